This design comes from an exercise in tuning for small area and a short achievable clock period on the open sky130 flow, not from production work.
At most, simulation tests tie the RTL to the original design; equivalence was not proved.
Order is by start time. A run may have started before the one above it ended, and the first run may already hold edits.
The series may have gaps, and a smaller design here may also do less where the tests do not look.
Only the layout flow was run in runs 4 and 5; the RTL was not checked for function there.
No activity file was given, so power comes from the tool's default toggle rates.

[flow/design.v]
module fp_narrow (
    input  wire        clk,
    input  wire        rst,           
    input  wire        in_valid,
    input  wire [31:0] in_x,          
    input  wire [3:0]  in_fmt,        
    input  wire [2:0]  in_rmode,      
    input  wire        in_sat,        
    input  wire [15:0] in_r,          
    output reg         out_valid,
    output reg  [15:0] out_y,         
    output reg         out_ovf,       
    output reg         out_nan,       
    output reg         out_err        
);
    localparam [3:0] F_BF16 = 4'h1, F_FP16 = 4'h2, F_E4M3 = 4'h3, F_E5M2 = 4'h4,
                     F_E3M2 = 4'h7, F_E2M3 = 4'h8, F_E2M1 = 4'h9, F_INT8 = 4'hA;
    localparam [2:0] RNE = 3'd0, RTZ = 3'd1, RUP = 3'd2, RDN = 3'd3, SR = 3'd4;
    localparam [1:0] K_IEEE = 2'd0, K_E4M3 = 2'd1, K_NONE = 2'd2, K_INT = 2'd3;
    reg        v_q;
    reg [31:0] x_q;
    reg [3:0]  fmt_q;
    reg [2:0]  rm_q;
    reg        sat_q;
    reg [15:0] r_q;
    always @(posedge clk) begin
        if (rst) v_q <= 1'b0;
        else     v_q <= in_valid;
        x_q   <= in_x;
        fmt_q <= in_fmt;
        rm_q  <= in_rmode;
        sat_q <= in_sat;
        r_q   <= in_r;
    end
    reg        fmt_ok;
    reg [1:0]  kind;
    reg [3:0]  mb;         
    reg [7:0]  bias;
    reg [4:0]  spos;       
    reg [15:0] maxcode;    
    reg [15:0] infcode;    
    reg [15:0] nancode;    
    always @* begin
        fmt_ok  = 1'b1;
        kind    = K_IEEE;
        mb      = 4'd7;
        bias    = 8'd127;
        spos    = 5'd15;
        maxcode = 16'h7F7F;
        infcode = 16'h7F80;
        nancode = 16'h7FC0;
        case (fmt_q)
            F_BF16: ;
            F_FP16: begin
                mb = 4'd10; bias = 8'd15; spos = 5'd15;
                maxcode = 16'h7BFF; infcode = 16'h7C00; nancode = 16'h7E00;
            end
            F_E4M3: begin
                kind = K_E4M3; mb = 4'd3; bias = 8'd7; spos = 5'd7;
                maxcode = 16'h007E; infcode = 16'h0000; nancode = 16'h007F;
            end
            F_E5M2: begin
                mb = 4'd2; bias = 8'd15; spos = 5'd7;
                maxcode = 16'h007B; infcode = 16'h007C; nancode = 16'h007E;
            end
            F_E3M2: begin
                kind = K_NONE; mb = 4'd2; bias = 8'd3; spos = 5'd5;
                maxcode = 16'h001F; infcode = 16'h0000; nancode = 16'h0000;
            end
            F_E2M3: begin
                kind = K_NONE; mb = 4'd3; bias = 8'd1; spos = 5'd5;
                maxcode = 16'h001F; infcode = 16'h0000; nancode = 16'h0000;
            end
            F_E2M1: begin
                kind = K_NONE; mb = 4'd1; bias = 8'd1; spos = 5'd3;
                maxcode = 16'h0007; infcode = 16'h0000; nancode = 16'h0000;
            end
            F_INT8: begin
                kind = K_INT; mb = 4'd0; bias = 8'd0; spos = 5'd7;
                maxcode = 16'h007F; infcode = 16'h0000; nancode = 16'h0000;
            end
            default: fmt_ok = 1'b0;
        endcase
    end
    wire        s     = x_q[31];
    wire [7:0]  ex    = x_q[30:23];
    wire [22:0] fr    = x_q[22:0];
    wire        isnan = (ex == 8'hFF) && (fr != 23'd0);
    wire        isinf = (ex == 8'hFF) && (fr == 23'd0);
    wire        iszero = (ex == 8'h00) && (fr == 23'd0);
    wire [23:0] mant  = {ex != 8'h00, fr};
    wire [7:0]  eeff  = (ex == 8'h00) ? 8'd1 : ex;
    reg  signed [10:0] emin;      
    reg  signed [10:0] elog;      
    reg  signed [10:0] shs;
    reg         [6:0]  sh;        
    reg         [10:0] biased;
    reg                huge;      
    always @* begin
        emin  = 11'sd1 - $signed({3'd0, bias});
        elog  = $signed({3'd0, eeff}) - 11'sd127;
        huge  = 1'b0;
        if (kind == K_INT) begin
            biased = 11'd0;
            shs    = 11'sd144 - $signed({3'd0, eeff});       
            if (shs < 0) huge = 1'b1;
        end else if (ex != 8'h00 && elog >= emin) begin
            biased = elog + $signed({3'd0, bias});
            shs    = 11'sd23 - $signed({7'd0, mb});
        end else begin
            biased = 11'd0;
            shs    = emin - $signed({7'd0, mb}) + 11'sd150 - $signed({3'd0, eeff});
        end
        if (shs < 0)        sh = 7'd0;
        else if (shs > 88)  sh = 7'd88;
        else                sh = shs[6:0];
    end
    wire [87:0] wide    = {mant, 64'd0} >> sh;
    wire [23:0] lo      = wide[87:64];
    wire [63:0] rest    = wide[63:0];
    wire        inexact = (rest != 64'd0) || (lo == 24'd0);
    wire        half    = rest[63];
    wire        below   = rest[62:0] != 63'd0;    
    wire [15:0] t       = rest[63:48];
    wire [16:0] srsum   = {1'b0, r_q} + {1'b0, t};
    reg up;
    always @* begin
        case (rm_q)
            RNE:     up = half && (below || lo[0]);
            RUP:     up = !s && inexact;
            RDN:     up = s && inexact;
            SR:      up = srsum[16];
            default: up = 1'b0;
        endcase
    end
    wire [24:0] v = {1'b0, lo} + {24'd0, up};
    wire [31:0] base     = (biased == 11'd0) ? 32'd0
                                             : ({21'd0, biased - 11'd1} << mb);
    wire [31:0] code_lo  = base + {8'd0, lo};
    wire [31:0] code_v   = base + {7'd0, v};
    wire over_v  = code_v > {16'd0, maxcode};
    wire over_sr = (code_lo > {16'd0, maxcode}) ||
                   ((code_lo == {16'd0, maxcode}) && inexact);
    wire over_fin = huge || over_v ||
                    ((rm_q == SR) && (kind != K_INT) && over_sr);
    wire [15:0] sbit = {15'd0, s} << spos;
    reg [15:0] ovf_y;
    always @* begin
        if (kind == K_INT) begin
            ovf_y = s ? 16'h0081 : 16'h007F;
        end else if (kind == K_NONE || sat_q) begin
            ovf_y = sbit | maxcode;
        end else if (isinf || rm_q == RNE || rm_q == SR ||
                     (rm_q == RUP && !s) || (rm_q == RDN && s)) begin
            ovf_y = (kind == K_E4M3) ? nancode : (sbit | infcode);
        end else begin
            ovf_y = sbit | maxcode;
        end
    end
    wire [7:0]  int_mag = v[7:0];
    wire [15:0] fin_y   = (kind == K_INT) ? {8'd0, s ? (8'd0 - int_mag) : int_mag}
                                          : (sbit | code_v[15:0]);
    reg [15:0] y;
    reg        ovf, nan, err;
    always @* begin
        y = 16'd0; ovf = 1'b0; nan = 1'b0; err = 1'b0;
        if (!fmt_ok || rm_q > SR) begin
            err = 1'b1;
        end else if (isnan) begin
            y = nancode; nan = 1'b1;
        end else if (isinf) begin
            if (kind == K_IEEE && !sat_q) y = sbit | infcode;
            else begin y = ovf_y; ovf = 1'b1; end
        end else if (iszero) begin
            y = (kind == K_INT) ? 16'd0 : sbit;
        end else if (over_fin) begin
            y = ovf_y; ovf = 1'b1;
        end else begin
            y = fin_y;
        end
    end
    always @(posedge clk) begin
        if (rst) out_valid <= 1'b0;
        else     out_valid <= v_q;
        out_y   <= y;
        out_ovf <= ovf;
        out_nan <= nan;
        out_err <= err;
    end
endmodule
[flow/run.sh]
#!/bin/bash
# synth_recipe.tcl (not shown) runs the flow's synth.tcl, then flattens the netlist and writes it again
# the make line also repeats each setting of config.mk as NAME=value (left out here)
make -C /OpenROAD-flow-scripts/flow DESIGN_CONFIG=/design/flow/config.mk WORK_HOME=/design/flow/orfs CLKGATE_MAP_FILE= SYNTH_SCRIPT=/design/flow/synth_recipe.tcl finish
[flow/config.mk]
export PLATFORM = sky130hd
export DESIGN_NAME = fp_narrow
export DESIGN_NICKNAME = fp_narrow
export VERILOG_FILES = /design/flow/design.v
export SDC_FILE = /design/flow/constraint.sdc
export NUM_CORES = 4
export LEC_CHECK = 0
export CAP_MARGIN = 20
export CORE_MARGIN = 2
export CORE_UTILIZATION = 40
export SLEW_MARGIN = 20
[flow/constraint.sdc]
create_clock -name core_clock -period 14.0 [get_ports {clk}]
set_input_delay 2.8000 -clock core_clock [delete_from_list [all_inputs] [get_ports {clk}]]
set_output_delay 2.8000 -clock core_clock [all_outputs]
set_load 0.01 [all_outputs]
==> results.json, run 1 <==
{
  "routed_wl_um": 49100,
  "synth_simple_gate_area_share_pct": 26.1,
  "dp_hpwl_um": 40000,
  "synthFlopType": "dfxtp_1",
  "crit_path_start_kind": "flip-flop",
  "slowest_stage": "or4_1",
  "n_antenna_cell": 0,
  "clockBufferDepth": 2,
  "track_usage_pct": 29.6,
  "core.rowCount": 65,
  "dieArea_um2": 33200,
  "die_y_um": 182,
  "finalCritPeriodShare_pct": 95.6,
  "timing.final.crit_period_ns": 13.38,
  "grt-ovfl-total": 0,
  "io_pins": 79,
  "powerDensity_nw_per_um2": 191,
  "relSlewSlack_pct": 30.9,
  "p_leak_nw": 6.23,
  "crit_family": "compound AO/OA/AOI/OAI gates",
  "rr_worst_depth": 51,
  "syn_area_per_cell_um2": 7.12,
  "grt_max_degree": 43,
  "clk-insertion-delay-late_ns": 0.38,
  "placed_area_um2": 14200,
  "dieWidth_um": 182,
  "hold_start": "v_q$_SDFF_PP0_",
  "cts_buffers": 9,
  "cts.sinks": 94,
  "slew_viol_final": 0,
  "hold_viol_final": 0,
  "nets": 2060,
  "drc": 0,
  "synth-seq-area-share_pct": 14.8,
  "outcome": "finished clean",
  "required_ns": 14.30,
  "start_util_pct": 40.5,
  "yosys.area_share.adder_pct": 14.8,
  "avgRoutedWirePerCell_um": 21.7,
  "skew_ns": 0.00710,
  "synth_compound_area_share_pct": 29.1,
  "viasPerCell": 6.34,
  "path_depth": 51,
  "r2r-start": "bias[1]$_SDFF_PN1_",
  "core_um2": 31400,
  "synth_xor_area_share_pct": 4.62,
  "vias": 14300,
  "muxShareOfSynthArea_pct": 4.74,
  "grt_first_pass_wirelength_um": 77200,
  "ys_ff_latch": 94,
  "max_freq_mhz": 74.7,
  "hp-class": "flip-flop to flip-flop",
  "ant_nets": 0,
  "hold_depth": 1,
  "synth_comb_area_leader": "compound AO/OA/AOI/OAI gates",
  "gp_congestion": 1.02,
  "final-setup-viol-count": 0,
  "cts_tree": "built",
  "tightest_slew_ns": 1.02,
  "maxCapViolCount": 0,
  "holdPathEnd": "out_valid$_SDFF_PP0_",
  "async_flop_share_pct": 0,
  "drt_first_pass_iters": 6,
  "cp_num_buf_inv": 7,
  "cp.arrival_ns": 13.68,
  "drive_above_1_share_pct": 9.67,
  "end_kind": "flip-flop",
  "syn_to_final_growth_pct": 15.1,
  "total_power_mw": 2.80,
  "crit_path_max_incr_delay_ns": 0.65,
  "ys_types": 98,
  "dr.first_iter.drc_count": 1670,
  "rsz0062_at_grt": "no",
  "antenna_found_initial": 0,
  "ir_drop_uv": 83.6,
  "cts-root-buf": "clkbuf_16",
  "fin_area_um2": 14600,
  "crit_fanout": 13,
  "r2r-end": "out_y[3]$_SDFF_PP0_",
  "fin_hold_ws_ns": 0.444,
  "syn-num-nets": 1989,
  "synth_area_um2": 12700,
  "htreeDepth": 3,
  "ys.warnings.count": 1,
  "grt_pass1_vias": 13500,
  "setup.worst_path.class": "flip-flop to flip-flop",
  "clk_pin_slew_ns": 0.07,
  "synth_edf_count": 0,
  "cts-hold-fix-buffers": 0,
  "rrSetupSlack_ns": 0.62,
  "syn-instance-count": 1786,
  "cpMostUsedCell": "ha_1",
  "port_buffers": 78
}
## cells in the mapped netlist, types with 10 or more instances
master	n	area [um^2]
a211oi_1	26	195
a21o_1	25	188
a21oi_1	116	581
a221oi_1	12	105
a22oi_1	11	82.6
a31oi_1	20	125
and2_1	19	119
and3_1	16	100
buf_2	20	100
clkbuf_1	65	244
dfxtp_1	94	1880
fa_1	10	200
ha_1	134	1680
inv_1	88	330
mux2_2	15	169
mux2i_1	40	400
nand2_1	149	559
nand2b_1	22	138
nand3_1	69	345
nand4_1	29	181
nor2_1	197	739
nor2b_1	23	144
nor3_1	60	300
nor4_1	21	131
o211ai_1	25	188
o21a_1	19	143
o21ai_0	144	721
o21ai_1	11	55.1
o22ai_1	14	87.6
o31ai_1	13	97.6
or2_2	11	68.8
or3_1	20	125
xnor2_1	46	403
xor2_1	21	184
## state kept, by name, indices dropped and copies added (netlist names), 2 cells and up
signal,cells
nancode,5
out_y,16
mb,2
kind,2
bias,4
x_q,32
r_q,16
maxcode,5
rm_q,3
## logic make-up after synthesis
kind of cell,Yosys count
muxes,57
buffers and inverters,187
DFF,94
and+or+nand+nor,679
xor gates and xnor gates,67
AOI/OAI and AO/OA,558
adders and majority gates,144
## worst register-to-register path, delay by kind of cell (launching register included)
kind,cells,cell delay [ns]
AOI/OAI and AO/OA,20,4.90
xor gates and xnor gates,2,0.32
adders and majority gates,9,2.77
buffers and inverters,7,1.08
DFF,1,0.42
muxes,1,0.37
and+or+nand+nor,12,3.44
## report_power, final
part / internal, mW / total [mW] / switching, mW / leakage, nW
clock network: 0.161 / 0.272 / 0.111 / 0.159
registers: 0.297 / 0.327 / 0.0299 / 0.786
logic: 0.857 / 2.20 / 1.34 / 5.29
total: 1.31 / 2.80 / 1.49 / 6.23
## placed cells by master, fill, tap and decap left out, types with 8 or more instances in the layout
cell / instances
nor2_1: 195
nand2_1: 149
o21ai_0: 143
ha_1: 134
a21oi_1: 112
dfxtp_1: 94
inv_1: 88
clkdlybuf4s50_1: 78
buf_4: 78
nand3_1: 69
nor3_1: 59
xnor2_1: 46
mux2i_1: 39
nand4_1: 29
o211ai_1: 25
a21o_1: 25
a211oi_1: 24
nor2b_1: 23
nand2b_1: 22
xor2_1: 21
a31oi_1: 20
or3_1: 20
o21a_1: 18
and2_1: 18
nor4_1: 17
and3_1: 16
mux2_2: 15
o22ai_1: 14
o31ai_1: 13
o21ai_1: 12
a221oi_1: 12
or2_2: 11
a22oi_1: 11
fa_1: 10
o221ai_1: 9
clkbuf_16: 9
nor3b_1: 8
o21bai_1: 8
a21oi_2: 8
## through the flow
stage	setup slack (ns)	util, %	instances	setup TNS, ns
floorplan	1.82	-	1786	0
global placement	-0.211	45.1	2245	-1.87
detailed placement	-0.423	45.1	2245	-5.24
CTS	0.0611	46.2	2260	0
global route	0.0328	46.6	2263	0
finish	0.620	46.6	2263	0
## repair_timing
| item | 4_1_cts | 5_1_grt |
|---|---|---|
| pin swaps | 0 | 6 |
| endpoints found under the setup margin | 17 | 17 |
| setup buffers | 0 | 3 |
| resized for setup | 4 | 23 |
## per-layer routing
layer | track usage (%) | routed length [um] | up-vias
met1 | 38.5 | 20900 | 6746
met2 | 49.0 | 22600 | 718
met5 | 0 | 0 | -
li1 | - | - | 6750
met4 | 13.3 | 2170 | 0
met3 | 3.87 | 3500 | 126
## area by class of cell
cell class | instances | area (um^2)
clock inverters | 5 | 82.6
multi-input cells | 1505 | 10200
well taps | 402 | 503
inverters | 91 | 342
clock buffers | 10 | 239
repair buffers | 156 | 1370
flip-flops and latches | 94 | 1880
fillers | 3147 | 16800
## worst max-delay path by stage
stage / startpoint / to / slack [ns]
finish: bias[1]$_SDFF_PN1_ / out_y[3]$_SDFF_PP0_ / 0.62
floorplan: mb[1]$_SDFF_PP1_ / out_y[11]$_SDFF_PP0_ / 1.82
global route: bias[1]$_SDFF_PN1_ / out_y[3]$_SDFF_PP0_ / 0.03
global placement: x_q[28]$_DFF_P_ / out_y[4]$_SDFF_PP0_ / -0.21
CTS: x_q[28]$_DFF_P_ / out_y[4]$_SDFF_PP0_ / 0.06
detailed placement: x_q[28]$_DFF_P_ / out_y[4]$_SDFF_PP0_ / -0.42
==> run 2: changes to the inputs <==
==> flow/design.v (replaced) <==
module fp_narrow (
    input  wire        clk,
    input  wire        rst,           
    input  wire        in_valid,
    input  wire [31:0] in_x,          
    input  wire [3:0]  in_fmt,        
    input  wire [2:0]  in_rmode,      
    input  wire        in_sat,        
    input  wire [15:0] in_r,          
    output reg         out_valid,
    output reg  [15:0] out_y,         
    output reg         out_ovf,       
    output reg         out_nan,       
    output reg         out_err        
);
    wire a_bf  = in_fmt == 4'h1;
    wire a_h   = in_fmt == 4'h2;
    wire a_e43 = in_fmt == 4'h3;
    wire a_e52 = in_fmt == 4'h4;
    wire a_e32 = in_fmt == 4'h7;
    wire a_e23 = in_fmt == 4'h8;
    wire a_e21 = in_fmt == 4'h9;
    wire a_int = in_fmt == 4'hA;
    wire a_fok = a_bf | a_h | a_e43 | a_e52 | a_e32 | a_e23 | a_e21 | a_int;
    wire a_finf = a_bf | a_h | a_e52;             
    wire a_rne = in_rmode == 3'd0;
    wire a_rup = in_rmode == 3'd2;
    wire a_rdn = in_rmode == 3'd3;
    wire a_sr  = in_rmode == 3'd4;
    wire a_err = ~a_fok | (in_rmode > 3'd4);
    wire        a_s    = in_x[31];
    wire [7:0]  ex     = in_x[30:23];
    wire [22:0] fr     = in_x[22:0];
    wire        ex_z   = ex == 8'h00;
    wire        ex_o   = ex == 8'hFF;
    wire        fr_z   = fr == 23'd0;
    wire        a_nan  = ex_o & ~fr_z;
    wire        a_inf  = ex_o & fr_z;
    wire [7:0]  eeff   = {ex[7:1], ex[0] | ex_z};
    reg [4:0] kp;
    reg [4:0] rmin;
    reg       normal, allout;
    always @* begin
        kp = 5'd4; rmin = 5'd3; normal = 1'b1; allout = 1'b0;
        if (a_h)   begin kp = 5'd17; rmin = 5'd0; normal = eeff >= 8'd113; allout = eeff < 8'd84;  end
        if (a_e43) begin kp = 5'd0;  rmin = 5'd7; normal = eeff >= 8'd121; allout = eeff < 8'd100; end
        if (a_e52) begin kp = 5'd25; rmin = 5'd8; normal = eeff >= 8'd113; allout = eeff < 8'd92;  end
        if (a_e32) begin kp = 5'd5;  rmin = 5'd8; normal = eeff >= 8'd125; allout = eeff < 8'd104; end
        if (a_e23) begin kp = 5'd6;  rmin = 5'd7; normal = eeff >= 8'd127; allout = eeff < 8'd104; end
        if (a_e21) begin kp = 5'd8;  rmin = 5'd9; normal = eeff >= 8'd127; allout = eeff < 8'd108; end
        if (a_int) begin kp = 5'd3;  rmin = 5'd4; normal = eeff >= 8'd127; allout = eeff < 8'd104; end
    end
    wire [4:0] a_rsh = normal ? rmin : allout ? 5'd31 : (kp - eeff[4:0]);
    reg [7:0] a_bz;
    always @* begin
        a_bz = 8'd0;
        if (a_bf)          a_bz = ex;
        if (a_h | a_e52)   a_bz = {3'd0, ~ex[4], ex[3:0]};
        if (a_e43)         a_bz = {4'd0, ~ex[3], ex[2:0]};
        if (a_e32)         a_bz = {5'd0, ~ex[2], ex[1:0]};
        if (a_e23 | a_e21) a_bz = {6'd0, ~ex[1], ex[0]};
        if (a_int)         a_bz = {7'd0, ex[0]};
        if (!normal)       a_bz = 8'd0;
    end
    reg over_lo, eq_max;
    always @* begin
        over_lo = 1'b0; eq_max = 1'b0;
        if (a_bf)  begin over_lo = 1'b0;
                         eq_max  = (ex == 8'd254) & (&fr[22:16]); end
        if (a_h)   begin over_lo = ex >= 8'd143;
                         eq_max  = (ex == 8'd142) & (&fr[22:13]); end
        if (a_e43) begin over_lo = (ex >= 8'd136) | ((ex == 8'd135) & (&fr[22:20]));
                         eq_max  = (ex == 8'd135) & (fr[22:20] == 3'b110); end
        if (a_e52) begin over_lo = ex >= 8'd143;
                         eq_max  = (ex == 8'd142) & (&fr[22:21]); end
        if (a_e32) begin over_lo = ex >= 8'd132;
                         eq_max  = (ex == 8'd131) & (&fr[22:21]); end
        if (a_e23) begin over_lo = ex >= 8'd130;
                         eq_max  = (ex == 8'd129) & (&fr[22:20]); end
        if (a_e21) begin over_lo = ex >= 8'd130;
                         eq_max  = (ex == 8'd129) & fr[22]; end
        if (a_int) begin over_lo = ex >= 8'd128;
                         eq_max  = (ex == 8'd127) & (&fr[22:17]); end
    end
    wire a_infpass = a_inf & a_finf & ~in_sat;
    wire a_ovf0 = ~a_err & ~a_nan & (a_inf ? ~a_infpass : over_lo);
    wire a_dir    = (a_rup & ~a_s) | (a_rdn & a_s);
    wire a_to_inf = ~in_sat & (a_finf | a_e43) &
                    (a_inf | a_rne | a_sr | a_dir);
    reg        v_q;
    reg        s_q, nan_q, err_q, infpass_q, ovf0_q, eqmax_q, toinf_q;
    reg        rne_q, sr_q, dir_q;
    reg [3:0]  fmt_q;
    reg [4:0]  rsh_q;
    reg [7:0]  bz_q;
    reg [23:0] m_q;
    reg [15:0] r_q;
    always @(posedge clk) begin
        if (rst) v_q <= 1'b0;
        else     v_q <= in_valid;
        s_q       <= a_s;
        nan_q     <= a_nan & ~a_err;
        err_q     <= a_err;
        infpass_q <= a_infpass & ~a_err;
        ovf0_q    <= a_ovf0;
        eqmax_q   <= eq_max;
        toinf_q   <= a_to_inf;
        rne_q     <= a_rne;
        sr_q      <= a_sr;
        dir_q     <= a_dir;
        fmt_q     <= in_fmt;
        rsh_q     <= a_rsh;
        bz_q      <= a_bz;
        m_q       <= {~ex_z, fr};
        r_q       <= in_r;
    end
    wire f_bf  = fmt_q == 4'h1;
    wire f_h   = fmt_q == 4'h2;
    wire f_e43 = fmt_q == 4'h3;
    wire f_e52 = fmt_q == 4'h4;
    wire f_e32 = fmt_q == 4'h7;
    wire f_e23 = fmt_q == 4'h8;
    wire f_e21 = fmt_q == 4'h9;
    wire f_int = fmt_q == 4'hA;
    wire [26:0] mx = {m_q, 3'b000};
    wire [26:0] s4 = rsh_q[4] ? {16'd0, mx[26:16]} : mx;
    wire [26:0] s3 = rsh_q[3] ? {8'd0, s4[26:8]}   : s4;
    wire [26:0] s2 = rsh_q[2] ? {4'd0, s3[26:4]}   : s3;
    wire [26:0] s1 = rsh_q[1] ? {2'd0, s2[26:2]}   : s2;
    wire [26:0] yy = rsh_q[0] ? {1'd0, s1[26:1]}   : s1;
    wire sticky = (rsh_q[4] & (mx[15:0] != 16'd0)) | (rsh_q[3] & (s4[7:0] != 8'd0)) |
                  (rsh_q[2] & (s3[3:0] != 4'd0))   | (rsh_q[1] & (s2[1:0] != 2'd0)) |
                  (rsh_q[0] & s1[0]);
    wire [10:0] lo = yy[26:16];
    wire [15:0] t  = yy[15:0];
    wire        below   = sticky | (t[14:0] != 15'd0);
    wire        inexact = below | t[15];
    wire [15:0] add     = sr_q ? r_q : rne_q ? 16'h7FFF : {16{dir_q}};
    wire        cin     = (rne_q & (sticky | lo[0])) | (dir_q & sticky);
    wire [16:0] rsum    = {1'b0, t} + {1'b0, add} + {16'd0, cin};
    wire        up      = rsum[16];
    reg [14:0] code_lo;
    always @* begin
        code_lo = 15'd0;
        if (f_bf)          code_lo = {bz_q, lo[6:0]};
        if (f_h)           code_lo = {bz_q[4:0], lo[9:0]};
        if (f_e43 | f_e23) code_lo = {4'd0, bz_q, lo[2:0]};
        if (f_e52 | f_e32) code_lo = {5'd0, bz_q, lo[1:0]};
        if (f_e21)         code_lo = {6'd0, bz_q, lo[0]};
        if (f_int)         code_lo = {1'd0, bz_q, lo[5:0]};
    end
    wire ovf = ovf0_q | (eqmax_q & up) | (sr_q & ~f_int & eqmax_q & inexact);
    wire        neg     = s_q & f_int;
    wire [14:0] fin_mag = (code_lo ^ {15{neg}}) + {14'd0, up ^ neg};
    reg [15:0] sbit, maxc, infc, nanc;
    always @* begin
        sbit = 16'd0; maxc = 16'd0; infc = 16'd0; nanc = 16'd0;
        if (f_bf)  begin sbit = {s_q, 15'd0}; maxc = 16'h7F7F; infc = 16'h7F80; nanc = 16'h7FC0; end
        if (f_h)   begin sbit = {s_q, 15'd0}; maxc = 16'h7BFF; infc = 16'h7C00; nanc = 16'h7E00; end
        if (f_e43) begin sbit = {8'd0, s_q, 7'd0}; maxc = 16'h007E; infc = 16'h007F; nanc = 16'h007F; end
        if (f_e52) begin sbit = {8'd0, s_q, 7'd0}; maxc = 16'h007B; infc = 16'h007C; nanc = 16'h007E; end
        if (f_e32) begin sbit = {10'd0, s_q, 5'd0}; maxc = 16'h001F; end
        if (f_e23) begin sbit = {10'd0, s_q, 5'd0}; maxc = 16'h001F; end
        if (f_e21) begin sbit = {12'd0, s_q, 3'd0}; maxc = 16'h0007; end
        if (f_int) begin maxc = s_q ? 16'h0081 : 16'h007F; end
    end
    wire [15:0] ovf_y = toinf_q ? (f_e43 ? infc : (sbit | infc))
                                : (f_int ? maxc : (sbit | maxc));
    wire [15:0] fin_y = f_int ? {8'd0, fin_mag[7:0]} : (sbit | {1'b0, fin_mag});
    wire [15:0] y = err_q ? 16'd0 :
                    nan_q ? nanc :
                    (ovf | infpass_q) ? ovf_y : fin_y;
    always @(posedge clk) begin
        if (rst) out_valid <= 1'b0;
        else     out_valid <= v_q;
        out_y   <= y;
        out_ovf <= ovf & ~nan_q & ~err_q;
        out_nan <= nan_q;
        out_err <= err_q;
    end
endmodule
--- a/flow/config.mk
+++ b/flow/config.mk
@@ -6,4 +6,5 @@
 export NUM_CORES = 4
 export LEC_CHECK = 0
+export ABC_AREA = 1
 export CAP_MARGIN = 20
 export CORE_MARGIN = 2
==> results.json, run 2 <==
{
  "final_cell_count_no_fill": 1301,
  "cp.arrival_ns": 5.70,
  "finalCritPeriodShare_pct": 39.2,
  "cts-hold-fix-buffers": 0,
  "crit_fanout": 5,
  "cts_buffers": 9,
  "cts.sinks": 88,
  "ir_drop_uv": 64.6,
  "tightest_slew_ns": 0.931,
  "n_antenna_cell": 0,
  "synth_top_area_cell": "dfxtp_1",
  "required_ns": 14.21,
  "track_usage_pct": 23.8,
  "grt_first_pass_wirelength_um": 31800,
  "htreeDepth": 3,
  "netlist_top_cells_area": "dfxtp_1 (28%), nand2_1 (18%), nand3_1 (8.0%), nor2_1 (7.1%), inv_1 (6.1%)",
  "start_util_pct": 41.3,
  "rsz0062_at_grt": "no",
  "dp.cells": 1285,
  "drt_first_pass_iters": 5,
  "cts-root-buf": "clkbuf_16",
  "syn_area_per_cell_um2": 6.15,
  "slew_viol_final": 0,
  "grt_pass1_vias": 6080,
  "dr.first_iter.drc_count": 610,
  "powerDensity_nw_per_um2": 107,
  "syn-num-nets": 1110,
  "placed_area_um2": 7210,
  "ant_nets": 0,
  "cts_setup_buffers": 0,
  "yosysMostFrequentCell": "nand2_1",
  "synth_top_area_share_pct": 27.9,
  "fin_area_um2": 7480,
  "port_buffers": 78,
  "hold_viol_final": 0,
  "cts_tree": "built",
  "n_fill_cell": 1729,
  "avgRoutedWirePerCell_um": 14.9,
  "layout.cells.most_common_list": "nand2_1 (310), nor2_1 (119), inv_1 (102), nand3_1 (101), dfxtp_1 (88)",
  "route.met2.wl_um": 8600,
  "routed_wl_um": 19300,
  "netlist_top_cells_count": "nand2_1 (310), nor2_1 (119), inv_1 (102)",
  "syn-instance-count": 1027,
  "nets": 1168,
  "fin_hold_ws_ns": 0.397,
  "die_y_um": 130,
  "drive_above_1_share_pct": 3.30,
  "final_common_cell": "nand2_1",
  "met1_length_um": 9380,
  "synth_area_um2": 6320,
  "regArea_um2": 1760,
  "syn_to_final_growth_pct": 18.4,
  "skew_ns": 0.0110,
  "drc": 0,
  "outcome": "finished clean",
  "final-setup-viol-count": 0,
  "grt_max_degree": 34,
  "met3_length_um": 899,
  "end_kind": "flip-flop",
  "viasPerCell": 5.18,
  "synth-seq-area-share_pct": 27.9,
  "setup.worst_path.class": "primary input to flip-flop",
  "largestRegisters": "m_q x24, out_y x16, r_q x16",
  "async_flop_share_pct": 0,
  "synthFlopType": "dfxtp_1",
  "timing.final.crit_period_ns": 5.49,
  "largest_reg_flops": 24,
  "multi_input_area_um2": 3980,
  "max_freq_mhz": 182,
  "antenna_found_initial": 0,
  "grt-ovfl-total": 0,
  "ys_ff_latch": 88,
  "dp_hpwl_um": 15400,
  "setup_tns_ns": 0,
  "dieWidth_um": 130,
  "max_flop_register": "m_q",
  "ys_types": 48,
  "p_leak_nw": 3.48,
  "hp-class": "flip-flop to flip-flop",
  "core.rowCount": 45,
  "synth_edf_count": 0,
  "dieArea_um2": 16800,
  "ys.warnings.count": 1,
  "io_pins": 79,
  "crit_path_start_kind": "primary input",
  "vias": 6744,
  "relSlewSlack_pct": 37.5,
  "clk-insertion-delay-late_ns": 0.35,
  "top_layer": "met4",
  "maxCapViolCount": 0,
  "gp_congestion": 0.913,
  "core_um2": 15300,
  "cts_resized": 0,
  "clk_pin_slew_ns": 0.06,
  "finalCoreUtilization_pct": 48.9,
  "clockBufferDepth": 2
}
[run 2: cell count changes in the layout (fill, tap and decap cells not counted), sizes merged, moves of 40 or more]
cell	delta
nor3	-41
nand2	+161
ha	-111
a21oi	-88
o21ai	-75
nor2	-80
buf	-75
xnor2	-40
[run 2: area by class of cell]
type / count / area share [%]
flip-flops and latches: 88 / 23.5
multi-input cells: 798 / 53.2
clock buffers: 11 / 3.11
repair buffers: 81 / 10.7
inverters: 107 / 5.37
well taps: 211 / 3.53
clock inverters: 5 / 0.552
[run 2: final timing paths]
kind	startpoint	end	slack, ns	cells after the start
max reg2reg	rsh_q[4]$_SDFF_PN0_	out_y[14]$_SDFF_PP0_	9.15	34
min reg2reg	err_q$_DFF_P_	out_err$_DFF_P_	0.40	0
min	err_q$_DFF_P_	out_err$_DFF_P_	0.40	0
max	in_fmt[2]	rsh_q[4]$_SDFF_PN0_	8.51	15
[run 2: routing by layer]
layer | vias up | track usage (%)
met2 | 193 | 37.9
met3 | 32 | 3.65
met5 | - | 0
met1 | 3003 | 33.5
met4 | 0 | 6.70
li1 | 3516 | -
[run 2: worst max-delay path, stage by stage]
cell	delay (ns)
clkdlybuf4s50_1	0.49
nor2_1	0.19
inv_1	0.09
nor3_1	0.57
nor2_1	0.24
inv_1	0.15
nor3_1	0.07
ha_1	0.24
inv_1	0.08
fa_1	0.20
nand3_1	0.08
nand2_1	0.08
xor2_1	0.17
xor2_1	0.15
a31oi_1	0.09
[run 2: metrics by stage]
step / setup WS, ns / power [mW]
2_1_floorplan: 9.25 / 0.493
3_3_place_gp: 8.26 / 0.577
3_5_place_dp: 8.20 / 0.576
4_1_cts: 8.57 / 0.806
5_1_grt: 8.27 / 0.865
6_report: 8.51 / 0.802
[run 2: power by group]
group / internal [mW] / total [mW] / switching [mW]
clock network: 0.122 / 0.229 / 0.107
registers: 0.265 / 0.280 / 0.0151
logic: 0.109 / 0.292 / 0.183
total: 0.497 / 0.802 / 0.305
[run 2: kinds of logic (layout without fill, tap and decap cells)]
group | after synthesis | in the layout | share of synthesized area [%]
flip-flops | 88 | 88 | 27.9
AND/OR/NAND/NOR | 590 | 590 | 39.4
XOR/XNOR | 19 | 19 | 2.63
AO/OA/AOI/OAI | 158 | 158 | 14.9
multiplexers | 7 | 7 | 1.11
buffers and inverters | 141 | 204 | 9.18
adder cells (fa/ha/maj) | 24 | 24 | 4.87
==> run 3: changes to the inputs <==
--- a/flow/design.v
+++ b/flow/design.v
@@ -38,28 +38,14 @@
     wire        a_inf  = ex_o & fr_z;
     wire [7:0]  eeff   = {ex[7:1], ex[0] | ex_z};
-    reg [4:0] kp;
-    reg [4:0] rmin;
-    reg       normal, allout;
-    always @* begin
-        kp = 5'd4; rmin = 5'd3; normal = 1'b1; allout = 1'b0;
-        if (a_h)   begin kp = 5'd17; rmin = 5'd0; normal = eeff >= 8'd113; allout = eeff < 8'd84;  end
-        if (a_e43) begin kp = 5'd0;  rmin = 5'd7; normal = eeff >= 8'd121; allout = eeff < 8'd100; end
-        if (a_e52) begin kp = 5'd25; rmin = 5'd8; normal = eeff >= 8'd113; allout = eeff < 8'd92;  end
-        if (a_e32) begin kp = 5'd5;  rmin = 5'd8; normal = eeff >= 8'd125; allout = eeff < 8'd104; end
-        if (a_e23) begin kp = 5'd6;  rmin = 5'd7; normal = eeff >= 8'd127; allout = eeff < 8'd104; end
-        if (a_e21) begin kp = 5'd8;  rmin = 5'd9; normal = eeff >= 8'd127; allout = eeff < 8'd108; end
-        if (a_int) begin kp = 5'd3;  rmin = 5'd4; normal = eeff >= 8'd127; allout = eeff < 8'd104; end
-    end
-    wire [4:0] a_rsh = normal ? rmin : allout ? 5'd31 : (kp - eeff[4:0]);
-    reg [7:0] a_bz;
-    always @* begin
-        a_bz = 8'd0;
-        if (a_bf)          a_bz = ex;
-        if (a_h | a_e52)   a_bz = {3'd0, ~ex[4], ex[3:0]};
-        if (a_e43)         a_bz = {4'd0, ~ex[3], ex[2:0]};
-        if (a_e32)         a_bz = {5'd0, ~ex[2], ex[1:0]};
-        if (a_e23 | a_e21) a_bz = {6'd0, ~ex[1], ex[0]};
-        if (a_int)         a_bz = {7'd0, ex[0]};
-        if (!normal)       a_bz = 8'd0;
+    reg normal, allout;
+    always @* begin
+        normal = 1'b1; allout = 1'b0;
+        if (a_h)   begin normal = eeff >= 8'd113; allout = eeff < 8'd84;  end
+        if (a_e43) begin normal = eeff >= 8'd121; allout = eeff < 8'd100; end
+        if (a_e52) begin normal = eeff >= 8'd113; allout = eeff < 8'd92;  end
+        if (a_e32) begin normal = eeff >= 8'd125; allout = eeff < 8'd104; end
+        if (a_e23) begin normal = eeff >= 8'd127; allout = eeff < 8'd104; end
+        if (a_e21) begin normal = eeff >= 8'd127; allout = eeff < 8'd108; end
+        if (a_int) begin normal = eeff >= 8'd127; allout = eeff < 8'd104; end
     end
     reg over_lo, eq_max;
@@ -90,8 +76,7 @@
     reg        v_q;
     reg        s_q, nan_q, err_q, infpass_q, ovf0_q, eqmax_q, toinf_q;
-    reg        rne_q, sr_q, dir_q;
+    reg        rne_q, sr_q, dir_q, normal_q, allout_q;
     reg [3:0]  fmt_q;
-    reg [4:0]  rsh_q;
-    reg [7:0]  bz_q;
+    reg [7:0]  ex_q;
     reg [23:0] m_q;
     reg [15:0] r_q;
@@ -109,7 +94,8 @@
         sr_q      <= a_sr;
         dir_q     <= a_dir;
+        normal_q  <= normal;
+        allout_q  <= allout;
         fmt_q     <= in_fmt;
-        rsh_q     <= a_rsh;
-        bz_q      <= a_bz;
+        ex_q      <= ex;
         m_q       <= {~ex_z, fr};
         r_q       <= in_r;
@@ -123,13 +109,33 @@
     wire f_e21 = fmt_q == 4'h9;
     wire f_int = fmt_q == 4'hA;
+    reg [4:0] kq, rmin;
+    always @* begin
+        kq = 5'd5; rmin = 5'd3;
+        if (f_h)   begin kq = 5'd18; rmin = 5'd0; end
+        if (f_e43) begin kq = 5'd1;  rmin = 5'd7; end
+        if (f_e52) begin kq = 5'd26; rmin = 5'd8; end
+        if (f_e32) begin kq = 5'd6;  rmin = 5'd8; end
+        if (f_e23) begin kq = 5'd7;  rmin = 5'd7; end
+        if (f_e21) begin kq = 5'd9;  rmin = 5'd9; end
+        if (f_int) begin kq = 5'd4;  rmin = 5'd4; end
+    end
+    wire [4:0] ne = ~{ex_q[4:1], ex_q[0] | ~m_q[23]};
+    wire [4:0] sg = kq & ne, sp = kq ^ ne;
+    wire [4:0] sc;
+    assign sc[0] = 1'b0;
+    assign sc[1] = sg[0];
+    assign sc[2] = sg[1] | (sp[1] & sg[0]);
+    assign sc[3] = sg[2] | (sp[2] & sg[1]) | (sp[2] & sp[1] & sg[0]);
+    assign sc[4] = sg[3] | (sp[3] & sg[2]) | (sp[3] & sp[2] & sg[1]) | (sp[3] & sp[2] & sp[1] & sg[0]);
+    wire [4:0] rsh = normal_q ? rmin : allout_q ? 5'd31 : (sp ^ sc);
     wire [26:0] mx = {m_q, 3'b000};
-    wire [26:0] s4 = rsh_q[4] ? {16'd0, mx[26:16]} : mx;
-    wire [26:0] s3 = rsh_q[3] ? {8'd0, s4[26:8]}   : s4;
-    wire [26:0] s2 = rsh_q[2] ? {4'd0, s3[26:4]}   : s3;
-    wire [26:0] s1 = rsh_q[1] ? {2'd0, s2[26:2]}   : s2;
-    wire [26:0] yy = rsh_q[0] ? {1'd0, s1[26:1]}   : s1;
-    wire sticky = (rsh_q[4] & (mx[15:0] != 16'd0)) | (rsh_q[3] & (s4[7:0] != 8'd0)) |
-                  (rsh_q[2] & (s3[3:0] != 4'd0))   | (rsh_q[1] & (s2[1:0] != 2'd0)) |
-                  (rsh_q[0] & s1[0]);
+    wire [26:0] s0 = rsh[0] ? {1'd0, mx[26:1]}   : mx;
+    wire [26:0] s1 = rsh[1] ? {2'd0, s0[26:2]}   : s0;
+    wire [26:0] s2 = rsh[2] ? {4'd0, s1[26:4]}   : s1;
+    wire [26:0] s3 = rsh[3] ? {8'd0, s2[26:8]}   : s2;
+    wire [26:0] yy = rsh[4] ? {16'd0, s3[26:16]} : s3;
+    wire sticky = (rsh[0] & mx[0])                 | (rsh[1] & (s0[1:0] != 2'd0)) |
+                  (rsh[2] & (s1[3:0] != 4'd0))     | (rsh[3] & (s2[7:0] != 8'd0)) |
+                  (rsh[4] & (s3[15:0] != 16'd0));
     wire [10:0] lo = yy[26:16];
     wire [15:0] t  = yy[15:0];
@@ -138,19 +144,52 @@
     wire [15:0] add     = sr_q ? r_q : rne_q ? 16'h7FFF : {16{dir_q}};
     wire        cin     = (rne_q & (sticky | lo[0])) | (dir_q & sticky);
-    wire [16:0] rsum    = {1'b0, t} + {1'b0, add} + {16'd0, cin};
-    wire        up      = rsum[16];
+    wire [15:0] g0 = t & add, p0 = t | add;
+    wire [7:0]  g1, p1;
+    wire [3:0]  g2, p2;
+    wire [1:0]  g3, p3;
+    genvar gi;
+    generate
+        for (gi = 0; gi < 8; gi = gi + 1) begin : g_l1
+            assign g1[gi] = g0[2*gi+1] | (p0[2*gi+1] & g0[2*gi]);
+            assign p1[gi] = p0[2*gi+1] & p0[2*gi];
+        end
+        for (gi = 0; gi < 4; gi = gi + 1) begin : g_l2
+            assign g2[gi] = g1[2*gi+1] | (p1[2*gi+1] & g1[2*gi]);
+            assign p2[gi] = p1[2*gi+1] & p1[2*gi];
+        end
+        for (gi = 0; gi < 2; gi = gi + 1) begin : g_l3
+            assign g3[gi] = g2[2*gi+1] | (p2[2*gi+1] & g2[2*gi]);
+            assign p3[gi] = p2[2*gi+1] & p2[2*gi];
+        end
+    endgenerate
+    wire g4 = g3[1] | (p3[1] & g3[0]);
+    wire p4 = p3[1] & p3[0];
+    wire up = g4 | (p4 & cin);
+    reg [7:0] bz;
+    always @* begin
+        bz = 8'd0;
+        if (f_bf)          bz = ex_q;
+        if (f_h | f_e52)   bz = {3'd0, ~ex_q[4], ex_q[3:0]};
+        if (f_e43)         bz = {4'd0, ~ex_q[3], ex_q[2:0]};
+        if (f_e32)         bz = {5'd0, ~ex_q[2], ex_q[1:0]};
+        if (f_e23 | f_e21) bz = {6'd0, ~ex_q[1], ex_q[0]};
+        if (f_int)         bz = {7'd0, ex_q[0]};
+        if (!normal_q)     bz = 8'd0;
+    end
     reg [14:0] code_lo;
     always @* begin
         code_lo = 15'd0;
-        if (f_bf)          code_lo = {bz_q, lo[6:0]};
-        if (f_h)           code_lo = {bz_q[4:0], lo[9:0]};
-        if (f_e43 | f_e23) code_lo = {4'd0, bz_q, lo[2:0]};
-        if (f_e52 | f_e32) code_lo = {5'd0, bz_q, lo[1:0]};
-        if (f_e21)         code_lo = {6'd0, bz_q, lo[0]};
-        if (f_int)         code_lo = {1'd0, bz_q, lo[5:0]};
+        if (f_bf)          code_lo = {bz, lo[6:0]};
+        if (f_h)           code_lo = {bz[4:0], lo[9:0]};
+        if (f_e43 | f_e23) code_lo = {4'd0, bz, lo[2:0]};
+        if (f_e52 | f_e32) code_lo = {5'd0, bz, lo[1:0]};
+        if (f_e21)         code_lo = {6'd0, bz, lo[0]};
+        if (f_int)         code_lo = {1'd0, bz, lo[5:0]};
     end
     wire ovf = ovf0_q | (eqmax_q & up) | (sr_q & ~f_int & eqmax_q & inexact);
     wire        neg     = s_q & f_int;
-    wire [14:0] fin_mag = (code_lo ^ {15{neg}}) + {14'd0, up ^ neg};
+    wire [14:0] cx      = code_lo ^ {15{neg}};
+    wire [14:0] cx1     = cx + 15'd1;
+    wire [14:0] fin_mag = (up ^ neg) ? cx1 : cx;
     reg [15:0] sbit, maxc, infc, nanc;
     always @* begin
==> results.json, run 3 <==
{
  "antenna_found_initial": 0,
  "synthFlopType": "dfxtp_1",
  "cts_tree": "built",
  "hold_viol_final": 0,
  "powerDensity_nw_per_um2": 111,
  "route.met2.wl_um": 9180,
  "clk_pin_slew_ns": 0.06,
  "cts-hold-fix-buffers": 0,
  "syn-num-nets": 1162,
  "setup_tns_ns": 0,
  "ir_drop_uv": 68.9,
  "comb_power_share_pct": 41.1,
  "crit_fanout": 29,
  "clk-insertion-delay-late_ns": 0.35,
  "largest_reg_flops": 24,
  "hp-class": "flip-flop to flip-flop",
  "grt_max_degree": 36,
  "tightest_slew_ns": 1.01,
  "placed_area_um2": 7490,
  "maxCapViolCount": 0,
  "fin_area_um2": 7820,
  "ys.warnings.count": 1,
  "drive_above_1_share_pct": 6.30,
  "crit_path_start_kind": "flip-flop",
  "start_util_pct": 40.4,
  "cpMostUsedCell": "nand2_1",
  "grt-ovfl-total": 0,
  "p_leak_nw": 3.68,
  "yosysMostFrequentCell": "nand2_1",
  "vias": 7493,
  "max_flop_register": "m_q",
  "cts_setup_buffers": 0,
  "skew_ns": 0.00877,
  "largestRegisters": "m_q x24, out_y x16, r_q x16",
  "grt_first_pass_wirelength_um": 35100,
  "final_cell_count_no_fill": 1379,
  "dr.first_iter.drc_count": 714,
  "n_antenna_cell": 0,
  "ant_nets": 0,
  "syn_to_final_growth_pct": 18.1,
  "track_usage_pct": 24.5,
  "relSlewSlack_pct": 32.2,
  "setup.worst_path.class": "flip-flop to flip-flop",
  "finalCritPeriodShare_pct": 40.5,
  "synth_area_um2": 6620,
  "port_buffers": 78,
  "io_pins": 79,
  "syn-instance-count": 1097,
  "routed_wl_um": 21400,
  "viasPerCell": 5.43,
  "max_freq_mhz": 176,
  "cts.sinks": 85,
  "cp_num_buf_inv": 5,
  "swShare_pct": 39.9,
  "rrSetupSlack_ns": 8.33,
  "cp.arrival_ns": 5.95,
  "drc": 0,
  "dp_hpwl_um": 16900,
  "ys_types": 61,
  "crit_path_max_incr_delay_ns": 0.62,
  "core.rowCount": 47,
  "netlist_top_cells_area": "dfxtp_1 (26%), nand3_1 (17%), nand2_1 (15%), inv_1 (6.7%), nor2_1 (5.8%)",
  "top_layer": "met4",
  "gp_congestion": 0.943,
  "grt_pass1_vias": 6834,
  "die_y_um": 133,
  "synth_top_area_share_pct": 25.7,
  "setup_slack_ns": 8.33,
  "dieWidth_um": 133,
  "end_kind": "flip-flop",
  "synth-seq-area-share_pct": 25.7,
  "ys_ff_latch": 85,
  "syn_area_per_cell_um2": 6.04,
  "cts_buffers": 9,
  "layout.cells.most_common_list": "nand2_1 (273), nand3_1 (223), inv_1 (118), nor2_1 (102), dfxtp_1 (85)",
  "dp.cells": 1362,
  "htreeDepth": 3,
  "slew_viol_final": 0,
  "rsz0062_at_grt": "no",
  "cts_resized": 0,
  "netlist_top_cells_count": "nand2_1 (273), nand3_1 (223), inv_1 (118)",
  "drt_first_pass_iters": 6,
  "clockBufferDepth": 2,
  "met1_length_um": 10500,
  "avgRoutedWirePerCell_um": 15.5,
  "dieArea_um2": 17600,
  "async_flop_share_pct": 0,
  "final-setup-viol-count": 0,
  "power_switching_mw": 0.346,
  "timing.final.crit_period_ns": 5.67,
  "synth_top_area_cell": "dfxtp_1",
  "nets": 1219,
  "fin_hold_ws_ns": 0.403,
  "slowest_stage": "o22ai_4",
  "core_um2": 16400,
  "met3_length_um": 1290,
  "clockPowerShare_pct": 28.5,
  "cts-root-buf": "clkbuf_16",
  "pre_cts_slack_ns": 8.11,
  "crit_family": "compound AO/OA/AOI/OAI gates",
  "internal_power_mw": 0.521,
  "final_common_cell": "nand2_1",
  "required_ns": 14.28,
  "outcome": "finished clean",
  "seqPwrFrac_pct": 30.4,
  "synth_edf_count": 0
}
-- run 3: changes by cell type after synthesis, sizes merged, moves of 11 or more --
cell,change
a21oi,+23
inv,+22
ha,-18
nand3,+127
nand2,-23
nor2,-11
o21ai,-40
-- run 3: tightest hold or removal path: cells and delay by family (launching register included) --
family	cells	cell delay, ns
and+or+nand+nor	1	0.03
buffers and inverters	1	0.04
DFF	1	0.30
-- run 3: area by class of cell --
type                       instances  area [um^2]
clock buffer                      11          253
clock inverter                     5         57.6
fill                            1774         8590
inverter                         130          489
multi-input combinational        847         4240
sequential                        85         1700
tap                              220          275
timing repair buffer              81          807
-- run 3: power groups by stage --
| stage | combinational (mW) | clock [mW] | sequential [mW] |
|---|---|---|---|
| 3_5_place_dp | 0.348 | 0 | 0.269 |
| 4_1_cts | 0.349 | 0.253 | 0.263 |
| 2_1_floorplan | 0.258 | 0 | 0.267 |
| 6_report | 0.357 | 0.247 | 0.264 |
| 3_3_place_gp | 0.349 | 0 | 0.269 |
| 5_1_grt | 0.398 | 0.262 | 0.265 |
-- run 3: layer usage --
layer | up-vias | global-route usage [%]
li1 | 3783 | -
met1 | 3376 | 36.4
met2 | 295 | 36.5
met3 | 39 | 3.26
met4 | 0 | 7.95
met5 | - | 0
-- run 3: path summary, 6_finish.rpt --
path                                        from                   end  cells after the start
worst max-delay path            fmt_q[1]$_DFF_P_  out_y[14]$_SDFF_PP0_                     26
worst min-delay path              v_q$_SDFF_PP0_  out_valid$_SDFF_PP0_                      2
worst max register to register  fmt_q[1]$_DFF_P_  out_y[14]$_SDFF_PP0_                     26
worst min register to register    v_q$_SDFF_PP0_  out_valid$_SDFF_PP0_                      2
-- run 3: logic make-up after synthesis --
group | after synthesis | share of synthesized area [%]
AOI/OAI and AO/OA | 134 | 12.2
xor gates and xnor gates | 9 | 1.19
adders and majority gates | 6 | 1.25
buffers and inverters | 165 | 10.6
DFF | 85 | 25.7
and+or+nand+nor | 698 | 49.1
-- run 3: metrics by stage --
stage	utilization (%)	power (mW)
floorplan	-	0.525
global placement	45.7	0.618
detailed placement	45.7	0.616
CTS	47.5	0.866
global route	47.7	0.926
finish	47.7	0.867
==> run 4: changes to the inputs <==
--- a/flow/design.v
+++ b/flow/design.v
@@ -38,14 +38,36 @@
     wire        a_inf  = ex_o & fr_z;
     wire [7:0]  eeff   = {ex[7:1], ex[0] | ex_z};
-    reg normal, allout;
-    always @* begin
-        normal = 1'b1; allout = 1'b0;
-        if (a_h)   begin normal = eeff >= 8'd113; allout = eeff < 8'd84;  end
-        if (a_e43) begin normal = eeff >= 8'd121; allout = eeff < 8'd100; end
-        if (a_e52) begin normal = eeff >= 8'd113; allout = eeff < 8'd92;  end
-        if (a_e32) begin normal = eeff >= 8'd125; allout = eeff < 8'd104; end
-        if (a_e23) begin normal = eeff >= 8'd127; allout = eeff < 8'd104; end
-        if (a_e21) begin normal = eeff >= 8'd127; allout = eeff < 8'd108; end
-        if (a_int) begin normal = eeff >= 8'd127; allout = eeff < 8'd104; end
+    reg [4:0] kq;         
+    reg [4:0] rmin;
+    reg       normal, allout;
+    always @* begin
+        kq = 5'd5; rmin = 5'd3; normal = 1'b1; allout = 1'b0;
+        if (a_h)   begin kq = 5'd18; rmin = 5'd0; normal = eeff >= 8'd113; allout = eeff < 8'd84;  end
+        if (a_e43) begin kq = 5'd1;  rmin = 5'd7; normal = eeff >= 8'd121; allout = eeff < 8'd100; end
+        if (a_e52) begin kq = 5'd26; rmin = 5'd8; normal = eeff >= 8'd113; allout = eeff < 8'd92;  end
+        if (a_e32) begin kq = 5'd6;  rmin = 5'd8; normal = eeff >= 8'd125; allout = eeff < 8'd104; end
+        if (a_e23) begin kq = 5'd7;  rmin = 5'd7; normal = eeff >= 8'd127; allout = eeff < 8'd104; end
+        if (a_e21) begin kq = 5'd9;  rmin = 5'd9; normal = eeff >= 8'd127; allout = eeff < 8'd108; end
+        if (a_int) begin kq = 5'd4;  rmin = 5'd4; normal = eeff >= 8'd127; allout = eeff < 8'd104; end
+    end
+    wire [4:0] ne = ~eeff[4:0];
+    wire [4:0] sg = kq & ne, sp = kq ^ ne;
+    wire [4:0] sc;
+    assign sc[0] = 1'b0;
+    assign sc[1] = sg[0];
+    assign sc[2] = sg[1] | (sp[1] & sg[0]);
+    assign sc[3] = sg[2] | (sp[2] & sg[1]) | (sp[2] & sp[1] & sg[0]);
+    assign sc[4] = sg[3] | (sp[3] & sg[2]) | (sp[3] & sp[2] & sg[1]) | (sp[3] & sp[2] & sp[1] & sg[0]);
+    wire [4:0] a_rsh = normal ? rmin : allout ? 5'd31 : (sp ^ sc);
+    reg [7:0] a_bz;
+    always @* begin
+        a_bz = 8'd0;
+        if (a_bf)          a_bz = ex;
+        if (a_h | a_e52)   a_bz = {3'd0, ~ex[4], ex[3:0]};
+        if (a_e43)         a_bz = {4'd0, ~ex[3], ex[2:0]};
+        if (a_e32)         a_bz = {5'd0, ~ex[2], ex[1:0]};
+        if (a_e23 | a_e21) a_bz = {6'd0, ~ex[1], ex[0]};
+        if (a_int)         a_bz = {7'd0, ex[0]};
+        if (!normal)       a_bz = 8'd0;
     end
     reg over_lo, eq_max;
@@ -76,7 +98,8 @@
     reg        v_q;
     reg        s_q, nan_q, err_q, infpass_q, ovf0_q, eqmax_q, toinf_q;
-    reg        rne_q, sr_q, dir_q, normal_q, allout_q;
+    reg        rne_q, sr_q, dir_q;
     reg [3:0]  fmt_q;
-    reg [7:0]  ex_q;
+    reg [4:0]  rsh_q;
+    reg [7:0]  bz_q;
     reg [23:0] m_q;
     reg [15:0] r_q;
@@ -94,8 +117,7 @@
         sr_q      <= a_sr;
         dir_q     <= a_dir;
-        normal_q  <= normal;
-        allout_q  <= allout;
         fmt_q     <= in_fmt;
-        ex_q      <= ex;
+        rsh_q     <= a_rsh;
+        bz_q      <= a_bz;
         m_q       <= {~ex_z, fr};
         r_q       <= in_r;
@@ -109,33 +131,13 @@
     wire f_e21 = fmt_q == 4'h9;
     wire f_int = fmt_q == 4'hA;
-    reg [4:0] kq, rmin;
-    always @* begin
-        kq = 5'd5; rmin = 5'd3;
-        if (f_h)   begin kq = 5'd18; rmin = 5'd0; end
-        if (f_e43) begin kq = 5'd1;  rmin = 5'd7; end
-        if (f_e52) begin kq = 5'd26; rmin = 5'd8; end
-        if (f_e32) begin kq = 5'd6;  rmin = 5'd8; end
-        if (f_e23) begin kq = 5'd7;  rmin = 5'd7; end
-        if (f_e21) begin kq = 5'd9;  rmin = 5'd9; end
-        if (f_int) begin kq = 5'd4;  rmin = 5'd4; end
-    end
-    wire [4:0] ne = ~{ex_q[4:1], ex_q[0] | ~m_q[23]};
-    wire [4:0] sg = kq & ne, sp = kq ^ ne;
-    wire [4:0] sc;
-    assign sc[0] = 1'b0;
-    assign sc[1] = sg[0];
-    assign sc[2] = sg[1] | (sp[1] & sg[0]);
-    assign sc[3] = sg[2] | (sp[2] & sg[1]) | (sp[2] & sp[1] & sg[0]);
-    assign sc[4] = sg[3] | (sp[3] & sg[2]) | (sp[3] & sp[2] & sg[1]) | (sp[3] & sp[2] & sp[1] & sg[0]);
-    wire [4:0] rsh = normal_q ? rmin : allout_q ? 5'd31 : (sp ^ sc);
     wire [26:0] mx = {m_q, 3'b000};
-    wire [26:0] s0 = rsh[0] ? {1'd0, mx[26:1]}   : mx;
-    wire [26:0] s1 = rsh[1] ? {2'd0, s0[26:2]}   : s0;
-    wire [26:0] s2 = rsh[2] ? {4'd0, s1[26:4]}   : s1;
-    wire [26:0] s3 = rsh[3] ? {8'd0, s2[26:8]}   : s2;
-    wire [26:0] yy = rsh[4] ? {16'd0, s3[26:16]} : s3;
-    wire sticky = (rsh[0] & mx[0])                 | (rsh[1] & (s0[1:0] != 2'd0)) |
-                  (rsh[2] & (s1[3:0] != 4'd0))     | (rsh[3] & (s2[7:0] != 8'd0)) |
-                  (rsh[4] & (s3[15:0] != 16'd0));
+    wire [26:0] s4 = rsh_q[4] ? {16'd0, mx[26:16]} : mx;
+    wire [26:0] s3 = rsh_q[3] ? {8'd0, s4[26:8]}   : s4;
+    wire [26:0] s2 = rsh_q[2] ? {4'd0, s3[26:4]}   : s3;
+    wire [26:0] s1 = rsh_q[1] ? {2'd0, s2[26:2]}   : s2;
+    wire [26:0] yy = rsh_q[0] ? {1'd0, s1[26:1]}   : s1;
+    wire sticky = (rsh_q[4] & (mx[15:0] != 16'd0)) | (rsh_q[3] & (s4[7:0] != 8'd0)) |
+                  (rsh_q[2] & (s3[3:0] != 4'd0))   | (rsh_q[1] & (s2[1:0] != 2'd0)) |
+                  (rsh_q[0] & s1[0]);
     wire [10:0] lo = yy[26:16];
     wire [15:0] t  = yy[15:0];
@@ -166,24 +168,13 @@
     wire p4 = p3[1] & p3[0];
     wire up = g4 | (p4 & cin);
-    reg [7:0] bz;
-    always @* begin
-        bz = 8'd0;
-        if (f_bf)          bz = ex_q;
-        if (f_h | f_e52)   bz = {3'd0, ~ex_q[4], ex_q[3:0]};
-        if (f_e43)         bz = {4'd0, ~ex_q[3], ex_q[2:0]};
-        if (f_e32)         bz = {5'd0, ~ex_q[2], ex_q[1:0]};
-        if (f_e23 | f_e21) bz = {6'd0, ~ex_q[1], ex_q[0]};
-        if (f_int)         bz = {7'd0, ex_q[0]};
-        if (!normal_q)     bz = 8'd0;
-    end
     reg [14:0] code_lo;
     always @* begin
         code_lo = 15'd0;
-        if (f_bf)          code_lo = {bz, lo[6:0]};
-        if (f_h)           code_lo = {bz[4:0], lo[9:0]};
-        if (f_e43 | f_e23) code_lo = {4'd0, bz, lo[2:0]};
-        if (f_e52 | f_e32) code_lo = {5'd0, bz, lo[1:0]};
-        if (f_e21)         code_lo = {6'd0, bz, lo[0]};
-        if (f_int)         code_lo = {1'd0, bz, lo[5:0]};
+        if (f_bf)          code_lo = {bz_q, lo[6:0]};
+        if (f_h)           code_lo = {bz_q[4:0], lo[9:0]};
+        if (f_e43 | f_e23) code_lo = {4'd0, bz_q, lo[2:0]};
+        if (f_e52 | f_e32) code_lo = {5'd0, bz_q, lo[1:0]};
+        if (f_e21)         code_lo = {6'd0, bz_q, lo[0]};
+        if (f_int)         code_lo = {1'd0, bz_q, lo[5:0]};
     end
     wire ovf = ovf0_q | (eqmax_q & up) | (sr_q & ~f_int & eqmax_q & inexact);
==> flow/flow/run.sh (new file) <==
#!/bin/bash
# The standard layout, with plain buf_1 cells (not delay buffers) on the ports.
set -euo pipefail
export BUFFER_PORTS_ARGS="-buffer_cell sky130_fd_sc_hd__buf_1"
bash standard.sh > make_finish.log 2>&1
==> flow/standard.sh (new file) <==
#!/bin/bash
# synth_recipe.tcl (not shown) runs the flow's synth.tcl, then flattens the netlist and writes it again
# the make line also repeats each setting of config.mk as NAME=value (left out here)
make -C /OpenROAD-flow-scripts/flow DESIGN_CONFIG=/design/flow/config.mk WORK_HOME=/design/flow/orfs CLKGATE_MAP_FILE= SYNTH_SCRIPT=/design/flow/synth_recipe.tcl "${@:-finish}"
--- a/flow/config.mk
+++ b/flow/config.mk
@@ -10,3 +10,4 @@
 export CORE_MARGIN = 2
 export CORE_UTILIZATION = 40
+export CTS_BUF_LIST = sky130_fd_sc_hd__clkbuf_8
 export SLEW_MARGIN = 20
removed: flow/run.sh
==> results.json, run 4 <==
{
  "outcome": "finished clean",
  "track_usage_pct": 23.7,
  "die_y_um": 132,
  "drt_first_pass_iters": 8,
  "grt_pass1_vias": 6575,
  "timing.final.crit_period_ns": 5.01,
  "swShare_pct": 40.4,
  "max_flop_register": "m_q",
  "max_freq_mhz": 200,
  "ys_ff_latch": 88,
  "drive_above_1_share_pct": 5.14,
  "drc": 0,
  "final_common_cell": "nand2_1",
  "ys_types": 50,
  "ys.warnings.count": 1,
  "hp-class": "flip-flop to flip-flop",
  "relSlewSlack_pct": 33.9,
  "syn_area_per_cell_um2": 5.95,
  "grt_first_pass_wirelength_um": 33600,
  "synth_edf_count": 0,
  "route.met2.wl_um": 8760,
  "rr_worst_depth": 20,
  "clk-insertion-delay-late_ns": 0.39,
  "required_ns": 14.27,
  "avgRoutedWirePerCell_um": 14.9,
  "r2r-start": "rsh_q[2]$_DFF_P_",
  "synth_top_area_share_pct": 26.7,
  "gp_congestion": 0.961,
  "holdPathEnd": "out_valid$_SDFF_PP0_",
  "r2r-end": "out_y[1]$_SDFF_PP0_",
  "cts-hold-fix-buffers": 0,
  "regArea_um2": 1760,
  "powerDensity_nw_per_um2": 111,
  "end_kind": "flip-flop",
  "clockPowerShare_pct": 25.3,
  "async_flop_share_pct": 0,
  "tightest_slew_ns": 0.990,
  "cts_buffers": 9,
  "p_leak_nw": 3.39,
  "n_fill_cell": 1840,
  "largestRegisters": "m_q x24, out_y x16, r_q x16",
  "internal_power_mw": 0.474,
  "cts.sinks": 88,
  "netlist_top_cells_area": "dfxtp_1 (27%), nand2_1 (21%), nand3_1 (13%), inv_1 (5.4%), nor2_1 (4.6%)",
  "netlist_top_cells_count": "nand2_1 (361), nand3_1 (174), inv_1 (95)",
  "ant_nets": 0,
  "skew_ns": 0.0186,
  "largest_reg_flops": 24,
  "hold_start": "v_q$_SDFF_PP0_",
  "dieWidth_um": 132,
  "cts_setup_buffers": 0,
  "layout.cells.most_common_list": "nand2_1 (361), nand3_1 (174), inv_1 (95), dfxtp_1 (88), nor2_1 (81)",
  "core.rowCount": 46,
  "syn-num-nets": 1173,
  "dr.first_iter.drc_count": 697,
  "grt-ovfl-total": 0,
  "crit_fanout": 7,
  "slew_viol_final": 0,
  "cp.arrival_ns": 5.28,
  "finalCritPeriodShare_pct": 35.8,
  "htreeDepth": 3,
  "crit_path_start_kind": "primary input",
  "n_antenna_cell": 0,
  "final-setup-viol-count": 0,
  "synth_area_um2": 6590,
  "top_layer": "met4",
  "met1_length_um": 10200,
  "vias": 7392,
  "ir_drop_uv": 49.7,
  "clockBufferDepth": 2,
  "clk_pin_slew_ns": 0.10,
  "setup_tns_ns": 0,
  "dieArea_um2": 17500,
  "rrSetupSlack_ns": 10.32,
  "port_buffers": 78,
  "antenna_found_initial": 0,
  "cts_tree": "built",
  "cts_resized": 0,
  "io_pins": 79,
  "start_util_pct": 41.2,
  "core_um2": 16000,
  "hold_viol_final": 0,
  "grt_max_degree": 40,
  "cts-root-buf": "clkbuf_8",
  "synth-seq-area-share_pct": 26.7,
  "syn-instance-count": 1109,
  "setup.worst_path.class": "primary input to flip-flop",
  "comb_power_share_pct": 38.8,
  "dp_hpwl_um": 16400,
  "hold_depth": 2,
  "seqPwrFrac_pct": 35.8,
  "yosysMostFrequentCell": "nand2_1",
  "syn_to_final_growth_pct": 8.79,
  "maxCapViolCount": 0,
  "viasPerCell": 5.34,
  "power_switching_mw": 0.321,
  "synth_top_area_cell": "dfxtp_1",
  "routed_wl_um": 20600,
  "met3_length_um": 1280,
  "nets": 1228,
  "fin_hold_ws_ns": 0.409,
  "synthFlopType": "dfxtp_1",
  "rsz0062_at_grt": "no",
  "multi_input_area_um2": 4210
}
run 4: cell count changes in the layout (fill, tap and decap cells not counted), sizes merged, moves of 7 or more:
cell           delta
buf              +77
clkdlybuf4s50    -78
inv              -27
nand2            +83
nand3            -46
nand4            +10
nor2             -22
nor3              -7
o21ai            +29
run 4: worst max-delay path: stages:
cell     delay (ns)
buf_1          0.26
nand2_1        0.11
nor3_1         0.61
inv_1          0.14
nand2_1        0.14
nor3_1         0.07
ha_1           0.24
fa_1           0.39
or2_2          0.30
a21oi_1        0.13
o21ai_0        0.09
run 4: final cells by class:
type / count / share of cell area [%]
clock inverters: 4 / 1.08
flip-flops and latches: 88 / 24.6
inverters: 104 / 5.51
well taps: 216 / 3.77
repair buffers: 80 / 4.29
multi-input cells: 881 / 58.7
clock buffers: 11 / 2.11
run 4: cells by family after synthesis:
logic type	count (synthesis)	share of synthesized area [%]
XOR/XNOR	11	1.58
buffers and inverters	140	9.45
flip-flops	88	26.7
adder cells (fa/ha/maj)	5	1.06
AND/OR/NAND/NOR	712	48.2
AO/OA/AOI/OAI	153	13.0
run 4: worst max path at each step:
stage,from,to,slack (ns),depth (start not counted)
2_1_floorplan,in_fmt[2],rsh_q[2]$_DFF_P_,9.32,10
4_1_cts,in_fmt[0],rsh_q[2]$_DFF_P_,9.07,11
3_3_place_gp,in_fmt[1],rsh_q[2]$_DFF_P_,8.74,10
3_5_place_dp,in_fmt[0],rsh_q[2]$_DFF_P_,8.65,11
5_1_grt,in_fmt[0],rsh_q[2]$_DFF_P_,8.84,11
6_report,in_fmt[0],rsh_q[2]$_DFF_P_,8.99,11
run 4: per-stage QoR:
step	worst slack (ns)	instance area [um^2]	instances	utilization [%]	total power [mW]
after floorplan	9.32	6590	1109	-	0.530
after global placement	8.74	6940	1369	43.4	0.594
after detailed placement	8.65	6940	1369	43.4	0.593
after CTS	9.07	7170	1384	44.8	0.797
after global routing	8.84	7170	1384	44.8	0.858
final	8.99	7170	1384	44.8	0.794
run 4: metal layers:
metal  global-route usage, %  vias to the layer above
met5                       0                        -
met4                    6.75                        0
met3                    3.31                       30
met2                    35.9                      291
met1                    34.8                     3276
li1                        -                     3795
run 4: power by group through the flow:
stage	clock network, mW	logic, mW	registers (mW)
after floorplan	0	0.249	0.281
after global placement	0	0.304	0.290
after detailed placement	0	0.303	0.290
after CTS	0.208	0.305	0.284
after global routing	0.217	0.353	0.287
final	0.201	0.308	0.285
==> run 5: changes to the inputs <==
==> flow/flow/run.sh (replaced) <==
#!/bin/bash
# The standard layout, with plain buf_1 cells (not delay buffers) on the ports,
# and timing repair asked for 10 ns of setup margin (the clock and the
# constraints are the design's).
set -euo pipefail
export BUFFER_PORTS_ARGS="-buffer_cell sky130_fd_sc_hd__buf_1"
export SETUP_SLACK_MARGIN=10
bash standard.sh > make_finish.log 2>&1
==> results.json, run 5 <==
{
  "met1_length_um": 10200,
  "n_antenna_cell": 0,
  "grt_pass1_vias": 6949,
  "clockPowerShare_pct": 26.2,
  "ant_nets": 0,
  "ys_types": 50,
  "required_ns": 14.26,
  "hold_start": "v_q$_SDFF_PP0_",
  "setup.worst_path.class": "primary input to flip-flop",
  "dp_hpwl_um": 16400,
  "slew_viol_final": 0,
  "comb_power_share_pct": 38.8,
  "power_switching_mw": 0.336,
  "drt_first_pass_iters": 5,
  "synth_top_area_share_pct": 26.7,
  "drc": 0,
  "syn_area_per_cell_um2": 5.95,
  "swShare_pct": 40.3,
  "io_pins": 79,
  "netlist_top_cells_area": "dfxtp_1 (27%), nand2_1 (21%), nand3_1 (13%), inv_1 (5.4%), nor2_1 (4.6%)",
  "r2r-start": "rsh_q[3]$_DFF_P_",
  "grt_first_pass_wirelength_um": 34700,
  "yosysMostFrequentCell": "nand2_1",
  "routed_wl_um": 21200,
  "synth_top_area_cell": "dfxtp_1",
  "syn-num-nets": 1173,
  "met3_length_um": 1360,
  "syn-instance-count": 1109,
  "n_fill_cell": 1788,
  "track_usage_pct": 24.2,
  "setup_tns_ns": 0,
  "max_freq_mhz": 238,
  "hp-class": "flip-flop to flip-flop",
  "viasPerCell": 5.30,
  "cts_tree": "built",
  "cts_buffers": 9,
  "internal_power_mw": 0.497,
  "synth-seq-area-share_pct": 26.7,
  "core_um2": 16000,
  "ys.warnings.count": 1,
  "skew_ns": 0.0163,
  "p_leak_nw": 3.65,
  "final_common_cell": "nand2_1",
  "cts.sinks": 88,
  "start_util_pct": 41.2,
  "clockBufferDepth": 2,
  "ir_drop_uv": 45.4,
  "finalCritPeriodShare_pct": 30.1,
  "crit_fanout": 5,
  "dieArea_um2": 17500,
  "seqPwrFrac_pct": 35.0,
  "antenna_found_initial": 0,
  "powerDensity_nw_per_um2": 106,
  "largestRegisters": "m_q x24, out_y x16, r_q x16",
  "htreeDepth": 3,
  "synth_edf_count": 0,
  "fin_area_um2": 7840,
  "clk-insertion-delay-late_ns": 0.38,
  "cts-root-buf": "clkbuf_8",
  "maxCapViolCount": 0,
  "dr.first_iter.drc_count": 519,
  "grt-ovfl-total": 0,
  "placed_area_um2": 7060,
  "final-setup-viol-count": 0,
  "syn_to_final_growth_pct": 18.8,
  "dieWidth_um": 132,
  "nets": 1262,
  "fin_hold_ws_ns": 0.410,
  "timing.final.crit_period_ns": 4.21,
  "core.rowCount": 46,
  "max_flop_register": "m_q",
  "cp.arrival_ns": 4.47,
  "route.met2.wl_um": 9030,
  "layout.cells.most_common_list": "nand2_1 (354), nand3_1 (174), dfxtp_1 (85), inv_1 (82), buf_1 (69)",
  "cts-hold-fix-buffers": 0,
  "netlist_top_cells_count": "nand2_1 (361), nand3_1 (174), inv_1 (95)",
  "largest_reg_flops": 24,
  "relSlewSlack_pct": 35.6,
  "crit_path_start_kind": "primary input",
  "vias": 7522,
  "die_y_um": 132,
  "async_flop_share_pct": 0,
  "port_buffers": 78,
  "synth_area_um2": 6590,
  "end_kind": "flip-flop",
  "clk_pin_slew_ns": 0.09,
  "outcome": "finished clean",
  "top_layer": "met4",
  "avgRoutedWirePerCell_um": 14.9,
  "gp_congestion": 0.947,
  "ys_ff_latch": 88,
  "hold_viol_final": 0,
  "grt_max_degree": 40,
  "synthFlopType": "dfxtp_1",
  "tightest_slew_ns": 0.964,
  "finalCoreUtilization_pct": 49.0,
  "drive_above_1_share_pct": 14.0,
  "crit_start": "in_fmt[3]",
  "rsz0062_at_grt": "yes"
}
==> run 5: metrics by stage <==
stage          total power, mW  instances  setup WS, ns
3_3_place_gp             0.597       1367          9.02
3_5_place_dp             0.597       1367          8.97
4_1_cts                  0.830       1409          9.85
2_1_floorplan            0.534       1109          9.60
5_1_grt                  0.894       1419          9.67
6_report                 0.832       1419          9.79
==> run 5: metal layers <==
layer / vias to the layer above / GRT usage, %
met1: 3317 / 34.4
met4: 0 / 9.44
li1: 3866 / -
met2: 296 / 37.1
met5: - / 0
met3: 43 / 3.15
==> run 5: cell families after synthesis <==
| kind of cell | count (synthesis) | share of synthesized area [%] |
|---|---|---|
| buf+inv | 140 | 9.45 |
| compound gates | 153 | 13.0 |
| simple gates | 712 | 48.2 |
| xor+xnor | 11 | 1.58 |
| flops | 88 | 26.7 |
| fa+ha+maj | 5 | 1.06 |
==> run 5: critical path, stage by stage <==
cell     delay [ns]
buf_12         0.10
inv_2          0.04
nor2_4         0.12
inv_2          0.06
nor2_4         0.09
inv_2          0.07
nor2_4         0.13
nor3_2         0.06
ha_1           0.33
buf_4          0.14
buf_4          0.12
or2_4          0.24
a21oi_2        0.11
o21ai_1        0.06
==> run 5: timing repair <==
action                                  CTS  global route
endpoints found under the setup margin   22            31
gates resized for setup                  64            22
cloned                                    0             0
pin swaps                                24            16
setup buffers                            26            10
==> run 5: path summary, 6_finish.rpt <==
kind,end,slack (ns),cells past startpoint
worst max-delay path,rsh_q[2]$_DFF_P_,9.79,14
worst min register to register,out_valid$_SDFF_PP0_,0.41,2
worst min-delay path,out_valid$_SDFF_PP0_,0.41,2
worst max register to register,out_y[8]$_SDFF_PP0_,10.51,16
==> run 5: final cells by class <==
cell class                 count  area (um^2)  area share [%]
clock buffer                   9          124            1.58
timing repair buffer         114          641            8.18
clock inverter                 7          125            1.60
multi-input combinational    881         4490            57.3
sequential                    88         1770            22.5
tap                          216          270            3.45
inverter                     104          420            5.37
==> run 5: power by group through the flow <==
stage	Combinational, mW	Clock [mW]	Sequential (mW)
2_1_floorplan	0.253	0	0.281
3_3_place_gp	0.301	0	0.296
3_5_place_dp	0.301	0	0.296
4_1_cts	0.315	0.224	0.291
5_1_grt	0.367	0.233	0.294
6_report	0.323	0.218	0.292
==> run 6: changes to the inputs <==
--- a/flow/design.v
+++ b/flow/design.v
@@ -137,18 +137,19 @@
     wire [26:0] s1 = rsh_q[1] ? {2'd0, s2[26:2]}   : s2;
     wire [26:0] yy = rsh_q[0] ? {1'd0, s1[26:1]}   : s1;
-    wire sticky = (rsh_q[4] & (mx[15:0] != 16'd0)) | (rsh_q[3] & (s4[7:0] != 8'd0)) |
-                  (rsh_q[2] & (s3[3:0] != 4'd0))   | (rsh_q[1] & (s2[1:0] != 2'd0)) |
-                  (rsh_q[0] & s1[0]);
     wire [10:0] lo = yy[26:16];
     wire [15:0] t  = yy[15:0];
-    wire        below   = sticky | (t[14:0] != 15'd0);
-    wire        inexact = below | t[15];
-    wire [15:0] add     = sr_q ? r_q : rne_q ? 16'h7FFF : {16{dir_q}};
-    wire        cin     = (rne_q & (sticky | lo[0])) | (dir_q & sticky);
-    wire [15:0] g0 = t & add, p0 = t | add;
+    wire [23:11] pm;
+    assign pm[11] = m_q[11:0] != 12'd0;
+    genvar gi;
+    generate for (gi = 12; gi < 24; gi = gi + 1) begin : g_pm
+        assign pm[gi] = pm[gi-1] | m_q[gi];
+    end endgenerate
+    wire below = (rsh_q >= 5'd12) ? pm[23] : pm[5'd11 + rsh_q[3:0]];
+    wire inexact = below | t[15];
+    wire [15:0] g0 = t & r_q, p0 = t | r_q;
     wire [7:0]  g1, p1;
     wire [3:0]  g2, p2;
-    wire [1:0]  g3, p3;
-    genvar gi;
+    wire [1:0]  g3;
+    wire [1:0]  p3;
     generate
         for (gi = 0; gi < 8; gi = gi + 1) begin : g_l1
@@ -165,7 +166,6 @@
         end
     endgenerate
-    wire g4 = g3[1] | (p3[1] & g3[0]);
-    wire p4 = p3[1] & p3[0];
-    wire up = g4 | (p4 & cin);
+    wire sr_up = g3[1] | (p3[1] & g3[0]);
+    wire up = (rne_q & t[15] & (below | lo[0])) | (dir_q & inexact) | (sr_q & sr_up);
     reg [14:0] code_lo;
     always @* begin
==> results.json, run 6 <==
{
  "outcome": "finished clean",
  "cts_buffers": 9,
  "r2r-end": "out_y[9]$_SDFF_PP0_",
  "hold_depth": 2,
  "internal_power_mw": 0.471,
  "cts-root-buf": "clkbuf_8",
  "slew_viol_final": 0,
  "drive_above_1_share_pct": 16.1,
  "grt_pass1_vias": 6787,
  "clk_pin_slew_ns": 0.10,
  "synth_top_area_cell": "dfxtp_1",
  "synth_area_um2": 6490,
  "clockPowerShare_pct": 25.8,
  "cts_tree": "built",
  "dp.cells": 1344,
  "ys.warnings.count": 1,
  "largest_reg_flops": 24,
  "holdPathEnd": "out_valid$_SDFF_PP0_",
  "rsz0062_at_grt": "yes",
  "start_util_pct": 40.9,
  "core_um2": 15900,
  "drt_first_pass_iters": 5,
  "synth_top_area_share_pct": 27.1,
  "hold_start": "v_q$_SDFF_PP0_",
  "tightest_slew_ns": 0.720,
  "end_kind": "flip-flop",
  "synthFlopType": "dfxtp_1",
  "dr.first_iter.drc_count": 671,
  "netlist_top_cells_area": "dfxtp_1 (27%), nand2_1 (17%), nand3_1 (12%), inv_1 (6.5%), nor2_1 (6.5%)",
  "rrSetupSlack_ns": 10.09,
  "placed_area_um2": 6940,
  "final_cell_count_no_fill": 1407,
  "n_antenna_cell": 0,
  "nets": 1252,
  "track_usage_pct": 25.1,
  "largestRegisters": "m_q x24, out_y x16, r_q x16",
  "crit_family": "adder cells",
  "ys_types": 53,
  "die_y_um": 131,
  "required_ns": 14.27,
  "cp.arrival_ns": 4.46,
  "final_common_cell": "nand2_1",
  "skew_ns": 0.0211,
  "r2r-start": "rsh_q[4]$_SDFF_PN0_",
  "crit_path_start_kind": "primary input",
  "grt_max_degree": 35,
  "io_pins": 79,
  "crit_fanout": 5,
  "viasPerCell": 5.35,
  "drc": 0,
  "dieArea_um2": 17300,
  "core.rowCount": 46,
  "hold_viol_final": 0,
  "comb_power_share_pct": 39.2,
  "syn_area_per_cell_um2": 6.02,
  "max_freq_mhz": 238,
  "cts.sinks": 88,
  "ant_nets": 0,
  "syn-num-nets": 1144,
  "finalCoreUtilization_pct": 49.8,
  "hp-class": "flip-flop to flip-flop",
  "avgRoutedWirePerCell_um": 16.0,
  "slowest_stage": "nor4_4",
  "relSlewSlack_pct": 51.7,
  "ys_ff_latch": 88,
  "crit_path_max_incr_delay_ns": 0.41,
  "rr_worst_depth": 23,
  "grt-ovfl-total": 0,
  "synth_edf_count": 0,
  "syn-instance-count": 1079,
  "powerDensity_nw_per_um2": 101,
  "ir_drop_uv": 42.7,
  "swShare_pct": 40.9,
  "netlist_top_cells_count": "nand2_1 (295), nand3_1 (155), inv_1 (112), nor2_1 (112), dfxtp_1 (88)",
  "dp_hpwl_um": 16500,
  "timing.final.crit_period_ns": 4.19,
  "seqPwrFrac_pct": 35.0,
  "power_switching_mw": 0.325,
  "setup_tns_ns": 0,
  "final-setup-viol-count": 0,
  "layout.cells.most_common_list": "nand2_1 (290), nand3_1 (153), inv_1 (94), nor2_1 (88), dfxtp_1 (88)",
  "p_leak_nw": 3.61,
  "port_buffers": 78,
  "htreeDepth": 3,
  "grt_first_pass_wirelength_um": 35100,
  "path_cells": "buf_12 -> nor4_4 -> buf_4 -> nor2_4 -> inv_2 -> a21oi_4 -> ha_4 -> fa_2 -> o21ai_1 -> o21ai_1",
  "syn_to_final_growth_pct": 21.8,
  "finalCritPeriodShare_pct": 30.0,
  "async_flop_share_pct": 0,
  "setup.worst_path.class": "primary input to flip-flop",
  "dieWidth_um": 131,
  "fin_area_um2": 7910,
  "antenna_found_initial": 0,
  "max_flop_register": "m_q",
  "clockBufferDepth": 2,
  "cpMostUsedCell": "o21ai_1",
  "cp_num_buf_inv": 3,
  "maxCapViolCount": 0,
  "synth-seq-area-share_pct": 27.1,
  "routed_wl_um": 22500,
  "fin_hold_ws_ns": 0.408,
  "yosysMostFrequentCell": "nand2_1",
  "vias": 7528,
  "gp_congestion": 1.10,
  "clk-insertion-delay-late_ns": 0.39
}
[run 6: final cells by class]
| class | instances | area, um^2 |
|---|---|---|
| Timing Repair Buffer | 131 | 785 |
| Multi-Input combinational cell | 836 | 4410 |
| Sequential cell | 88 | 1760 |
| Fill cell | 1734 | 7970 |
| Clock buffer | 9 | 124 |
| Clock inverter | 6 | 92.6 |
| Tap cell | 216 | 270 |
| Inverter | 121 | 470 |
[run 6: how the worst max path moves through the flow]
stage | from | to | slack (ns) | depth (start not counted)
6_report | in_fmt[1] | rsh_q[1]$_DFF_P_ | 9.81 | 10
5_1_grt | in_fmt[1] | rsh_q[4]$_SDFF_PN0_ | 9.73 | 12
4_1_cts | in_fmt[2] | rsh_q[1]$_DFF_P_ | 9.82 | 11
3_5_place_dp | in_fmt[1] | rsh_q[1]$_DFF_P_ | 9.04 | 10
3_3_place_gp | in_fmt[1] | rsh_q[1]$_DFF_P_ | 8.89 | 11
2_1_floorplan | in_fmt[1] | rsh_q[4]$_SDFF_PN0_ | 9.65 | 11
[run 6: repair_timing]
action,in CTS,in global routing
hold buffers,0,0
setup buffers,30,18
endpoints found under the hold margin,0,0
pin swaps,26,37
gates resized for setup,60,72
setup endpoints to repair,15,31
[run 6: metrics by stage]
stage,power (mW),worst slack (ns)
after floorplan,0.504,9.65
after global placement,0.569,8.89
after detailed placement,0.569,9.04
after CTS,0.786,9.82
after global routing,0.851,9.73
final,0.796,9.81
[run 6: layer usage]
layer / GRT usage, % / up-vias / routed length, um
li1: - / 3794 / -
met1: 34.7 / 3411 / 10300
met2: 39.0 / 276 / 9960
met3: 4.48 / 47 / 1530
met4: 9.36 / 0 / 718
met5: 0 / - / 0
[run 6: kinds of logic after synthesis]
kind of cell             count (synthesis)  share of synthesized area, %
XOR/XNOR                                19                          2.68
adder cells (fa/ha/maj)                  6                          1.27
multiplexers                             2                         0.308
AND/OR/NAND/NOR                        646                          43.8
buffers and inverters                  155                          10.6
AO/OA/AOI/OAI                          163                          14.3
flip-flops                              88                          27.1
[run 6: power groups by stage]
stage	combinational [mW]	sequential, mW	clock [mW]
after detailed placement	0.285	0.284	0
after CTS	0.297	0.278	0.211
after global placement	0.285	0.284	0
after global routing	0.351	0.281	0.220
final	0.313	0.279	0.205
after floorplan	0.223	0.281	0
[run 6: worst register-to-register path, cell delays in order (launching register included)]
cell and delay, ns:
dfxtp_1 0.80, inv_2 0.45, nand2_1 0.25, nand2_1 0.11, nand3_1 0.15, nand3_1 0.12
nand3_1 0.13, nand2_1 0.07, or2_1 0.22, nand2_1 0.09, nor2_1 0.05, nor2_1 0.08
nand2_1 0.08, nand2_1 0.06, nand2_1 0.11, nand2_2 0.12, nand2_4 0.08, nand2_2 0.08
nand2_2 0.07, nor2_4 0.27, nand4_1 0.20, nand2_1 0.10, nand2_1 0.05, a21oi_1 0.11
==> run 7: changes to the inputs <==
--- a/flow/design.v
+++ b/flow/design.v
@@ -59,47 +59,15 @@
     assign sc[3] = sg[2] | (sp[2] & sg[1]) | (sp[2] & sp[1] & sg[0]);
     assign sc[4] = sg[3] | (sp[3] & sg[2]) | (sp[3] & sp[2] & sg[1]) | (sp[3] & sp[2] & sp[1] & sg[0]);
-    wire [4:0] a_rsh = normal ? rmin : allout ? 5'd31 : (sp ^ sc);
-    reg [7:0] a_bz;
-    always @* begin
-        a_bz = 8'd0;
-        if (a_bf)          a_bz = ex;
-        if (a_h | a_e52)   a_bz = {3'd0, ~ex[4], ex[3:0]};
-        if (a_e43)         a_bz = {4'd0, ~ex[3], ex[2:0]};
-        if (a_e32)         a_bz = {5'd0, ~ex[2], ex[1:0]};
-        if (a_e23 | a_e21) a_bz = {6'd0, ~ex[1], ex[0]};
-        if (a_int)         a_bz = {7'd0, ex[0]};
-        if (!normal)       a_bz = 8'd0;
-    end
-    reg over_lo, eq_max;
-    always @* begin
-        over_lo = 1'b0; eq_max = 1'b0;
-        if (a_bf)  begin over_lo = 1'b0;
-                         eq_max  = (ex == 8'd254) & (&fr[22:16]); end
-        if (a_h)   begin over_lo = ex >= 8'd143;
-                         eq_max  = (ex == 8'd142) & (&fr[22:13]); end
-        if (a_e43) begin over_lo = (ex >= 8'd136) | ((ex == 8'd135) & (&fr[22:20]));
-                         eq_max  = (ex == 8'd135) & (fr[22:20] == 3'b110); end
-        if (a_e52) begin over_lo = ex >= 8'd143;
-                         eq_max  = (ex == 8'd142) & (&fr[22:21]); end
-        if (a_e32) begin over_lo = ex >= 8'd132;
-                         eq_max  = (ex == 8'd131) & (&fr[22:21]); end
-        if (a_e23) begin over_lo = ex >= 8'd130;
-                         eq_max  = (ex == 8'd129) & (&fr[22:20]); end
-        if (a_e21) begin over_lo = ex >= 8'd130;
-                         eq_max  = (ex == 8'd129) & fr[22]; end
-        if (a_int) begin over_lo = ex >= 8'd128;
-                         eq_max  = (ex == 8'd127) & (&fr[22:17]); end
-    end
+    wire [4:0] a_sum = sp ^ sc;
     wire a_infpass = a_inf & a_finf & ~in_sat;
-    wire a_ovf0 = ~a_err & ~a_nan & (a_inf ? ~a_infpass : over_lo);
     wire a_dir    = (a_rup & ~a_s) | (a_rdn & a_s);
     wire a_to_inf = ~in_sat & (a_finf | a_e43) &
                     (a_inf | a_rne | a_sr | a_dir);
     reg        v_q;
-    reg        s_q, nan_q, err_q, infpass_q, ovf0_q, eqmax_q, toinf_q;
-    reg        rne_q, sr_q, dir_q;
+    reg        s_q, nan_q, err_q, inf_q, infpass_q, toinf_q;
+    reg        rne_q, sr_q, dir_q, normal_q, allout_q;
     reg [3:0]  fmt_q;
-    reg [4:0]  rsh_q;
-    reg [7:0]  bz_q;
+    reg [4:0]  sum_q;
+    reg [7:0]  ex_q;
     reg [23:0] m_q;
     reg [15:0] r_q;
@@ -110,14 +78,15 @@
         nan_q     <= a_nan & ~a_err;
         err_q     <= a_err;
+        inf_q     <= a_inf & ~a_err;
         infpass_q <= a_infpass & ~a_err;
-        ovf0_q    <= a_ovf0;
-        eqmax_q   <= eq_max;
         toinf_q   <= a_to_inf;
         rne_q     <= a_rne;
         sr_q      <= a_sr;
         dir_q     <= a_dir;
+        normal_q  <= normal;
+        allout_q  <= allout;
         fmt_q     <= in_fmt;
-        rsh_q     <= a_rsh;
-        bz_q      <= a_bz;
+        sum_q     <= a_sum;
+        ex_q      <= ex;
         m_q       <= {~ex_z, fr};
         r_q       <= in_r;
@@ -131,4 +100,50 @@
     wire f_e21 = fmt_q == 4'h9;
     wire f_int = fmt_q == 4'hA;
+    reg [4:0] rmin_q;
+    always @* begin
+        rmin_q = 5'd3;
+        if (f_h)   rmin_q = 5'd0;
+        if (f_e43) rmin_q = 5'd7;
+        if (f_e52) rmin_q = 5'd8;
+        if (f_e32) rmin_q = 5'd8;
+        if (f_e23) rmin_q = 5'd7;
+        if (f_e21) rmin_q = 5'd9;
+        if (f_int) rmin_q = 5'd4;
+    end
+    wire [4:0] rsh_q = normal_q ? rmin_q : allout_q ? 5'd31 : sum_q;
+    reg [7:0] bz_q;
+    always @* begin
+        bz_q = 8'd0;
+        if (f_bf)          bz_q = ex_q;
+        if (f_h | f_e52)   bz_q = {3'd0, ~ex_q[4], ex_q[3:0]};
+        if (f_e43)         bz_q = {4'd0, ~ex_q[3], ex_q[2:0]};
+        if (f_e32)         bz_q = {5'd0, ~ex_q[2], ex_q[1:0]};
+        if (f_e23 | f_e21) bz_q = {6'd0, ~ex_q[1], ex_q[0]};
+        if (f_int)         bz_q = {7'd0, ex_q[0]};
+        if (!normal_q)     bz_q = 8'd0;
+    end
+    wire [22:0] fq = m_q[22:0];
+    reg over_lo, eq_max;
+    always @* begin
+        over_lo = 1'b0; eq_max = 1'b0;
+        if (f_bf)  begin over_lo = 1'b0;
+                         eq_max  = (ex_q == 8'd254) & (&fq[22:16]); end
+        if (f_h)   begin over_lo = ex_q >= 8'd143;
+                         eq_max  = (ex_q == 8'd142) & (&fq[22:13]); end
+        if (f_e43) begin over_lo = (ex_q >= 8'd136) | ((ex_q == 8'd135) & (&fq[22:20]));
+                         eq_max  = (ex_q == 8'd135) & (fq[22:20] == 3'b110); end
+        if (f_e52) begin over_lo = ex_q >= 8'd143;
+                         eq_max  = (ex_q == 8'd142) & (&fq[22:21]); end
+        if (f_e32) begin over_lo = ex_q >= 8'd132;
+                         eq_max  = (ex_q == 8'd131) & (&fq[22:21]); end
+        if (f_e23) begin over_lo = ex_q >= 8'd130;
+                         eq_max  = (ex_q == 8'd129) & (&fq[22:20]); end
+        if (f_e21) begin over_lo = ex_q >= 8'd130;
+                         eq_max  = (ex_q == 8'd129) & fq[22]; end
+        if (f_int) begin over_lo = ex_q >= 8'd128;
+                         eq_max  = (ex_q == 8'd127) & (&fq[22:17]); end
+    end
+    wire ovf0_q  = ~err_q & ~nan_q & (inf_q ? ~infpass_q : over_lo);
+    wire eqmax_q = eq_max;
     wire [26:0] mx = {m_q, 3'b000};
     wire [26:0] s4 = rsh_q[4] ? {16'd0, mx[26:16]} : mx;
==> results.json, run 7 <==
{
  "routed_wl_um": 20800,
  "syn_to_final_growth_pct": 16.9,
  "dr.first_iter.drc_count": 753,
  "grt_pass1_vias": 6567,
  "layout.cells.most_common_list": "nand2_1 (325), nand3_1 (169), inv_1 (102), nor2_1 (93), dfxtp_1 (85)",
  "hp-class": "flip-flop to flip-flop",
  "grt_first_pass_wirelength_um": 33700,
  "clockPowerShare_pct": 24.5,
  "power_switching_mw": 0.332,
  "synth_top_area_cell": "dfxtp_1",
  "finalCritPeriodShare_pct": 28.5,
  "cp_num_buf_inv": 3,
  "p_leak_nw": 3.71,
  "largestRegisters": "m_q x24, out_y x16, r_q x16",
  "port_buffers": 78,
  "fin_area_um2": 7670,
  "seqPwrFrac_pct": 35.0,
  "grt_max_degree": 33,
  "path_cells": "buf_12 -> nor2_4 -> inv_2 -> nor3_4 -> nor2_4 -> inv_2 -> nor3_2 -> ha_1 -> a21oi_2 -> nand2_2 -> a21oi_2 -> xor2_1",
  "n_antenna_cell": 0,
  "cts-hold-fix-buffers": 0,
  "setup.worst_path.class": "primary input to flip-flop",
  "start_util_pct": 41.1,
  "placed_area_um2": 6990,
  "internal_power_mw": 0.475,
  "rsz0062_at_grt": "yes",
  "r2r-end": "out_y[2]$_SDFF_PP0_",
  "crit_path_start_kind": "primary input",
  "dieArea_um2": 17400,
  "drc": 0,
  "core_um2": 15900,
  "max_freq_mhz": 251,
  "setup_slack_ns": 10.02,
  "r2r-start": "fmt_q[0]$_DFF_P_",
  "crit_family": "simple AND/OR/NAND/NOR gates",
  "synth_area_um2": 6560,
  "largest_reg_flops": 24,
  "n_fill_cell": 1697,
  "crit_path_max_incr_delay_ns": 0.35,
  "final_common_cell": "nand2_1",
  "cts.sinks": 89,
  "ys.warnings.count": 1,
  "swShare_pct": 41.2,
  "rr_worst_depth": 26,
  "required_ns": 14.32,
  "slowest_stage": "ha_1",
  "endpoint": "sum_q[4]$_DFF_P_",
  "cts_tree": "built",
  "vias": 7372,
  "cp.arrival_ns": 4.30,
  "tightest_slew_ns": 0.831,
  "die_y_um": 132,
  "timing.final.crit_period_ns": 3.98,
  "max_flop_register": "m_q",
  "drive_above_1_share_pct": 11.9,
  "clk_pin_slew_ns": 0.10,
  "avgRoutedWirePerCell_um": 14.9,
  "viasPerCell": 5.30,
  "comb_power_share_pct": 40.6,
  "synth-seq-area-share_pct": 27.2,
  "outcome": "finished clean",
  "pre_cts_slack_ns": 9.06,
  "netlist_top_cells_area": "dfxtp_1 (27%), nand2_1 (19%), nand3_1 (13%), inv_1 (6.3%), nor2_1 (5.6%)",
  "dieWidth_um": 132,
  "netlist_top_cells_count": "nand2_1 (333), nand3_1 (170), inv_1 (110)",
  "async_flop_share_pct": 0,
  "end_kind": "flip-flop",
  "syn-instance-count": 1091,
  "ys_ff_latch": 89,
  "cts-root-buf": "clkbuf_8",
  "cts_buffers": 9,
  "dp_hpwl_um": 15600,
  "hold_viol_final": 0,
  "ir_drop_uv": 55.9,
  "ant_nets": 0,
  "powerDensity_nw_per_um2": 105,
  "clk-insertion-delay-late_ns": 0.39,
  "setup_tns_ns": 0,
  "final-setup-viol-count": 0,
  "yosysMostFrequentCell": "nand2_1",
  "synth_top_area_share_pct": 27.2,
  "htreeDepth": 3,
  "drt_first_pass_iters": 6,
  "grt-ovfl-total": 0,
  "path_depth": 12,
  "synth_edf_count": 0,
  "antenna_found_initial": 0,
  "final_cell_count_no_fill": 1392,
  "maxCapViolCount": 0,
  "core.rowCount": 46,
  "crit_start": "in_fmt[3]",
  "ys_types": 55,
  "clockBufferDepth": 2,
  "syn_area_per_cell_um2": 6.01,
  "syn-num-nets": 1156,
  "slew_viol_final": 0,
  "io_pins": 79,
  "synthFlopType": "dfxtp_1",
  "gp_congestion": 0.928,
  "relSlewSlack_pct": 44.4,
  "nets": 1236,
  "finalCoreUtilization_pct": 48.1,
  "skew_ns": 0.0213,
  "rrSetupSlack_ns": 10.30,
  "track_usage_pct": 23.7,
  "dp.cells": 1353,
  "crit_fanout": 5
}
==> run 7: through the flow <==
stage | power [mW] | hold WS [ns]
CTS | 0.786 | 0.412
detailed placement | 0.580 | 0.399
global route | 0.867 | 0.426
finish | 0.807 | 0.410
floorplan | 0.522 | 0.372
global placement | 0.580 | 0.391
==> run 7: power by group through the flow <==
stage               Sequential [mW]  Clock, mW  Combinational [mW]
finish                        0.282      0.197               0.327
global route                  0.284      0.213               0.370
CTS                           0.281      0.203               0.303
detailed placement            0.287          0               0.294
global placement              0.287          0               0.294
floorplan                     0.285          0               0.237
==> run 7: what timing repair did <==
action | CTS | global route
pin swaps | 12 | 17
setup buffers | 8 | 11
resized for setup | 25 | 53
gates cloned | 1 | 3
endpoints found under the setup margin | 21 | 22
==> run 7: per-layer routing <==
metal / part of all wire, % / track usage (%) / wire [um]
met3: 7.1 / 3.46 / 1470
met4: 1.7 / 6.76 / 357
met5: 0 / 0 / 0
met1: 48 / 34.9 / 9990
met2: 43 / 35.6 / 8980
==> run 7: final cells by class <==
| type | instances | area, um^2 | share of cell area [%] |
|---|---|---|---|
| timing repair inverter | 1 | 7.51 | 0.0979 |
| clock buffer | 11 | 151 | 1.97 |
| tap | 216 | 270 | 3.52 |
| clock inverter | 5 | 67.6 | 0.881 |
| timing repair buffer | 98 | 503 | 6.56 |
| sequential | 89 | 1790 | 23.3 |
| multi-input combinational | 851 | 4380 | 57.1 |
| inverter | 121 | 504 | 6.57 |
==> run 7: worst min-delay path by stage <==
stage / cells after the start / end / start / slack, ns
4_1_cts: 2 / out_valid$_SDFF_PP0_ / v_q$_SDFF_PP0_ / 0.41
3_3_place_gp: 2 / out_valid$_SDFF_PP0_ / v_q$_SDFF_PP0_ / 0.39
5_1_grt: 2 / out_valid$_SDFF_PP0_ / v_q$_SDFF_PP0_ / 0.43
3_5_place_dp: 2 / out_valid$_SDFF_PP0_ / v_q$_SDFF_PP0_ / 0.40
2_1_floorplan: 0 / out_nan$_DFF_P_ / nan_q$_DFF_P_ / 0.37
6_report: 2 / out_valid$_SDFF_PP0_ / v_q$_SDFF_PP0_ / 0.41
==> run 7: kinds of logic (layout without fill, tap and decap cells) <==
logic type	after synthesis	in the layout	synth area share, %
and+or+nand+nor	695	697	47.2
buffers and inverters	154	236	10.6
AOI/OAI and AO/OA	135	136	12.0
DFF	89	89	27.2
xor gates and xnor gates	12	12	1.72
adders and majority gates	6	6	1.26
==> run 7: worst min-delay path, stage by stage (launching register included) <==
cell and delay (ns):
dfxtp_1 0.31, inv_1 0.04, nor2_1 0.03
==> run 8: changes to the inputs <==
--- a/flow/design.v
+++ b/flow/design.v
@@ -112,14 +112,16 @@
     end
     wire [4:0] rsh_q = normal_q ? rmin_q : allout_q ? 5'd31 : sum_q;
-    reg [7:0] bz_q;
-    always @* begin
-        bz_q = 8'd0;
-        if (f_bf)          bz_q = ex_q;
-        if (f_h | f_e52)   bz_q = {3'd0, ~ex_q[4], ex_q[3:0]};
-        if (f_e43)         bz_q = {4'd0, ~ex_q[3], ex_q[2:0]};
-        if (f_e32)         bz_q = {5'd0, ~ex_q[2], ex_q[1:0]};
-        if (f_e23 | f_e21) bz_q = {6'd0, ~ex_q[1], ex_q[0]};
-        if (f_int)         bz_q = {7'd0, ex_q[0]};
-        if (!normal_q)     bz_q = 8'd0;
+    reg [14:0] ehi;
+    always @* begin
+        ehi = 15'd0;
+        if (f_bf)  ehi = {ex_q, 7'd0};
+        if (f_h)   ehi = {~ex_q[4], ex_q[3:0], 10'd0};
+        if (f_e43) ehi = {8'd0, ~ex_q[3], ex_q[2:0], 3'd0};
+        if (f_e52) ehi = {8'd0, ~ex_q[4], ex_q[3:0], 2'd0};
+        if (f_e32) ehi = {10'd0, ~ex_q[2], ex_q[1:0], 2'd0};
+        if (f_e23) ehi = {10'd0, ~ex_q[1], ex_q[0], 3'd0};
+        if (f_e21) ehi = {12'd0, ~ex_q[1], ex_q[0], 1'd0};
+        if (f_int) ehi = {8'd0, ex_q[0], 6'd0};
+        if (!normal_q) ehi = 15'd0;
     end
     wire [22:0] fq = m_q[22:0];
@@ -146,5 +148,5 @@
     wire ovf0_q  = ~err_q & ~nan_q & (inf_q ? ~infpass_q : over_lo);
     wire eqmax_q = eq_max;
-    wire [26:0] mx = {m_q, 3'b000};
+    wire [26:0] mx = {m_q[23] & ~normal_q, m_q[22:0], 3'b000};
     wire [26:0] s4 = rsh_q[4] ? {16'd0, mx[26:16]} : mx;
     wire [26:0] s3 = rsh_q[3] ? {8'd0, s4[26:8]}   : s4;
@@ -183,14 +185,5 @@
     wire sr_up = g3[1] | (p3[1] & g3[0]);
     wire up = (rne_q & t[15] & (below | lo[0])) | (dir_q & inexact) | (sr_q & sr_up);
-    reg [14:0] code_lo;
-    always @* begin
-        code_lo = 15'd0;
-        if (f_bf)          code_lo = {bz_q, lo[6:0]};
-        if (f_h)           code_lo = {bz_q[4:0], lo[9:0]};
-        if (f_e43 | f_e23) code_lo = {4'd0, bz_q, lo[2:0]};
-        if (f_e52 | f_e32) code_lo = {5'd0, bz_q, lo[1:0]};
-        if (f_e21)         code_lo = {6'd0, bz_q, lo[0]};
-        if (f_int)         code_lo = {1'd0, bz_q, lo[5:0]};
-    end
+    wire [14:0] code_lo = ehi | {4'd0, lo};
     wire ovf = ovf0_q | (eqmax_q & up) | (sr_q & ~f_int & eqmax_q & inexact);
     wire        neg     = s_q & f_int;
==> results.json, run 8 <==
{
  "cts_buffers": 9,
  "synth-seq-area-share_pct": 26.7,
  "rsz0062_at_grt": "yes",
  "port_buffers": 78,
  "p_leak_nw": 3.75,
  "core.rowCount": 47,
  "netlist_top_cells_area": "dfxtp_1 (27%), nand2_1 (18%), nand3_1 (12%), inv_1 (6.2%), nor2_1 (4.9%)",
  "ant_nets": 0,
  "timing.final.crit_period_ns": 4.03,
  "vias": 7250,
  "dr.first_iter.drc_count": 601,
  "n_antenna_cell": 0,
  "largest_reg_flops": 24,
  "final-setup-viol-count": 0,
  "clockBufferDepth": 2,
  "avgRoutedWirePerCell_um": 14.5,
  "pre_cts_slack_ns": 9.10,
  "hold_viol_final": 0,
  "ir_drop_uv": 62.3,
  "core_um2": 16500,
  "ys.warnings.count": 1,
  "dp_hpwl_um": 14900,
  "syn-instance-count": 1067,
  "cts-hold-fix-buffers": 0,
  "cts_tree": "built",
  "layout.cells.most_common_list": "nand2_1 (308), nand3_1 (163), inv_1 (104), dfxtp_1 (88), nor2_1 (82)",
  "setup.worst_path.class": "primary input to flip-flop",
  "finalCoreUtilization_pct": 46.7,
  "cts.sinks": 89,
  "crit_fanout": 4,
  "yosysMostFrequentCell": "nand2_1",
  "cts-root-buf": "clkbuf_8",
  "setup_slack_ns": 9.97,
  "htreeDepth": 3,
  "syn_to_final_growth_pct": 15.3,
  "gp_congestion": 0.930,
  "placed_area_um2": 7020,
  "grt_first_pass_wirelength_um": 31300,
  "drc": 0,
  "dieArea_um2": 17700,
  "track_usage_pct": 21.9,
  "hp-class": "flip-flop to flip-flop",
  "required_ns": 14.29,
  "drt_first_pass_iters": 6,
  "clk_pin_slew_ns": 0.09,
  "synth_top_area_cell": "dfxtp_1",
  "grt-ovfl-total": 0,
  "slew_viol_final": 0,
  "max_flop_register": "m_q",
  "setup_tns_ns": 0,
  "total_power_mw": 0.794,
  "grt_max_degree": 35,
  "drive_above_1_share_pct": 13.7,
  "start_util_pct": 40.5,
  "synthFlopType": "dfxtp_1",
  "ys_ff_latch": 89,
  "dieWidth_um": 133,
  "final_cell_count_no_fill": 1374,
  "syn-num-nets": 1132,
  "skew_ns": 0.0199,
  "relSlewSlack_pct": 46.4,
  "routed_wl_um": 20000,
  "io_pins": 79,
  "largestRegisters": "m_q x24, out_y x16, r_q x16",
  "tightest_slew_ns": 0.801,
  "crit_path_start_kind": "primary input",
  "final_common_cell": "nand2_1",
  "netlist_top_cells_count": "nand2_1 (313), nand3_1 (164), inv_1 (110)",
  "grt_pass1_vias": 6217,
  "max_freq_mhz": 248,
  "maxCapViolCount": 0,
  "end_kind": "flip-flop",
  "outcome": "finished clean",
  "finalCritPeriodShare_pct": 28.8,
  "ys_types": 57,
  "die_y_um": 133,
  "synth_area_um2": 6670,
  "antenna_found_initial": 0,
  "viasPerCell": 5.28,
  "cp.arrival_ns": 4.32,
  "synth_top_area_share_pct": 26.7,
  "fin_area_um2": 7690,
  "clk-insertion-delay-late_ns": 0.40,
  "dp.cells": 1330,
  "async_flop_share_pct": 0,
  "syn_area_per_cell_um2": 6.25,
  "powerDensity_nw_per_um2": 103,
  "synth_edf_count": 0,
  "nets": 1214,
  "fin_hold_ws_ns": 0.409
}
-- run 8: cell count changes after synthesis, sizes merged, moves of 3 or more --
cell,change
a21oi,-15
buf,+3
inv,+4
nand2,-18
nand3,-6
nand3b,-3
nand4,+6
nor2,-13
nor3,+5
nor4,+3
o211ai,+4
o21ai,-5
o22ai,+6
xor2,+12
-- run 8: layout make-up --
type	count	area, um^2
fillers	1793	8770
multi-input cells	818	4390
flip-flops and latches	89	1790
repair buffers	105	574
inverters	125	483
well taps	220	275
clock buffers	9	124
clock inverters	7	53.8
repair inverters	1	7.51
-- run 8: worst paths after layout --
check                        start              endpoint  slack, ns  cells after the start
setup / recovery          in_x[27]      sum_q[2]$_DFF_P_       9.97                      9
hold / removal       err_q$_DFF_P_       out_err$_DFF_P_       0.41                      0
setup reg to reg  fmt_q[3]$_DFF_P_  out_y[12]$_SDFF_PP0_      10.32                     19
hold reg to reg      err_q$_DFF_P_       out_err$_DFF_P_       0.41                      0
-- run 8: cells by family (layout without fill, tap and decap cells) --
logic type	after synthesis	count (layout)	share of synthesized area [%]
AO/OA/AOI/OAI	120	121	11.2
XOR/XNOR	23	23	3.47
adder cells (fa/ha/maj)	7	7	1.39
buffers and inverters	161	247	11.0
flip-flops	89	89	26.7
AND/OR/NAND/NOR	667	667	46.2
-- run 8: worst max-delay path: stages --
cell and delay, ns:
buf_6 0.10, or2_4 0.26, nor3_4 0.17, nand4_1 0.13, nand2_1 0.12, inv_2 0.05, ha_4 0.17, fa_2 0.36
xor2_1 0.16
-- run 8: timing repair --
item / in CTS / in global routing
setup endpoints to repair: 24 / 22
resized for setup: 29 / 43
cloned: 0 / 2
pin swaps: 14 / 20
setup buffers: 10 / 16
-- run 8: where the power goes --
part,switching [mW],internal (mW),total (mW)
clock,0.104,0.0667,0.170
combinational,0.226,0.114,0.341
sequential,0.0115,0.272,0.283
total,0.342,0.453,0.794
-- run 8: metal layers --
layer  vias up  part of all wire (%)  GRT usage (%)
li1       3683                     -              -
met2       242                    44           32.7
met5         -                     0              0
met4         0                   2.0           6.97
met1      3301                    48           32.3
met3        24                   5.9           3.35
==> run 9: changes to the inputs <==
--- a/flow/design.v
+++ b/flow/design.v
@@ -35,6 +35,4 @@
     wire        ex_o   = ex == 8'hFF;
     wire        fr_z   = fr == 23'd0;
-    wire        a_nan  = ex_o & ~fr_z;
-    wire        a_inf  = ex_o & fr_z;
     wire [7:0]  eeff   = {ex[7:1], ex[0] | ex_z};
     reg [4:0] kq;         
@@ -59,14 +57,14 @@
     assign sc[3] = sg[2] | (sp[2] & sg[1]) | (sp[2] & sp[1] & sg[0]);
     assign sc[4] = sg[3] | (sp[3] & sg[2]) | (sp[3] & sp[2] & sg[1]) | (sp[3] & sp[2] & sp[1] & sg[0]);
-    wire [4:0] a_sum = sp ^ sc;
-    wire a_infpass = a_inf & a_finf & ~in_sat;
+    wire [1:0] a_slo = sp[1:0] ^ sc[1:0];
+    wire       a_c2  = sc[2];
     wire a_dir    = (a_rup & ~a_s) | (a_rdn & a_s);
-    wire a_to_inf = ~in_sat & (a_finf | a_e43) &
-                    (a_inf | a_rne | a_sr | a_dir);
     reg        v_q;
-    reg        s_q, nan_q, err_q, inf_q, infpass_q, toinf_q;
+    reg        s_q, err_q, sat_q;
     reg        rne_q, sr_q, dir_q, normal_q, allout_q;
     reg [3:0]  fmt_q;
-    reg [4:0]  sum_q;
+    reg [1:0]  slo_q;
+    reg        c2_q;
+    reg [2:0]  khi_q, nhi_q;
     reg [7:0]  ex_q;
     reg [23:0] m_q;
@@ -76,9 +74,6 @@
         else     v_q <= in_valid;
         s_q       <= a_s;
-        nan_q     <= a_nan & ~a_err;
         err_q     <= a_err;
-        inf_q     <= a_inf & ~a_err;
-        infpass_q <= a_infpass & ~a_err;
-        toinf_q   <= a_to_inf;
+        sat_q     <= in_sat;
         rne_q     <= a_rne;
         sr_q      <= a_sr;
@@ -87,5 +82,8 @@
         allout_q  <= allout;
         fmt_q     <= in_fmt;
-        sum_q     <= a_sum;
+        slo_q     <= a_slo;
+        c2_q      <= a_c2;
+        khi_q     <= kq[4:2];
+        nhi_q     <= ne[4:2];
         ex_q      <= ex;
         m_q       <= {~ex_z, fr};
@@ -111,4 +109,6 @@
         if (f_int) rmin_q = 5'd4;
     end
+    wire [2:0] shi   = khi_q + nhi_q + {2'd0, c2_q};
+    wire [4:0] sum_q = {shi, slo_q};
     wire [4:0] rsh_q = normal_q ? rmin_q : allout_q ? 5'd31 : sum_q;
     reg [14:0] ehi;
@@ -146,12 +146,19 @@
                          eq_max  = (ex_q == 8'd127) & (&fq[22:17]); end
     end
+    wire b_exo      = &ex_q;
+    wire b_frz      = m_q[22:0] == 23'd0;
+    wire nan_q     = b_exo & ~b_frz & ~err_q;
+    wire inf_q     = b_exo & b_frz & ~err_q;
+    wire f_finf    = f_bf | f_h | f_e52;            
+    wire infpass_q = inf_q & f_finf & ~sat_q;
+    wire toinf_q   = ~sat_q & (f_finf | f_e43) & (inf_q | rne_q | sr_q | dir_q);
     wire ovf0_q  = ~err_q & ~nan_q & (inf_q ? ~infpass_q : over_lo);
     wire eqmax_q = eq_max;
     wire [26:0] mx = {m_q[23] & ~normal_q, m_q[22:0], 3'b000};
-    wire [26:0] s4 = rsh_q[4] ? {16'd0, mx[26:16]} : mx;
-    wire [26:0] s3 = rsh_q[3] ? {8'd0, s4[26:8]}   : s4;
-    wire [26:0] s2 = rsh_q[2] ? {4'd0, s3[26:4]}   : s3;
-    wire [26:0] s1 = rsh_q[1] ? {2'd0, s2[26:2]}   : s2;
-    wire [26:0] yy = rsh_q[0] ? {1'd0, s1[26:1]}   : s1;
+    wire [26:0] s0 = rsh_q[0] ? {1'd0, mx[26:1]}   : mx;
+    wire [26:0] s1 = rsh_q[1] ? {2'd0, s0[26:2]}   : s0;
+    wire [26:0] s2 = rsh_q[2] ? {4'd0, s1[26:4]}   : s1;
+    wire [26:0] s3 = rsh_q[3] ? {8'd0, s2[26:8]}   : s2;
+    wire [26:0] yy = rsh_q[4] ? {16'd0, s3[26:16]} : s3;
     wire [10:0] lo = yy[26:16];
     wire [15:0] t  = yy[15:0];
==> results.json, run 9 <==
{
  "maxCapViolCount": 0,
  "port_buffers": 78,
  "crit_path_start_kind": "primary input",
  "drc": 0,
  "syn_to_final_growth_pct": 17.2,
  "syn_area_per_cell_um2": 6.04,
  "clockPowerShare_pct": 24.8,
  "crit_path_max_incr_delay_ns": 0.52,
  "yosysMostFrequentCell": "nand2_1",
  "end_kind": "flip-flop",
  "netlist_top_cells_area": "dfxtp_1 (29%), nand2_1 (18%), nand3_1 (15%), inv_1 (7.6%), nor2_1 (5.8%)",
  "power_switching_mw": 0.332,
  "largestRegisters": "m_q x24, out_y x16, r_q x16",
  "start_util_pct": 41.1,
  "avgRoutedWirePerCell_um": 14.8,
  "layout.cells.most_common_list": "nand2_1 (285), nand3_1 (180), inv_1 (119), nor2_1 (92), dfxtp_1 (89)",
  "ys.warnings.count": 1,
  "core.rowCount": 45,
  "comb_power_share_pct": 40.4,
  "n_fill_cell": 1659,
  "synth_area_um2": 6240,
  "grt_pass1_vias": 6076,
  "grt_max_degree": 34,
  "n_antenna_cell": 0,
  "synthFlopType": "dfxtp_1",
  "netlist_top_cells_count": "nand2_1 (293), nand3_1 (181), inv_1 (127)",
  "clockBufferDepth": 2,
  "routed_wl_um": 19400,
  "largest_reg_flops": 24,
  "crit_start": "in_fmt[1]",
  "final-setup-viol-count": 0,
  "ys_ff_latch": 90,
  "cts.sinks": 90,
  "hold_start": "v_q$_SDFF_PP0_",
  "track_usage_pct": 23.1,
  "core_um2": 15200,
  "max_freq_mhz": 253,
  "final_cell_count_no_fill": 1316,
  "cts_buffers": 9,
  "htreeDepth": 3,
  "hp-class": "flip-flop to flip-flop",
  "synth_top_area_share_pct": 28.9,
  "multi_input_area_um2": 4010,
  "syn-num-nets": 1097,
  "gp_congestion": 0.925,
  "die_y_um": 129,
  "dieWidth_um": 129,
  "grt-ovfl-total": 0,
  "tightest_slew_ns": 0.705,
  "met1_length_um": 9280,
  "slowest_stage": "fa_1",
  "dieArea_um2": 16600,
  "async_flop_share_pct": 0,
  "synth-seq-area-share_pct": 28.9,
  "synth_edf_count": 0,
  "synth_top_area_cell": "dfxtp_1",
  "max_flop_register": "m_q",
  "cts_tree": "built",
  "internal_power_mw": 0.488,
  "ant_nets": 0,
  "setup.worst_path.class": "primary input to flip-flop",
  "final_common_cell": "nand2_1",
  "route.met2.wl_um": 8420,
  "drive_above_1_share_pct": 11.3,
  "dp.cells": 1272,
  "relSlewSlack_pct": 52.8,
  "grt_first_pass_wirelength_um": 30300,
  "cts-root-buf": "clkbuf_8",
  "path_cells": "clkbuf_4 -> inv_6 -> nand2_4 -> nor3_4 -> nor2_2 -> nand2_2 -> nor2_2 -> ha_2 -> inv_2 -> fa_1 -> inv_1",
  "timing.final.crit_period_ns": 3.95,
  "viasPerCell": 5.34,
  "regArea_um2": 1810,
  "outcome": "finished clean",
  "finalCoreUtilization_pct": 48.1,
  "met3_length_um": 1330,
  "r2r-start": "c2_q$_DFF_P_",
  "powerDensity_nw_per_um2": 112,
  "clk-insertion-delay-late_ns": 0.39,
  "drt_first_pass_iters": 5,
  "p_leak_nw": 3.65,
  "clk_pin_slew_ns": 0.09,
  "setup_tns_ns": 0,
  "required_ns": 14.29,
  "cts-hold-fix-buffers": 0,
  "vias": 7029,
  "io_pins": 79,
  "seqPwrFrac_pct": 34.7,
  "antenna_found_initial": 0,
  "swShare_pct": 40.5,
  "setup_slack_ns": 10.05,
  "nets": 1187,
  "pre_cts_slack_ns": 9.39,
  "dr.first_iter.drc_count": 651,
  "finalCritPeriodShare_pct": 28.2,
  "dp_hpwl_um": 14500,
  "crit_fanout": 5,
  "slew_viol_final": 0,
  "top_layer": "met4",
  "hold_viol_final": 0,
  "cpMostUsedCell": "nor2_2",
  "skew_ns": 0.0100,
  "cp.arrival_ns": 4.23,
  "ir_drop_uv": 52.2,
  "syn-instance-count": 1033,
  "rsz0062_at_grt": "yes",
  "ys_types": 48
}
==> run 9: changes by cell type after synthesis, sizes merged, moves of 3 or more <==
cell	change
buf	-11
clkbuf	+4
ha	-3
inv	+14
nand2	-29
nand3	+16
nand3b	-3
nand4	-3
nor2	+9
nor3	-4
o211ai	-6
o21ai	-3
o22ai	-4
xor2	-5
==> run 9: metrics by stage <==
stage          total power, mW  hold slack (ns)  area [um^2]
2_1_floorplan            0.518            0.329         6290
3_3_place_gp             0.589            0.396         6670
3_5_place_dp             0.588            0.408         6670
4_1_cts                  0.799            0.413         6980
5_1_grt                  0.879            0.421         7320
6_report                 0.820            0.406         7320
==> run 9: logic make-up after synthesis <==
logic type	synth area share, %
buf+inv	10.8
xor+xnor	2.37
simple gates	46.2
compound gates	10.4
fa+ha+maj	1.36
flops	28.9
==> run 9: metal layers <==
layer	track usage (%)	up-vias
met3	3.62	29
met2	34.4	284
li1	-	3561
met4	7.54	0
met5	0	-
met1	34.0	3155
==> run 9: final timing paths <==
kind | end | cells past startpoint | slack, ns
max | slo_q[1]$_DFF_P_ | 11 | 10.05
min | out_valid$_SDFF_PP0_ | 2 | 0.41
max reg2reg | out_y[13]$_SDFF_PP0_ | 27 | 10.22
min reg2reg | out_valid$_SDFF_PP0_ | 2 | 0.41
==> run 9: critical path, delay by kind of cell <==
family	cells	cell delay, ns
simple gates	5	0.46
buf+inv	4	0.28
fa+ha+maj	2	0.69
==> run 9: timing repair <==
item                       4_1_cts  5_1_grt
setup endpoints to repair       19       17
gates resized for setup         18       37
cloned                           2        5
setup buffers                    1       20
pin swaps                        1        9
==> run 9: power groups by stage <==
stage / logic, mW / clock network [mW] / registers [mW]
final: 0.332 / 0.204 / 0.285
after CTS: 0.306 / 0.209 / 0.285
after global routing: 0.372 / 0.220 / 0.287
after global placement: 0.298 / 0 / 0.291
after detailed placement: 0.297 / 0 / 0.291
after floorplan: 0.228 / 0 / 0.290
==> run 9: cell type report <==
cell class | instances | share of cell area [%]
repair inverters | 1 | 0.103
repair buffers | 101 | 6.70
well taps | 188 | 3.21
inverters | 137 | 7.47
multi-input cells | 783 | 54.7
clock inverters | 6 | 1.21
flip-flops and latches | 90 | 24.7
clock buffers | 10 | 1.88
==> run 10: changes to the inputs <==
--- a/flow/design.v
+++ b/flow/design.v
@@ -66,5 +66,4 @@
     reg [1:0]  slo_q;
     reg        c2_q;
-    reg [2:0]  khi_q, nhi_q;
     reg [7:0]  ex_q;
     reg [23:0] m_q;
@@ -84,6 +83,4 @@
         slo_q     <= a_slo;
         c2_q      <= a_c2;
-        khi_q     <= kq[4:2];
-        nhi_q     <= ne[4:2];
         ex_q      <= ex;
         m_q       <= {~ex_z, fr};
@@ -99,15 +96,16 @@
     wire f_int = fmt_q == 4'hA;
     reg [4:0] rmin_q;
-    always @* begin
-        rmin_q = 5'd3;
-        if (f_h)   rmin_q = 5'd0;
-        if (f_e43) rmin_q = 5'd7;
-        if (f_e52) rmin_q = 5'd8;
-        if (f_e32) rmin_q = 5'd8;
-        if (f_e23) rmin_q = 5'd7;
-        if (f_e21) rmin_q = 5'd9;
-        if (f_int) rmin_q = 5'd4;
-    end
-    wire [2:0] shi   = khi_q + nhi_q + {2'd0, c2_q};
+    reg [2:0] khi_q;       
+    always @* begin
+        rmin_q = 5'd3; khi_q = 3'd1;
+        if (f_h)   begin rmin_q = 5'd0; khi_q = 3'd4; end
+        if (f_e43) begin rmin_q = 5'd7; khi_q = 3'd0; end
+        if (f_e52) begin rmin_q = 5'd8; khi_q = 3'd6; end
+        if (f_e32) begin rmin_q = 5'd8; khi_q = 3'd1; end
+        if (f_e23) begin rmin_q = 5'd7; khi_q = 3'd1; end
+        if (f_e21) begin rmin_q = 5'd9; khi_q = 3'd2; end
+        if (f_int) begin rmin_q = 5'd4; khi_q = 3'd1; end
+    end
+    wire [2:0] shi   = khi_q + ~ex_q[4:2] + {2'd0, c2_q};
     wire [4:0] sum_q = {shi, slo_q};
     wire [4:0] rsh_q = normal_q ? rmin_q : allout_q ? 5'd31 : sum_q;
==> results.json, run 10 <==
{
  "layout.cells.most_common_list": "nand2_1 (274), nand3_1 (162), inv_1 (118), dfxtp_1 (79)",
  "synth_xor_area_share_pct": 2.16,
  "yosys.area_share.adder_pct": 1.40,
  "busiest_layer": "met1",
  "synth_compound_area_share_pct": 10.9,
  "start_util_pct": 40.4,
  "port_buffers": 78,
  "avgRoutedWirePerCell_um": 15.3,
  "finalCoreUtilization_pct": 50.7,
  "powerDensity_nw_per_um2": 108,
  "clk-insertion-delay-late_ns": 0.39,
  "gp_congestion": 0.970,
  "cts.sinks": 84,
  "synth_comb_area_leader": "simple AND/OR/NAND/NOR gates",
  "synth_top_area_share_pct": 27.7,
  "dieArea_um2": 16200,
  "largest_reg_flops": 24,
  "timing.final.crit_period_ns": 4.06,
  "cts_tree": "built",
  "netlist_top_cells_count": "nand2_1 (300), nand3_1 (174), inv_1 (124)",
  "grt_util_met2_pct": 35.4,
  "slew_viol_final": 0,
  "antenna_found_initial": 0,
  "finalCritPeriodShare_pct": 29.0,
  "ys_types": 54,
  "cpMostUsedCell": "nand2_1",
  "syn-num-nets": 1071,
  "drc": 0,
  "use_met1_pct": 35.6,
  "syn_to_final_growth_pct": 25.4,
  "outcome": "finished clean",
  "yosysMostFrequentCell": "nand2_1",
  "nets": 1181,
  "relSlewSlack_pct": 45.2,
  "ys_ff_latch": 84,
  "required_ns": 14.33,
  "grt-ovfl-total": 0,
  "synth_top_area_cell": "dfxtp_1",
  "rsz0062_at_grt": "yes",
  "drive_above_1_share_pct": 16.9,
  "clockBufferDepth": 2,
  "core.rowCount": 45,
  "cts-root-buf": "clkbuf_8",
  "setup.worst_path.class": "flip-flop to flip-flop",
  "crit_path_start_kind": "flip-flop",
  "syn_area_per_cell_um2": 6.03,
  "p_leak_nw": 3.67,
  "core_um2": 15000,
  "max_freq_mhz": 246,
  "synth_simple_gate_area_share_pct": 47.1,
  "n_fill_cell": 1546,
  "synth_area_um2": 6080,
  "syn-instance-count": 1007,
  "cts_buffers": 9,
  "io_pins": 79,
  "ant_nets": 0,
  "netlist_top_cells_area": "dfxtp_1 (28%), nand2_1 (19%), nand3_1 (14%), inv_1 (7.7%), nor2_1 (5.9%)",
  "end_kind": "flip-flop",
  "hold_viol_final": 0,
  "setup_tns_ns": 0,
  "maxCapViolCount": 0,
  "max_flop_register": "m_q",
  "async_flop_share_pct": 0,
  "dr.first_iter.drc_count": 819,
  "slowest_stage": "fa_2",
  "clk_pin_slew_ns": 0.08,
  "final-setup-viol-count": 0,
  "grt_pass1_vias": 6090,
  "hp-class": "flip-flop to flip-flop",
  "crit_path_max_incr_delay_ns": 0.53,
  "grt_first_pass_wirelength_um": 31200,
  "grt_max_degree": 27,
  "grt_util_met3_pct": 4.48,
  "drt_first_pass_iters": 7,
  "ir_drop_uv": 72.3,
  "final_common_cell": "nand2_1",
  "synth_edf_count": 0,
  "synthFlopType": "dfxtp_1",
  "largestRegisters": "m_q x24, out_y x16, r_q x16",
  "skew_ns": 0.0151,
  "ys.warnings.count": 1,
  "dp_hpwl_um": 14400,
  "dieWidth_um": 127,
  "tightest_slew_ns": 0.814,
  "muxShareOfSynthArea_pct": 0,
  "track_usage_pct": 24.2,
  "routed_wl_um": 20000,
  "vias": 7100,
  "viasPerCell": 5.42,
  "cp.arrival_ns": 4.39,
  "n_antenna_cell": 0,
  "htreeDepth": 3,
  "die_y_um": 127,
  "synth-seq-area-share_pct": 27.7,
  "crit_fanout": 10
}
==> run 10: cell families after synthesis <==
logic type      after synthesis
flops                        84
compound gates              103
xor+xnor                     15
fa+ha+maj                     5
simple gates                644
buf+inv                     156
==> run 10: per-stage QoR <==
stage,worst slack (ns),instances,hold slack [ns],power (mW),area (um^2)
floorplan,9.99,1007,0.384,0.492,6110
global placement,9.27,1249,0.391,0.559,6480
detailed placement,9.12,1249,0.397,0.558,6480
CTS,10.00,1297,0.414,0.798,7280
global route,9.73,1310,0.423,0.879,7620
finish,9.94,1310,0.411,0.824,7620
==> run 10: worst paths after layout <==
path | end | depth (start not counted) | slack [ns] | start
hold reg to reg | out_err$_DFF_P_ | 0 | 0.41 | err_q$_DFF_P_
hold / removal | out_err$_DFF_P_ | 0 | 0.41 | err_q$_DFF_P_
setup / recovery | out_y[8]$_SDFF_PP0_ | 32 | 9.94 | fmt_q[2]$_DFF_P_
setup reg to reg | out_y[8]$_SDFF_PP0_ | 32 | 9.94 | fmt_q[2]$_DFF_P_
==> run 10: critical path: cells and delay by family (launching register included) <==
| family | cells | cell delay (ns) |
|---|---|---|
| AND/OR/NAND/NOR | 22 | 2.08 |
| AO/OA/AOI/OAI | 1 | 0.09 |
| adder cells (fa/ha/maj) | 2 | 0.87 |
| flip-flops | 1 | 0.36 |
| buffers and inverters | 7 | 0.61 |
==> run 10: where the power goes <==
part	internal (mW)	switching (mW)	leakage, nW
Clock	0.101	0.0910	0.102
Sequential	0.255	0.0123	0.702
Combinational	0.129	0.236	2.87
Total	0.485	0.339	3.67
==> run 10: final cells by class <==
class	instances	area [um^2]	share of cell area, %
clock inverter	7	100	1.31
sequential	84	1700	22.2
inverter	130	512	6.71
tap	188	235	3.09
clock buffer	9	124	1.62
multi-input combinational	772	4220	55.3
timing repair buffer	120	738	9.68
==> run 10: timing repair <==
item | 4_1_cts | 5_1_grt
resized for setup | 74 | 66
hold buffers | 0 | 0
pin swaps | 25 | 17
cloned | 6 | 1
setup buffers | 26 | 12
setup endpoints to repair | 17 | 20
==> run 10: metal layers <==
layer | part of all wire, % | wire length [um] | vias up
met5 | 0 | 0 | -
met2 | 42 | 8490 | 365
met4 | 2.7 | 531 | 0
met3 | 7.9 | 1590 | 42
met1 | 47 | 9420 | 3166
li1 | - | - | 3527
==> run 11: changes to the inputs <==
==> flow/flow/run.sh (replaced) <==
#!/bin/bash
# The standard layout, with plain buf_1 cells (not delay buffers) on the ports,
# and timing repair asked for 10.3 ns of setup margin (the clock and the
# constraints are the design's).
set -euo pipefail
export BUFFER_PORTS_ARGS="-buffer_cell sky130_fd_sc_hd__buf_1"
export SETUP_SLACK_MARGIN=10.3
bash standard.sh > make_finish.log 2>&1
==> results.json, run 11 <==
{
  "setup.worst_path.class": "flip-flop to flip-flop",
  "clockBufferDepth": 2,
  "swShare_pct": 39.1,
  "antenna_found_initial": 0,
  "rrSetupSlack_ns": 9.98,
  "ant_nets": 0,
  "grt_max_degree": 27,
  "dp_hpwl_um": 14500,
  "total_power_mw": 0.832,
  "viasPerCell": 5.39,
  "syn-instance-count": 1007,
  "maxCapViolCount": 0,
  "hp-class": "flip-flop to flip-flop",
  "netlist_top_cells_count": "nand2_1 (300), nand3_1 (174), inv_1 (124)",
  "slew_viol_final": 0,
  "cts-hold-fix-buffers": 0,
  "synthFlopType": "dfxtp_1",
  "syn_to_final_growth_pct": 26.9,
  "grt_first_pass_wirelength_um": 31600,
  "internal_power_mw": 0.506,
  "dieWidth_um": 127,
  "crit_fanout": 14,
  "cts_tree": "built",
  "regArea_um2": 1700,
  "htreeDepth": 3,
  "gp_congestion": 0.930,
  "netlist_top_cells_area": "dfxtp_1 (28%), nand2_1 (19%), nand3_1 (14%), inv_1 (7.7%), nor2_1 (5.9%)",
  "slowest_stage": "fa_2",
  "synth_edf_count": 0,
  "finalCritPeriodShare_pct": 28.7,
  "start_util_pct": 40.4,
  "n_fill_cell": 1533,
  "ys_types": 54,
  "final-setup-viol-count": 0,
  "grt_pass1_vias": 6333,
  "die_y_um": 127,
  "yosysMostFrequentCell": "nand2_1",
  "skew_ns": 0.0144,
  "async_flop_share_pct": 0,
  "required_ns": 14.27,
  "clockPowerShare_pct": 25.6,
  "tightest_slew_ns": 0.840,
  "largest_reg_flops": 24,
  "dieArea_um2": 16200,
  "drc": 0,
  "port_buffers": 78,
  "setup_tns_ns": 0,
  "multi_input_area_um2": 4210,
  "n_antenna_cell": 0,
  "p_leak_nw": 3.75,
  "powerDensity_nw_per_um2": 108,
  "core.rowCount": 45,
  "crit_start": "fmt_q[2]$_DFF_P_",
  "synth_top_area_cell": "dfxtp_1",
  "clk-insertion-delay-late_ns": 0.38,
  "syn_area_per_cell_um2": 6.03,
  "ys.warnings.count": 1,
  "finalCoreUtilization_pct": 51.3,
  "drive_above_1_share_pct": 18.2,
  "nets": 1188,
  "cp.arrival_ns": 4.29,
  "end_kind": "flip-flop",
  "syn-num-nets": 1071,
  "rr_worst_depth": 28,
  "synth-seq-area-share_pct": 27.7,
  "layout.cells.most_common_list": "nand2_1 (285), nand3_1 (166), inv_1 (107), dfxtp_1 (79), nor2_1 (71)",
  "fin_hold_ws_ns": 0.402,
  "ir_drop_uv": 69.6,
  "r2r-end": "out_y[13]$_SDFF_PP0_",
  "crit_path_max_incr_delay_ns": 0.42,
  "endpoint": "out_y[13]$_SDFF_PP0_",
  "comb_power_share_pct": 42.3,
  "ys_ff_latch": 84,
  "dp.cells": 1248,
  "hold_viol_final": 0,
  "largestRegisters": "m_q x24, out_y x16, r_q x16",
  "timing.final.crit_period_ns": 4.02,
  "max_freq_mhz": 249,
  "r2r-start": "fmt_q[2]$_DFF_P_",
  "track_usage_pct": 24.3,
  "rsz0062_at_grt": "yes",
  "dr.first_iter.drc_count": 748,
  "cts.sinks": 84,
  "avgRoutedWirePerCell_um": 15.2,
  "outcome": "finished clean",
  "final_cell_count_no_fill": 1317,
  "core_um2": 15000,
  "vias": 7098,
  "clk_pin_slew_ns": 0.08,
  "io_pins": 79,
  "cpMostUsedCell": "nand2_4",
  "final_common_cell": "nand2_1",
  "cts_buffers": 9,
  "synth_top_area_share_pct": 27.7,
  "relSlewSlack_pct": 43.8,
  "synth_area_um2": 6080,
  "seqPwrFrac_pct": 32.1,
  "power_switching_mw": 0.325,
  "grt-ovfl-total": 0,
  "max_flop_register": "m_q",
  "routed_wl_um": 20100,
  "drt_first_pass_iters": 6,
  "crit_path_start_kind": "flip-flop",
  "cts-root-buf": "clkbuf_8"
}
## run 11: through the flow
stage / area [um^2] / setup slack [ns]
4_1_cts: 7400 / 10.0
6_report: 7710 / 9.98
3_3_place_gp: 6590 / 9.28
5_1_grt: 7710 / 9.68
3_5_place_dp: 6590 / 9.22
2_1_floorplan: 6240 / 10.02
## run 11: worst min-delay path by stage
stage	endpoint	depth (start not counted)	slack (ns)	start
global route	out_err$_DFF_P_	0	0.42	err_q$_DFF_P_
global placement	out_err$_DFF_P_	0	0.39	err_q$_DFF_P_
CTS	out_err$_DFF_P_	0	0.41	err_q$_DFF_P_
detailed placement	out_err$_DFF_P_	0	0.39	err_q$_DFF_P_
finish	out_err$_DFF_P_	0	0.40	err_q$_DFF_P_
floorplan	out_err$_DFF_P_	0	0.38	err_q$_DFF_P_
## run 11: area by class of cell
| cell class | count | area share [%] |
|---|---|---|
| flip-flops and latches | 84 | 22.0 |
| clock inverters | 5 | 1.28 |
| well taps | 188 | 3.05 |
| repair buffers | 126 | 10.1 |
| multi-input cells | 773 | 54.5 |
| inverters | 130 | 6.97 |
| clock buffers | 11 | 1.96 |
## run 11: per-layer routing
metal / share of wire (%) / up-vias / GRT usage [%]
met2: 44 / 290 / 36.5
met4: 2.2 / 0 / 8.21
li1: - / 3548 / -
met5: 0 / - / 0
met1: 47 / 3224 / 34.7
met3: 6.8 / 36 / 4.94
## run 11: power by group through the flow
stage / clock network, mW / logic (mW) / registers (mW)
2_1_floorplan: 0 / 0.227 / 0.270
3_3_place_gp: 0 / 0.292 / 0.272
3_5_place_dp: 0 / 0.291 / 0.272
4_1_cts: 0.219 / 0.329 / 0.267
5_1_grt: 0.229 / 0.389 / 0.269
6_report: 0.213 / 0.352 / 0.267
## run 11: cells by family after synthesis
logic type | Yosys count | synth area share, %
buf+inv | 156 | 10.8
xor+xnor | 15 | 2.16
compound gates | 103 | 10.9
fa+ha+maj | 5 | 1.40
simple gates | 644 | 47.1
flops | 84 | 27.7
## run 11: what timing repair did
item,4_1_cts,5_1_grt
resized for setup,80,57
setup buffers,30,16
pin swaps,32,27
gates cloned,6,1
endpoints found under the setup margin,21,21
## run 11: worst max-delay path, delay by kind of cell (launching register included)
family / cells / cell delay (ns)
AND/OR/NAND/NOR: 17 / 1.43
adder cells (fa/ha/maj): 2 / 0.76
buffers and inverters: 6 / 0.75
AO/OA/AOI/OAI: 3 / 0.59
flip-flops: 1 / 0.37
==> run 12: changes to the inputs <==
--- a/flow/design.v
+++ b/flow/design.v
@@ -66,4 +66,5 @@
     reg [1:0]  slo_q;
     reg        c2_q;
+    reg [2:0]  khi_q, nhi_q;
     reg [7:0]  ex_q;
     reg [23:0] m_q;
@@ -83,4 +84,6 @@
         slo_q     <= a_slo;
         c2_q      <= a_c2;
+        khi_q     <= kq[4:2];
+        nhi_q     <= ne[4:2];
         ex_q      <= ex;
         m_q       <= {~ex_z, fr};
@@ -96,16 +99,15 @@
     wire f_int = fmt_q == 4'hA;
     reg [4:0] rmin_q;
-    reg [2:0] khi_q;       
-    always @* begin
-        rmin_q = 5'd3; khi_q = 3'd1;
-        if (f_h)   begin rmin_q = 5'd0; khi_q = 3'd4; end
-        if (f_e43) begin rmin_q = 5'd7; khi_q = 3'd0; end
-        if (f_e52) begin rmin_q = 5'd8; khi_q = 3'd6; end
-        if (f_e32) begin rmin_q = 5'd8; khi_q = 3'd1; end
-        if (f_e23) begin rmin_q = 5'd7; khi_q = 3'd1; end
-        if (f_e21) begin rmin_q = 5'd9; khi_q = 3'd2; end
-        if (f_int) begin rmin_q = 5'd4; khi_q = 3'd1; end
-    end
-    wire [2:0] shi   = khi_q + ~ex_q[4:2] + {2'd0, c2_q};
+    always @* begin
+        rmin_q = 5'd3;
+        if (f_h)   rmin_q = 5'd0;
+        if (f_e43) rmin_q = 5'd7;
+        if (f_e52) rmin_q = 5'd8;
+        if (f_e32) rmin_q = 5'd8;
+        if (f_e23) rmin_q = 5'd7;
+        if (f_e21) rmin_q = 5'd9;
+        if (f_int) rmin_q = 5'd4;
+    end
+    wire [2:0] shi   = khi_q + nhi_q + {2'd0, c2_q};
     wire [4:0] sum_q = {shi, slo_q};
     wire [4:0] rsh_q = normal_q ? rmin_q : allout_q ? 5'd31 : sum_q;
==> flow/flow/run.sh (replaced) <==
#!/bin/bash
# The standard layout, with plain buf_1 cells (not delay buffers) on the ports,
# and timing repair asked for 10 ns of setup margin (the clock and the
# constraints are the design's).
set -euo pipefail
export BUFFER_PORTS_ARGS="-buffer_cell sky130_fd_sc_hd__buf_1"
export SETUP_SLACK_MARGIN=10
bash standard.sh > make_finish.log 2>&1
--- a/flow/config.mk
+++ b/flow/config.mk
@@ -9,5 +9,5 @@
 export CAP_MARGIN = 20
 export CORE_MARGIN = 2
-export CORE_UTILIZATION = 40
+export CORE_UTILIZATION = 60
 export CTS_BUF_LIST = sky130_fd_sc_hd__clkbuf_8
 export SLEW_MARGIN = 20
==> results.json, run 12 <==
{
  "outcome": "finished clean",
  "drc": 0,
  "die_y_um": 106,
  "swShare_pct": 41.5,
  "crit_path_start_kind": "primary input",
  "yosysMostFrequentCell": "nand2_1",
  "skew_ns": 0.00723,
  "htreeDepth": 3,
  "syn_area_per_cell_um2": 6.04,
  "cp.arrival_ns": 4.26,
  "slowest_stage": "fa_1",
  "finalCoreUtilization_pct": 71.4,
  "power_switching_mw": 0.332,
  "routed_wl_um": 18500,
  "setup.worst_path.class": "primary input to flip-flop",
  "io_pins": 79,
  "crit_fanout": 5,
  "path_cells": "clkbuf_4 -> nor2_4 -> inv_2 -> nor3_2 -> nor2_2 -> nand2_2 -> nor2_2 -> ha_2 -> inv_2 -> fa_1 -> inv_1",
  "required_ns": 14.28,
  "clk_pin_slew_ns": 0.09,
  "nets": 1190,
  "crit_path_max_incr_delay_ns": 0.52,
  "vias": 7167,
  "setup_slack_ns": 10.02,
  "netlist_top_cells_area": "dfxtp_1 (29%), nand2_1 (18%), nand3_1 (15%), inv_1 (7.6%), nor2_1 (5.8%)",
  "synth_top_area_cell": "dfxtp_1",
  "port_buffers": 78,
  "max_flop_register": "m_q",
  "netlist_top_cells_count": "nand2_1 (293), nand3_1 (181), inv_1 (127)",
  "dr.first_iter.drc_count": 878,
  "start_util_pct": 61.0,
  "core.rowCount": 37,
  "synthFlopType": "dfxtp_1",
  "tightest_slew_ns": 0.784,
  "dp.cells": 1220,
  "cts-hold-fix-buffers": 0,
  "synth_edf_count": 0,
  "powerDensity_nw_per_um2": 110,
  "viasPerCell": 5.66,
  "largestRegisters": "m_q x24, out_y x16, r_q x16",
  "relSlewSlack_pct": 47.1,
  "final-setup-viol-count": 0,
  "seqPwrFrac_pct": 35.6,
  "cts-root-buf": "clkbuf_8",
  "n_fill_cell": 956,
  "max_freq_mhz": 251,
  "largest_reg_flops": 24,
  "cts.sinks": 90,
  "grt_max_degree": 34,
  "fin_area_um2": 7300,
  "syn_to_final_growth_pct": 17.0,
  "fin_hold_ws_ns": 0.413,
  "dp_hpwl_um": 13500,
  "finalCritPeriodShare_pct": 28.4,
  "ys_types": 48,
  "clockPowerShare_pct": 22.5,
  "comb_power_share_pct": 41.8,
  "n_antenna_cell": 0,
  "rrSetupSlack_ns": 10.22,
  "clk-insertion-delay-late_ns": 0.38,
  "total_power_mw": 0.800,
  "rsz0062_at_grt": "yes",
  "synth_top_area_share_pct": 28.9,
  "syn-instance-count": 1033,
  "synth-seq-area-share_pct": 28.9,
  "dieArea_um2": 11200,
  "final_cell_count_no_fill": 1267,
  "hp-class": "flip-flop to flip-flop",
  "clockBufferDepth": 2,
  "cts_tree": "built",
  "setup_tns_ns": 0,
  "ys_ff_latch": 90,
  "internal_power_mw": 0.468,
  "slew_viol_final": 0,
  "grt-ovfl-total": 0,
  "drt_first_pass_iters": 6,
  "dieWidth_um": 106,
  "antenna_found_initial": 0,
  "p_leak_nw": 3.65,
  "synth_area_um2": 6240,
  "end_kind": "flip-flop",
  "timing.final.crit_period_ns": 3.98,
  "pre_cts_slack_ns": 9.35,
  "ys.warnings.count": 1,
  "gp_congestion": 0.971,
  "grt_pass1_vias": 5974,
  "maxCapViolCount": 0,
  "avgRoutedWirePerCell_um": 14.6,
  "grt_first_pass_wirelength_um": 28900,
  "ant_nets": 0,
  "layout.cells.most_common_list": "nand2_1 (280), nand3_1 (179), inv_1 (118), nor2_1 (91), dfxtp_1 (89)",
  "core_um2": 10200,
  "track_usage_pct": 32.0,
  "hold_viol_final": 0,
  "async_flop_share_pct": 0,
  "final_common_cell": "nand2_1",
  "cts_buffers": 9,
  "syn-num-nets": 1097,
  "ir_drop_uv": 107,
  "placed_area_um2": 6600,
  "drive_above_1_share_pct": 12.5
}
-- run 12: worst max-delay path, delay by kind of cell --
kind                       cells  cell delay [ns]
and+or+nand+nor                5             0.47
buffers and inverters          4             0.29
adders and majority gates      2             0.70
-- run 12: layout make-up --
| class | count | area [um^2] | area share (%) |
|---|---|---|---|
| clock buffers | 9 | 124 | 1.70 |
| clock inverters | 7 | 82.6 | 1.13 |
| inverters | 137 | 547 | 7.49 |
| multi-input cells | 784 | 4070 | 55.7 |
| flip-flops and latches | 90 | 1810 | 24.7 |
| well taps | 136 | 170 | 2.33 |
| repair buffers | 103 | 495 | 6.78 |
| repair inverters | 1 | 7.51 | 0.103 |
-- run 12: path summary, 6_finish.rpt --
| kind | start | endpoint | cells after the start |
|---|---|---|---|
| worst max-delay path | in_fmt[3] | slo_q[1]$_DFF_P_ | 11 |
| worst min-delay path | v_q$_SDFF_PP0_ | out_valid$_SDFF_PP0_ | 2 |
| worst max register to register | c2_q$_DFF_P_ | out_y[14]$_SDFF_PP0_ | 23 |
| worst min register to register | v_q$_SDFF_PP0_ | out_valid$_SDFF_PP0_ | 2 |
-- run 12: logic make-up after synthesis --
| logic type | share of synthesized area [%] |
|---|---|
| AO/OA/AOI/OAI | 10.4 |
| XOR/XNOR | 2.37 |
| adder cells (fa/ha/maj) | 1.36 |
| buffers and inverters | 10.8 |
| flip-flops | 28.9 |
| AND/OR/NAND/NOR | 46.2 |
-- run 12: layer usage --
metal | vias up | share of wire (%) | track usage, %
li1 | 3568 | - | -
met1 | 3109 | 44 | 47.3
met2 | 443 | 43 | 46.7
met3 | 47 | 9.9 | 5.64
met4 | 0 | 2.4 | 11.4
met5 | - | 0 | 0
-- run 12: repair_timing --
item,in CTS,in global routing
setup buffers,2,21
setup endpoints to repair,18,18
gates resized for setup,12,60
pin swaps,0,23
gates cloned,1,7
-- run 12: power groups by stage --
| stage | clock network [mW] | logic [mW] | registers (mW) |
|---|---|---|---|
| global placement | 0 | 0.292 | 0.290 |
| detailed placement | 0 | 0.293 | 0.291 |
| CTS | 0.185 | 0.299 | 0.285 |
| finish | 0.180 | 0.335 | 0.285 |
| floorplan | 0 | 0.228 | 0.290 |
| global route | 0.197 | 0.373 | 0.287 |
==> run 13: changes to the inputs <==
==> flow/flow/run.sh (replaced) <==
#!/bin/bash
# The standard layout, with plain buf_1 cells (not delay buffers) on the ports,
# and timing repair asked for 10.3 ns of setup margin (the clock and the
# constraints are the design's).
set -euo pipefail
export BUFFER_PORTS_ARGS="-buffer_cell sky130_fd_sc_hd__buf_1"
export SETUP_SLACK_MARGIN=10.3
bash standard.sh > make_finish.log 2>&1
--- a/flow/config.mk
+++ b/flow/config.mk
@@ -9,5 +9,5 @@
 export CAP_MARGIN = 20
 export CORE_MARGIN = 2
-export CORE_UTILIZATION = 60
+export CORE_UTILIZATION = 40
 export CTS_BUF_LIST = sky130_fd_sc_hd__clkbuf_8
 export SLEW_MARGIN = 20
==> results.json, run 13 <==
{
  "outcome": "finished clean",
  "dieArea_um2": 16600,
  "routed_wl_um": 20100,
  "setup_slack_ns": 10.12,
  "layout.cells.most_common_list": "nand2_1 (265), nand3_1 (167), inv_1 (114), dfxtp_1 (84), nor2_1 (83)",
  "syn_to_final_growth_pct": 29.2,
  "grt-ovfl-total": 0,
  "synth-seq-area-share_pct": 28.9,
  "netlist_top_cells_area": "dfxtp_1 (29%), nand2_1 (18%), nand3_1 (15%), inv_1 (7.6%), nor2_1 (5.8%)",
  "gp_congestion": 0.924,
  "cts.sinks": 90,
  "port_buffers": 78,
  "clk_pin_slew_ns": 0.09,
  "final-setup-viol-count": 0,
  "max_flop_register": "m_q",
  "die_y_um": 129,
  "slew_viol_final": 0,
  "drc": 0,
  "clockBufferDepth": 2,
  "tightest_slew_ns": 0.673,
  "clk-insertion-delay-late_ns": 0.38,
  "fin_hold_ws_ns": 0.413,
  "final_cell_count_no_fill": 1344,
  "ant_nets": 0,
  "required_ns": 14.33,
  "rsz0062_at_grt": "yes",
  "syn_area_per_cell_um2": 6.04,
  "dieWidth_um": 129,
  "ys_ff_latch": 90,
  "hold_viol_final": 0,
  "powerDensity_nw_per_um2": 111,
  "grt_max_degree": 34,
  "max_freq_mhz": 258,
  "hp-class": "flip-flop to flip-flop",
  "skew_ns": 0.00858,
  "async_flop_share_pct": 0,
  "cts-root-buf": "clkbuf_8",
  "finalCritPeriodShare_pct": 27.7,
  "dp.cells": 1272,
  "ys.warnings.count": 1,
  "dr.first_iter.drc_count": 719,
  "synth_edf_count": 0,
  "core_um2": 15200,
  "synth_top_area_share_pct": 28.9,
  "maxCapViolCount": 0,
  "core.rowCount": 45,
  "nets": 1215,
  "grt_pass1_vias": 6320,
  "synth_top_area_cell": "dfxtp_1",
  "largest_reg_flops": 24,
  "synth_area_um2": 6240,
  "cp.arrival_ns": 4.22,
  "crit_fanout": 4,
  "syn-instance-count": 1033,
  "track_usage_pct": 23.7,
  "avgRoutedWirePerCell_um": 15.0,
  "rrSetupSlack_ns": 10.32,
  "drt_first_pass_iters": 6,
  "vias": 7237,
  "ir_drop_uv": 66.4,
  "yosysMostFrequentCell": "nand2_1",
  "netlist_top_cells_count": "nand2_1 (293), nand3_1 (181), inv_1 (127)",
  "timing.final.crit_period_ns": 3.88,
  "grt_first_pass_wirelength_um": 31400,
  "cts_buffers": 9,
  "crit_path_start_kind": "primary input",
  "fin_area_um2": 8060,
  "n_antenna_cell": 0,
  "viasPerCell": 5.38,
  "relSlewSlack_pct": 54.6,
  "io_pins": 79,
  "largestRegisters": "m_q x24, out_y x16, r_q x16",
  "setup_tns_ns": 0,
  "cts-hold-fix-buffers": 0,
  "drive_above_1_share_pct": 20.0,
  "htreeDepth": 3,
  "setup.worst_path.class": "primary input to flip-flop",
  "p_leak_nw": 3.92,
  "start_util_pct": 41.1,
  "dp_hpwl_um": 14300,
  "end_kind": "flip-flop",
  "synthFlopType": "dfxtp_1",
  "pre_cts_slack_ns": 9.39,
  "syn-num-nets": 1097,
  "final_common_cell": "nand2_1",
  "placed_area_um2": 6670,
  "ys_types": 48,
  "cts_tree": "built",
  "antenna_found_initial": 0
}
run 13: kinds of logic after synthesis:
| group | synth area share (%) |
|---|---|
| and+or+nand+nor | 46.2 |
| buffers and inverters | 10.8 |
| AOI/OAI and AO/OA | 10.4 |
| DFF | 28.9 |
| xor gates and xnor gates | 2.37 |
| adders and majority gates | 1.36 |
run 13: worst max-delay path: stages:
cell     delay, ns
buf_12        0.11
buf_12        0.11
nor3_1        0.25
inv_1         0.12
nand2_1       0.11
nor2_1        0.06
ha_2          0.17
inv_2         0.05
fa_1          0.37
inv_1         0.06
run 13: where the power goes:
part | total, mW | switching (mW) | internal [mW]
Sequential | 0.286 | 0.0121 | 0.274
Clock | 0.220 | 0.0948 | 0.125
Combinational | 0.388 | 0.249 | 0.139
run 13: final cells by class:
cell class,instances,area [um^2]
fillers,1535,7140
well taps,188,235
multi-input cells,785,4420
repair inverters,1,7.51
flip-flops and latches,90,1810
clock inverters,6,116
inverters,137,554
clock buffers,10,138
repair buffers,127,774
run 13: repair_timing:
item / 4_1_cts / 5_1_grt
setup buffers: 18 / 29
endpoints found under the setup margin: 21 / 21
gates cloned: 8 / 1
resized for setup: 70 / 118
pin swaps: 31 / 67
run 13: final timing paths:
kind / startpoint / to / cells past startpoint
worst max register to register: c2_q$_DFF_P_ / out_y[11]$_SDFF_PP0_ / 21
worst min register to register: v_q$_SDFF_PP0_ / out_valid$_SDFF_PP0_ / 2
worst max-delay path: in_fmt[3] / slo_q[1]$_DFF_P_ / 10
worst min-delay path: v_q$_SDFF_PP0_ / out_valid$_SDFF_PP0_ / 2
run 13: through the flow:
step / total power, mW / util (%)
4_1_cts: 0.834 / 48.4
2_1_floorplan: 0.518 / -
6_report: 0.894 / 53.0
3_3_place_gp: 0.588 / 43.9
3_5_place_dp: 0.587 / 43.9
5_1_grt: 0.956 / 53.0
run 13: layer usage:
layer | vias to the layer above | track usage, % | part of all wire (%)
met2 | 324 | 35.2 | 44
met5 | - | 0 | 0
li1 | 3622 | - | -
met1 | 3253 | 34.8 | 46
met3 | 38 | 3.53 | 7.1
met4 | 0 | 8.70 | 2.5
==> run 14: changes to the inputs <==
==> flow/flow/run.sh (replaced) <==
#!/bin/bash
# The standard layout, with plain buf_1 cells (not delay buffers) on the ports,
# and timing repair asked for 9.6 ns of setup margin (the clock and the
# constraints are the design's).
set -euo pipefail
export BUFFER_PORTS_ARGS="-buffer_cell sky130_fd_sc_hd__buf_1"
export SETUP_SLACK_MARGIN=9.6
bash standard.sh > make_finish.log 2>&1
==> results.json, run 14 <==
{
  "dp.cells": 1272,
  "ys_types": 48,
  "nets": 1165,
  "core.rowCount": 45,
  "regArea_um2": 1800,
  "track_usage_pct": 23.0,
  "synth_top_area_share_pct": 28.9,
  "tightest_slew_ns": 0.664,
  "ys.warnings.count": 1,
  "dp_hpwl_um": 14500,
  "outcome": "finished clean",
  "syn-instance-count": 1033,
  "final_common_cell": "nand2_1",
  "pre_cts_slack_ns": 9.35,
  "max_flop_register": "m_q",
  "total_power_mw": 0.811,
  "syn_area_per_cell_um2": 6.04,
  "clk_pin_slew_ns": 0.09,
  "relSlewSlack_pct": 55.6,
  "largestRegisters": "m_q x24, out_y x16, r_q x16",
  "drive_above_1_share_pct": 6.87,
  "synth_area_um2": 6240,
  "viasPerCell": 5.31,
  "layout.cells.most_common_list": "nand2_1 (290), nand3_1 (181), inv_1 (125), nor2_1 (97), dfxtp_1 (89)",
  "grt_max_degree": 34,
  "vias": 6869,
  "setup_tns_ns": 0,
  "async_flop_share_pct": 0,
  "io_pins": 79,
  "powerDensity_nw_per_um2": 117,
  "yosysMostFrequentCell": "nand2_1",
  "routed_wl_um": 18600,
  "synth_top_area_cell": "dfxtp_1",
  "crit_path_start_kind": "primary input",
  "finalCritPeriodShare_pct": 29.2,
  "end_kind": "flip-flop",
  "antenna_found_initial": 0,
  "dr.first_iter.drc_count": 659,
  "ys_ff_latch": 90,
  "synth-seq-area-share_pct": 28.9,
  "multi_input_area_um2": 3800,
  "ir_drop_uv": 55.9,
  "gp_congestion": 0.955,
  "setup_slack_ns": 9.91,
  "clk-insertion-delay-late_ns": 0.38,
  "hp-class": "flip-flop to flip-flop",
  "netlist_top_cells_count": "nand2_1 (293), nand3_1 (181), inv_1 (127)",
  "timing.final.crit_period_ns": 4.09,
  "hold_viol_final": 0,
  "synth_edf_count": 0,
  "drt_first_pass_iters": 5,
  "n_fill_cell": 1679,
  "grt_pass1_vias": 6109,
  "netlist_top_cells_area": "dfxtp_1 (29%), nand2_1 (18%), nand3_1 (15%), inv_1 (7.6%), nor2_1 (5.8%)",
  "setup.worst_path.class": "primary input to flip-flop",
  "grt_first_pass_wirelength_um": 30300,
  "largest_reg_flops": 24,
  "syn_to_final_growth_pct": 11.5,
  "syn-num-nets": 1097,
  "cts-root-buf": "clkbuf_8",
  "dieArea_um2": 16600,
  "drc": 0,
  "start_util_pct": 41.1,
  "port_buffers": 78,
  "core_um2": 15200,
  "avgRoutedWirePerCell_um": 14.3,
  "rsz0062_at_grt": "yes",
  "required_ns": 14.28,
  "slew_viol_final": 0,
  "clockBufferDepth": 2,
  "crit_fanout": 5,
  "n_antenna_cell": 0,
  "cts_buffers": 9,
  "cts.sinks": 90,
  "htreeDepth": 3,
  "cts_tree": "built",
  "maxCapViolCount": 0,
  "synthFlopType": "dfxtp_1",
  "die_y_um": 129,
  "cp.arrival_ns": 4.37,
  "cts-hold-fix-buffers": 0,
  "final_cell_count_no_fill": 1294,
  "p_leak_nw": 3.46,
  "max_freq_mhz": 245,
  "dieWidth_um": 129,
  "grt-ovfl-total": 0,
  "ant_nets": 0,
  "skew_ns": 0.00537,
  "final-setup-viol-count": 0
}
[run 14: cell counts after synthesis]
Identical to the previous run, type by type.
[run 14: layout make-up]
cell class | instances | share of cell area [%]
inverters | 137 | 7.50
clock buffers | 9 | 1.78
flip-flops and latches | 90 | 25.9
repair inverters | 1 | 0.0719
clock inverters | 7 | 1.78
repair buffers | 85 | 4.96
multi-input cells | 777 | 54.6
well taps | 188 | 3.38
[run 14: what timing repair did]
item                                    CTS  global route
setup buffers                             0             5
endpoints found under the setup margin   15            16
resized for setup                         3             9
gates cloned                              1             0
[run 14: final timing paths]
kind	end	cells past startpoint	from	slack (ns)
worst max-delay path	allout_q$_DFF_P_	12	in_fmt[1]	9.91
worst min-delay path	out_valid$_SDFF_PP0_	2	v_q$_SDFF_PP0_	0.42
worst max register to register	out_y[14]$_SDFF_PP0_	24	fmt_q[0]$_DFF_P_	9.95
worst min register to register	out_valid$_SDFF_PP0_	2	v_q$_SDFF_PP0_	0.42
[run 14: logic make-up after synthesis]
group,after synthesis,share of synthesized area (%)
flops,90,28.9
xor+xnor,16,2.37
fa+ha+maj,5,1.36
simple gates,647,46.2
buf+inv,166,10.8
compound gates,109,10.4
[run 14: worst max-delay path: stages]
cell	delay [ns]
buf_1	0.13
inv_1	0.13
nand2_1	0.10
nor3_2	0.27
nor2_1	0.11
inv_1	0.14
nand2_1	0.06
o21ai_0	0.15
nand2_1	0.08
o211ai_1	0.10
a21oi_1	0.10
nor4_1	0.21
[run 14: stage by stage]
stage | utilization [%] | hold WS, ns | instance area [um^2]
finish | 45.8 | 0.421 | 6960
global route | 45.8 | 0.444 | 6960
CTS | 45.3 | 0.428 | 6880
detailed placement | 43.6 | 0.413 | 6620
global placement | 43.6 | 0.406 | 6620
floorplan | - | 0.329 | 6240
[run 14: layer usage]
| metal | vias to the layer above | global-route usage, % | share of wire, % |
|---|---|---|---|
| met2 | 240 | 33.7 | 42 |
| met5 | - | 0 | 0 |
| met1 | 3092 | 33.9 | 49 |
| met3 | 33 | 3.37 | 6.0 |
| li1 | 3504 | - | - |
| met4 | 0 | 8.63 | 2.5 |
[run 14: power breakdown]
part / total, mW / switching, mW / internal [mW]
clock network: 0.220 / 0.0997 / 0.121
logic: 0.306 / 0.210 / 0.0964
registers: 0.285 / 0.0112 / 0.274
==> run 15: changes to the inputs <==
==> flow/flow/run.sh (replaced) <==
#!/bin/bash
# The standard layout, with plain buf_1 cells (not delay buffers) on the ports,
# and timing repair asked for 10 ns of setup margin (the clock and the
# constraints are the design's), by resizing gates and swapping pins only.
set -euo pipefail
export BUFFER_PORTS_ARGS="-buffer_cell sky130_fd_sc_hd__buf_1"
export SETUP_SLACK_MARGIN=10
export SETUP_MOVE_SEQUENCE=unbuffer,sizeup,swap
bash standard.sh > make_finish.log 2>&1
==> results.json, run 15 <==
{
  "avgRoutedWirePerCell_um": 14.4,
  "viasPerCell": 5.29,
  "grt_first_pass_wirelength_um": 29900,
  "final_cell_count_no_fill": 1288,
  "syn-instance-count": 1033,
  "muxShareOfSynthArea_pct": 0,
  "maxCapViolCount": 0,
  "timing.final.crit_period_ns": 4.04,
  "final_common_cell": "nand2_1",
  "ys.warnings.count": 1,
  "routed_wl_um": 18500,
  "regArea_um2": 1800,
  "required_ns": 14.33,
  "synth_edf_count": 0,
  "final-setup-viol-count": 0,
  "synth_compound_area_share_pct": 10.4,
  "ant_nets": 0,
  "powerDensity_nw_per_um2": 114,
  "port_buffers": 78,
  "synth_area_um2": 6240,
  "grt_pass1_vias": 6046,
  "antenna_found_initial": 0,
  "setup_tns_ns": 0,
  "cpMostUsedCell": "nand2_1",
  "largestRegisters": "m_q x24, out_y x16, r_q x16",
  "n_fill_cell": 1693,
  "die_y_um": 129,
  "core_um2": 15200,
  "yosys.area_share.adder_pct": 1.36,
  "ir_drop_uv": 51.9,
  "clk-insertion-delay-late_ns": 0.39,
  "dieArea_um2": 16600,
  "placed_area_um2": 6670,
  "clockBufferDepth": 2,
  "tightest_slew_ns": 0.667,
  "synth-seq-area-share_pct": 28.9,
  "relSlewSlack_pct": 55.0,
  "netlist_top_cells_area": "dfxtp_1 (29%), nand2_1 (18%), nand3_1 (15%), inv_1 (7.6%), nor2_1 (5.8%)",
  "clk_pin_slew_ns": 0.09,
  "dp.cells": 1272,
  "io_pins": 79,
  "layout.cells.most_common_list": "nand2_1 (282), nand3_1 (178), inv_1 (117), nor2_1 (93), dfxtp_1 (88)",
  "finalCritPeriodShare_pct": 28.8,
  "crit_path_max_incr_delay_ns": 0.42,
  "cts_buffers": 9,
  "rsz0062_at_grt": "yes",
  "crit_fanout": 25,
  "setup.worst_path.class": "flip-flop to flip-flop",
  "nets": 1159,
  "synth_top_area_cell": "dfxtp_1",
  "outcome": "finished clean",
  "synth_xor_area_share_pct": 2.37,
  "multi_input_area_um2": 3950,
  "n_antenna_cell": 0,
  "largest_reg_flops": 24,
  "end_kind": "flip-flop",
  "dp_hpwl_um": 14500,
  "slowest_stage": "fa_1",
  "drive_above_1_share_pct": 9.91,
  "gp_congestion": 0.925,
  "vias": 6818,
  "dieWidth_um": 129,
  "drc": 0,
  "synth_comb_area_leader": "simple AND/OR/NAND/NOR gates",
  "core.rowCount": 45,
  "synth_top_area_share_pct": 28.9,
  "grt-ovfl-total": 0,
  "hold_viol_final": 0,
  "netlist_top_cells_count": "nand2_1 (293), nand3_1 (181), inv_1 (127)",
  "start_util_pct": 41.1,
  "htreeDepth": 3,
  "fin_area_um2": 7080,
  "slew_viol_final": 0,
  "max_flop_register": "m_q",
  "synthFlopType": "dfxtp_1",
  "cts_tree": "built",
  "grt_max_degree": 34,
  "syn_area_per_cell_um2": 6.04,
  "yosysMostFrequentCell": "nand2_1",
  "drt_first_pass_iters": 6,
  "syn_to_final_growth_pct": 13.5,
  "async_flop_share_pct": 0,
  "cts-root-buf": "clkbuf_8",
  "crit_path_start_kind": "flip-flop",
  "ys_ff_latch": 90,
  "cp.arrival_ns": 4.36,
  "synth_simple_gate_area_share_pct": 46.2,
  "p_leak_nw": 3.48,
  "ys_types": 48,
  "max_freq_mhz": 248,
  "syn-num-nets": 1097,
  "dr.first_iter.drc_count": 552,
  "fin_hold_ws_ns": 0.406,
  "cts.sinks": 90,
  "skew_ns": 0.0105,
  "hp-class": "flip-flop to flip-flop",
  "track_usage_pct": 22.7
}
==> run 15: final cells by class <==
type	count	share of cell area [%]
repair buffers	80	4.56
inverters	137	7.67
multi-input cells	777	55.8
well taps	188	3.32
clock inverters	6	1.25
flip-flops and latches	90	25.5
clock buffers	10	1.94
==> run 15: metal layers <==
| layer | share of wire [%] | GRT usage [%] | up-vias | routed length, um |
|---|---|---|---|---|
| li1 | - | - | 3490 | - |
| met1 | 49 | 33.7 | 3060 | 9130 |
| met2 | 43 | 33.5 | 242 | 7900 |
| met3 | 6.2 | 3.62 | 26 | 1140 |
| met4 | 1.9 | 7.42 | 0 | 345 |
| met5 | 0 | 0 | - | 0 |
==> run 15: cell families after synthesis <==
family / Yosys count
AO/OA/AOI/OAI: 109
XOR/XNOR: 16
adder cells (fa/ha/maj): 5
buffers and inverters: 166
flip-flops: 90
AND/OR/NAND/NOR: 647
==> run 15: critical path, delay by kind of cell, from the launching register on <==
family	cells	cell delay, ns
compound gates	2	0.31
flops	1	0.33
buf+inv	4	0.54
simple gates	20	1.99
fa+ha+maj	2	0.79
==> run 15: worst paths after layout <==
kind,from,end,slack (ns),depth (start not counted)
max,nhi_q[0]$_DFF_P_,out_y[12]$_SDFF_PP0_,9.96,28
min,v_q$_SDFF_PP0_,out_valid$_SDFF_PP0_,0.41,2
max reg2reg,nhi_q[0]$_DFF_P_,out_y[12]$_SDFF_PP0_,9.96,28
min reg2reg,v_q$_SDFF_PP0_,out_valid$_SDFF_PP0_,0.41,2
==> run 15: timing repair <==
action | in CTS | in global routing
pin swaps | 2 | 24
hold buffers | 0 | 0
resized for setup | 15 | 44
setup endpoints to repair | 19 | 17
setup buffers | 0 | 0
==> run 15: stage by stage <==
step / power [mW] / utilization (%) / setup WS [ns]
after CTS: 0.796 / 45.7 / 9.99
after global routing: 0.866 / 46.6 / 9.58
after floorplan: 0.518 / - / 9.93
final: 0.806 / 46.6 / 9.96
after detailed placement: 0.588 / 43.9 / 9.39
after global placement: 0.589 / 43.9 / 9.47
==> run 15: power breakdown <==
group          internal, mW  total, mW  switching (mW)  leakage (nW)
sequential            0.274      0.285          0.0112         0.752
combinational         0.101      0.318           0.217          2.61
clock                 0.106      0.203          0.0976         0.114
==> run 16: changes to the inputs <==
--- a/flow/design.v
+++ b/flow/design.v
@@ -66,5 +66,5 @@
     reg [1:0]  slo_q;
     reg        c2_q;
-    reg [2:0]  khi_q, nhi_q;
+    reg [2:0]  khi_q;
     reg [7:0]  ex_q;
     reg [23:0] m_q;
@@ -85,5 +85,4 @@
         c2_q      <= a_c2;
         khi_q     <= kq[4:2];
-        nhi_q     <= ne[4:2];
         ex_q      <= ex;
         m_q       <= {~ex_z, fr};
@@ -109,5 +108,5 @@
         if (f_int) rmin_q = 5'd4;
     end
-    wire [2:0] shi   = khi_q + nhi_q + {2'd0, c2_q};
+    wire [2:0] shi   = khi_q + ~ex_q[4:2] + {2'd0, c2_q};
     wire [4:0] sum_q = {shi, slo_q};
     wire [4:0] rsh_q = normal_q ? rmin_q : allout_q ? 5'd31 : sum_q;
==> flow/flow/run.sh (replaced) <==
#!/bin/bash
# The standard layout, with plain buf_1 cells (not delay buffers) on the ports,
# and timing repair asked for 10 ns of setup margin (the clock and the
# constraints are the design's).
set -euo pipefail
export BUFFER_PORTS_ARGS="-buffer_cell sky130_fd_sc_hd__buf_1"
export SETUP_SLACK_MARGIN=10
bash standard.sh > make_finish.log 2>&1
==> results.json, run 16 <==
{
  "setup_tns_ns": 0,
  "ant_nets": 0,
  "ir_drop_uv": 50.0,
  "syn_area_per_cell_um2": 6.10,
  "layout.cells.most_common_list": "nand2_1 (281), nand3_1 (165), inv_1 (111), nor2_1 (85), dfxtp_1 (84)",
  "crit_start": "in_fmt[1]",
  "syn-instance-count": 997,
  "cts_tree": "built",
  "cts-root-buf": "clkbuf_8",
  "ys.warnings.count": 1,
  "synth-seq-area-share_pct": 28.6,
  "cp.arrival_ns": 4.16,
  "ys_ff_latch": 87,
  "powerDensity_nw_per_um2": 115,
  "synth_top_area_share_pct": 28.6,
  "comb_power_share_pct": 42.7,
  "avgRoutedWirePerCell_um": 16.1,
  "start_util_pct": 40.4,
  "die_y_um": 127,
  "clk-insertion-delay-late_ns": 0.38,
  "htreeDepth": 3,
  "rsz0062_at_grt": "yes",
  "ys_types": 53,
  "outcome": "finished clean",
  "cts-hold-fix-buffers": 0,
  "rrSetupSlack_ns": 10.18,
  "final_common_cell": "nand2_1",
  "track_usage_pct": 24.1,
  "netlist_top_cells_area": "dfxtp_1 (29%), nand2_1 (18%), nand3_1 (14%), inv_1 (7.1%), nor2_1 (5.8%)",
  "largestRegisters": "m_q x24, out_y x16, r_q x16",
  "clockPowerShare_pct": 23.9,
  "internal_power_mw": 0.488,
  "seqPwrFrac_pct": 33.4,
  "setup.worst_path.class": "primary input to flip-flop",
  "p_leak_nw": 3.50,
  "n_antenna_cell": 0,
  "dp_hpwl_um": 14700,
  "fin_area_um2": 7190,
  "power_switching_mw": 0.341,
  "drc": 0,
  "hp-class": "flip-flop to flip-flop",
  "required_ns": 14.26,
  "grt-ovfl-total": 0,
  "dieArea_um2": 16200,
  "placed_area_um2": 6460,
  "largest_reg_flops": 24,
  "routed_wl_um": 20700,
  "grt_max_degree": 30,
  "clk_pin_slew_ns": 0.09,
  "r2r-start": "ex_q[2]$_DFF_P_",
  "syn_to_final_growth_pct": 18.3,
  "rr_worst_depth": 26,
  "max_flop_register": "m_q",
  "async_flop_share_pct": 0,
  "cts.sinks": 87,
  "skew_ns": 0.00911,
  "yosysMostFrequentCell": "nand2_1",
  "io_pins": 79,
  "vias": 6951,
  "maxCapViolCount": 0,
  "r2r-end": "out_y[11]$_SDFF_PP0_",
  "synth_edf_count": 0,
  "netlist_top_cells_count": "nand2_1 (290), nand3_1 (168), inv_1 (115)",
  "syn-num-nets": 1061,
  "port_buffers": 78,
  "core.rowCount": 45,
  "dieWidth_um": 127,
  "grt_pass1_vias": 6029,
  "gp_congestion": 0.989,
  "crit_fanout": 4,
  "synth_area_um2": 6080,
  "fin_hold_ws_ns": 0.407,
  "slew_viol_final": 0,
  "synthFlopType": "dfxtp_1",
  "tightest_slew_ns": 1.16,
  "drive_above_1_share_pct": 11.4,
  "drt_first_pass_iters": 6,
  "dr.first_iter.drc_count": 829,
  "hold_viol_final": 0,
  "end_kind": "flip-flop",
  "clockBufferDepth": 2,
  "endpoint": "allout_q$_DFF_P_",
  "crit_path_start_kind": "primary input",
  "grt_first_pass_wirelength_um": 30900,
  "core_um2": 15000,
  "timing.final.crit_period_ns": 3.91,
  "cts_buffers": 9,
  "final-setup-viol-count": 0,
  "antenna_found_initial": 0,
  "max_freq_mhz": 256,
  "swShare_pct": 41.1,
  "viasPerCell": 5.43,
  "nets": 1150,
  "synth_top_area_cell": "dfxtp_1",
  "finalCritPeriodShare_pct": 27.9,
  "relSlewSlack_pct": 21.8
}
==> run 16: changes by cell type after synthesis, sizes merged, moves of 3 or more <==
cell    change
inv        -16
nand4       -4
a21oi       +5
nor3        +3
nand3      -15
dfxtp       -3
o22ai       +6
o31ai       -4
nor2        -5
xor2        +3
clkbuf      -4
nand2       -3
o21ai      -12
and3        +3
==> run 16: area by class of cell <==
cell class                 count  area [um^2]
clock buffer                  11          151
clock inverter                 5         72.6
fill                        1617         7840
inverter                     122          473
multi-input combinational    768         4020
sequential                    87         1750
tap                          188          235
timing repair buffer          97          480
timing repair inverter         1         7.51
==> run 16: worst min path at each step <==
stage / start / to / depth (start not counted) / slack (ns)
after detailed placement: v_q$_SDFF_PP0_ / out_valid$_SDFF_PP0_ / 2 / 0.40
after floorplan: v_q$_SDFF_PP0_ / out_valid$_SDFF_PP0_ / 2 / 0.39
final: v_q$_SDFF_PP0_ / out_valid$_SDFF_PP0_ / 2 / 0.41
after CTS: v_q$_SDFF_PP0_ / out_valid$_SDFF_PP0_ / 2 / 0.41
after global placement: v_q$_SDFF_PP0_ / out_valid$_SDFF_PP0_ / 2 / 0.39
after global routing: v_q$_SDFF_PP0_ / out_valid$_SDFF_PP0_ / 2 / 0.46
==> run 16: critical path, stage by stage <==
cell and delay [ns]:
buf_4 0.12, inv_2 0.09, nand2_2 0.08, nor3_4 0.18, inv_1 0.12, nand3_1 0.09, a32oi_1 0.08, o21ai_0 0.19
a21oi_1 0.09, a311oi_1 0.30
==> run 16: power by group through the flow <==
stage	registers [mW]	logic (mW)	clock network, mW
2_1_floorplan	0.281	0.231	0
3_3_place_gp	0.282	0.303	0
3_5_place_dp	0.282	0.303	0
4_1_cts	0.276	0.316	0.206
5_1_grt	0.279	0.388	0.217
6_report	0.277	0.354	0.198
==> run 16: kinds of logic after synthesis <==
group	synth area share (%)
DFF	28.6
and+or+nand+nor	45.8
adders and majority gates	1.40
xor gates and xnor gates	3.00
AOI/OAI and AO/OA	10.7
buffers and inverters	10.5
==> run 16: repair_timing <==
| action | CTS | global route |
|---|---|---|
| endpoints found under the setup margin | 17 | 18 |
| gates cloned | 2 | 6 |
| setup buffers | 8 | 7 |
| resized for setup | 17 | 71 |
| pin swaps | 0 | 13 |
==> run 16: metal layers <==
| layer | part of all wire [%] | global-route usage, % |
|---|---|---|
| met1 | 47 | 36.0 |
| met2 | 41 | 33.8 |
| met3 | 8.9 | 4.15 |
| met4 | 3.3 | 10.2 |
| met5 | 0 | 0 |
==> run 16: stage by stage <==
| stage | instances | utilization, % | power, mW | setup slack (ns) |
|---|---|---|---|---|
| 5_1_grt | 1279 | 47.8 | 0.884 | 9.97 |
| 3_5_place_dp | 1240 | 43.0 | 0.585 | 9.41 |
| 4_1_cts | 1266 | 45.4 | 0.798 | 10.02 |
| 6_report | 1279 | 47.8 | 0.828 | 10.09 |
| 2_1_floorplan | 997 | - | 0.511 | 9.94 |
| 3_3_place_gp | 1240 | 43.0 | 0.585 | 9.50 |
==> run 17: changes to the inputs <==
==> flow/flow/run.sh (replaced) <==
#!/bin/bash
# The standard layout, with plain buf_1 cells (not delay buffers) on the ports,
# and timing repair asked for 9.6 ns of setup margin (the clock and the
# constraints are the design's).
set -euo pipefail
export BUFFER_PORTS_ARGS="-buffer_cell sky130_fd_sc_hd__buf_1"
export SETUP_SLACK_MARGIN=9.6
bash standard.sh > make_finish.log 2>&1
==> results.json, run 17 <==
{
  "synth_edf_count": 0,
  "pre_cts_slack_ns": 9.44,
  "syn_to_final_growth_pct": 11.7,
  "relSlewSlack_pct": 57.1,
  "rsz0062_at_grt": "no",
  "ys.warnings.count": 1,
  "gp_congestion": 0.976,
  "cts_buffers": 9,
  "start_util_pct": 40.4,
  "holdPathEnd": "out_valid$_SDFF_PP0_",
  "hold_viol_final": 0,
  "largest_reg_flops": 24,
  "timing.final.crit_period_ns": 4.16,
  "layout.cells.most_common_list": "nand2_1 (288), nand3_1 (168), inv_1 (112), nor2_1 (92), dfxtp_1 (86)",
  "netlist_top_cells_area": "dfxtp_1 (29%), nand2_1 (18%), nand3_1 (14%), inv_1 (7.1%), nor2_1 (5.8%)",
  "r2r-end": "out_y[10]$_SDFF_PP0_",
  "cpMostUsedCell": "inv_1",
  "nets": 1138,
  "core.rowCount": 45,
  "skew_ns": 0.0104,
  "hold_depth": 2,
  "synth_top_area_cell": "dfxtp_1",
  "path_cells": "buf_1 -> inv_1 -> nand2_1 -> nor3_1 -> nor2_1 -> nand2_1 -> nor2_1 -> ha_1 -> inv_1 -> fa_1 -> inv_1",
  "syn-num-nets": 1061,
  "setup.worst_path.class": "primary input to flip-flop",
  "crit_path_start_kind": "primary input",
  "max_freq_mhz": 240,
  "die_y_um": 127,
  "outcome": "finished clean",
  "drive_above_1_share_pct": 6.95,
  "port_buffers": 78,
  "ys_types": 53,
  "vias": 6749,
  "slew_viol_final": 0,
  "dp_hpwl_um": 14700,
  "grt_pass1_vias": 5827,
  "finalCoreUtilization_pct": 45.2,
  "setup_slack_ns": 9.84,
  "grt_max_degree": 30,
  "drt_first_pass_iters": 6,
  "dr.first_iter.drc_count": 858,
  "ir_drop_uv": 81.9,
  "max_flop_register": "m_q",
  "cts.sinks": 87,
  "async_flop_share_pct": 0,
  "largestRegisters": "m_q x24, out_y x16, r_q x16",
  "grt-ovfl-total": 0,
  "clockBufferDepth": 2,
  "synth-seq-area-share_pct": 28.6,
  "n_fill_cell": 1685,
  "synth_area_um2": 6080,
  "multi_input_area_um2": 3750,
  "track_usage_pct": 23.5,
  "powerDensity_nw_per_um2": 115,
  "clk_pin_slew_ns": 0.09,
  "cts_tree": "built",
  "viasPerCell": 5.33,
  "yosysMostFrequentCell": "nand2_1",
  "n_antenna_cell": 0,
  "p_leak_nw": 3.34,
  "rr_worst_depth": 25,
  "cp.arrival_ns": 4.51,
  "synth_top_area_share_pct": 28.6,
  "slowest_stage": "fa_1",
  "tightest_slew_ns": 0.642,
  "fin_hold_ws_ns": 0.407,
  "crit_path_max_incr_delay_ns": 0.40,
  "syn-instance-count": 997,
  "drc": 0,
  "fin_area_um2": 6800,
  "clk-insertion-delay-late_ns": 0.39,
  "cts-root-buf": "clkbuf_8",
  "hold_start": "v_q$_SDFF_PP0_",
  "required_ns": 14.35,
  "placed_area_um2": 6450,
  "crit_fanout": 7,
  "grt_first_pass_wirelength_um": 30100,
  "dieArea_um2": 16200,
  "maxCapViolCount": 0,
  "antenna_found_initial": 0,
  "finalCritPeriodShare_pct": 29.7,
  "ant_nets": 0,
  "dieWidth_um": 127,
  "io_pins": 79,
  "end_kind": "flip-flop",
  "r2r-start": "ex_q[2]$_DFF_P_",
  "avgRoutedWirePerCell_um": 15.3,
  "final_common_cell": "nand2_1",
  "ys_ff_latch": 87,
  "syn_area_per_cell_um2": 6.10,
  "final-setup-viol-count": 0,
  "synthFlopType": "dfxtp_1",
  "regArea_um2": 1740,
  "hp-class": "flip-flop to flip-flop",
  "netlist_top_cells_count": "nand2_1 (290), nand3_1 (168), inv_1 (115)",
  "setup_tns_ns": 0,
  "htreeDepth": 3,
  "routed_wl_um": 19400,
  "core_um2": 15000,
  "rrSetupSlack_ns": 9.95
}
## run 17: cell counts after synthesis
No cell type changed its count.
## run 17: critical path, delay by kind of cell
family                     cells  cell delay, ns
and+or+nand+nor                5            0.73
buffers and inverters          4            0.37
adders and majority gates      2            0.60
## run 17: final cells by class
| cell class | instances | area share, % |
|---|---|---|
| well taps | 188 | 3.46 |
| repair inverters | 1 | 0.110 |
| clock buffers | 10 | 2.03 |
| multi-input cells | 763 | 55.2 |
| inverters | 122 | 6.85 |
| clock inverters | 6 | 1.09 |
| flip-flops and latches | 87 | 25.6 |
| repair buffers | 90 | 5.65 |
## run 17: per-layer routing
layer	GRT usage, %	wire [um]	part of all wire (%)	up-vias
met5	0	0	0	-
met4	6.79	416	2.1	0
met3	3.52	1510	7.8	34
met2	34.5	8070	42	313
met1	35.6	9440	49	2978
li1	-	-	-	3424
## run 17: repair_timing
item                       4_1_cts  5_1_grt
resized for setup                3       12
pin swaps                        0        2
hold buffers                     0        0
cloned                           1        2
setup endpoints to repair       15       15
setup buffers                    0        8
hold endpoints to repair         0        0
## run 17: worst max-delay path by stage
stage	startpoint	slack, ns	endpoint	cells after the start
after floorplan	in_fmt[1]	9.86	slo_q[1]$_DFF_P_	10
after global placement	in_fmt[0]	9.48	slo_q[1]$_DFF_P_	11
after detailed placement	ex_q[2]$_DFF_P_	9.44	out_y[14]$_SDFF_PP0_	28
after CTS	ex_q[2]$_DFF_P_	9.68	out_y[14]$_SDFF_PP0_	26
after global routing	ex_q[2]$_DFF_P_	9.58	out_y[10]$_SDFF_PP0_	25
final	in_fmt[0]	9.84	slo_q[1]$_DFF_P_	11
## run 17: metrics by stage
stage / instances / total power [mW]
after floorplan: 997 / 0.511
after CTS: 1257 / 0.775
final: 1267 / 0.783
after detailed placement: 1240 / 0.584
after global placement: 1240 / 0.585
after global routing: 1267 / 0.839
## run 17: power by group
part           total [mW]  leakage (nW)  internal [mW]  switching, mW
clock               0.187         0.108         0.0897         0.0969
combinational       0.320          2.51          0.101          0.220
sequential          0.277         0.726          0.264         0.0122
total               0.783          3.34          0.455          0.329
## run 17: cell families after synthesis
kind of cell	Yosys count	share of synthesized area, %
compound gates	108	10.7
xor+xnor	20	3.00
fa+ha+maj	5	1.40
buf+inv	148	10.5
flops	87	28.6
simple gates	629	45.8
==> run 18: changes to the inputs <==
==> flow/flow/run.sh (replaced) <==
#!/bin/bash
# The standard layout, with plain buf_1 cells (not delay buffers) on the ports,
# and timing repair asked for 10 ns of setup margin (the clock and the
# constraints are the design's).
set -euo pipefail
export BUFFER_PORTS_ARGS="-buffer_cell sky130_fd_sc_hd__buf_1"
export SETUP_SLACK_MARGIN=10
bash standard.sh > make_finish.log 2>&1
--- a/flow/config.mk
+++ b/flow/config.mk
@@ -10,4 +10,4 @@
 export CORE_MARGIN = 2
 export CORE_UTILIZATION = 40
-export CTS_BUF_LIST = sky130_fd_sc_hd__clkbuf_8
+export CTS_BUF_LIST = sky130_fd_sc_hd__clkbuf_4 sky130_fd_sc_hd__clkbuf_8
 export SLEW_MARGIN = 20
==> results.json, run 18 <==
{
  "max_flop_register": "m_q",
  "netlist_top_cells_area": "dfxtp_1 (29%), nand2_1 (18%), nand3_1 (14%), inv_1 (7.1%), nor2_1 (5.8%)",
  "outcome": "finished clean",
  "regArea_um2": 1750,
  "nets": 1150,
  "cts-root-buf": "clkbuf_8",
  "rr_worst_depth": 26,
  "hold_viol_final": 0,
  "final-setup-viol-count": 0,
  "swShare_pct": 40.8,
  "relSlewSlack_pct": 18.8,
  "timing.final.crit_period_ns": 3.90,
  "synth_edf_count": 0,
  "port_buffers": 78,
  "routed_wl_um": 20700,
  "final_common_cell": "nand2_1",
  "cp.arrival_ns": 4.18,
  "syn-instance-count": 997,
  "cts.sinks": 87,
  "cp_num_buf_inv": 4,
  "end_kind": "flip-flop",
  "grt_pass1_vias": 6029,
  "powerDensity_nw_per_um2": 116,
  "start_util_pct": 40.4,
  "crit_family": "adder cells",
  "syn-num-nets": 1061,
  "track_usage_pct": 24.1,
  "drt_first_pass_iters": 8,
  "slowest_stage": "fa_1",
  "drc": 0,
  "pre_cts_slack_ns": 9.41,
  "slew_viol_final": 0,
  "grt_first_pass_wirelength_um": 30900,
  "antenna_found_initial": 0,
  "n_antenna_cell": 0,
  "path_cells": "buf_4 -> inv_2 -> nand2_2 -> nor3_4 -> nor2_2 -> nand2_1 -> nor2_2 -> ha_2 -> inv_1 -> fa_1 -> inv_1",
  "n_fill_cell": 1618,
  "async_flop_share_pct": 0,
  "internal_power_mw": 0.493,
  "netlist_top_cells_count": "nand2_1 (290), nand3_1 (168), inv_1 (115)",
  "multi_input_area_um2": 4020,
  "htreeDepth": 3,
  "clk_pin_slew_ns": 0.09,
  "synthFlopType": "dfxtp_1",
  "synth_area_um2": 6080,
  "clk-insertion-delay-late_ns": 0.38,
  "skew_ns": 0.00876,
  "clockPowerShare_pct": 24.4,
  "dp_hpwl_um": 14700,
  "crit_fanout": 4,
  "largest_reg_flops": 24,
  "endpoint": "slo_q[1]$_DFF_P_",
  "crit_path_max_incr_delay_ns": 0.47,
  "die_y_um": 127,
  "setup_tns_ns": 0,
  "cts_tree": "built",
  "syn_area_per_cell_um2": 6.10,
  "seqPwrFrac_pct": 33.2,
  "dr.first_iter.drc_count": 829,
  "gp_congestion": 0.989,
  "grt-ovfl-total": 0,
  "viasPerCell": 5.44,
  "comb_power_share_pct": 42.4,
  "core_um2": 15000,
  "power_switching_mw": 0.340,
  "required_ns": 14.28,
  "ant_nets": 0,
  "ys_ff_latch": 87,
  "core.rowCount": 45,
  "ys_types": 53,
  "dieWidth_um": 127,
  "io_pins": 79,
  "rsz0062_at_grt": "yes",
  "crit_path_start_kind": "primary input",
  "grt_util_met2_pct": 33.8,
  "rrSetupSlack_ns": 10.19,
  "maxCapViolCount": 0,
  "avgRoutedWirePerCell_um": 16.2,
  "r2r-start": "ex_q[2]$_DFF_P_",
  "hp-class": "flip-flop to flip-flop",
  "synth_top_area_cell": "dfxtp_1",
  "yosysMostFrequentCell": "nand2_1",
  "setup.worst_path.class": "primary input to flip-flop",
  "dieArea_um2": 16200,
  "path_depth": 11,
  "clockBufferDepth": 2,
  "synth_top_area_share_pct": 28.6,
  "finalCritPeriodShare_pct": 27.8,
  "tightest_slew_ns": 1.21,
  "ys.warnings.count": 1,
  "drive_above_1_share_pct": 11.5,
  "synth-seq-area-share_pct": 28.6,
  "grt_max_degree": 30,
  "use_met1_pct": 36.0,
  "busiest_layer": "met1",
  "ir_drop_uv": 50.1,
  "vias": 6959,
  "grt_util_met3_pct": 4.15,
  "setup_slack_ns": 10.10,
  "r2r-end": "out_y[11]$_SDFF_PP0_",
  "largestRegisters": "m_q x24, out_y x16, r_q x16",
  "max_freq_mhz": 257,
  "p_leak_nw": 3.50,
  "syn_to_final_growth_pct": 18.4,
  "layout.cells.most_common_list": "nand2_1 (281), nand3_1 (165), inv_1 (109), nor2_1 (85), dfxtp_1 (84)",
  "crit_start": "in_fmt[1]",
  "total_power_mw": 0.834,
  "cts_buffers": 9
}
[run 18: cell counts after synthesis]
No cell type changed its count.
[run 18: repair_timing]
| item | in CTS | in global routing |
|---|---|---|
| cloned | 2 | 6 |
| resized for setup | 17 | 71 |
| endpoints found under the setup margin | 17 | 18 |
| hold buffers | 0 | 0 |
| pin swaps | 0 | 13 |
| setup buffers | 8 | 7 |
[run 18: worst min-delay path, cell delays in order, from the launching register on]
cell and delay (ns):
dfxtp_1 0.31, inv_1 0.04, nor2_1 0.03
[run 18: final cells by class]
cell class / instances / area share, %
Timing Repair inverter: 1 / 0.104
Clock buffer: 13 / 2.31
Clock inverter: 3 / 0.904
Multi-Input combinational cell: 768 / 55.9
Inverter: 122 / 6.57
Sequential cell: 87 / 24.3
Timing Repair Buffer: 97 / 6.67
Tap cell: 188 / 3.27
[run 18: power by group through the flow]
stage | logic [mW] | clock network [mW] | registers [mW]
after floorplan | 0.231 | 0 | 0.281
after global placement | 0.303 | 0 | 0.282
after detailed placement | 0.303 | 0 | 0.282
after CTS | 0.316 | 0.211 | 0.276
after global routing | 0.388 | 0.222 | 0.279
final | 0.354 | 0.203 | 0.277
[run 18: worst min path at each step]
stage / startpoint / to / slack [ns] / depth (start not counted)
finish: v_q$_SDFF_PP0_ / out_valid$_SDFF_PP0_ / 0.41 / 2
global route: v_q$_SDFF_PP0_ / out_valid$_SDFF_PP0_ / 0.46 / 2
CTS: v_q$_SDFF_PP0_ / out_valid$_SDFF_PP0_ / 0.41 / 2
detailed placement: v_q$_SDFF_PP0_ / out_valid$_SDFF_PP0_ / 0.40 / 2
global placement: v_q$_SDFF_PP0_ / out_valid$_SDFF_PP0_ / 0.39 / 2
floorplan: v_q$_SDFF_PP0_ / out_valid$_SDFF_PP0_ / 0.39 / 2
[run 18: cells by family after synthesis]
logic type,share of synthesized area [%]
flip-flops,28.6
adder cells (fa/ha/maj),1.40
buffers and inverters,10.5
XOR/XNOR,3.00
AND/OR/NAND/NOR,45.8
AO/OA/AOI/OAI,10.7
[run 18: routing by layer]
| metal | part of all wire (%) | vias to the layer above | routed length [um] |
|---|---|---|---|
| met1 | 47 | 3124 | 9660 |
| met5 | 0 | - | 0 |
| met2 | 41 | 332 | 8560 |
| met3 | 8.7 | 46 | 1800 |
| li1 | - | 3457 | - |
| met4 | 3.1 | 0 | 649 |
[run 18: metrics by stage]
stage	area (um^2)	util, %	cells	hold slack (ns)
after global routing	7200	47.9	1279	0.458
after floorplan	6090	-	997	0.388
after detailed placement	6460	43.0	1240	0.400
after global placement	6460	43.0	1240	0.392
after CTS	6830	45.5	1266	0.412
final	7200	47.9	1279	0.407
==> run 19: changes to the inputs <==
--- a/flow/config.mk
+++ b/flow/config.mk
@@ -10,4 +10,5 @@
 export CORE_MARGIN = 2
 export CORE_UTILIZATION = 40
-export CTS_BUF_LIST = sky130_fd_sc_hd__clkbuf_4 sky130_fd_sc_hd__clkbuf_8
+export CTS_BUF_LIST = sky130_fd_sc_hd__clkbuf_8
+export GPL_TIMING_DRIVEN = 1
 export SLEW_MARGIN = 20
==> results.json, run 19 <==
{
  "viasPerCell": 5.43,
  "clk_pin_slew_ns": 0.09,
  "required_ns": 14.26,
  "dieArea_um2": 16200,
  "use_met1_pct": 36.0,
  "grt_first_pass_wirelength_um": 30900,
  "slew_viol_final": 0,
  "cts-root-buf": "clkbuf_8",
  "synth_area_um2": 6080,
  "syn-num-nets": 1061,
  "skew_ns": 0.00911,
  "syn-instance-count": 997,
  "cts.sinks": 87,
  "routed_wl_um": 20700,
  "core_um2": 15000,
  "r2r-start": "ex_q[2]$_DFF_P_",
  "clk-insertion-delay-late_ns": 0.38,
  "finalCritPeriodShare_pct": 27.9,
  "dr.first_iter.drc_count": 829,
  "crit_fanout": 4,
  "drt_first_pass_iters": 6,
  "cts_tree": "built",
  "dp_hpwl_um": 14700,
  "die_y_um": 127,
  "synth-seq-area-share_pct": 28.6,
  "rrSetupSlack_ns": 10.18,
  "hp-class": "flip-flop to flip-flop",
  "cp.arrival_ns": 4.16,
  "regArea_um2": 1750,
  "netlist_top_cells_count": "nand2_1 (290), nand3_1 (168), inv_1 (115)",
  "ys.warnings.count": 1,
  "clockBufferDepth": 2,
  "max_freq_mhz": 256,
  "max_flop_register": "m_q",
  "ys_types": 53,
  "cts-hold-fix-buffers": 0,
  "maxCapViolCount": 0,
  "netlist_top_cells_area": "dfxtp_1 (29%), nand2_1 (18%), nand3_1 (14%), inv_1 (7.1%), nor2_1 (5.8%)",
  "ir_drop_uv": 50.0,
  "busiest_layer": "met1",
  "io_pins": 79,
  "crit_path_max_incr_delay_ns": 0.30,
  "pre_cts_slack_ns": 9.41,
  "timing.final.crit_period_ns": 3.91,
  "setup_slack_ns": 10.09,
  "multi_input_area_um2": 4020,
  "htreeDepth": 3,
  "hold_start": "v_q$_SDFF_PP0_",
  "p_leak_nw": 3.50,
  "final-setup-viol-count": 0,
  "crit_path_start_kind": "primary input",
  "drive_above_1_share_pct": 11.4,
  "ant_nets": 0,
  "fin_hold_ws_ns": 0.407,
  "port_buffers": 78,
  "final_common_cell": "nand2_1",
  "layout.cells.most_common_list": "nand2_1 (281), nand3_1 (165), inv_1 (111), nor2_1 (85), dfxtp_1 (84)",
  "synth_edf_count": 0,
  "start_util_pct": 40.4,
  "synth_top_area_cell": "dfxtp_1",
  "grt_pass1_vias": 6029,
  "largest_reg_flops": 24,
  "grt_max_degree": 30,
  "drc": 0,
  "tightest_slew_ns": 1.16,
  "end_kind": "flip-flop",
  "ys_ff_latch": 87,
  "hold_depth": 2,
  "yosysMostFrequentCell": "nand2_1",
  "cts_buffers": 9,
  "syn_to_final_growth_pct": 18.3,
  "setup_tns_ns": 0,
  "grt_util_met2_pct": 33.8,
  "avgRoutedWirePerCell_um": 16.1,
  "powerDensity_nw_per_um2": 115,
  "r2r-end": "out_y[11]$_SDFF_PP0_",
  "rsz0062_at_grt": "yes",
  "nets": 1150,
  "n_fill_cell": 1617,
  "grt_util_met3_pct": 4.15,
  "outcome": "finished clean",
  "holdPathEnd": "out_valid$_SDFF_PP0_",
  "n_antenna_cell": 0,
  "dieWidth_um": 127,
  "slowest_stage": "a311oi_1",
  "path_cells": "buf_4 -> inv_2 -> nand2_2 -> nor3_4 -> inv_1 -> nand3_1 -> a32oi_1 -> o21ai_0 -> a21oi_1 -> a311oi_1",
  "relSlewSlack_pct": 21.8,
  "grt-ovfl-total": 0,
  "track_usage_pct": 24.1,
  "core.rowCount": 45,
  "rr_worst_depth": 26,
  "vias": 6951,
  "synth_top_area_share_pct": 28.6,
  "synthFlopType": "dfxtp_1",
  "antenna_found_initial": 0,
  "async_flop_share_pct": 0,
  "hold_viol_final": 0,
  "largestRegisters": "m_q x24, out_y x16, r_q x16",
  "gp_congestion": 0.989,
  "setup.worst_path.class": "primary input to flip-flop",
  "syn_area_per_cell_um2": 6.10,
  "finalCoreUtilization_pct": 47.8
}
==> run 19: cell counts after synthesis <==
Identical to the previous run, type by type.
==> run 19: critical path, delay by kind of cell <==
kind | cells | cell delay (ns)
buffers and inverters | 3 | 0.33
AOI/OAI and AO/OA | 4 | 0.66
and+or+nand+nor | 3 | 0.35
==> run 19: area by class of cell <==
type | count | share of cell area [%]
Multi-Input combinational cell | 768 | 55.9
Sequential cell | 87 | 24.3
Timing Repair Buffer | 97 | 6.68
Inverter | 122 | 6.58
Tap cell | 188 | 3.27
Clock buffer | 11 | 2.10
Clock inverter | 5 | 1.01
Timing Repair inverter | 1 | 0.104
==> run 19: what timing repair did <==
item                                    CTS  global route
cloned                                    2             6
pin swaps                                 0            13
setup buffers                             8             7
gates resized for setup                  17            71
endpoints found under the setup margin   17            18
==> run 19: routing by layer <==
metal,wire (um),vias to the layer above
li1,-,3456
met2,8520,337
met1,9610,3108
met5,0,-
met4,674,0
met3,1850,50
==> run 19: logic make-up after synthesis <==
group	Yosys count	synth area share, %
and+or+nand+nor	629	45.8
buffers and inverters	148	10.5
AOI/OAI and AO/OA	108	10.7
DFF	87	28.6
xor gates and xnor gates	20	3.00
adders and majority gates	5	1.40
==> run 19: worst max path at each step <==
stage	depth (start not counted)	from	slack, ns	endpoint
6_report	10	in_fmt[1]	10.09	allout_q$_DFF_P_
3_5_place_dp	24	ex_q[2]$_DFF_P_	9.41	out_y[14]$_SDFF_PP0_
2_1_floorplan	10	in_fmt[1]	9.94	slo_q[1]$_DFF_P_
4_1_cts	28	ex_q[2]$_DFF_P_	10.02	out_y[13]$_SDFF_PP0_
3_3_place_gp	11	in_fmt[0]	9.50	slo_q[1]$_DFF_P_
5_1_grt	30	ex_q[2]$_DFF_P_	9.97	out_y[13]$_SDFF_PP0_
==> run 19: metrics by stage <==
step | power [mW] | cell area, um^2 | cells
after floorplan | 0.511 | 6090 | 997
final | 0.828 | 7190 | 1279
after global placement | 0.585 | 6460 | 1240
after CTS | 0.798 | 6830 | 1266
after detailed placement | 0.585 | 6460 | 1240
after global routing | 0.884 | 7190 | 1279
==> run 19: report_power, final <==
part           total [mW]  switching (mW)  leakage, nW  internal, mW
clock               0.198          0.0894        0.122         0.109
combinational       0.354           0.239         2.66         0.115
sequential          0.277          0.0123        0.727         0.264

what the ideal ports hide:
Ports are ideal in the flow. The routed layouts listed here were re-timed in OpenROAD.
Step 1, drivers: a clkbuf_16 drives clk and a buf_2 each remaining input, both assumed.
Step 2 moves the port delays by t, midway between the first and last clock arrival at a register: inputs arrive t later, outputs are due t later. That takes back most of the time a late clock gives input paths.
a / b / c = ideal / step 1 / step 2; a / b = the first two.
| run | t, ns | slack for setup (ns) | worst setup path after step 2 | worst slew at a driven data input, ns | pins driven straight from the clock port |
|---|---|---|---|---|---|
| run 1 | 0.427 | 0.620 / 0.620 / 0.620 | register to register | 0.05 | 1 |
| run 2 | 0.387 | 8.508 / 8.523 / 8.136 | input to register | 0.04 | 1 |
| run 3 | 0.388 | 8.330 / 8.330 / 8.330 | register to register | 0.03 | 1 |
| run 4 | 0.410 | 8.994 / 9.008 / 8.597 | input to register | 0.04 | 1 |
| run 5 | 0.406 | 9.790 / 9.755 / 9.349 | input to register | 0.07 | 1 |
| run 6 | 0.418 | 9.806 / 9.784 / 9.366 | input to register | 0.06 | 1 |
| run 7 | 0.417 | 10.017 / 10.008 / 9.591 | input to register | 0.06 | 1 |
| run 8 | 0.428 | 9.971 / 9.978 / 9.550 | input to register | 0.06 | 1 |
| run 9 | 0.423 | 10.053 / 10.066 / 9.643 | input to register | 0.04 | 1 |
| run 10 | 0.416 | 9.938 / 9.938 / 9.685 | input to register | 0.03 | 1 |
| run 11 | 0.417 | 9.979 / 9.979 / 9.729 | input to register | 0.06 | 1 |
| run 12 | 0.413 | 10.023 / 10.031 / 9.618 | input to register | 0.03 | 1 |
| run 13 | 0.417 | 10.117 / 10.112 / 9.695 | input to register | 0.07 | 1 |
| run 14 | 0.419 | 9.912 / 9.928 / 9.509 | input to register | 0.04 | 1 |
| run 15 | 0.422 | 9.965 / 9.965 / 9.650 | input to register | 0.04 | 1 |
| run 16 | 0.416 | 10.094 / 10.113 / 9.697 | input to register | 0.04 | 1 |
| run 17 | 0.424 | 9.839 / 9.855 / 9.431 | input to register | 0.04 | 1 |
| run 18 | 0.415 | 10.102 / 10.114 / 9.699 | input to register | 0.04 | 1 |
| run 19 | 0.416 | 10.094 / 10.113 / 9.697 | input to register | 0.04 | 1 |
After both steps setup and hold are still met in every run listed. The setup slack of run 5, which loses most, moves by -0.035 ns with the drivers and by -0.441 ns with both steps.
